This is an optimization exercise on Yosys and OpenROAD, whose aim is small area, a short achievable clock period and few clock cycles, not a production implementation.
At most, simulation tests tie the RTL to the original design; equivalence was not proved.
The runs stand in the order in which they began. Some may have run side by side, so a run need not build on the results above it, and the first need not be the original design.
The series may have gaps, and a smaller design here may also do less where the tests do not look.
For runs 1 to 5, 12 to 14, 16, 18 and 19, only the layout was checked, not whether the RTL still works.
Power is estimated from default activity; no workload was simulated.

==> design.v <==
module cv_unit (
    input  wire        clk,
    input  wire        rst,       
    input  wire        we,
    input  wire [2:0]  waddr,
    input  wire [63:0] wdata,
    input  wire [2:0]  raddr,
    output reg  [63:0] rdata,
    output wire        busy
);
    localparam A_CFG    = 3'd0;
    localparam A_POLY   = 3'd1;
    localparam A_INIT   = 3'd2;
    localparam A_VALUE  = 3'd3;
    localparam A_DATA   = 3'd4;
    localparam A_CMD    = 3'd5;
    localparam A_RESULT = 3'd6;
    reg  [6:0]  width;
    reg         refin, refout, invert;
    reg  [63:0] poly, init, value;
    reg  [3:0]  nbytes;
    wire [63:0] mask   = {64{1'b1}} >> (7'd64 - width);
    wire [63:0] topbit = 64'd1 << (width - 7'd1);
    wire [63:0] pmask  = poly & mask;
    function [7:0] reflect8(input [7:0] b);
        integer i;
        begin
            for (i = 0; i < 8; i = i + 1)
                reflect8[i] = b[7 - i];
        end
    endfunction
    reg  [63:0] dbuf;
    reg  [6:0]  left;
    reg  [63:0] dload;
    integer n;
    always @* begin
        for (n = 0; n < 8; n = n + 1)
            dload[8*n +: 8] = refin ? wdata[8*n +: 8] : reflect8(wdata[8*n +: 8]);
    end
    wire        top    = (|(value & topbit)) ^ dbuf[0];
    wire [63:0] v_next = ((value << 1) & mask) ^ (top ? pmask : 64'd0);
    reg  [63:0] vrev;
    integer j;
    always @* begin
        for (j = 0; j < 64; j = j + 1)
            vrev[j] = value[63 - j];
    end
    wire [63:0] vref   = vrev >> (7'd64 - width);
    wire [63:0] result = (refout ? vref : (value & mask)) ^ (invert ? mask : 64'd0);
    always @(posedge clk) begin
        if (rst) begin
            width  <= 7'd32;
            refin  <= 1'b0;
            refout <= 1'b0;
            invert <= 1'b0;
            poly   <= 64'd0;
            init   <= 64'd0;
            value  <= 64'd0;
            nbytes <= 4'd8;
            dbuf   <= 64'd0;
            left   <= 7'd0;
        end else if (left != 7'd0) begin
            value <= v_next;
            dbuf  <= dbuf >> 1;
            left  <= left - 7'd1;
        end else if (we) begin
            case (waddr)
                A_CFG: begin
                    invert <= wdata[13];
                    refout <= wdata[12];
                    refin  <= wdata[11];
                    if (wdata[6:0] >= 7'd8 && wdata[6:0] <= 7'd64)
                        width <= wdata[6:0];
                end
                A_POLY:  poly  <= wdata;
                A_INIT:  init  <= wdata;
                A_VALUE: value <= wdata;
                A_DATA: begin
                    dbuf <= dload;
                    left <= {nbytes, 3'd0};
                end
                A_CMD: begin
                    if (wdata[31])
                        value <= init;
                    if (wdata[3:0] >= 4'd1 && wdata[3:0] <= 4'd8)
                        nbytes <= wdata[3:0];
                end
                default: ;
            endcase
        end
    end
    assign busy = (left != 7'd0);
    always @* begin
        case (raddr)
            A_CFG:    rdata = {32'd0, 1'b0, busy, 1'b0, 15'd0, invert, refout, refin, 4'd0, width};
            A_POLY:   rdata = poly;
            A_INIT:   rdata = init;
            A_VALUE:  rdata = value;
            A_CMD:    rdata = {60'd0, nbytes};
            A_RESULT: rdata = result;
            default:  rdata = 64'd0;
        endcase
    end
endmodule
==> run.sh <==
#!/bin/bash
# synth_recipe.tcl (not shown) runs the flow's synth.tcl, then flattens the netlist and writes it again
# the make line also repeats each setting of config.mk as NAME=value (left out here)
make -C /OpenROAD-flow-scripts/flow DESIGN_CONFIG=/design/flow/config.mk WORK_HOME=/design/flow/orfs CLKGATE_MAP_FILE= SYNTH_SCRIPT=/design/flow/synth_recipe.tcl finish
==> config.mk <==
export PLATFORM = sky130hd
export DESIGN_NAME = cv_unit
export DESIGN_NICKNAME = cv_unit
export VERILOG_FILES = /design/flow/design.v
export SDC_FILE = /design/flow/constraint.sdc
export NUM_CORES = 4
export LEC_CHECK = 0
export CAP_MARGIN = 20
export CORE_MARGIN = 2
export CORE_UTILIZATION = 25
export PLACE_DENSITY = 0.4
export SLEW_MARGIN = 20
==> constraint.sdc <==
create_clock -name core_clock -period 16.0 [get_ports {clk}]
set_input_delay 3.2000 -clock core_clock [delete_from_list [all_inputs] [get_ports {clk}]]
set_output_delay 3.2000 -clock core_clock [all_outputs]
set_load 0.01 [all_outputs]
==> results.yml, run 1 <==
outcome:
  status: "timing/DRC/antenna clean"
timing:
  fin_tns_setup_ps: 0
  relSlewSlack_pct: 20.42
  layout_min_cycle_time_ps: 10620
  hold_violations: 0
  worst_slew_pin_slew_ps: 1194
  fmax_mhz: 94.17
  final-setup-viol-count: 0
  slew_viol_final: 0
  clock_skew_ps: 29.75
  fin_crit_sh_pct: 66.37
  rsz0062_at_grt: "false"
layout:
  final_nets: 3166
  drive_gt1_share_pct: 12.91
  fin_cells: 4389
  antennaDiodeCount: 0
  syn_to_final_growth_pct: 14.10
critical_path:
  crit_chain: "inv_2, buf_4, ha_1, inv_1, ha_4, buf_4, nor2b_1, nand2_1, a21oi_1, a21oi_1, a311o_1, o311ai_0, clkdlybuf4s50_1"
  worstPathArrival_ps: 7420
  slowest_delay_ps: 860
  end_kind: "primary output"
  rrSetupSlack_ps: 8470
  crit_start: "width[0]"
  required_ps: 12800
  critPathMaxFanout: 55
  crit_end: "rdata[23]"
  r2r-start: "width[0]"
  slowest_stage: "nor2b_1"
  r2r-end: "value[33]"
  worstSetupPathType: "reg2out"
  worst_setup_path_start_kind: "register"
  rr_worst_depth: 16
global_routing:
  track_usage_pct: 26.85
  gr-total-overflow: 0
  grt_max_degree: 88
  grt_pass1_vias: 24530
  grt_pass1_wl_microns: 194900
  antenna_found_initial: 7
synth:
  synth_ff_type: "dfxtp_1"
  yosys_warnings: 1
  avgSynthCellArea_sq_um: 7.601
  yosysUniqueCellTypes: 90
  ys_ff_latch: 277
  syn_inst: 3197
  synth.cell_area_sq_um: 24300
  synth_area_leaders: "dfxtp_1, nand2_1, mux4_2, mux2i_1, a21oi_1"
  synth_top_area_cell: "dfxtp_1"
  synthesis.nets: 3279
  ys_seq_area_share_pct: 22.82
  synth_top_area_share_pct: 22.82
  synth-edff-count: 0
  async_reset_ff_share_pct: 0
floorplanning:
  initial_core_util_pct: 25.17
  pin_count: 138
  die_x_microns: 315.8
  design.die.area_sq_um: 99710
  std_cell_rows: 114
  core_area_sq_um: 96570
  die_y_microns: 315.8
route:
  wl_met2_microns: 54770
  drt-initial-drc-count: 3610
  route.detailed.wl_per_inst_microns: 31.45
  drc: 0
  drt.antenna.violating_nets: 0
  top_layer: "met5"
  wl_met3_microns: 15530
  vias: 26850
  vias_per_cell: 6.116
  met1_length_microns: 61660
  wl_microns: 138000
  dr.pass1.iters: 8
clock_network:
  ctsHoldBuffers: 0
  cts_buffers: 38
  cts.sinks: 277
  htree_num_levels: 2
  clkTransAtPathRegs_ps: 60
  cts_tree: "done"
  worstSkewPairLatency_ps: 580
  cts_root_buf: "clkbuf_16"
  post_cts_buffers: 0
  cts.path.max_buffers: 3
  post_cts_resized: 0
placement:
  dpl.cell_count: 4319
  dpl.hpwl_microns: 97940
  portBuffers: 137
  gp_congestion: 1.043
pwr:
  fin_total_pwr_w: 0.003290
  powerDensity_nw_per_um2: 118.6
  irDropWorstVdd_mv: 0.09149
  p_leak_nw: 8.886
worst_hold_path:
  hold_class: "reg2reg"
run:
  drv_cap: 0
sequential cells by signal, summed over array words and instances (netlist names):
register,flops
poly,64
left,7
refout,1
value,64
width,7
invert,1
refin,1
dbuf,64
init,64
nbytes,4
layout make-up:
cell class / count / area (sq um)
Clock buffer: 52 / 1095
Clock inverter: 17 / 143.9
Fill cell: 10430 / 68840
Inverter: 73 / 276.5
Multi-Input combinational cell: 2476 / 17090
Sequential cell: 277 / 5555
Tap cell: 1276 / 1597
Timing Repair Buffer: 218 / 1972
critical path: cells and delay by family, from the launching register on:
family / cells / cell delay, ps
DFF: 1 / 490
buffers and inverters: 5 / 2130
AOI/OAI and AO/OA: 4 / 1760
adders and majority gates: 2 / 1240
and+or+nand+nor: 2 / 1110
cells in the mapped netlist (10+ instances only):
master,n
a211o_1,24
a21oi_1,357
a22oi_1,68
a31oi_1,45
buf_1,37
buf_2,38
buf_4,13
clkbuf_1,279
dfxtp_1,277
inv_1,72
mux2_2,96
mux2i_1,200
mux4_2,93
nand2_1,582
nand2b_1,10
nand3_1,98
nand3b_1,15
nand4_1,24
nand4b_1,19
nor2_1,143
nor2b_1,14
nor3_1,95
nor3b_1,12
nor4_1,16
nor4b_1,22
o2111ai_1,35
o211ai_1,86
o21ai_0,115
o221ai_1,12
o22ai_1,34
o311ai_2,12
o32a_1,21
or3_1,12
xnor2_1,21
routing by layer:
metal | up-vias | track usage, %
met5 | - | 0
met4 | 4 | 10.17
met3 | 264 | 7.064
met2 | 1594 | 37.13
met1 | 13360 | 39.26
li1 | 11620 | -
power breakdown:
part,switching (W),total [W],internal (W)
combinational,0.000981,0.00145,0.000471
sequential,0.000207,0.000971,0.000764
clock,0.000369,0.000867,0.000498
total,0.00156,0.00329,0.00173
cell families (layout without fill, tap and decap cells):
logic type / Yosys count / in the layout / synth area share [%]
adder cells (fa/ha/maj): 9 / 9 / 0.4634
AO/OA/AOI/OAI: 934 / 934 / 25.53
buffers and inverters: 444 / 360 / 7.352
AND/OR/NAND/NOR: 1118 / 1118 / 21.56
XOR/XNOR: 26 / 26 / 0.9680
flip-flops: 277 / 277 / 22.82
multiplexers: 389 / 389 / 21.31
worst min path at each step:
stage / startpoint / endpoint / slack [ps] / cells after the start
5_1_grt: dbuf[5] / dbuf[4] / 460 / 2
6_report: dbuf[52] / dbuf[51] / 450 / 2
2_1_floorplan: dbuf[1] / dbuf[0] / 440 / 2
3_3_place_gp: dbuf[18] / dbuf[17] / 450 / 2
3_5_place_dp: dbuf[52] / dbuf[51] / 450 / 2
4_1_cts: dbuf[59] / dbuf[58] / 450 / 2
cells in the final DEF, fill, tap and decap left out, drive strengths merged, types with 9 or more instances in the layout:
master,netlist,final
nor4,21,21
nand3b,15,15
and4b,9,9
o2111ai,35,35
inv,72,73
nand3,98,98
nor2b,14,14
a21oi,358,358
or3,12,12
nand4,24,24
nand4b,19,19
nor4b,22,22
o211ai,86,86
mux4,93,93
nor3b,13,13
o21ai,118,118
dfxtp,277,277
a211o,24,24
o32a,21,21
xnor2,21,21
o22ai,34,34
ha,9,9
mux2,96,96
clkinv,1,13
nor3,96,96
o31ai,11,11
mux2i,200,200
a311o,9,9
nand2b,10,10
a211oi,10,10
nand2,585,585
a22oi,68,68
o311ai,16,16
o221ai,12,12
clkbuf,280,53
nor2,145,145
a31oi,45,45
and2,9,9
buf,91,84
clkdlybuf4s50,0,133
metrics by stage:
stage	area, sq um	hold WS, ps	setup slack (ps)	util, %
final	27730	452.7	5381	28.71
after global routing	27730	461.6	5161	28.71
after CTS	27720	453.5	5499	28.71
after detailed placement	26480	446.4	5517	27.42
after global placement	26480	446.1	5493	27.42
after floorplan	24300	436.5	7889	-
==> inputs of run 2 (changes only) <==
==> design.v (replaced) <==
module cv_unit (
    input  wire        clk,
    input  wire        rst,       
    input  wire        we,
    input  wire [2:0]  waddr,
    input  wire [63:0] wdata,
    input  wire [2:0]  raddr,
    output reg  [63:0] rdata,
    output wire        busy
);
    localparam A_CFG    = 3'd0;
    localparam A_POLY   = 3'd1;
    localparam A_INIT   = 3'd2;
    localparam A_VALUE  = 3'd3;
    localparam A_DATA   = 3'd4;
    localparam A_CMD    = 3'd5;
    localparam A_RESULT = 3'd6;
    localparam Q_VALID = 2'd0;
    localparam Q_LO    = 2'd1;
    localparam Q_HI    = 2'd2;
    reg  [6:0]  width;
    reg         refin, refout, invert;
    reg  [63:0] poly, init, value;
    reg  [3:0]  nbytes;
    reg  [63:0] dbuf;
    reg  [3:0]  pend;
    reg  [31:1] q;
    reg  [1:0]  qst;
    wire        qok = (qst == Q_VALID);
    wire [63:0] mask = {64{1'b1}} >> (7'd64 - width);
    reg  [63:0] vrev, prev;
    integer j;
    always @* begin
        for (j = 0; j < 64; j = j + 1) begin
            vrev[j] = value[63 - j];
            prev[j] = poly[63 - j];
        end
    end
    wire [63:0] vref = vrev >> (7'd64 - width);    
    wire [63:0] pref = prev >> (7'd64 - width);    
    reg  [31:0] qa, qb;
    integer a, m;
    always @* begin
        qa = 32'd1;
        for (a = 1; a < 16; a = a + 1)
            for (m = 1; m <= a; m = m + 1)
                qa[a] = qa[a] ^ (pref[m - 1] & qa[a - m]);
        qb = {16'd0, q[15:1], 1'b1};
        for (a = 16; a < 32; a = a + 1)
            for (m = 1; m <= a; m = m + 1)
                qb[a] = qb[a] ^ (pref[m - 1] & qb[a - m]);
    end
    wire        from_buf = (pend != 4'd0);
    wire [3:0]  cnt   = from_buf ? pend : nbytes;
    wire [2:0]  nch   = (cnt > 4'd4) ? 3'd4 : cnt[2:0];    
    wire [31:0] src   = from_buf ? dbuf[31:0] : wdata[31:0];
    reg  [31:0] s, t, tr;
    integer i, k;
    always @* begin
        for (i = 0; i < 32; i = i + 1)
            s[i] = vref[i] ^ (refin ? src[8*(i/8) + (i%8)] : src[8*(i/8) + 7 - (i%8)]);
        for (i = 0; i < 32; i = i + 1) begin
            t[i] = s[i];
            for (k = 0; k < i; k = k + 1)
                t[i] = t[i] ^ (q[i - k] & s[k]);
        end
        tr = 32'd0;
        case (nch)
            3'd1: for (k = 0; k < 8;  k = k + 1) tr[k] = t[7 - k];
            3'd2: for (k = 0; k < 16; k = k + 1) tr[k] = t[15 - k];
            3'd3: for (k = 0; k < 24; k = k + 1) tr[k] = t[23 - k];
            default: for (k = 0; k < 32; k = k + 1) tr[k] = t[31 - k];
        endcase
    end
    reg  [63:0] vsh, prod;
    integer b;
    always @* begin
        case (nch)
            3'd1:    vsh = value << 8;
            3'd2:    vsh = value << 16;
            3'd3:    vsh = value << 24;
            default: vsh = value << 32;
        endcase
        prod = 64'd0;
        for (b = 0; b < 32; b = b + 1)
            prod = prod ^ ({64{tr[b]}} & (poly << b));
    end
    wire [63:0] vnew = (vsh ^ prod) & mask;
    wire [63:0] result = (refout ? vref : (value & mask)) ^ (invert ? mask : 64'd0);
    always @(posedge clk) begin
        if (rst) begin
            width  <= 7'd32;
            refin  <= 1'b0;
            refout <= 1'b0;
            invert <= 1'b0;
            poly   <= 64'd0;
            init   <= 64'd0;
            value  <= 64'd0;
            nbytes <= 4'd8;
            dbuf   <= 64'd0;
            pend   <= 4'd0;
            q      <= 31'd0;
            qst    <= Q_VALID;
        end else begin
            if (qst == Q_LO) begin
                q[15:1] <= qa[15:1];
                qst     <= Q_HI;
            end else if (qst == Q_HI) begin
                q[31:16] <= qb[31:16];
                qst      <= Q_VALID;
            end
            if (pend != 4'd0) begin
                if (qok) begin
                    value       <= vnew;
                    dbuf[31:0]  <= dbuf[63:32];
                    pend        <= (pend > 4'd4) ? pend - 4'd4 : 4'd0;
                end
            end else if (we) begin
                case (waddr)
                    A_CFG: begin
                        invert <= wdata[13];
                        refout <= wdata[12];
                        refin  <= wdata[11];
                        if (wdata[6:0] >= 7'd8 && wdata[6:0] <= 7'd64)
                            width <= wdata[6:0];
                        qst <= Q_LO;
                    end
                    A_POLY: begin
                        poly <= wdata;
                        qst  <= Q_LO;
                    end
                    A_INIT:  init  <= wdata;
                    A_VALUE: value <= wdata;
                    A_DATA: begin
                        if (qok) begin
                            value      <= vnew;
                            dbuf[31:0] <= wdata[63:32];
                            pend       <= (nbytes > 4'd4) ? nbytes - 4'd4 : 4'd0;
                        end else begin
                            dbuf <= wdata;
                            pend <= nbytes;
                        end
                    end
                    A_CMD: begin
                        if (wdata[31])
                            value <= init;
                        if (wdata[3:0] >= 4'd1 && wdata[3:0] <= 4'd8)
                            nbytes <= wdata[3:0];
                    end
                    default: ;
                endcase
            end
        end
    end
    assign busy = (pend != 4'd0);
    always @* begin
        case (raddr)
            A_CFG:    rdata = {32'd0, 1'b0, busy, 1'b0, 15'd0, invert, refout, refin, 4'd0, width};
            A_POLY:   rdata = poly;
            A_INIT:   rdata = init;
            A_VALUE:  rdata = value;
            A_CMD:    rdata = {60'd0, nbytes};
            A_RESULT: rdata = result;
            default:  rdata = 64'd0;
        endcase
    end
endmodule
==> run 2 against run 1 <==
Against the previous run:
- hold slack improved by 1.2 ps
- via count rose to 2.6 times the previous value
- cell area increased to 2.5 times the previous value
- largest cell class unchanged
- global-route usage rose by 3.1 points
- die area increased to 2.6 times the previous value
- core utilization is 0.91 points lower
- sequential cell count increased by 30
==> results.yml, run 2 <==
outcome:
  status: "timing/DRC/antenna clean"
synth:
  synth_top_area_share_pct: 27.81
  synth_area_leaders: "xnor2_1, nand2_1, dfxtp_1, xor2_1, clkbuf_1"
  ys_ff_latch: 307
  synth_top_area_cell: "xnor2_1"
  yosys-top-cells-count: "nand2_1, xnor2_1, clkbuf_1, nor2_1, a21oi_1"
  synth_ff_type: "dfxtp_1"
  ys_seq_area_share_pct: 9.728
  synth.cell_area_sq_um: 63180
  yosysMostFrequentCell: "nand2_1"
  synthesis.nets: 9729
  avgSynthCellArea_sq_um: 6.549
  yosys_warnings: 1
  synth-edff-count: 0
  yosysUniqueCellTypes: 115
  async_reset_ff_share_pct: 0
  syn_inst: 9646
placement:
  dpl_cell_area_sq_um: 68470
  dpl.cell_count: 12530
  gp_congestion: 1.024
  portBuffers: 137
  dp_slack_ps: 3581
  dpl.hpwl_microns: 278600
clock_network:
  cts_buffers: 40
  post_cts_resized: 0
  cts_root_buf: "clkbuf_16"
  cts_tree: "done"
  htree_num_levels: 2
  ctsHoldBuffers: 0
  worstSkewPairLatency_ps: 660
  clkTransAtPathRegs_ps: 70
  post_cts_buffers: 0
  cts.sinks: 307
  cts.path.max_buffers: 3
timing:
  hold_violations: 0
  clock_skew_ps: 45.20
  fin_crit_sh_pct: 77.81
  worst_slew_pin_slew_ps: 1347
  fin_tns_setup_ps: 0
  fmax_mhz: 80.32
  relSlewSlack_pct: 9.268
  slew_viol_final: 0
  final-setup-viol-count: 0
  setup_ws_ps: 3550
  rsz0062_at_grt: "false"
  layout_min_cycle_time_ps: 12450
worst_hold_path:
  hold_class: "reg2reg"
critical_path:
  worst_setup_path_start_kind: "register"
  rrSetupSlack_ps: 3550
  worstSetupPathType: "reg2reg"
  rr_worst_depth: 35
  crit_start: "width[1]"
  crit_end: "q[31]"
  end_kind: "register"
  slowest_stage: "a2111oi_2"
  slowest_delay_ps: 900
  required_ps: 16480
  critPathMaxFanout: 55
  r2r-start: "width[1]"
  r2r-end: "q[31]"
  worstPathArrival_ps: 12930
global_routing:
  grt_pass1_vias: 64400
  antenna_found_initial: 36
  track_usage_pct: 29.96
  gr-total-overflow: 0
  grt_max_degree: 104
  grt_pass1_wl_microns: 552300
route:
  dr.pass1.iters: 10
  route.detailed.wl_per_inst_microns: 31.80
  drt-initial-drc-count: 9339
  wl_microns: 401300
  vias: 69670
  drt.antenna.violating_nets: 0
  vias_per_cell: 5.522
  drc: 0
floorplanning:
  design.die.area_sq_um: 256700
  die_y_microns: 506.7
  initial_core_util_pct: 25.13
  std_cell_rows: 184
  pin_count: 138
  die_x_microns: 506.7
  core_area_sq_um: 251400
layout:
  syn_to_final_growth_pct: 10.66
  most-common-layout-cells: "nand2_1, xnor2_1, nor2_1, a21oi_1, xor2_1"
  stdcell_area_sq_um: 69910
  layout_commonest_cell: "nand2_1"
  drive_gt1_share_pct: 8.788
  final_nets: 9304
  fin_cells: 12620
pwr:
  powerDensity_nw_per_um2: 95.24
  irDropWorstVdd_mv: 0.1552
  p_leak_nw: 19.94
run:
  drv_cap: 0
## run 2: worst min-delay path by stage
| stage | startpoint | to | cells past startpoint |
|---|---|---|---|
| after floorplan | dbuf[32] | dbuf[32] | 2 |
| after global placement | dbuf[35] | dbuf[35] | 2 |
| after detailed placement | dbuf[63] | dbuf[63] | 2 |
| after CTS | dbuf[35] | dbuf[35] | 2 |
| after global routing | dbuf[63] | dbuf[63] | 2 |
| final | dbuf[51] | dbuf[51] | 2 |
## run 2: stage by stage
step,utilization (%),hold WS (ps),power [W]
6_report,27.81,453.9,0.006658
2_1_floorplan,-,432.2,0.003374
3_5_place_dp,27.24,445.0,0.005563
4_1_cts,27.78,453.9,0.006577
3_3_place_gp,27.23,438.0,0.005566
5_1_grt,27.79,472.9,0.006794
## run 2: final cells by class
class	instances	area, sq um
Tap cell	3348	4189
Multi-Input combinational cell	8339	53890
Clock buffer	50	1100
Clock inverter	22	265.3
Sequential cell	307	6215
Fill cell	27560	181500
Inverter	46	175.2
Timing Repair Buffer	487	4024
Antenna cell	18	45.04
## run 2: kinds of logic after synthesis
| group | Yosys count | share of synthesized area, % |
|---|---|---|
| DFF | 307 | 9.728 |
| buffers and inverters | 1000 | 6.181 |
| xor gates and xnor gates | 2495 | 35.42 |
| AOI/OAI and AO/OA | 1412 | 14.36 |
| and+or+nand+nor | 4013 | 25.13 |
| muxes | 409 | 8.986 |
| adders and majority gates | 10 | 0.1981 |
## run 2: where the power goes
part	total [W]	leakage [nW]	switching, W	internal (W)
Clock	0.00101	0.670	0.000449	0.000558
Sequential	0.000877	2.51	0.0000796	0.000798
Combinational	0.00477	16.8	0.00358	0.00120
## run 2: metal layers
metal	part of all wire, %	wire [microns]	track usage (%)	up-vias
met3	8.6	34680	4.869	738
met4	5.8	23230	15.22	24
met5	0.036	144	0	-
met1	43	172900	41.28	34560
met2	42	170300	44.74	3762
li1	-	-	-	30580
## run 2: critical path: cells and delay by family, from the launching register on
kind,cells,cell delay [ps]
AO/OA/AOI/OAI,13,3310
XOR/XNOR,9,3940
adder cells (fa/ha/maj),2,920
buffers and inverters,4,1140
flip-flops,1,690
multiplexers,2,750
AND/OR/NAND/NOR,5,1450
==> inputs of run 3 (changes only) <==
--- a/design.v
+++ b/design.v
@@ -15,19 +15,17 @@
     localparam A_DATA   = 3'd4;
     localparam A_CMD    = 3'd5;
     localparam A_RESULT = 3'd6;
-    localparam Q_VALID = 2'd0;
-    localparam Q_LO    = 2'd1;
-    localparam Q_HI    = 2'd2;
-    reg  [6:0]  width;
+    reg  [5:0]  sh;                     
+    wire [6:0]  width = 7'd64 - {1'b0, sh};
     reg         refin, refout, invert;
     reg  [63:0] poly, init, value;
     reg  [3:0]  nbytes;
     reg  [63:0] dbuf;
     reg  [3:0]  pend;
     reg  [31:1] q;
-    reg  [1:0]  qst;
-    wire        qok = (qst == Q_VALID);
-    wire [63:0] mask = {64{1'b1}} >> (7'd64 - width);
+    reg         qbad;                   
+    wire        qok = !qbad;
+    wire [63:0] mask = {64{1'b1}} >> sh;
     reg  [63:0] vrev, prev;
     integer j;
     always @* begin
@@ -36,19 +34,18 @@
             prev[j] = poly[63 - j];
         end
     end
-    wire [63:0] vref = vrev >> (7'd64 - width);    
-    wire [63:0] pref = prev >> (7'd64 - width);    
-    reg  [31:0] qa, qb;
-    integer a, m;
+    wire [63:0] vref = vrev >> sh;    
+    wire [63:0] pref = prev >> sh;    
+    reg  [31:0] qn;
+    integer a, u, kk;
     always @* begin
-        qa = 32'd1;
-        for (a = 1; a < 16; a = a + 1)
-            for (m = 1; m <= a; m = m + 1)
-                qa[a] = qa[a] ^ (pref[m - 1] & qa[a - m]);
-        qb = {16'd0, q[15:1], 1'b1};
-        for (a = 16; a < 32; a = a + 1)
-            for (m = 1; m <= a; m = m + 1)
-                qb[a] = qb[a] ^ (pref[m - 1] & qb[a - m]);
+        qn = 32'd1;
+        for (kk = 1; kk < 32; kk = kk * 2)
+            for (a = kk; a < 2 * kk; a = a + 1) begin
+                qn[a] = pref[a - 1];
+                for (u = 2; u <= a; u = u + 2)
+                    qn[a] = qn[a] ^ (qn[u / 2] & ((u == a) ? 1'b1 : pref[a - u - 1]));
+            end
     end
     wire        from_buf = (pend != 4'd0);
     wire [3:0]  cnt   = from_buf ? pend : nbytes;
@@ -89,7 +86,7 @@
     wire [63:0] result = (refout ? vref : (value & mask)) ^ (invert ? mask : 64'd0);
     always @(posedge clk) begin
         if (rst) begin
-            width  <= 7'd32;
+            sh     <= 6'd32;
             refin  <= 1'b0;
             refout <= 1'b0;
             invert <= 1'b0;
@@ -100,14 +97,11 @@
             dbuf   <= 64'd0;
             pend   <= 4'd0;
             q      <= 31'd0;
-            qst    <= Q_VALID;
+            qbad   <= 1'b0;
         end else begin
-            if (qst == Q_LO) begin
-                q[15:1] <= qa[15:1];
-                qst     <= Q_HI;
-            end else if (qst == Q_HI) begin
-                q[31:16] <= qb[31:16];
-                qst      <= Q_VALID;
+            if (qbad) begin
+                q    <= qn[31:1];
+                qbad <= 1'b0;
             end
             if (pend != 4'd0) begin
                 if (qok) begin
@@ -122,12 +116,12 @@
                         refout <= wdata[12];
                         refin  <= wdata[11];
                         if (wdata[6:0] >= 7'd8 && wdata[6:0] <= 7'd64)
-                            width <= wdata[6:0];
-                        qst <= Q_LO;
+                            sh <= 6'd0 - wdata[5:0];
+                        qbad <= 1'b1;
                     end
                     A_POLY: begin
                         poly <= wdata;
-                        qst  <= Q_LO;
+                        qbad <= 1'b1;
                     end
                     A_INIT:  init  <= wdata;
                     A_VALUE: value <= wdata;
==> run 3 against run 2 <==
Against the previous run:
- largest power group unchanged
- power down 22%
- first-iteration DRC count up 30%
- largest cell class unchanged
- hold slack worse by 4.7 ps
- die area up 0.20%
- global-route usage up 3.2 points
- non-clock buffer count up 55
- cell area about the same
- sequential power down 4.9%
==> results.yml, run 3 <==
layout:
  layout_commonest_cell: "nand2_1"
  final_nets: 8400
  drive_gt1_share_pct: 11.30
  most-common-layout-cells: "nand2_1, xnor2_1, a21oi_1, buf_4, nor2_1"
  syn_to_final_growth_pct: 10.39
critical_path:
  worstPathArrival_ps: 7990
  worstSetupPathType: "reg2out"
  slowest_stage: "buf_4"
  end_kind: "primary output"
  worst-path-buf-inv: 3
  worst_setup_path_start_kind: "register"
  critPathMaxFanout: 79
  timing.critical_path.mode_cell: "o22ai_1"
  cp_top_family: "buffers and inverters"
  required_ps: 12800
  slowest_delay_ps: 930
  crit_chain: "buf_12, buf_4, mux4_2, a222oi_1, o22ai_1, nor4_2, nor2_1, o22ai_1, a32oi_1, o22ai_1, clkdlybuf4s50_1"
synth:
  synth_area_leaders: "xnor2_1, nand2_1, xnor3_1, dfxtp_1, mux4_2"
  yosysMostFrequentCell: "nand2_1"
  ys_ff_latch: 305
  synth.cell_area_sq_um: 63310
  ys_seq_area_share_pct: 9.645
  synth_top_area_share_pct: 16.34
  syn_inst: 8655
  synth-edff-count: 0
  synthesis.nets: 8741
  yosys-top-cells-count: "nand2_1, xnor2_1, clkbuf_1, a21oi_1, nor2_1"
  synth_ff_type: "dfxtp_1"
  async_reset_ff_share_pct: 0
  synth_top_area_cell: "xnor2_1"
  avgSynthCellArea_sq_um: 7.314
  yosys_warnings: 1
  yosysUniqueCellTypes: 105
clock_network:
  post_cts_resized: 0
  worstSkewPairLatency_ps: 690
  cts.path.max_buffers: 3
  cts_tree: "done"
  cts_root_buf: "clkbuf_16"
  htree_num_levels: 2
  clkTransAtPathRegs_ps: 60
  cts_buffers: 43
  ctsHoldBuffers: 0
  cts.sinks: 305
  post_cts_buffers: 0
route:
  drt-initial-drc-count: 12130
  vias_per_cell: 5.928
  route.detailed.wl_per_inst_microns: 37.97
  drc: 0
  dr.pass1.iters: 9
  drt.antenna.violating_nets: 0
  wl_microns: 444900
  vias: 69460
timing:
  rsz0062_at_grt: "false"
  final-setup-viol-count: 0
  fin_tns_setup_ps: 0
  layout_min_cycle_time_ps: 11190
  clock_skew_ps: 44.37
  relSlewSlack_pct: 13.80
  worst_slew_pin_slew_ps: 1257
  fin_crit_sh_pct: 69.92
  slew_viol_final: 0
  fmax_mhz: 89.38
  hold_violations: 0
floorplanning:
  std_cell_rows: 184
  core_area_sq_um: 251600
  die_x_microns: 507.2
  initial_core_util_pct: 25.16
  design.die.area_sq_um: 257300
  pin_count: 138
  die_y_microns: 507.2
global_routing:
  grt_max_degree: 80
  grt_pass1_vias: 63590
  track_usage_pct: 33.17
  antenna_found_initial: 36
  gr-total-overflow: 0
  grt_pass1_wl_microns: 591400
placement:
  dpl.hpwl_microns: 306900
  gp_congestion: 1.042
  portBuffers: 137
outcome:
  status: "timing/DRC/antenna clean"
worst_hold_path:
  hold_class: "reg2reg"
pwr:
  fin_total_pwr_w: 0.005174
  p_leak_nw: 24.72
  irDropWorstVdd_mv: 0.1295
  powerDensity_nw_per_um2: 74.03
run:
  drv_cap: 0
==> run 3: cell type report <==
class	count	area [sq um]
fill	27250	181700
multi-input combinational	7367	53340
sequential	305	6195
timing repair buffer	542	4457
tap	3348	4189
clock buffer	58	1204
clock inverter	19	230.2
inverter	55	207.7
antenna	24	60.06
==> run 3: worst paths after layout <==
check                                 end  startpoint  cells after the start  slack, ps
worst min-delay path             dbuf[30]    dbuf[30]                      2        450
worst max register to register  value[59]       sh[1]                     23       4900
worst min register to register   dbuf[30]    dbuf[30]                      2        450
worst max-delay path            rdata[14]       sh[1]                     11       4810
==> run 3: routing by layer <==
layer | vias up | global-route usage (%) | part of all wire, %
li1 | 28330 | - | -
met1 | 34660 | 43.32 | 39
met2 | 5287 | 46.10 | 40
met3 | 1163 | 11.02 | 13
met4 | 18 | 21.78 | 8.0
met5 | - | 0 | 0.039
==> run 3: kinds of logic after synthesis <==
group | synth area share, %
compound gates | 14.82
simple gates | 22.21
buf+inv | 6.890
xor+xnor | 35.11
mux | 11.07
flops | 9.645
fa+ha+maj | 0.2569
==> run 3: stage by stage <==
step	instance area (sq um)	utilization [%]	cells	setup slack [ps]	hold WS, ps
after CTS	69770	27.73	11690	5162	451.0
final	69880	27.77	11720	4812	449.2
after detailed placement	68340	27.16	11610	4669	444.4
after global routing	69830	27.75	11700	4717	469.8
after floorplan	63310	-	8655	8007	431.3
after global placement	68270	27.13	11610	4056	439.7
==> run 3: worst min-delay path, cell delays in order (launching register included) <==
cell and delay (ps):
dfxtp_1 300, nand2_1 50, a21oi_1 50
==> run 3: power breakdown <==
part | internal (W) | switching [W] | leakage, nW
logic | 0.000960 | 0.00231 | 21.5
clock network | 0.000581 | 0.000484 | 0.700
registers | 0.000783 | 0.0000516 | 2.50
total | 0.00232 | 0.00285 | 24.7
==> inputs of run 4 (changes only) <==
--- a/config.mk
+++ b/config.mk
@@ -7,6 +7,8 @@
 export LEC_CHECK = 0
 export CAP_MARGIN = 20
 export CORE_MARGIN = 2
-export CORE_UTILIZATION = 25
-export PLACE_DENSITY = 0.4
+export CORE_UTILIZATION = 50
+export PLACE_DENSITY = 0.65
+export SETUP_SLACK_MARGIN = 5
 export SLEW_MARGIN = 20
+export TNS_END_PERCENT = 100
==> run 4 against run 3 <==
Against the previous run:
- core utilization is 26 points higher
- area after synthesis stayed put
- cell area is 3.6% lower
- synthesized cell count stayed put
- largest power group unchanged
- first-iteration DRC count is 28% higher
- critical path depth is 8 higher
- sequential share of layout area is 0.32 points higher
==> results.yml, run 4 <==
pwr:
  powerDensity_nw_per_um2: 74.73
  irDropWorstVdd_mv: 0.1300
  p_leak_nw: 24.48
  fin_total_pwr_w: 0.005033
critical_path:
  critPathMaxFanout: 38
  slowest_delay_ps: 950
  worstSetupPathType: "in2reg"
  required_ps: 16480
  crit_chain: "clkdlybuf4s50_1, mux2i_1, mux2_2, a21oi_1, or2_1, xor3_1, xnor3_1, xnor3_2, a21oi_2, o221ai_2, and2_2, buf_4, nand2_1, xnor2_1, xnor3_1, xnor2_1, o31ai_1, a222oi_1, a211oi_1"
  slowest_stage: "a21oi_1"
  worstPathArrival_ps: 11390
  end_kind: "register"
  worst_setup_path_start_kind: "input port"
timing:
  layout_min_cycle_time_ps: 10910
  slew_viol_final: 0
  fin_tns_setup_ps: 0
  fin_crit_sh_pct: 68.17
  final-setup-viol-count: 0
  clock_skew_ps: 75.37
  hold_violations: 0
  worst_slew_pin_slew_ps: 1409
  fmax_mhz: 91.68
  relSlewSlack_pct: 5.073
  rsz0062_at_grt: "false"
  hold_ws_ps: 450.9
global_routing:
  gr-total-overflow: 0
  track_usage_pct: 58.32
  grt_pass1_wl_microns: 535200
  grt_max_degree: 141
  grt_pass1_vias: 64740
  antenna_found_initial: 43
route:
  vias_per_cell: 7.304
  route.detailed.wl_per_inst_microns: 39.62
  wl_met2_microns: 144800
  drt-initial-drc-count: 15560
  wl_microns: 395800
  drc: 0
  dr.pass1.iters: 13
  vias: 72970
  top_layer: "met5"
  drt.antenna.violating_nets: 0
  wl_met3_microns: 75920
  met1_length_microns: 134100
clock_network:
  post_cts_buffers: 0
  worstSkewPairLatency_ps: 660
  cts_root_buf: "clkbuf_16"
  cts.sinks: 305
  htree_num_levels: 2
  cts.path.max_buffers: 3
  clkTransAtPathRegs_ps: 70
  cts_tree: "done"
  ctsHoldBuffers: 0
  post_cts_resized: 0
  cts_buffers: 41
synth:
  synth_xor_area_share_pct: 35.11
  synth_ff_type: "dfxtp_1"
  syn_inst: 8655
  synthAdderAreaFrac_pct: 0.2569
  synth-simple-area-share_pct: 22.21
  ys_seq_area_share_pct: 9.645
  synth_comb_area_leader: "XOR/XNOR gates"
  avgSynthCellArea_sq_um: 7.314
  yosysUniqueCellTypes: 105
  synth_compound_area_share_pct: 14.82
  synthMuxAreaShare_pct: 11.07
  async_reset_ff_share_pct: 0
  synth_area_leaders: "xnor2_1, nand2_1, xnor3_1, dfxtp_1, mux4_2"
  yosysMostFrequentCell: "nand2_1"
  yosys-top-cells-count: "nand2_1, xnor2_1, clkbuf_1, a21oi_1, nor2_1"
  yosys_warnings: 1
  synth-edff-count: 0
  synthesis.nets: 8741
  ys_ff_latch: 305
  synth.cell_area_sq_um: 63310
  synth_top_area_share_pct: 16.34
  synth_top_area_cell: "xnor2_1"
outcome:
  status: "timing/DRC/antenna clean"
layout:
  final_nets: 8350
  fin_cells: 9990
  syn_to_final_growth_pct: 6.392
  most-common-layout-cells: "nand2_1, xnor2_1, a21oi_1, nor2_1, xnor3_1"
  layout_commonest_cell: "nand2_1"
  drive_gt1_share_pct: 10.59
floorplanning:
  design.die.area_sq_um: 129500
  die_y_microns: 359.8
  die_x_microns: 359.8
  initial_core_util_pct: 50.41
  std_cell_rows: 130
  pin_count: 138
  core_area_sq_um: 125600
run:
  drv_cap: 0
placement:
  gp_congestion: 1.140
  dpl.hpwl_microns: 269900
  dpl.cell_count: 9871
  portBuffers: 137
worst_hold_path:
  hold_class: "reg2reg"
run 4: routing by layer:
| layer | vias to the layer above | GRT usage (%) |
|---|---|---|
| met1 | 34200 | 68.97 |
| met4 | 20 | 43.36 |
| met5 | - | 1.073 |
| li1 | 28260 | - |
| met3 | 2332 | 33.91 |
| met2 | 8155 | 76.69 |
run 4: worst max-delay path, delay by kind of cell:
family | cells | cell delay (ps)
buffers and inverters | 2 | 1210
XOR/XNOR | 6 | 2520
AO/OA/AOI/OAI | 6 | 2360
multiplexers | 2 | 570
AND/OR/NAND/NOR | 3 | 1410
run 4: kinds of logic after synthesis:
family                   Yosys count
adder cells (fa/ha/maj)           13
AO/OA/AOI/OAI                   1431
AND/OR/NAND/NOR                 3512
buffers and inverters            983
multiplexers                     505
flip-flops                       305
XOR/XNOR                        1906
run 4: area by class of cell:
| type | count | area (sq um) |
|---|---|---|
| fillers | 11970 | 58220 |
| multi-input cells | 7367 | 53260 |
| flip-flops and latches | 305 | 6187 |
| repair buffers | 494 | 4069 |
| well taps | 1650 | 2064 |
| clock buffers | 54 | 1189 |
| clock inverters | 22 | 267.8 |
| inverters | 55 | 207.7 |
| diodes | 43 | 107.6 |
run 4: path summary, 6_finish.rpt:
path / start / end / slack, ps / cells past startpoint
setup / recovery: wdata[15] / value[7] / 5090 / 19
hold / removal: dbuf[17] / dbuf[17] / 450 / 2
setup reg to reg: sh[1] / value[7] / 5150 / 22
hold reg to reg: dbuf[17] / dbuf[17] / 450 / 2
run 4: metrics by stage:
stage	utilization (%)	cell area, sq um	worst slack [ps]
finish	53.64	67350	5093
global route	53.56	67250	5263
CTS	53.54	67230	5648
detailed placement	52.38	65770	4999
global placement	52.38	65770	5026
floorplan	-	63310	8007
run 4: where the power goes:
part | internal, W | switching, W | total [W]
sequential | 0.000783 | 0.0000621 | 0.000845
combinational | 0.000937 | 0.00220 | 0.00313
clock | 0.000596 | 0.000460 | 0.00106
total | 0.00232 | 0.00272 | 0.00503
==> inputs of run 5 (changes only) <==
--- a/design.v
+++ b/design.v
@@ -47,6 +47,84 @@
                     qn[a] = qn[a] ^ (qn[u / 2] & ((u == a) ? 1'b1 : pref[a - u - 1]));
             end
     end
+    function [2:0] cm2(input [1:0] a, input [1:0] b);
+        integer i;
+        begin
+            cm2 = 3'd0;
+            for (i = 0; i < 2; i = i + 1)
+                cm2 = cm2 ^ ({3{a[i]}} & ({1'd0, b} << i));
+        end
+    endfunction
+    function [1:0] lh2(input [1:0] a, input [1:0] b);
+        integer i;
+        begin
+            lh2 = 2'd0;
+            for (i = 0; i < 2; i = i + 1)
+                lh2 = lh2 ^ ({2{a[i]}} & (b << i));
+        end
+    endfunction
+    function [6:0] cm4(input [3:0] a, input [3:0] b);
+        integer i;
+        begin
+            cm4 = 7'd0;
+            for (i = 0; i < 4; i = i + 1)
+                cm4 = cm4 ^ ({7{a[i]}} & ({3'd0, b} << i));
+        end
+    endfunction
+    function [3:0] lh4(input [3:0] a, input [3:0] b);
+        integer i;
+        begin
+            lh4 = 4'd0;
+            for (i = 0; i < 4; i = i + 1)
+                lh4 = lh4 ^ ({4{a[i]}} & (b << i));
+        end
+    endfunction
+    function [14:0] cm8(input [7:0] a, input [7:0] b);
+        integer i;
+        begin
+            cm8 = 15'd0;
+            for (i = 0; i < 8; i = i + 1)
+                cm8 = cm8 ^ ({15{a[i]}} & ({7'd0, b} << i));
+        end
+    endfunction
+    function [7:0] lh8(input [7:0] a, input [7:0] b);
+        integer i;
+        begin
+            lh8 = 8'd0;
+            for (i = 0; i < 8; i = i + 1)
+                lh8 = lh8 ^ ({8{a[i]}} & (b << i));
+        end
+    endfunction
+    function [30:0] cm16(input [15:0] a, input [15:0] b);
+        reg [14:0] lo, hi, mid;
+        begin
+            lo  = cm8(a[7:0], b[7:0]);
+            hi  = cm8(a[15:8], b[15:8]);
+            mid = cm8(a[7:0] ^ a[15:8], b[7:0] ^ b[15:8]) ^ lo ^ hi;
+            cm16 = {16'd0, lo} ^ ({16'd0, mid} << 8) ^ ({16'd0, hi} << 16);
+        end
+    endfunction
+    function [15:0] lh16(input [15:0] a, input [15:0] b);
+        begin
+            lh16 = {1'b0, cm8(a[7:0], b[7:0])} ^
+                   ({lh8(a[7:0], b[15:8]) ^ lh8(a[15:8], b[7:0]), 8'd0});
+        end
+    endfunction
+    function [62:0] cm32(input [31:0] a, input [31:0] b);
+        reg [30:0] lo, hi, mid;
+        begin
+            lo  = cm16(a[15:0], b[15:0]);
+            hi  = cm16(a[31:16], b[31:16]);
+            mid = cm16(a[15:0] ^ a[31:16], b[15:0] ^ b[31:16]) ^ lo ^ hi;
+            cm32 = {32'd0, lo} ^ ({32'd0, mid} << 16) ^ ({32'd0, hi} << 32);
+        end
+    endfunction
+    function [31:0] lh32(input [31:0] a, input [31:0] b);
+        begin
+            lh32 = {1'b0, cm16(a[15:0], b[15:0])} ^
+                   ({lh16(a[15:0], b[31:16]) ^ lh16(a[31:16], b[15:0]), 16'd0});
+        end
+    endfunction
     wire        from_buf = (pend != 4'd0);
     wire [3:0]  cnt   = from_buf ? pend : nbytes;
     wire [2:0]  nch   = (cnt > 4'd4) ? 3'd4 : cnt[2:0];    
@@ -56,11 +134,7 @@
     always @* begin
         for (i = 0; i < 32; i = i + 1)
             s[i] = vref[i] ^ (refin ? src[8*(i/8) + (i%8)] : src[8*(i/8) + 7 - (i%8)]);
-        for (i = 0; i < 32; i = i + 1) begin
-            t[i] = s[i];
-            for (k = 0; k < i; k = k + 1)
-                t[i] = t[i] ^ (q[i - k] & s[k]);
-        end
+        t = lh32({q, 1'b1}, s);
         tr = 32'd0;
         case (nch)
             3'd1: for (k = 0; k < 8;  k = k + 1) tr[k] = t[7 - k];
@@ -70,7 +144,6 @@
         endcase
     end
     reg  [63:0] vsh, prod;
-    integer b;
     always @* begin
         case (nch)
             3'd1:    vsh = value << 8;
@@ -78,9 +151,7 @@
             3'd3:    vsh = value << 24;
             default: vsh = value << 32;
         endcase
-        prod = 64'd0;
-        for (b = 0; b < 32; b = b + 1)
-            prod = prod ^ ({64{tr[b]}} & (poly << b));
+        prod = {1'b0, cm32(tr, poly[31:0])} ^ {lh32(tr, poly[63:32]), 32'd0};
     end
     wire [63:0] vnew = (vsh ^ prod) & mask;
     wire [63:0] result = (refout ? vref : (value & mask)) ^ (invert ? mask : 64'd0);
==> run 5 against run 4 <==
Against the previous run:
- sequential cell count unchanged
- final cell count down 8.4%
- die area down 9.1%
- non-clock buffer count down 40
- wire length down 9.3%
- global-route usage up 0.64 points
- critical endpoint is now value[27]
- largest cell class unchanged
==> results.yml, run 5 <==
timing:
  fmax_mhz: 87.78
  fin_crit_sh_pct: 71.20
  layout_min_cycle_time_ps: 11390
  worst_slew_pin_slew_ps: 1358
  rsz0062_at_grt: "true"
  slew_viol_final: 0
  fin_tns_setup_ps: 0
  hold_violations: 0
  final-setup-viol-count: 0
  clock_skew_ps: 59.70
  relSlewSlack_pct: 6.906
synth:
  async_reset_ff_share_pct: 0
  yosysUniqueCellTypes: 102
  synth.cell_area_sq_um: 57510
  yosys_warnings: 1
  synth_top_area_share_pct: 16.62
  yosys-top-cells-count: "nand2_1, xnor2_1, nor2_1, clkbuf_1, a21oi_1"
  synthesis.nets: 7902
  synth_top_area_cell: "xnor2_1"
  ys_ff_latch: 305
  yosysMostFrequentCell: "nand2_1"
  ys_seq_area_share_pct: 10.62
  avgSynthCellArea_sq_um: 7.358
  synth-edff-count: 0
  synth_ff_type: "dfxtp_1"
  synth_area_leaders: "xnor2_1, nand2_1, xnor3_1, dfxtp_1, mux4_2"
  syn_inst: 7816
pwr:
  p_leak_nw: 22.46
  powerDensity_nw_per_um2: 138.6
  fin_total_pwr_w: 0.008604
  irDropWorstVdd_mv: 0.1108
layout:
  layout_commonest_cell: "nand2_1"
  syn_to_final_growth_pct: 7.941
  fillers: 10990
  drive_gt1_share_pct: 10.13
  stdcell_area_sq_um: 62080
  most-common-layout-cells: "nand2_1, xnor2_1, nor2_1, a21oi_1, buf_4"
  final_nets: 7651
  fin_cells: 9153
  multi_input_comb_area_sq_um: 48700
  final-seq-area_sq_um: 6141
  utilization_pct: 54.36
route:
  dr.pass1.iters: 17
  vias_per_cell: 7.250
  drt.antenna.violating_nets: 0
  wl_microns: 358800
  drt-initial-drc-count: 13570
  route.detailed.wl_per_inst_microns: 39.20
  drc: 0
  vias: 66360
floorplanning:
  initial_core_util_pct: 50.36
  pin_count: 138
  core_area_sq_um: 114200
  std_cell_rows: 124
  die_x_microns: 343.1
  design.die.area_sq_um: 117700
  die_y_microns: 343.1
critical_path:
  timing.critical_path.mode_cell: "xnor3_1"
  critPathMaxFanout: 34
  cp_top_family: "XOR/XNOR gates"
  worstPathArrival_ps: 11890
  slowest_delay_ps: 1180
  slowest_stage: "mux2i_1"
  rrSetupSlack_ps: 4950
  worst-path-buf-inv: 2
  crit_start: "wdata[21]"
  worstSetupPathType: "in2reg"
  crit_end: "value[27]"
  cp_num_cells: 21
  rr_worst_depth: 24
  r2r-end: "value[31]"
  crit_chain: "clkdlybuf4s50_1, mux2i_1, mux2i_1, a21oi_1, or2_1, nand2_1, xnor3_1, xnor3_1, xnor3_1, a2bb2oi_1, o211a_2, buf_4, nand2_1, xor2_1, xnor3_1, xnor3_1, xnor3_1, xnor3_1, o21ai_1, a21oi_1, nor3_1"
  required_ps: 16500
  r2r-start: "sh[1]"
  end_kind: "register"
  worst_setup_path_start_kind: "input port"
global_routing:
  grt_pass1_wl_microns: 485800
  grt_max_degree: 198
  gr-total-overflow: 0
  track_usage_pct: 58.96
  grt_pass1_vias: 58660
  antenna_found_initial: 49
clock_network:
  htree_num_levels: 2
  cts_tree: "done"
  cts.sinks: 305
  cts_root_buf: "clkbuf_16"
  cts_buffers: 35
  clkTransAtPathRegs_ps: 60
  cts.path.max_buffers: 3
  worstSkewPairLatency_ps: 640
placement:
  dpl.hpwl_microns: 255200
  gp_congestion: 1.175
  portBuffers: 137
  dpl_cell_area_sq_um: 60370
  dpl.cell_count: 9028
worst_hold_path:
  hold_class: "reg2reg"
run:
  drv_cap: 0
outcome:
  status: "timing/DRC/antenna clean"
## run 5: changes by cell type in the layout (fill, tap and decap cells not counted), moves of 15 or more
| cell | previous run | this run |
|---|---|---|
| nand2_1 | 2697 | 1902 |
| nor2_1 | 394 | 731 |
| xnor2_1 | 1177 | 1086 |
| o21ai_0 | 245 | 168 |
| xnor3_1 | 369 | 293 |
| buf_4 | 356 | 314 |
| nor3_1 | 58 | 99 |
| dfxtp_2 | 41 | 1 |
| dfxtp_1 | 256 | 295 |
| xor2_1 | 319 | 297 |
| a32o_1 | 24 | 5 |
| a2bb2oi_1 | 8 | 26 |
| a221o_1 | 35 | 20 |
| a22oi_1 | 138 | 123 |
## run 5: cells by family (layout without fill, tap and decap cells)
| kind of cell | after synthesis | after routing | share of synthesized area [%] |
|---|---|---|---|
| xor+xnor | 1721 | 1721 | 33.97 |
| simple gates | 3124 | 3124 | 22.12 |
| flops | 305 | 305 | 10.62 |
| mux | 508 | 508 | 12.04 |
| fa+ha+maj | 13 | 13 | 0.2828 |
| buf+inv | 788 | 564 | 5.461 |
| other cells | 0 | 49 | 0 |
| compound gates | 1357 | 1357 | 15.52 |
## run 5: final cells by class
class,count,share of cell area (%)
tap,1512,3.048
antenna,49,0.1975
sequential,305,9.892
clock inverter,20,0.5079
clock buffer,44,1.562
inverter,46,0.2822
multi-input combinational,6723,78.45
timing repair buffer,454,6.063
## run 5: metrics by stage
stage	hold WS [ps]	worst slack, ps
finish	449.9	4608
global route	474.5	4957
CTS	451.4	5058
detailed placement	444.8	4240
global placement	438.8	4332
floorplan	431.3	7198
## run 5: routing by layer
metal	vias up	GRT usage (%)	part of all wire (%)
met2	6915	74.91	36
met3	2030	34.34	19
met1	31250	70.07	34
met5	-	9.135	0.47
met4	46	46.95	11
li1	26120	-	-
## run 5: timing repair
item | 4_1_cts | 5_1_grt
gates resized for setup | 4 | 15
pin swaps | 0 | 1
setup buffers | 0 | 2
hold buffers | 0 | 0
endpoints found under the setup margin | 7 | 35
## run 5: how the worst min path moves through the flow
stage,startpoint,slack (ps),to,cells past startpoint
after floorplan,dbuf[10],430,dbuf[10],2
after global placement,dbuf[5],440,dbuf[5],2
after detailed placement,dbuf[27],440,dbuf[27],2
after CTS,dbuf[27],450,dbuf[27],2
after global routing,dbuf[44],470,dbuf[44],2
final,dbuf[20],450,dbuf[20],2
## run 5: worst min-delay path, delay by kind of cell, from the launching register on
| family | cells | cell delay (ps) |
|---|---|---|
| DFF | 1 | 300 |
| and+or+nand+nor | 1 | 50 |
| AOI/OAI and AO/OA | 1 | 50 |
## run 5: power by group
group / internal [W] / switching, W
combinational: 0.00216 / 0.00459
clock: 0.000536 / 0.000416
sequential: 0.000808 / 0.0000994
==> inputs of run 6 (changes only) <==
--- a/design.v
+++ b/design.v
@@ -165,10 +165,8 @@
             init   <= 64'd0;
             value  <= 64'd0;
             nbytes <= 4'd8;
-            dbuf   <= 64'd0;
             pend   <= 4'd0;
-            q      <= 31'd0;
-            qbad   <= 1'b0;
+            qbad   <= 1'b1;
         end else begin
             if (qbad) begin
                 q    <= qn[31:1];
--- a/config.mk
+++ b/config.mk
@@ -7,8 +7,8 @@
 export LEC_CHECK = 0
 export CAP_MARGIN = 20
 export CORE_MARGIN = 2
-export CORE_UTILIZATION = 50
-export PLACE_DENSITY = 0.65
+export CORE_UTILIZATION = 35
+export PLACE_DENSITY = 0.5
 export SETUP_SLACK_MARGIN = 5
 export SLEW_MARGIN = 20
 export TNS_END_PERCENT = 100
==> run 6 against run 5 <==
Against the previous run:
- register-to-register slack better by 340 ps
- wire length is 4.3% higher
- clock-buffer cell count is 5 higher
- sequential share of layout area is 1.5 points higher
- highest routed layer unchanged
- hold slack better by 3.0 ps
- critical path type unchanged
- sequential cell count stayed put
==> results.yml, run 6 <==
timing:
  fin_crit_sh_pct: 68.61
  worst_slew_pin_slew_ps: 1333
  final-setup-viol-count: 0
  hold_violations: 0
  fmax_mhz: 91.09
  layout_min_cycle_time_ps: 10980
  clock_skew_ps: 66.56
  relSlewSlack_pct: 10.52
  slew_viol_final: 0
  rsz0062_at_grt: "false"
  hold_ws_ps: 452.8
  setup_ws_ps: 5022
  fin_tns_setup_ps: 0
synth:
  synth.cell_area_sq_um: 56630
  async_reset_ff_share_pct: 0
  syn_inst: 7621
  yosysMostFrequentCell: "nand2_1"
  yosys-top-cells-count: "nand2_1, xnor2_1, nor2_1, clkbuf_1, a21oi_1"
  synth_area_leaders: "xnor2_1, nand2_1, xnor3_1, dfxtp_1, mux4_2"
  synth_ff_type: "dfxtp_1"
  synth-edff-count: 95
  avgSynthCellArea_sq_um: 7.431
  synth_top_area_cell: "xnor2_1"
  ys_seq_area_share_pct: 12.46
  synth_top_area_share_pct: 18.81
  yosys_warnings: 1
  ys_ff_latch: 305
  synthesis.nets: 7707
  yosysUniqueCellTypes: 107
critical_path:
  worstSetupPathType: "in2reg"
  crit_chain: "clkdlybuf4s50_1, mux4_2, a21oi_1, or4b_2, o211ai_1, buf_4, nand2_1, xnor2_1, xnor3_1, xnor3_1, xnor3_1, a21oi_1, a31o_2, o21ai_0, nand2_1, nor2_1, xnor3_1, xnor2_1, xnor2_1, xnor2_2, buf_4, o31ai_1, a222oi_1, a211oi_1"
  worst-path-buf-inv: 3
  end_kind: "register"
  worstPathArrival_ps: 11470
  slowest_stage: "mux4_2"
  worst_setup_path_start_kind: "input port"
  slowest_delay_ps: 830
  timing.critical_path.mode_cell: "xnor3_1"
  critPathMaxFanout: 13
  cp_top_family: "XOR/XNOR gates"
  rr_worst_depth: 25
  cp_num_cells: 24
  required_ps: 16490
clock_network:
  htree_num_levels: 2
  cts_root_buf: "clkbuf_16"
  clkTransAtPathRegs_ps: 60
  ctsHoldBuffers: 0
  cts_tree: "done"
  cts_buffers: 40
  cts.sinks: 305
  worstSkewPairLatency_ps: 670
  cts.path.max_buffers: 3
global_routing:
  track_usage_pct: 43.95
  grt_pass1_wl_microns: 501200
  grt_pass1_vias: 56130
  antenna_found_initial: 49
  gr-total-overflow: 0
  grt_max_degree: 80
route:
  dr.pass1.iters: 10
  drt.antenna.violating_nets: 0
  route.detailed.wl_per_inst_microns: 38.76
  drc: 0
  vias_per_cell: 6.418
  vias: 61970
  wl_microns: 374200
  drt-initial-drc-count: 10540
floorplanning:
  die_x_microns: 406.2
  initial_core_util_pct: 35.27
  design.die.area_sq_um: 165000
  die_y_microns: 406.2
  std_cell_rows: 147
  pin_count: 138
  core_area_sq_um: 160600
placement:
  gp_congestion: 1.076
  portBuffers: 137
  dpl.hpwl_microns: 273800
  dp_slack_ps: 4208
worst_hold_path:
  hold_class: "reg2reg"
  whs_path_depth: 2
layout:
  syn_to_final_growth_pct: 10.19
  layout_commonest_cell: "nand2_1"
  drive_gt1_share_pct: 10.88
  most-common-layout-cells: "nand2_1, xnor2_1, nor2_1, a21oi_1, buf_4"
  fillers: 16660
  final_nets: 7518
  utilization_pct: 38.86
run:
  drv_cap: 0
outcome:
  status: "timing/DRC/antenna clean"
-- run 6: worst min-delay path, cell delays in order, from the launching register on --
cell     delay, ps
dfxtp_1        310
nand2_1         50
a21oi_1         50
-- run 6: repair_timing --
item / 4_1_cts / 5_1_grt
pin swaps: 0 / 1
setup buffers: 0 / 1
endpoints found under the hold margin: 0 / 0
endpoints found under the setup margin: 4 / 25
resized for setup: 4 / 23
-- run 6: path summary, 6_finish.rpt --
check | start | end | slack [ps]
worst max-delay path | wdata[20] | value[40] | 5020
worst min register to register | poly[45] | poly[45] | 450
worst max register to register | sh[1] | value[38] | 5290
worst min-delay path | poly[45] | poly[45] | 450
-- run 6: layout make-up --
class	instances	area, sq um	share of cell area (%)
Sequential cell	305	7088	11.36
Tap cell	2160	2703	4.331
Clock buffer	49	1085	1.739
Antenna cell	32	80.08	0.1283
Timing Repair Buffer	478	3973	6.367
Multi-Input combinational cell	6549	46920	75.20
Inverter	58	222.7	0.3569
Clock inverter	25	324.1	0.5194
-- run 6: cells by family (layout without fill, tap and decap cells) --
kind of cell	Yosys count	in the layout	synth area share, %
fa+ha+maj	13	13	0.2872
compound gates	1312	1312	15.12
flops	305	305	12.46
simple gates	2963	2963	21.20
buf+inv	767	610	5.515
mux	472	472	11.72
xor+xnor	1789	1789	33.69
other cells	0	32	0
-- run 6: routing by layer --
metal	track usage [%]	part of all wire, %	vias up
li1	-	-	25470
met3	15.29	14	1220
met2	62.52	40	4914
met4	28.83	8.4	32
met1	55.86	38	30340
met5	0	0.059	-
-- run 6: through the flow --
step / cell area [sq um] / instances
final: 62400 / 9656
after global routing: 62320 / 9627
after CTS: 62090 / 9621
after detailed placement: 60650 / 9547
after global placement: 60590 / 9546
after floorplan: 56630 / 7621
Testbench counts for the RTL of run 6, summed over its fixed seeds: cycles 7,307.
Power of run 6 is not shown: the default activity estimate is doubtful for this run.
==> inputs of run 7 (changes only) <==
==> flow/run.sh (new file) <==
#!/bin/bash
set -euo pipefail
bash standard.sh SETUP_SLACK_MARGIN=7 cts > make_cts.log 2>&1
bash standard.sh finish > make_finish.log 2>&1
==> standard.sh (new file) <==
#!/bin/bash
# synth_recipe.tcl (not shown) runs the flow's synth.tcl, then flattens the netlist and writes it again
# the make line also repeats each setting of config.mk as NAME=value (left out here)
make -C /OpenROAD-flow-scripts/flow DESIGN_CONFIG=/design/flow/config.mk WORK_HOME=/design/flow/orfs CLKGATE_MAP_FILE= SYNTH_SCRIPT=/design/flow/synth_recipe.tcl "${@:-finish}"
--- a/config.mk
+++ b/config.mk
@@ -7,8 +7,7 @@
 export LEC_CHECK = 0
 export CAP_MARGIN = 20
 export CORE_MARGIN = 2
-export CORE_UTILIZATION = 35
+export CORE_UTILIZATION = 33
 export PLACE_DENSITY = 0.5
-export SETUP_SLACK_MARGIN = 5
 export SLEW_MARGIN = 20
 export TNS_END_PERCENT = 100
removed: run.sh
==> run 7 against run 6 <==
Against the previous run:
- die area rose by 6.0%
- sequential share of layout area fell by 0.76 points
- clock-buffer cell count rose by 3
- critical path depth rose by 10
- global-route usage fell by 2.0 points
- cell area rose by 7.2%
- critical path type is now reg2reg
- largest cell class unchanged
==> results.yml, run 7 <==
route:
  vias_per_cell: 6.395
  vias: 63450
  drt-initial-drc-count: 11020
  drt.antenna.violating_nets: 0
  route.detailed.wl_per_inst_microns: 38.20
  dr.pass1.iters: 9
  wl_microns: 379000
  drc: 0
synth:
  syn_inst: 7621
  synth-edff-count: 95
  ys_seq_area_share_pct: 12.46
  synth.cell_area_sq_um: 56630
  synthesis.nets: 7707
  synth_area_leaders: "xnor2_1, nand2_1, xnor3_1, dfxtp_1, mux4_2"
  async_reset_ff_share_pct: 0
  avgSynthCellArea_sq_um: 7.431
  synth_top_area_cell: "xnor2_1"
  synth_top_area_share_pct: 18.81
  yosysMostFrequentCell: "nand2_1"
  yosys-top-cells-count: "nand2_1, xnor2_1, nor2_1, clkbuf_1, a21oi_1"
  yosysUniqueCellTypes: 107
  synth_ff_type: "dfxtp_1"
  yosys_warnings: 1
  ys_ff_latch: 305
timing:
  slew_viol_final: 0
  final-setup-viol-count: 0
  relSlewSlack_pct: 13.82
  fin_tns_setup_ps: 0
  clock_skew_ps: 41.13
  layout_min_cycle_time_ps: 9544
  fin_crit_sh_pct: 59.65
  fmax_mhz: 104.8
  hold_violations: 0
  rsz0062_at_grt: "false"
  worst_slew_pin_slew_ps: 1293
floorplanning:
  std_cell_rows: 152
  design.die.area_sq_um: 174900
  core_area_sq_um: 171000
  initial_core_util_pct: 33.12
  die_x_microns: 418.2
  pin_count: 138
  die_y_microns: 418.2
worst_hold_path:
  min_to: "poly[50]"
  hold_class: "reg2reg"
  whs_path_depth: 2
  holdCritStartpoint: "poly[50]"
critical_path:
  worstPathArrival_ps: 10040
  end_kind: "register"
  critPathMaxFanout: 28
  rrSetupSlack_ps: 6460
  slowest_stage: "xnor2_2"
  rr_worst_depth: 34
  worst_setup_path_start_kind: "register"
  required_ps: 16500
  timing.critical_path.mode_cell: "buf_4"
  r2r-start: "sh[3]"
  worstSetupPathType: "reg2reg"
  slowest_delay_ps: 760
  r2r-end: "value[39]"
clock_network:
  cts_tree: "done"
  cts_root_buf: "clkbuf_16"
  cts.sinks: 305
  cts_buffers: 40
  cts.path.max_buffers: 3
  htree_num_levels: 2
  worstSkewPairLatency_ps: 660
  clkTransAtPathRegs_ps: 60
placement:
  dpl.hpwl_microns: 268100
  gp_congestion: 1.093
  portBuffers: 137
layout:
  drive_gt1_share_pct: 16.65
  most-common-layout-cells: "nand2_1, xnor2_1, nor2_1, buf_4, a21oi_1"
  layout_commonest_cell: "nand2_1"
  fillers: 17670
  syn_to_final_growth_pct: 18.14
  final_nets: 7713
outcome:
  status: "timing/DRC/antenna clean"
global_routing:
  grt_pass1_wl_microns: 509600
  track_usage_pct: 41.94
  grt_pass1_vias: 57630
  gr-total-overflow: 0
  antenna_found_initial: 42
  grt_max_degree: 173
run:
  drv_cap: 0
## run 7: cell counts after synthesis
Identical to the previous run, type by type.
## run 7: worst max-delay path, delay by kind of cell (launching register included)
family	cells	cell delay, ps
muxes	2	1090
buffers and inverters	13	2620
and+or+nand+nor	3	220
AOI/OAI and AO/OA	6	1430
DFF	1	690
xor gates and xnor gates	10	3210
## run 7: routing by layer
layer | track usage, % | vias up | wire (microns)
met4 | 31.66 | 42 | 36330
met3 | 17.17 | 1344 | 53940
met5 | 0.5835 | - | 402
li1 | - | 25900 | -
met1 | 51.36 | 30910 | 139100
met2 | 58.16 | 5251 | 149200
## run 7: cell type report
| type | count | area [sq um] | share of cell area (%) |
|---|---|---|---|
| well taps | 2233 | 2794 | 4.176 |
| multi-input cells | 6551 | 48960 | 73.18 |
| diodes | 31 | 77.57 | 0.1160 |
| clock inverters | 21 | 360.3 | 0.5387 |
| clock buffers | 52 | 1066 | 1.594 |
| flip-flops and latches | 305 | 7088 | 10.60 |
| repair buffers | 671 | 6332 | 9.466 |
| inverters | 58 | 222.7 | 0.3329 |
## run 7: worst max path at each step
stage                           end  startpoint  cells after the start
final                     value[39]       sh[3]                     34
after global routing      value[39]   wdata[20]                     32
after CTS                 value[29]    wdata[4]                     24
after detailed placement  value[35]   wdata[15]                     22
after global placement    value[36]    wdata[0]                     23
after floorplan           value[29]    wdata[4]                     24
## run 7: metrics by stage
stage                     utilization (%)  setup slack (ps)  hold slack [ps]  instances  instance area [sq um]
after floorplan                         -              7115            437.1       7621                  56630
final                               39.13              6456            452.8       9922                  66900
after CTS                           39.06              6804            454.7       9888                  66780
after global routing                39.09              6435            467.0       9893                  66830
after global placement              35.56              3665            443.2       9628                  60790
after detailed placement            35.58              4103            446.6       9629                  60840
## run 7: kinds of logic after synthesis
logic type	share of synthesized area [%]
AOI/OAI and AO/OA	15.12
xor gates and xnor gates	33.69
adders and majority gates	0.2872
buffers and inverters	5.515
DFF	12.46
muxes	11.72
and+or+nand+nor	21.20
## run 7: repair_timing
action                     in CTS  in global routing
resized for setup             567                  0
setup buffers                 172                  0
setup endpoints to repair     128                  0
hold buffers                    0                  0
Power of run 7 is not shown: default switching activity piles up to over one toggle a cycle in this logic, so the estimate is an artifact.
==> inputs of run 8 (changes only) <==
==> flow/run.sh (replaced) <==
#!/bin/bash
set -euo pipefail
bash standard.sh SETUP_SLACK_MARGIN=7 MATCH_CELL_FOOTPRINT=0 finish > make_finish.log 2>&1
--- a/config.mk
+++ b/config.mk
@@ -7,7 +7,7 @@
 export LEC_CHECK = 0
 export CAP_MARGIN = 20
 export CORE_MARGIN = 2
-export CORE_UTILIZATION = 33
-export PLACE_DENSITY = 0.5
+export CORE_UTILIZATION = 30
+export PLACE_DENSITY = 0.45
 export SLEW_MARGIN = 20
 export TNS_END_PERCENT = 100
==> run 8 against run 7 <==
Against the previous run:
- critical path depth down 7
- sequential share of layout area down 0.46 points
- area after synthesis unchanged
- final cell count up 3.9%
- critical path type is now in2reg
- largest cell class unchanged
- global-route usage down 2.7 points
- highest routed layer unchanged
==> results.yml, run 8 <==
route:
  route.detailed.wl_per_inst_microns: 38.32
  vias: 63270
  dr.pass1.iters: 8
  drt.antenna.violating_nets: 0
  drt-initial-drc-count: 10190
  wl_microns: 395000
  drc: 0
  vias_per_cell: 6.138
critical_path:
  critPathMaxFanout: 8
  worstSetupPathType: "in2reg"
  end_kind: "register"
  r2r-start: "sh[1]"
  required_ps: 16540
  crit_start: "wdata[14]"
  worstPathArrival_ps: 9720
  worst_setup_path_start_kind: "input port"
clock_network:
  cts_root_buf: "clkbuf_16"
  cts_buffers: 39
  cts.path.max_buffers: 3
  htree_num_levels: 2
  clkTransAtPathRegs_ps: 60
  cts_tree: "done"
  ctsHoldBuffers: 0
  worstSkewPairLatency_ps: 690
  cts.sinks: 305
global_routing:
  gr-total-overflow: 0
  grt_pass1_vias: 57220
  track_usage_pct: 39.21
  grt_pass1_wl_microns: 521900
  grt_max_degree: 144
  antenna_found_initial: 41
timing:
  final-setup-viol-count: 0
  clock_skew_ps: 76.22
  fin_tns_setup_ps: 0
  layout_min_cycle_time_ps: 9185
  fin_crit_sh_pct: 57.41
  fmax_mhz: 108.9
  relSlewSlack_pct: 13.09
  slew_viol_final: 0
  worst_slew_pin_slew_ps: 1294
  rsz0062_at_grt: "true"
  hold_violations: 0
synth:
  synthesis.nets: 7707
  synth_top_area_cell: "xnor2_1"
  yosys-top-cells-count: "nand2_1, xnor2_1, nor2_1, clkbuf_1, a21oi_1"
  synth.cell_area_sq_um: 56630
  ys_seq_area_share_pct: 12.46
  avgSynthCellArea_sq_um: 7.431
  synth_area_leaders: "xnor2_1, nand2_1, xnor3_1, dfxtp_1, mux4_2"
  ys_ff_latch: 305
  yosysMostFrequentCell: "nand2_1"
  syn_inst: 7621
  synth_top_area_share_pct: 18.81
  yosys_warnings: 1
  synth-edff-count: 95
  synth_ff_type: "dfxtp_1"
  async_reset_ff_share_pct: 0
  yosysUniqueCellTypes: 107
worst_hold_path:
  hold_class: "reg2reg"
  holdCritStartpoint: "poly[59]"
layout:
  multi_input_comb_area_sq_um: 50400
  most-common-layout-cells: "nand2_1, xnor2_1, nor2_1, buf_4, a21oi_1"
  layout_commonest_cell: "nand2_1"
  final_nets: 7841
  drive_gt1_share_pct: 20.56
  syn_to_final_growth_pct: 23.50
  fillers: 19560
  final-seq-area_sq_um: 7089
floorplanning:
  core_area_sq_um: 187600
  design.die.area_sq_um: 192300
  initial_core_util_pct: 30.19
  std_cell_rows: 159
  die_y_microns: 438.5
  die_x_microns: 438.5
  pin_count: 138
placement:
  dpl.hpwl_microns: 281600
  portBuffers: 137
  gp_congestion: 1.082
outcome:
  status: "timing/DRC/antenna clean"
run:
  drv_cap: 0
-- run 8: worst paths after layout --
kind | end | slack, ps | cells past startpoint
hold reg to reg | poly[59] | 450 | 2
hold / removal | poly[59] | 450 | 2
setup reg to reg | value[15] | 6850 | 29
setup / recovery | value[15] | 6810 | 27
-- run 8: worst max-delay path: stages --
cell and delay, ps:
clkbuf_2 260, mux2i_4 160, mux2i_4 350, xor2_1 260, buf_6 170, buf_4 170
nand2_1 80, xnor3_1 340, xor3_2 570, xnor3_1 450, xnor3_2 340, buf_6 160
o221a_4 300, buf_16 170, buf_12 140, xnor2_2 130, buf_6 150, nor2_1 110
xnor3_1 450, xnor3_1 250, xnor3_2 510, buf_6 160, xor2_4 230, nand2_2 80
o21ai_2 150, a21oi_1 80, nor3_1 220
-- run 8: what timing repair did --
action | in CTS | in global routing
pin swaps | 127 | 204
setup endpoints to repair | 126 | 76
gates resized for setup | 621 | 290
setup buffers | 163 | 129
cloned | 14 | 10
endpoints found under the hold margin | 0 | 0
-- run 8: routing by layer --
layer	wire, microns	global-route usage [%]	up-vias
met2	158100	55.41	4732
met1	151000	49.88	31180
met4	35840	28.34	22
li1	-	-	26150
met3	49820	12.41	1190
met5	336	0.7444	-
-- run 8: layout make-up --
| cell class | count | share of cell area [%] |
|---|---|---|
| diodes | 27 | 0.09661 |
| clock buffers | 49 | 1.464 |
| flip-flops and latches | 305 | 10.14 |
| clock inverters | 23 | 0.3865 |
| well taps | 2495 | 4.464 |
| multi-input cells | 6552 | 72.07 |
| repair buffers | 799 | 11.06 |
| inverters | 58 | 0.3238 |
-- run 8: cell families (layout without fill, tap and decap cells) --
logic type	Yosys count	in the layout	synth area share, %
adders and majority gates	13	13	0.2872
and+or+nand+nor	2963	2965	21.20
buffers and inverters	767	929	5.515
muxes	472	472	11.72
xor gates and xnor gates	1789	1789	33.69
AOI/OAI and AO/OA	1312	1313	15.12
DFF	305	305	12.46
other	0	27	0
-- run 8: through the flow --
stage / hold slack (ps) / std cells / setup WS [ps] / instance area [sq um] / util, %
final: 454.6 / 10310 / 6815 / 69930 / 37.28
after detailed placement: 447.8 / 9892 / 4046 / 61160 / 32.60
after floorplan: 437.1 / 7621 / 7115 / 56630 / -
after global routing: 472.8 / 10280 / 6765 / 69870 / 37.24
after global placement: 442.4 / 9890 / 4121 / 61090 / 32.56
after CTS: 455.7 / 10140 / 6957 / 67110 / 35.78
Power of run 8 is left out for the same reason.
==> inputs of run 9 (changes only) <==
==> flow/run.sh (replaced) <==
#!/bin/bash
set -euo pipefail
bash standard.sh SETUP_SLACK_MARGIN=6 MATCH_CELL_FOOTPRINT=0 finish > make_finish.log 2>&1
==> run 9 against run 8 <==
Against the previous run:
- cell area down 8.6%
- register-to-register slack worse by 670 ps
- wire length shrank 3.3%
- sequential share of layout area up 0.95 points
- core utilization is 3.2 points lower
- final cell count fell by 2.9%
- first-iteration DRC count is 5.7% lower
- die area did not move
- clock skew is 9.3 ps lower
- critical path depth decreased by 19
- setup slack lost 920 ps
- critical path type is now in2out
==> results.yml, run 9 <==
outcome:
  status: "timing/DRC/antenna clean"
synth:
  yosys_warnings: 1
  synth_ff_type: "dfxtp_1"
  synth.cell_area_sq_um: 56630
  synthesis.nets: 7707
  synth_top_area_share_pct: 18.81
  avgSynthCellArea_sq_um: 7.431
  yosysMostFrequentCell: "nand2_1"
  ys_ff_latch: 305
  synth-edff-count: 95
  syn_inst: 7621
  yosysUniqueCellTypes: 107
  synth_top_area_cell: "xnor2_1"
  ys_seq_area_share_pct: 12.46
  yosys-top-cells-count: "nand2_1, xnor2_1, nor2_1, clkbuf_1, a21oi_1"
  synth_area_leaders: "xnor2_1, nand2_1, xnor3_1, dfxtp_1, mux4_2"
  async_reset_ff_share_pct: 0
placement:
  portBuffers: 137
  dpl_cell_area_sq_um: 61160
  dpl.hpwl_microns: 281600
  dp_slack_ps: 4046
  gp_congestion: 1.082
clock_network:
  clkTransAtPathRegs_ps: 60
  htree_num_levels: 2
  cts_buffers: 39
  cts_tree: "done"
  ctsHoldBuffers: 0
  worstSkewPairLatency_ps: 680
  cts.path.max_buffers: 3
  cts_root_buf: "clkbuf_16"
  cts.sinks: 305
worst_hold_path:
  hold_class: "reg2reg"
  whs_path_depth: 2
  holdCritStartpoint: "poly[59]"
  min_to: "poly[59]"
layout:
  most-common-layout-cells: "nand2_1, xnor2_1, nor2_1, a21oi_1, buf_4"
  fillers: 19860
  layout_commonest_cell: "nand2_1"
  final_nets: 7554
  syn_to_final_growth_pct: 12.91
  utilization_pct: 34.08
  drive_gt1_share_pct: 12.49
  stdcell_area_sq_um: 63940
global_routing:
  track_usage_pct: 38.28
  grt_pass1_vias: 55780
  gr-total-overflow: 0
  grt_pass1_wl_microns: 510000
  antenna_found_initial: 36
  grt_max_degree: 144
floorplanning:
  die_y_microns: 438.5
  die_x_microns: 438.5
  pin_count: 138
  std_cell_rows: 159
  design.die.area_sq_um: 192300
  initial_core_util_pct: 30.19
  core_area_sq_um: 187600
timing:
  final-setup-viol-count: 0
  hold_violations: 0
  clock_skew_ps: 66.88
  rsz0062_at_grt: "true"
  fin_crit_sh_pct: 63.15
  fin_tns_setup_ps: 0
  fmax_mhz: 98.97
  layout_min_cycle_time_ps: 10100
  relSlewSlack_pct: 11.74
  setup_ws_ps: 5896
  worst_slew_pin_slew_ps: 1313
  slew_viol_final: 0
critical_path:
  worst-path-buf-inv: 5
  crit_chain: "buf_2, buf_4, buf_8, nor2b_1, nand2_1, buf_4, o22ai_1, clkdlybuf4s50_1"
  end_kind: "primary output"
  worstSetupPathType: "in2out"
  slowest_delay_ps: 930
  worstPathArrival_ps: 6900
  slowest_stage: "o22ai_1"
  rr_worst_depth: 24
  timing.critical_path.mode_cell: "buf_4"
  cp_top_family: "buffers and inverters"
  worst_setup_path_start_kind: "input port"
  crit_start: "raddr[1]"
  r2r-end: "value[34]"
  r2r-start: "sh[1]"
  critPathMaxFanout: 37
  required_ps: 12800
  rrSetupSlack_ps: 6180
route:
  wl_microns: 381800
  dr.pass1.iters: 7
  vias_per_cell: 6.092
  drt.antenna.violating_nets: 0
  drt-initial-drc-count: 9608
  vias: 60980
  route.detailed.wl_per_inst_microns: 38.14
  drc: 0
run:
  drv_cap: 0
[run 9: cell counts after synthesis]
No cell type changed its count.
[run 9: worst max path at each step]
| stage | endpoint | cells past startpoint |
|---|---|---|
| detailed placement | value[34] | 24 |
| global placement | value[20] | 24 |
| global route | value[32] | 23 |
| floorplan | value[29] | 24 |
| CTS | value[22] | 23 |
| finish | rdata[11] | 8 |
[run 9: area by class of cell]
cell class	count	area (sq um)	share of cell area (%)
Clock buffer	49	1023	1.601
Antenna cell	16	40.04	0.06262
Tap cell	2495	3122	4.882
Clock inverter	23	270.3	0.4227
Timing Repair Buffer	514	4501	7.039
Multi-Input combinational cell	6550	47670	74.55
Sequential cell	305	7089	11.09
Inverter	58	226.5	0.3542
[run 9: logic make-up after synthesis]
| group | count (synthesis) | synth area share, % |
|---|---|---|
| DFF | 305 | 12.46 |
| xor gates and xnor gates | 1789 | 33.69 |
| buffers and inverters | 767 | 5.515 |
| and+or+nand+nor | 2963 | 21.20 |
| AOI/OAI and AO/OA | 1312 | 15.12 |
| muxes | 472 | 11.72 |
| adders and majority gates | 13 | 0.2872 |
[run 9: per-layer routing]
metal  vias up  track usage, %  wire (microns)
li1      25530               -               -
met1     30140           49.14          149500
met2      4273           54.40          154700
met3      1010           11.11           44110
met4        22           27.37           33150
met5         -          0.7444             353
[run 9: worst reg2reg max path, stage by stage (launching register included)]
cell and delay [ps]:
dfxtp_4 790, buf_4 900, mux2i_1 320, mux4_2 600, nor2_1 130, a211oi_1 90, o31ai_1 1080, xor2_2 610
nand2_1 120, xnor3_1 380, xnor3_1 390, xnor3_1 530, a21oi_1 340, o221a_4 350, buf_4 350, nand2_1 140
xnor2_1 240, xnor2_1 160, xnor2_1 110, xnor2_1 520, xnor3_1 530, xnor3_2 360, a32o_1 350, a21oi_1 150
nor3_1 70
[run 9: timing repair]
action                     4_1_cts  5_1_grt
setup buffers                    6       21
setup endpoints to repair       97       59
gates resized for setup        141       87
pin swaps                        2        7
cloned                           1        1
[run 9: through the flow]
stage | hold WS (ps) | instances
detailed placement | 447.8 | 9892
floorplan | 437.1 | 7621
CTS | 455.7 | 9971
global route | 472.8 | 9995
global placement | 442.4 | 9890
finish | 453.7 | 10010
Power of run 9 is left out for the same reason.
==> inputs of run 10 (changes only) <==
==> flow/run.sh (replaced) <==
#!/bin/bash
set -euo pipefail
bash standard.sh SETUP_SLACK_MARGIN=6.5 finish > make_finish.log 2>&1
==> run 10 against run 9 <==
Against the previous run:
- still clean on timing, DRC and antenna
- hold slack improved by 1.1 ps
- core utilization up 0.88 points
- clock skew rose by 3.6 ps
==> results.yml, run 10 <==
clock_network:
  cts_buffers: 39
  cts.sinks: 305
  cts_tree: "done"
  cts.path.max_buffers: 3
  ctsHoldBuffers: 0
  htree_num_levels: 2
  worstSkewPairLatency_ps: 690
  cts_root_buf: "clkbuf_16"
  clkTransAtPathRegs_ps: 60
critical_path:
  slowest_stage: "clkdlybuf4s50_1"
  rrSetupSlack_ps: 6630
  critPathMaxFanout: 37
  worstPathArrival_ps: 6400
  worst_setup_path_start_kind: "input port"
  end_kind: "primary output"
  r2r-start: "sh[2]"
  rr_worst_depth: 24
  slowest_delay_ps: 670
  r2r-end: "value[29]"
  required_ps: 12800
  crit_chain: "buf_2, buf_6, buf_12, nor2b_1, nand2_1, buf_4, o22ai_2, clkdlybuf4s50_1"
  worstSetupPathType: "in2out"
worst_hold_path:
  min_to: "poly[59]"
  hold_class: "reg2reg"
  holdCritStartpoint: "poly[59]"
  whs_path_depth: 2
placement:
  dpl.hpwl_microns: 281600
  portBuffers: 137
  dpl_cell_area_sq_um: 61160
  gp_congestion: 1.082
floorplanning:
  pin_count: 138
  die_x_microns: 438.5
  core_area_sq_um: 187600
  design.die.area_sq_um: 192300
  std_cell_rows: 159
  initial_core_util_pct: 30.19
  die_y_microns: 438.5
synth:
  yosys-top-cells-count: "nand2_1, xnor2_1, nor2_1, clkbuf_1, a21oi_1"
  yosys_warnings: 1
  synth-edff-count: 95
  syn_inst: 7621
  synth.cell_area_sq_um: 56630
  synth_area_leaders: "xnor2_1, nand2_1, xnor3_1, dfxtp_1, mux4_2"
  synth_top_area_cell: "xnor2_1"
  synthesis.nets: 7707
  async_reset_ff_share_pct: 0
  synth_top_area_share_pct: 18.81
  synth_ff_type: "dfxtp_1"
  yosysUniqueCellTypes: 107
  ys_ff_latch: 305
  avgSynthCellArea_sq_um: 7.431
  ys_seq_area_share_pct: 12.46
  yosysMostFrequentCell: "nand2_1"
route:
  dr.pass1.iters: 9
  vias: 62040
  route.detailed.wl_per_inst_microns: 38.23
  wl_microns: 385800
  drt.antenna.violating_nets: 0
  drt-initial-drc-count: 9758
  drc: 0
  vias_per_cell: 6.147
timing:
  hold_violations: 0
  worst_slew_pin_slew_ps: 1238
  layout_min_cycle_time_ps: 9601
  relSlewSlack_pct: 16.79
  clock_skew_ps: 70.46
  fmax_mhz: 104.2
  slew_viol_final: 0
  final-setup-viol-count: 0
  fin_tns_setup_ps: 0
  fin_crit_sh_pct: 60.01
  rsz0062_at_grt: "true"
run:
  drv_cap: 0
global_routing:
  antenna_found_initial: 42
  grt_pass1_vias: 56070
  grt_pass1_wl_microns: 513200
  track_usage_pct: 38.53
  grt_max_degree: 144
  gr-total-overflow: 0
outcome:
  status: "timing/DRC/antenna clean"
layout:
  final-seq-area_sq_um: 7089
  fillers: 19790
  layout_commonest_cell: "nand2_1"
  multi_input_comb_area_sq_um: 48490
  final_nets: 7630
  stdcell_area_sq_um: 65590
  syn_to_final_growth_pct: 15.83
  drive_gt1_share_pct: 15.02
  most-common-layout-cells: "nand2_1, xnor2_1, nor2_1, buf_4, a21oi_1"
==> run 10: layout make-up <==
cell class / instances / share of cell area [%]
Antenna cell: 23 / 0.08775
Clock buffer: 49 / 1.560
Clock inverter: 23 / 0.4120
Inverter: 58 / 0.3414
Multi-Input combinational cell: 6550 / 73.92
Sequential cell: 305 / 10.81
Tap cell: 2495 / 4.759
Timing Repair Buffer: 590 / 8.109
==> run 10: what timing repair did <==
action,CTS,global route
cloned,6,2
setup endpoints to repair,123,89
resized for setup,285,163
pin swaps,20,35
hold endpoints to repair,0,0
setup buffers,35,61
==> run 10: per-stage QoR <==
step                instances  util, %  setup slack (ps)  hold slack [ps]
floorplan                7621        -              7115            437.1
global placement         9890    32.56              4121            442.4
detailed placement       9892    32.60              4046            447.8
CTS                     10010    34.18              6281            455.7
global route            10070    34.94              6300            472.8
finish                  10090    34.96              6399            454.9
==> run 10: logic make-up (layout without fill, tap and decap cells) <==
group / count (synthesis) / in the layout / synth area share, %
DFF: 305 / 305 / 12.46
muxes: 472 / 472 / 11.72
other: 0 / 23 / 0
adders and majority gates: 13 / 13 / 0.2872
buffers and inverters: 767 / 720 / 5.515
AOI/OAI and AO/OA: 1312 / 1312 / 15.12
and+or+nand+nor: 2963 / 2964 / 21.20
xor gates and xnor gates: 1789 / 1789 / 33.69
==> run 10: routing by layer <==
layer / global-route usage (%) / routed length (microns) / vias to the layer above / part of all wire, %
met5: 0 / 133 / - / 0.034
met4: 28.05 / 34560 / 20 / 9.0
met3: 11.82 / 46300 / 1153 / 12
met2: 54.45 / 155600 / 4633 / 40
met1: 49.23 / 149200 / 30530 / 39
li1: - / - / 25710 / -
==> run 10: critical path: cells and delay by family <==
| kind | cells | cell delay (ps) |
|---|---|---|
| buffers and inverters | 5 | 1840 |
| and+or+nand+nor | 2 | 490 |
| AOI/OAI and AO/OA | 1 | 640 |
==> run 10: worst max path at each step <==
stage	slack, ps	from	end
global placement	4120	wdata[4]	value[20]
CTS	6280	raddr[1]	rdata[12]
detailed placement	4050	wdata[4]	value[34]
finish	6400	raddr[1]	rdata[5]
global route	6300	wdata[9]	value[29]
floorplan	7110	wdata[4]	value[29]
Power of run 10 is left out for the same reason.
==> inputs of run 11 (changes only) <==
--- a/design.v
+++ b/design.v
@@ -47,82 +47,163 @@
                     qn[a] = qn[a] ^ (qn[u / 2] & ((u == a) ? 1'b1 : pref[a - u - 1]));
             end
     end
-    function [2:0] cm2(input [1:0] a, input [1:0] b);
-        integer i;
-        begin
-            cm2 = 3'd0;
+    function [2:0] t_cm2(input [1:0] a, input [1:0] b);
+        integer i;
+        begin
+            t_cm2 = 3'd0;
             for (i = 0; i < 2; i = i + 1)
-                cm2 = cm2 ^ ({3{a[i]}} & ({1'd0, b} << i));
-        end
-    endfunction
-    function [1:0] lh2(input [1:0] a, input [1:0] b);
-        integer i;
-        begin
-            lh2 = 2'd0;
+                t_cm2 = t_cm2 ^ ({3{a[i]}} & ({1'd0, b} << i));
+        end
+    endfunction
+    function [1:0] t_lh2(input [1:0] a, input [1:0] b);
+        integer i;
+        begin
+            t_lh2 = 2'd0;
             for (i = 0; i < 2; i = i + 1)
-                lh2 = lh2 ^ ({2{a[i]}} & (b << i));
-        end
-    endfunction
-    function [6:0] cm4(input [3:0] a, input [3:0] b);
-        integer i;
-        begin
-            cm4 = 7'd0;
+                t_lh2 = t_lh2 ^ ({2{a[i]}} & (b << i));
+        end
+    endfunction
+    function [6:0] t_cm4(input [3:0] a, input [3:0] b);
+        integer i;
+        begin
+            t_cm4 = 7'd0;
             for (i = 0; i < 4; i = i + 1)
-                cm4 = cm4 ^ ({7{a[i]}} & ({3'd0, b} << i));
-        end
-    endfunction
-    function [3:0] lh4(input [3:0] a, input [3:0] b);
-        integer i;
-        begin
-            lh4 = 4'd0;
+                t_cm4 = t_cm4 ^ ({7{a[i]}} & ({3'd0, b} << i));
+        end
+    endfunction
+    function [3:0] t_lh4(input [3:0] a, input [3:0] b);
+        integer i;
+        begin
+            t_lh4 = 4'd0;
             for (i = 0; i < 4; i = i + 1)
-                lh4 = lh4 ^ ({4{a[i]}} & (b << i));
-        end
-    endfunction
-    function [14:0] cm8(input [7:0] a, input [7:0] b);
-        integer i;
-        begin
-            cm8 = 15'd0;
+                t_lh4 = t_lh4 ^ ({4{a[i]}} & (b << i));
+        end
+    endfunction
+    function [14:0] t_cm8(input [7:0] a, input [7:0] b);
+        integer i;
+        begin
+            t_cm8 = 15'd0;
             for (i = 0; i < 8; i = i + 1)
-                cm8 = cm8 ^ ({15{a[i]}} & ({7'd0, b} << i));
-        end
-    endfunction
-    function [7:0] lh8(input [7:0] a, input [7:0] b);
-        integer i;
-        begin
-            lh8 = 8'd0;
+                t_cm8 = t_cm8 ^ ({15{a[i]}} & ({7'd0, b} << i));
+        end
+    endfunction
+    function [7:0] t_lh8(input [7:0] a, input [7:0] b);
+        integer i;
+        begin
+            t_lh8 = 8'd0;
             for (i = 0; i < 8; i = i + 1)
-                lh8 = lh8 ^ ({8{a[i]}} & (b << i));
-        end
-    endfunction
-    function [30:0] cm16(input [15:0] a, input [15:0] b);
-        reg [14:0] lo, hi, mid;
-        begin
-            lo  = cm8(a[7:0], b[7:0]);
-            hi  = cm8(a[15:8], b[15:8]);
-            mid = cm8(a[7:0] ^ a[15:8], b[7:0] ^ b[15:8]) ^ lo ^ hi;
-            cm16 = {16'd0, lo} ^ ({16'd0, mid} << 8) ^ ({16'd0, hi} << 16);
-        end
-    endfunction
-    function [15:0] lh16(input [15:0] a, input [15:0] b);
-        begin
-            lh16 = {1'b0, cm8(a[7:0], b[7:0])} ^
-                   ({lh8(a[7:0], b[15:8]) ^ lh8(a[15:8], b[7:0]), 8'd0});
-        end
-    endfunction
-    function [62:0] cm32(input [31:0] a, input [31:0] b);
+                t_lh8 = t_lh8 ^ ({8{a[i]}} & (b << i));
+        end
+    endfunction
+    function [30:0] t_cm16(input [15:0] a, input [15:0] b);
+        integer i;
+        begin
+            t_cm16 = 31'd0;
+            for (i = 0; i < 16; i = i + 1)
+                t_cm16 = t_cm16 ^ ({31{a[i]}} & ({15'd0, b} << i));
+        end
+    endfunction
+    function [15:0] t_lh16(input [15:0] a, input [15:0] b);
+        integer i;
+        begin
+            t_lh16 = 16'd0;
+            for (i = 0; i < 16; i = i + 1)
+                t_lh16 = t_lh16 ^ ({16{a[i]}} & (b << i));
+        end
+    endfunction
+    function [62:0] t_cm32(input [31:0] a, input [31:0] b);
+        integer i;
+        begin
+            t_cm32 = 63'd0;
+            for (i = 0; i < 32; i = i + 1)
+                t_cm32 = t_cm32 ^ ({63{a[i]}} & ({31'd0, b} << i));
+        end
+    endfunction
+    function [31:0] t_lh32(input [31:0] a, input [31:0] b);
+        integer i;
+        begin
+            t_lh32 = 32'd0;
+            for (i = 0; i < 32; i = i + 1)
+                t_lh32 = t_lh32 ^ ({32{a[i]}} & (b << i));
+        end
+    endfunction
+    function [2:0] p_cm2(input [1:0] a, input [1:0] b);
+        integer i;
+        begin
+            p_cm2 = 3'd0;
+            for (i = 0; i < 2; i = i + 1)
+                p_cm2 = p_cm2 ^ ({3{a[i]}} & ({1'd0, b} << i));
+        end
+    endfunction
+    function [1:0] p_lh2(input [1:0] a, input [1:0] b);
+        integer i;
+        begin
+            p_lh2 = 2'd0;
+            for (i = 0; i < 2; i = i + 1)
+                p_lh2 = p_lh2 ^ ({2{a[i]}} & (b << i));
+        end
+    endfunction
+    function [6:0] p_cm4(input [3:0] a, input [3:0] b);
+        integer i;
+        begin
+            p_cm4 = 7'd0;
+            for (i = 0; i < 4; i = i + 1)
+                p_cm4 = p_cm4 ^ ({7{a[i]}} & ({3'd0, b} << i));
+        end
+    endfunction
+    function [3:0] p_lh4(input [3:0] a, input [3:0] b);
+        integer i;
+        begin
+            p_lh4 = 4'd0;
+            for (i = 0; i < 4; i = i + 1)
+                p_lh4 = p_lh4 ^ ({4{a[i]}} & (b << i));
+        end
+    endfunction
+    function [14:0] p_cm8(input [7:0] a, input [7:0] b);
+        integer i;
+        begin
+            p_cm8 = 15'd0;
+            for (i = 0; i < 8; i = i + 1)
+                p_cm8 = p_cm8 ^ ({15{a[i]}} & ({7'd0, b} << i));
+        end
+    endfunction
+    function [7:0] p_lh8(input [7:0] a, input [7:0] b);
+        integer i;
+        begin
+            p_lh8 = 8'd0;
+            for (i = 0; i < 8; i = i + 1)
+                p_lh8 = p_lh8 ^ ({8{a[i]}} & (b << i));
+        end
+    endfunction
+    function [30:0] p_cm16(input [15:0] a, input [15:0] b);
+        integer i;
+        begin
+            p_cm16 = 31'd0;
+            for (i = 0; i < 16; i = i + 1)
+                p_cm16 = p_cm16 ^ ({31{a[i]}} & ({15'd0, b} << i));
+        end
+    endfunction
+    function [15:0] p_lh16(input [15:0] a, input [15:0] b);
+        integer i;
+        begin
+            p_lh16 = 16'd0;
+            for (i = 0; i < 16; i = i + 1)
+                p_lh16 = p_lh16 ^ ({16{a[i]}} & (b << i));
+        end
+    endfunction
+    function [62:0] p_cm32(input [31:0] a, input [31:0] b);
         reg [30:0] lo, hi, mid;
         begin
-            lo  = cm16(a[15:0], b[15:0]);
-            hi  = cm16(a[31:16], b[31:16]);
-            mid = cm16(a[15:0] ^ a[31:16], b[15:0] ^ b[31:16]) ^ lo ^ hi;
-            cm32 = {32'd0, lo} ^ ({32'd0, mid} << 16) ^ ({32'd0, hi} << 32);
-        end
-    endfunction
-    function [31:0] lh32(input [31:0] a, input [31:0] b);
-        begin
-            lh32 = {1'b0, cm16(a[15:0], b[15:0])} ^
-                   ({lh16(a[15:0], b[31:16]) ^ lh16(a[31:16], b[15:0]), 16'd0});
+            lo  = p_cm16(a[15:0], b[15:0]);
+            hi  = p_cm16(a[31:16], b[31:16]);
+            mid = p_cm16(a[15:0] ^ a[31:16], b[15:0] ^ b[31:16]) ^ lo ^ hi;
+            p_cm32 = {32'd0, lo} ^ ({32'd0, mid} << 16) ^ ({32'd0, hi} << 32);
+        end
+    endfunction
+    function [31:0] p_lh32(input [31:0] a, input [31:0] b);
+        begin
+            p_lh32 = {1'b0, p_cm16(a[15:0], b[15:0])} ^
+                   ({p_lh16(a[15:0], b[31:16]) ^ p_lh16(a[31:16], b[15:0]), 16'd0});
         end
     endfunction
     wire        from_buf = (pend != 4'd0);
@@ -134,7 +215,7 @@
     always @* begin
         for (i = 0; i < 32; i = i + 1)
             s[i] = vref[i] ^ (refin ? src[8*(i/8) + (i%8)] : src[8*(i/8) + 7 - (i%8)]);
-        t = lh32({q, 1'b1}, s);
+        t = t_lh32({q, 1'b1}, s);
         tr = 32'd0;
         case (nch)
             3'd1: for (k = 0; k < 8;  k = k + 1) tr[k] = t[7 - k];
@@ -151,7 +232,7 @@
             3'd3:    vsh = value << 24;
             default: vsh = value << 32;
         endcase
-        prod = {1'b0, cm32(tr, poly[31:0])} ^ {lh32(tr, poly[63:32]), 32'd0};
+        prod = {1'b0, p_cm32(tr, poly[31:0])} ^ {p_lh32(tr, poly[63:32]), 32'd0};
     end
     wire [63:0] vnew = (vsh ^ prod) & mask;
     wire [63:0] result = (refout ? vref : (value & mask)) ^ (invert ? mask : 64'd0);
==> flow/run.sh (replaced) <==
#!/bin/bash
set -euo pipefail
bash standard.sh SETUP_SLACK_MARGIN=7.5 MATCH_CELL_FOOTPRINT=0 finish > make_finish.log 2>&1
==> run 11 against run 10 <==
Against the previous run:
- wire length grew 4.3%
- setup slack gained 870 ps
- via count is 4.7% higher
- core utilization up 1.9 points
- die area is 2.8% higher
- highest routed layer unchanged
- sequential cell count is the same
- fmax up 9.9%
- non-clock buffer count grew 243
- area after synthesis up 2.9%
- register-to-register slack gained 960 ps
==> results.yml, run 11 <==
outcome:
  status: "timing/DRC/antenna clean"
timing:
  fmax_mhz: 114.5
  relSlewSlack_pct: 9.711
  fin_crit_sh_pct: 54.58
  clock_skew_ps: 56.76
  hold_violations: 0
  fin_tns_setup_ps: 0
  slew_viol_final: 0
  worst_slew_pin_slew_ps: 1354
  rsz0062_at_grt: "true"
  final-setup-viol-count: 0
  layout_min_cycle_time_ps: 8733
placement:
  gp_congestion: 1.079
  dpl.hpwl_microns: 266900
  portBuffers: 137
floorplanning:
  core_area_sq_um: 192800
  die_x_microns: 444.7
  initial_core_util_pct: 30.22
  design.die.area_sq_um: 197700
  pin_count: 138
  std_cell_rows: 161
  die_y_microns: 444.7
clock_network:
  cts.path.max_buffers: 3
  cts_tree: "done"
  cts.sinks: 305
  htree_num_levels: 2
  clkTransAtPathRegs_ps: 70
  ctsHoldBuffers: 0
  cts_buffers: 36
  cts_root_buf: "clkbuf_16"
  worstSkewPairLatency_ps: 660
critical_path:
  worstSetupPathType: "reg2out"
  critPathMaxFanout: 40
  worstPathArrival_ps: 5530
  worst_setup_path_start_kind: "register"
  rrSetupSlack_ps: 7590
  end_kind: "primary output"
  required_ps: 12800
synth:
  synth-edff-count: 95
  yosys_warnings: 1
  yosysMostFrequentCell: "nand2_1"
  yosysUniqueCellTypes: 105
  ys_ff_latch: 305
  async_reset_ff_share_pct: 0
  syn_inst: 7851
  synth_top_area_share_pct: 18.61
  synth_ff_type: "dfxtp_1"
  avgSynthCellArea_sq_um: 7.420
  synth.cell_area_sq_um: 58250
  synth_area_leaders: "xnor2_1, nand2_1, xnor3_1, dfxtp_1, xor2_1"
  yosys-top-cells-count: "nand2_1, xnor2_1, clkbuf_1, nor2_1, xor2_1"
  synth_top_area_cell: "xnor2_1"
  synthesis.nets: 7937
  ys_seq_area_share_pct: 12.11
route:
  vias: 64950
  drt-initial-drc-count: 10800
  drc: 0
  vias_per_cell: 6.183
  dr.pass1.iters: 9
  wl_microns: 402600
  drt.antenna.violating_nets: 0
  route.detailed.wl_per_inst_microns: 38.33
run:
  drv_cap: 0
layout:
  utilization_pct: 36.82
  final_nets: 8015
  most-common-layout-cells: "nand2_1, xnor2_1, buf_4, nor2_1, xor2_1"
  syn_to_final_growth_pct: 21.86
  fillers: 19910
  drive_gt1_share_pct: 19.24
  layout_commonest_cell: "nand2_1"
global_routing:
  grt_pass1_wl_microns: 530200
  grt_max_degree: 83
  antenna_found_initial: 35
  grt_pass1_vias: 57960
  track_usage_pct: 38.65
  gr-total-overflow: 0
worst_hold_path:
  hold_class: "reg2reg"
## run 11: changes by cell type after synthesis, sizes merged, moves of 36 or more
cell / delta
nand2: +421
nor2: -313
buf: +97
xor2: +84
nand3: +53
a21oi: -40
xnor3: +36
## run 11: metrics by stage
step / cell area [sq um] / hold WS, ps / cells / setup WS [ps]
finish: 70990 / 455.8 / 10500 / 7267
global route: 70940 / 471.7 / 10490 / 7309
CTS: 68110 / 457.2 / 10310 / 7319
global placement: 62500 / 445.2 / 10070 / 4646
detailed placement: 62540 / 448.4 / 10080 / 4418
floorplan: 58250 / 445.7 / 7851 / 7675
## run 11: what timing repair did
item / 4_1_cts / 5_1_grt
gates cloned: 32 / 12
pin swaps: 99 / 189
setup endpoints to repair: 128 / 101
gates resized for setup: 556 / 287
setup buffers: 141 / 155
## run 11: area by class of cell
class,instances,area [sq um],area share (%)
Multi-Input combinational cell,6714,50780,71.54
Timing Repair Buffer,833,8537,12.03
Sequential cell,305,7098,9.999
Tap cell,2526,3161,4.452
Clock buffer,48,1037,1.461
Clock inverter,17,162.7,0.2291
Inverter,39,156.4,0.2203
Antenna cell,22,55.05,0.07755
## run 11: worst paths after layout
check,start,to,cells past startpoint
setup / recovery,sh[2],rdata[23],11
hold / removal,poly[41],poly[41],2
setup reg to reg,sh[2],value[16],26
hold reg to reg,poly[41],poly[41],2
## run 11: worst max-delay path, stage by stage, from the launching register on
cell             delay (ps)
dfxtp_4                 380
buf_4                   520
buf_4                   610
nor2b_2                 460
a22oi_1                 150
o2111ai_1               450
buf_4                   310
a22o_1                  230
or2_2                   320
a32oi_1                 200
o22ai_2                 520
clkdlybuf4s50_1         690
## run 11: logic make-up (layout without fill, tap and decap cells)
| kind of cell | after synthesis | after routing | share of synthesized area (%) |
|---|---|---|---|
| adders and majority gates | 13 | 13 | 0.2792 |
| xor gates and xnor gates | 1919 | 1919 | 35.28 |
| and+or+nand+nor | 3061 | 3068 | 21.08 |
| DFF | 305 | 305 | 12.11 |
| AOI/OAI and AO/OA | 1241 | 1241 | 13.94 |
| buffers and inverters | 839 | 937 | 6.072 |
| other | 0 | 22 | 0 |
| muxes | 473 | 473 | 11.24 |
## run 11: routing by layer
metal | share of wire (%) | wire length, microns | GRT usage [%]
met5 | 0.036 | 146 | 0
met4 | 9.1 | 36750 | 28.01
met1 | 38 | 151600 | 48.96
met2 | 39 | 156500 | 53.01
met3 | 14 | 57620 | 14.72
Testbench counts for the RTL of run 11, summed over its fixed seeds: cycles 7,307.
Power of run 11 is not shown: the default activity estimate is doubtful for this run.
==> inputs of run 12 (changes only) <==
--- a/design.v
+++ b/design.v
@@ -192,29 +192,35 @@
         end
     endfunction
     function [62:0] p_cm32(input [31:0] a, input [31:0] b);
-        reg [30:0] lo, hi, mid;
+        integer i;
         begin
-            lo  = p_cm16(a[15:0], b[15:0]);
-            hi  = p_cm16(a[31:16], b[31:16]);
-            mid = p_cm16(a[15:0] ^ a[31:16], b[15:0] ^ b[31:16]) ^ lo ^ hi;
-            p_cm32 = {32'd0, lo} ^ ({32'd0, mid} << 16) ^ ({32'd0, hi} << 32);
+            p_cm32 = 63'd0;
+            for (i = 0; i < 32; i = i + 1)
+                p_cm32 = p_cm32 ^ ({63{a[i]}} & ({31'd0, b} << i));
         end
     endfunction
     function [31:0] p_lh32(input [31:0] a, input [31:0] b);
+        integer i;
         begin
-            p_lh32 = {1'b0, p_cm16(a[15:0], b[15:0])} ^
-                   ({p_lh16(a[15:0], b[31:16]) ^ p_lh16(a[31:16], b[15:0]), 16'd0});
+            p_lh32 = 32'd0;
+            for (i = 0; i < 32; i = i + 1)
+                p_lh32 = p_lh32 ^ ({32{a[i]}} & (b << i));
         end
     endfunction
     wire        from_buf = (pend != 4'd0);
     wire [3:0]  cnt   = from_buf ? pend : nbytes;
     wire [2:0]  nch   = (cnt > 4'd4) ? 3'd4 : cnt[2:0];    
-    wire [31:0] src   = from_buf ? dbuf[31:0] : wdata[31:0];
+    reg  [63:0] wfeed;
+    integer f;
+    always @*
+        for (f = 0; f < 64; f = f + 1)
+            wfeed[f] = refin ? wdata[8*(f/8) + (f%8)] : wdata[8*(f/8) + 7 - (f%8)];
+    wire [31:0] feed  = from_buf ? dbuf[31:0] : wfeed[31:0];
     reg  [31:0] s, t, tr;
     integer i, k;
     always @* begin
         for (i = 0; i < 32; i = i + 1)
-            s[i] = vref[i] ^ (refin ? src[8*(i/8) + (i%8)] : src[8*(i/8) + 7 - (i%8)]);
+            s[i] = vref[i] ^ feed[i];
         t = t_lh32({q, 1'b1}, s);
         tr = 32'd0;
         case (nch)
@@ -278,10 +284,10 @@
                     A_DATA: begin
                         if (qok) begin
                             value      <= vnew;
-                            dbuf[31:0] <= wdata[63:32];
+                            dbuf[31:0] <= wfeed[63:32];
                             pend       <= (nbytes > 4'd4) ? nbytes - 4'd4 : 4'd0;
                         end else begin
-                            dbuf <= wdata;
+                            dbuf <= wfeed;
                             pend <= nbytes;
                         end
                     end
==> flow/run.sh (replaced) <==
#!/bin/bash
set -euo pipefail
bash standard.sh SETUP_SLACK_MARGIN=7 MATCH_CELL_FOOTPRINT=0 finish > make_finish.log 2>&1
==> run 12 against run 11 <==
Against the previous run:
- still clean on timing, DRC and antenna
- non-clock buffer count decreased by 266
- first-iteration DRC count increased by 8.8%
- via count increased by 8.4%
- sequential cell count unchanged
- critical path depth decreased by 2
==> results.yml, run 12 <==
outcome:
  status: "timing/DRC/antenna clean"
floorplanning:
  die_y_microns: 462.5
  design.die.area_sq_um: 213900
  die_x_microns: 462.5
  core_area_sq_um: 209400
  std_cell_rows: 168
  initial_core_util_pct: 30.13
  pin_count: 138
placement:
  gp_congestion: 1.079
  dpl.hpwl_microns: 292600
  dp_slack_ps: 4610
  portBuffers: 137
  dpl_cell_area_sq_um: 67130
timing:
  hold_violations: 0
  setup_ws_ps: 6743
  final-setup-viol-count: 0
  layout_min_cycle_time_ps: 9257
  fin_tns_setup_ps: 0
  worst_slew_pin_slew_ps: 1343
  fin_crit_sh_pct: 57.86
  fmax_mhz: 108.0
  clock_skew_ps: 77.75
  slew_viol_final: 0
  rsz0062_at_grt: "true"
  relSlewSlack_pct: 10.37
route:
  vias: 70410
  vias_per_cell: 6.213
  route.detailed.wl_per_inst_microns: 38.67
  dr.pass1.iters: 6
  drc: 0
  drt.antenna.violating_nets: 0
  wl_microns: 438300
  drt-initial-drc-count: 11750
critical_path:
  crit_start: "sh[2]"
  required_ps: 12800
  end_kind: "primary output"
  slowest_delay_ps: 960
  r2r-end: "value[26]"
  worstSetupPathType: "reg2out"
  cp_top_family: "compound AO/OA/AOI/OAI gates"
  worst_setup_path_start_kind: "register"
  cp_num_cells: 9
  worstPathArrival_ps: 6060
  rrSetupSlack_ps: 7300
  rr_worst_depth: 24
  slowest_stage: "o21ai_0"
  timing.critical_path.mode_cell: "o21ai_0"
  r2r-start: "sh[3]"
  crit_end: "rdata[23]"
  critPathMaxFanout: 123
  crit_chain: "buf_12, mux2i_1, mux4_2, o21ai_0, a211oi_2, o21ai_0, a22oi_1, o22ai_1, clkdlybuf4s50_1"
  worst-path-buf-inv: 2
synth:
  synthAdderAreaFrac_pct: 0.2579
  yosysUniqueCellTypes: 106
  synthesis.nets: 8832
  synth.cell_area_sq_um: 63070
  synth_top_area_cell: "xnor2_1"
  synth_comb_area_leader: "XOR/XNOR gates"
  synth-simple-area-share_pct: 23.48
  synth-edff-count: 95
  synth_area_leaders: "xnor2_1, nand2_1, xnor3_1, dfxtp_1, xor2_1"
  ys_ff_latch: 305
  synth_ff_type: "dfxtp_1"
  avgSynthCellArea_sq_um: 7.211
  async_reset_ff_share_pct: 0
  yosys_warnings: 1
  syn_inst: 8746
  synth_xor_area_share_pct: 34.84
  synth_compound_area_share_pct: 13.60
  yosysMostFrequentCell: "nand2_1"
  ys_seq_area_share_pct: 11.19
  yosys-top-cells-count: "nand2_1, xnor2_1, clkbuf_1, a21oi_1, xor2_1"
  synthMuxAreaShare_pct: 9.901
  synth_top_area_share_pct: 18.04
layout:
  stdcell_area_sq_um: 71000
  drive_gt1_share_pct: 12.75
  final_nets: 8535
  syn_to_final_growth_pct: 12.57
  fillers: 22370
  utilization_pct: 33.91
  most-common-layout-cells: "nand2_1, xnor2_1, a21oi_1, buf_4, xor2_1"
  layout_commonest_cell: "nand2_1"
global_routing:
  gr-total-overflow: 0
  grt_pass1_wl_microns: 577000
  grt_pass1_vias: 62710
  grt_max_degree: 124
  track_usage_pct: 38.66
  antenna_found_initial: 45
clock_network:
  cts_buffers: 42
  ctsHoldBuffers: 0
  cts.path.max_buffers: 3
  cts.sinks: 305
  clkTransAtPathRegs_ps: 60
  cts_tree: "done"
  htree_num_levels: 2
  cts_root_buf: "clkbuf_16"
  worstSkewPairLatency_ps: 690
pwr:
  p_leak_nw: 25.07
  fin_total_pwr_w: 0.01600
  powerDensity_nw_per_um2: 225.3
  irDropWorstVdd_mv: 0.5375
run:
  drv_cap: 0
worst_hold_path:
  hold_class: "reg2reg"
[run 12: changes by cell type in the layout (fill, tap and decap cells not counted), sizes merged, moves of 52 or more]
cell | before | now
a21oi | 331 | 415
nand3 | 138 | 218
xnor2 | 1241 | 1307
nor2 | 438 | 309
nand2 | 2243 | 2840
buf | 671 | 421
a31oi | 22 | 74
xor2 | 410 | 353
[run 12: timing repair]
item                       CTS  global route
pin swaps                   11            20
resized for setup          231           129
setup buffers               18            30
cloned                       6             9
setup endpoints to repair  117            68
[run 12: worst min-delay path, stage by stage (launching register included)]
cell     delay (ps)
dfxtp_2         310
nand2_1          50
a21oi_1          50
[run 12: stage by stage]
step | hold WS (ps) | cells
after floorplan | 441.9 | 8746
after global placement | 440.5 | 11140
after detailed placement | 445.2 | 11150
after CTS | 453.8 | 11250
after global routing | 471.1 | 11290
final | 453.7 | 11330
[run 12: report_power, final]
part / switching (W) / internal, W
clock: 0.000483 / 0.000632
combinational: 0.00968 / 0.00426
sequential: 0.000102 / 0.000842
total: 0.0103 / 0.00573
[run 12: per-layer routing]
metal	up-vias	track usage (%)	share of wire, %
met4	28	26.70	8.7
met1	34480	49.27	38
met5	-	0	0.052
li1	28580	-	-
met2	5928	53.01	39
met3	1394	15.03	15
[run 12: kinds of logic (layout without fill, tap and decap cells)]
family          Yosys count  in the layout
compound gates         1355           1355
xor+xnor               1986           1986
fa+ha+maj                13             13
buf+inv                 960            692
flops                   305            305
mux                     462            462
other cells               0             45
simple gates           3665           3670
[run 12: layout make-up]
class / count / area [sq um] / area share, %
clock inverter: 26 / 369.1 / 0.5199
inverter: 47 / 182.7 / 0.2573
tap: 2805 / 3510 / 4.943
antenna: 45 / 112.6 / 0.1586
clock buffer: 52 / 1181 / 1.664
multi-input combinational: 7486 / 53010 / 74.66
timing repair buffer: 567 / 5492 / 7.735
sequential: 305 / 7146 / 10.06
[run 12: worst min-delay path by stage]
stage	start	end	cells after the start
finish	poly[40]	poly[40]	2
detailed placement	poly[40]	poly[40]	2
floorplan	init[30]	init[30]	2
global route	poly[35]	poly[35]	2
CTS	poly[40]	poly[40]	2
global placement	poly[37]	poly[37]	2
==> inputs of run 13 (changes only) <==
--- a/design.v
+++ b/design.v
@@ -192,19 +192,18 @@
         end
     endfunction
     function [62:0] p_cm32(input [31:0] a, input [31:0] b);
-        integer i;
+        reg [30:0] lo, hi, mid;
         begin
-            p_cm32 = 63'd0;
-            for (i = 0; i < 32; i = i + 1)
-                p_cm32 = p_cm32 ^ ({63{a[i]}} & ({31'd0, b} << i));
+            lo  = p_cm16(a[15:0], b[15:0]);
+            hi  = p_cm16(a[31:16], b[31:16]);
+            mid = p_cm16(a[15:0] ^ a[31:16], b[15:0] ^ b[31:16]) ^ lo ^ hi;
+            p_cm32 = {32'd0, lo} ^ ({32'd0, mid} << 16) ^ ({32'd0, hi} << 32);
         end
     endfunction
     function [31:0] p_lh32(input [31:0] a, input [31:0] b);
-        integer i;
         begin
-            p_lh32 = 32'd0;
-            for (i = 0; i < 32; i = i + 1)
-                p_lh32 = p_lh32 ^ ({32{a[i]}} & (b << i));
+            p_lh32 = {1'b0, p_cm16(a[15:0], b[15:0])} ^
+                   ({p_lh16(a[15:0], b[31:16]) ^ p_lh16(a[31:16], b[15:0]), 16'd0});
         end
     endfunction
     wire        from_buf = (pend != 4'd0);
@@ -240,7 +239,22 @@
         endcase
         prod = {1'b0, p_cm32(tr, poly[31:0])} ^ {p_lh32(tr, poly[63:32]), 32'd0};
     end
-    wire [63:0] vnew = (vsh ^ prod) & mask;
+    wire        vfold = !rst && qok && (from_buf || (we && waddr == A_DATA));
+    reg  [63:0] vother;
+    always @* begin
+        vother = value;
+        if (rst)
+            vother = 64'd0;
+        else if (!from_buf && we) begin
+            if (waddr == A_VALUE)
+                vother = wdata;
+            else if (waddr == A_CMD && wdata[31])
+                vother = init;
+        end
+    end
+    wire [63:0] vkeep = mask & {64{vfold}};
+    always @(posedge clk)
+        value <= ((vsh ^ prod) & vkeep) | (vother & ~{64{vfold}});
     wire [63:0] result = (refout ? vref : (value & mask)) ^ (invert ? mask : 64'd0);
     always @(posedge clk) begin
         if (rst) begin
@@ -250,7 +264,6 @@
             invert <= 1'b0;
             poly   <= 64'd0;
             init   <= 64'd0;
-            value  <= 64'd0;
             nbytes <= 4'd8;
             pend   <= 4'd0;
             qbad   <= 1'b1;
@@ -261,7 +274,6 @@
             end
             if (pend != 4'd0) begin
                 if (qok) begin
-                    value       <= vnew;
                     dbuf[31:0]  <= dbuf[63:32];
                     pend        <= (pend > 4'd4) ? pend - 4'd4 : 4'd0;
                 end
@@ -280,10 +292,8 @@
                         qbad <= 1'b1;
                     end
                     A_INIT:  init  <= wdata;
-                    A_VALUE: value <= wdata;
                     A_DATA: begin
                         if (qok) begin
-                            value      <= vnew;
                             dbuf[31:0] <= wfeed[63:32];
                             pend       <= (nbytes > 4'd4) ? nbytes - 4'd4 : 4'd0;
                         end else begin
@@ -292,8 +302,6 @@
                         end
                     end
                     A_CMD: begin
-                        if (wdata[31])
-                            value <= init;
                         if (wdata[3:0] >= 4'd1 && wdata[3:0] <= 4'd8)
                             nbytes <= wdata[3:0];
                     end
==> flow/run.sh (replaced) <==
#!/bin/bash
set -euo pipefail
bash standard.sh SETUP_SLACK_MARGIN=7 MATCH_CELL_FOOTPRINT=0 \
    'BUFFER_PORTS_ARGS=-buffer_cell sky130_fd_sc_hd__buf_4' finish > make_finish.log 2>&1
==> run 13 against run 12 <==
Against the previous run:
- still clean
- sequential cell count is the same
- core utilization is 0.54 points lower
- register-to-register slack lost 660 ps
- largest cell class unchanged
==> results.yml, run 13 <==
outcome:
  status: "timing/DRC/antenna clean"
synth:
  synth_top_area_cell: "xnor2_1"
  yosysMostFrequentCell: "nand2_1"
  synth-edff-count: 95
  synth_top_area_share_pct: 17.65
  synth_ff_type: "dfxtp_1"
  avgSynthCellArea_sq_um: 7.363
  async_reset_ff_share_pct: 0
  synth_area_leaders: "xnor2_1, nand2_1, xnor3_1, dfxtp_1, xor2_1"
  synthesis.nets: 8020
  yosys_warnings: 1
  yosys-top-cells-count: "nand2_1, xnor2_1, clkbuf_1, nor2_1, xor2_1"
  synth.cell_area_sq_um: 58420
  syn_inst: 7934
  ys_ff_latch: 305
  ys_seq_area_share_pct: 12.08
  yosysUniqueCellTypes: 101
worst_hold_path:
  holdCritStartpoint: "poly[54]"
  min_to: "poly[54]"
  hold_class: "reg2reg"
  whs_path_depth: 2
layout:
  syn_to_final_growth_pct: 10.24
  most-common-layout-cells: "nand2_1, xnor2_1, buf_4, nor2_1, xor2_1"
  drive_gt1_share_pct: 13.01
  layout_commonest_cell: "nand2_1"
  final_nets: 7768
clock_network:
  cts_buffers: 39
  worstSkewPairLatency_ps: 650
  cts.sinks: 305
  htree_num_levels: 2
  clkTransAtPathRegs_ps: 60
  cts_tree: "done"
  cts.path.max_buffers: 3
  ctsHoldBuffers: 0
  cts_root_buf: "clkbuf_16"
floorplanning:
  die_x_microns: 445.3
  initial_core_util_pct: 30.27
  core_area_sq_um: 193000
  die_y_microns: 445.3
  design.die.area_sq_um: 198300
  std_cell_rows: 161
  pin_count: 138
route:
  vias: 62820
  met1_length_microns: 151700
  wl_met3_microns: 48700
  drt.antenna.violating_nets: 0
  vias_per_cell: 6.131
  dr.pass1.iters: 6
  top_layer: "met5"
  wl_microns: 387000
  drc: 0
  route.detailed.wl_per_inst_microns: 37.76
  drt-initial-drc-count: 9837
  wl_met2_microns: 156100
timing:
  fmax_mhz: 106.9
  worst_slew_pin_slew_ps: 1358
  rsz0062_at_grt: "true"
  clock_skew_ps: 51.76
  final-setup-viol-count: 0
  layout_min_cycle_time_ps: 9356
  relSlewSlack_pct: 9.127
  fin_crit_sh_pct: 58.47
  hold_violations: 0
  slew_viol_final: 0
  fin_tns_setup_ps: 0
global_routing:
  track_usage_pct: 37.46
  gr-total-overflow: 0
  grt_max_degree: 98
  grt_pass1_wl_microns: 517300
  antenna_found_initial: 20
  grt_pass1_vias: 57210
critical_path:
  slowest_delay_ps: 1070
  worst_setup_path_start_kind: "register"
  required_ps: 16470
  critPathMaxFanout: 31
  rr_worst_depth: 21
  slowest_stage: "xnor2_1"
  rrSetupSlack_ps: 6640
  r2r-start: "sh[3]"
  timing.critical_path.mode_cell: "xnor3_1"
  worstSetupPathType: "reg2reg"
  cp_num_cells: 21
  end_kind: "register"
  worstPathArrival_ps: 9830
  r2r-end: "value[18]"
  crit_chain: "buf_4, buf_4, or2_2, o22ai_1, nor3_1, a21oi_1, o21ai_0, xnor2_1, xnor2_1, xnor3_1, xnor3_1, xnor3_1, o22ai_1, or2_2, buf_6, buf_6, nand2_1, xnor2_1, xnor3_1, xor2_1, o22ai_1"
  worst-path-buf-inv: 4
  cp_top_family: "XOR/XNOR gates"
placement:
  dpl.hpwl_microns: 275600
  portBuffers: 137
  gp_congestion: 1.154
run:
  drv_cap: 0
[run 13: changes by cell type after synthesis, moves of 29 or more]
cell      delta
buf_4       -31
a21oi_1     -74
nand2_1    -448
clkbuf_1    -33
nor2_1     +116
a31oi_1     -54
a221oi_1    +29
xor2_1      +29
buf_1       -46
a22oi_1     -29
xnor2_1    -122
[run 13: logic make-up after synthesis]
logic type                 after synthesis  synth area share [%]
AOI/OAI and AO/OA                     1198                 13.17
DFF                                    305                 12.08
buffers and inverters                  820                 5.890
adders and majority gates               13                0.2784
muxes                                  444                 10.52
and+or+nand+nor                       3282                 22.61
xor gates and xnor gates              1872                 35.45
[run 13: layout make-up]
cell class	instances	area, sq um
Antenna cell	11	27.53
Tap cell	2526	3161
Multi-Input combinational cell	6809	48810
Clock inverter	21	309.0
Inverter	43	165.2
Clock buffer	48	1044
Timing Repair Buffer	484	3796
Sequential cell	305	7097
Fill cell	20600	128600
[run 13: timing repair]
| action | 4_1_cts | 5_1_grt |
|---|---|---|
| resized for setup | 77 | 62 |
| pin swaps | 1 | 1 |
| cloned | 0 | 1 |
| setup buffers | 1 | 1 |
| endpoints found under the setup margin | 79 | 42 |
[run 13: through the flow]
step | hold WS [ps] | instance area [sq um] | utilization (%) | setup slack [ps] | std cells
floorplan | 446.4 | 58420 | - | 7918 | 7934
global placement | 445.2 | 62310 | 32.29 | 5691 | 10160
detailed placement | 450.9 | 62320 | 32.29 | 5627 | 10160
CTS | 459.6 | 64040 | 33.19 | 7015 | 10230
global route | 483.3 | 64380 | 33.36 | 6889 | 10240
finish | 460.1 | 64400 | 33.37 | 6644 | 10250
[run 13: how the worst max path moves through the flow]
stage,from,to
3_5_place_dp,wdata[6],value[40]
6_report,sh[3],value[18]
4_1_cts,wdata[16],value[28]
3_3_place_gp,wdata[6],value[40]
2_1_floorplan,wdata[16],value[28]
5_1_grt,wdata[20],value[14]
[run 13: worst reg2reg max path: stages, from the launching register on]
cell and delay, ps:
dfxtp_4 460, buf_4 410, buf_4 420, or2_2 500
o22ai_1 350, nor3_1 100, a21oi_1 860, o21ai_0 670
xnor2_1 1080, xnor2_1 210, xnor3_1 420, xnor3_1 390
xnor3_1 440, o22ai_1 320, or2_2 190, buf_6 360
buf_6 420, nand2_1 110, xnor2_1 470, xnor3_1 430
xor2_1 470, o22ai_1 170
[run 13: routing by layer]
| layer | up-vias | global-route usage, % |
|---|---|---|
| met3 | 1038 | 11.87 |
| met5 | - | 0.7570 |
| met4 | 19 | 22.40 |
| met1 | 31070 | 48.77 |
| li1 | 26030 | - |
| met2 | 4665 | 53.68 |
Power of run 13 is not shown: the default activity estimate is doubtful for this run.
==> inputs of run 14 (changes only) <==
==> flow/run.sh (replaced) <==
#!/bin/bash
set -euo pipefail
bash standard.sh SETUP_SLACK_MARGIN=7 MATCH_CELL_FOOTPRINT=0 finish > make_finish.log 2>&1
==> run 14 against run 13 <==
Against the previous run:
- via count increased by 1.8%
- final cell count increased by 0.79%
- register-to-register slack improved by 410 ps
- largest cell class unchanged
- first-iteration DRC count increased by 3.2%
- setup slack improved by 220 ps
- still clean on timing, DRC and antenna
- wire length increased by 2.2%
- critical path depth decreased by 15
- clock skew increased by 9.9 ps
- area after synthesis unchanged
==> results.yml, run 14 <==
clock_network:
  worstSkewPairLatency_ps: 690
  htree_num_levels: 2
  cts_buffers: 40
  cts_tree: "done"
  clkTransAtPathRegs_ps: 60
  ctsHoldBuffers: 0
  cts_root_buf: "clkbuf_16"
  cts.path.max_buffers: 3
  cts.sinks: 305
layout:
  layout_commonest_cell: "nand2_1"
  final_nets: 7828
  syn_to_final_growth_pct: 13.16
  fin_cells: 10330
  most-common-layout-cells: "nand2_1, xnor2_1, nor2_1, xor2_1, buf_4"
  stdcell_area_sq_um: 66110
  drive_gt1_share_pct: 12.76
floorplanning:
  initial_core_util_pct: 30.27
  die_x_microns: 445.3
  pin_count: 138
  design.die.area_sq_um: 198300
  std_cell_rows: 161
  core_area_sq_um: 193000
  die_y_microns: 445.3
synth:
  yosys_warnings: 1
  synth_area_leaders: "xnor2_1, nand2_1, xnor3_1, dfxtp_1, xor2_1"
  ys_ff_latch: 305
  synth-edff-count: 95
  synthesis.nets: 8020
  synth_xor_area_share_pct: 35.45
  yosys-top-cells-count: "nand2_1, xnor2_1, clkbuf_1, nor2_1, xor2_1"
  yosysUniqueCellTypes: 101
  synth_top_area_share_pct: 17.65
  synth-simple-area-share_pct: 22.61
  synthAdderAreaFrac_pct: 0.2784
  synth_top_area_cell: "xnor2_1"
  synth_compound_area_share_pct: 13.17
  syn_inst: 7934
  async_reset_ff_share_pct: 0
  avgSynthCellArea_sq_um: 7.363
  ys_seq_area_share_pct: 12.08
  synth.cell_area_sq_um: 58420
  yosysMostFrequentCell: "nand2_1"
  synthMuxAreaShare_pct: 10.52
  synth_ff_type: "dfxtp_1"
  synth_comb_area_leader: "XOR/XNOR gates"
timing:
  fin_tns_setup_ps: 0
  relSlewSlack_pct: 13.04
  slew_viol_final: 0
  layout_min_cycle_time_ps: 9135
  final-setup-viol-count: 0
  hold_violations: 0
  fin_crit_sh_pct: 57.09
  rsz0062_at_grt: "true"
  clock_skew_ps: 61.66
  fmax_mhz: 109.5
  worst_slew_pin_slew_ps: 1268
run:
  drv_cap: 0
worst_hold_path:
  holdCritStartpoint: "poly[40]"
  hold_class: "reg2reg"
placement:
  gp_congestion: 1.080
  dpl_cell_area_sq_um: 62790
  portBuffers: 137
  dpl.hpwl_microns: 275200
  dpl.cell_count: 10180
critical_path:
  end_kind: "primary output"
  worstPathArrival_ps: 5930
  r2r-start: "sh[1]"
  worstSetupPathType: "in2out"
  crit_start: "raddr[0]"
  required_ps: 12800
  worst_setup_path_start_kind: "input port"
  critPathMaxFanout: 36
global_routing:
  antenna_found_initial: 45
  grt_max_degree: 90
  gr-total-overflow: 0
  grt_pass1_wl_microns: 529200
  grt_pass1_vias: 58510
  track_usage_pct: 38.38
route:
  drt.antenna.violating_nets: 0
  drc: 0
  route.detailed.wl_per_inst_microns: 38.29
  wl_microns: 395400
  vias: 63960
  vias_per_cell: 6.192
  drt-initial-drc-count: 10150
  dr.pass1.iters: 7
outcome:
  status: "timing/DRC/antenna clean"
[run 14: cell count changes in the layout (fill, tap and decap cells not counted), sizes merged]
cell and change:
and2 +2, buf -77, bufinv -1, clkbuf +2, clkdlybuf4s50 +118, clkinv +5, clkinvlp -1, diode +17
dlymetal6s2s +14, inv +2
[run 14: per-stage QoR]
step / utilization (%) / worst slack (ps) / hold slack (ps)
CTS: 33.91 / 7002 / 456.5
global route: 34.22 / 6888 / 483.3
global placement: 32.48 / 4616 / 444.9
floorplan: - / 7918 / 446.4
finish: 34.26 / 6865 / 453.3
detailed placement: 32.54 / 4923 / 448.4
[run 14: kinds of logic (layout without fill, tap and decap cells)]
kind of cell	after synthesis	count (layout)
AND/OR/NAND/NOR	3282	3284
XOR/XNOR	1872	1872
AO/OA/AOI/OAI	1198	1198
buffers and inverters	820	658
multiplexers	444	444
flip-flops	305	305
adder cells (fa/ha/maj)	13	13
other	0	28
[run 14: final timing paths]
kind,to,slack (ps),depth (start not counted)
hold / removal,poly[40],450,2
hold reg to reg,poly[40],450,2
setup / recovery,rdata[37],6870,6
setup reg to reg,value[37],7050,21
[run 14: critical path: stages]
cell	delay, ps
buf_2	80
buf_4	470
buf_4	620
a22oi_1	160
o22ai_1	680
clkdlybuf4s50_1	680
[run 14: cell type report]
cell class | instances | area (sq um)
Inverter | 43 | 165.2
Antenna cell | 28 | 70.07
Clock buffer | 48 | 1071
Fill cell | 20480 | 126900
Tap cell | 2526 | 3161
Timing Repair Buffer | 541 | 4868
Clock inverter | 26 | 392.9
Multi-Input combinational cell | 6811 | 49280
Sequential cell | 305 | 7096
[run 14: routing by layer]
metal,routed length (microns),global-route usage [%]
met3,52730,14.90
met4,30200,23.61
met1,152600,48.47
met5,222,0
met2,159600,54.53
[run 14: what timing repair did]
item	CTS	global route
gates resized for setup	206	84
pin swaps	12	10
gates cloned	3	1
setup endpoints to repair	110	61
setup buffers	26	17
Power of run 14 is not shown: the default activity estimate is doubtful for this run.
==> inputs of run 15 (changes only) <==
==> design.v: back to that of run 11 <==
==> run 15 against run 14 <==
Against the previous run:
- still clean on timing, DRC and antenna
- core utilization increased by 0.082 points
- fmax increased by 0.47%
- clock-buffer cell count unchanged
- area after synthesis shrank 0.29%
- final cell count down 0.93%
- synthesized cell count fell by 1.0%
- first-iteration DRC count fell by 1.0%
- hold slack improved by 1.8 ps
- die area is 0.28% lower
- critical endpoint is now rdata[39]
==> results.yml, run 15 <==
outcome:
  status: "timing/DRC/antenna clean"
clock_network:
  cts.sinks: 305
  htree_num_levels: 2
  worstSkewPairLatency_ps: 650
  cts_root_buf: "clkbuf_16"
  cts_buffers: 36
  cts_tree: "done"
  cts.path.max_buffers: 3
  clkTransAtPathRegs_ps: 60
  ctsHoldBuffers: 0
synth:
  yosysUniqueCellTypes: 105
  synth_top_area_share_pct: 18.61
  synth_ff_type: "dfxtp_1"
  synth_area_leaders: "xnor2_1, nand2_1, xnor3_1, dfxtp_1, xor2_1"
  avgSynthCellArea_sq_um: 7.420
  yosysMostFrequentCell: "nand2_1"
  ys_ff_latch: 305
  async_reset_ff_share_pct: 0
  synth.cell_area_sq_um: 58250
  synthesis.nets: 7937
  yosys-top-cells-count: "nand2_1, xnor2_1, clkbuf_1, nor2_1, xor2_1"
  yosys_warnings: 1
  syn_inst: 7851
  synth_top_area_cell: "xnor2_1"
  synth-edff-count: 95
  ys_seq_area_share_pct: 12.11
floorplanning:
  design.die.area_sq_um: 197700
  initial_core_util_pct: 30.22
  die_y_microns: 444.7
  std_cell_rows: 161
  die_x_microns: 444.7
  core_area_sq_um: 192800
  pin_count: 138
timing:
  fin_tns_setup_ps: 0
  rsz0062_at_grt: "true"
  slew_viol_final: 0
  relSlewSlack_pct: 10.53
  final-setup-viol-count: 0
  layout_min_cycle_time_ps: 9092
  hold_ws_ps: 455.1
  clock_skew_ps: 52.37
  fmax_mhz: 110.0
  setup_ws_ps: 6908
  hold_violations: 0
  worst_slew_pin_slew_ps: 1305
  fin_crit_sh_pct: 56.83
critical_path:
  worst_setup_path_start_kind: "input port"
  r2r-start: "sh[0]"
  required_ps: 12800
  rrSetupSlack_ps: 7030
  critPathMaxFanout: 49
  worstSetupPathType: "in2out"
  slowest_delay_ps: 540
  end_kind: "primary output"
  crit_chain: "buf_2, buf_4, buf_12, mux2_2, a22oi_1, o22ai_2, clkdlybuf4s50_1"
  cp_top_family: "buffers and inverters"
  slowest_stage: "clkdlybuf4s50_1"
  worst-path-buf-inv: 4
  worstPathArrival_ps: 5890
  r2r-end: "value[34]"
  rr_worst_depth: 23
layout:
  most-common-layout-cells: "nand2_1, xnor2_1, nor2_1, xor2_1, buf_4"
  fillers: 20260
  utilization_pct: 34.34
  syn_to_final_growth_pct: 13.63
  final_nets: 7749
  layout_commonest_cell: "nand2_1"
  drive_gt1_share_pct: 13.64
route:
  vias: 62590
  drt-initial-drc-count: 10050
  vias_per_cell: 6.117
  dr.pass1.iters: 9
  drt.antenna.violating_nets: 0
  drc: 0
  wl_microns: 386700
  route.detailed.wl_per_inst_microns: 37.80
worst_hold_path:
  min_to: "poly[41]"
  holdCritStartpoint: "poly[41]"
  whs_path_depth: 2
  hold_class: "reg2reg"
run:
  drv_cap: 0
global_routing:
  antenna_found_initial: 40
  grt_pass1_wl_microns: 513800
  grt_pass1_vias: 56600
  track_usage_pct: 37.28
  grt_max_degree: 83
  gr-total-overflow: 0
placement:
  dpl.hpwl_microns: 266900
  portBuffers: 137
  gp_congestion: 1.079
  dp_slack_ps: 4418
run 15: cell count changes in the layout (fill, tap and decap cells not counted), sizes merged, moves of 16 or more:
| cell | before | now |
|---|---|---|
| nand2 | 2388 | 2243 |
| clkbuf | 52 | 68 |
| mux2i | 192 | 217 |
| a32oi | 30 | 51 |
| buf | 405 | 421 |
| a2bb2oi | 6 | 27 |
| nand3 | 242 | 138 |
| a22oi | 96 | 118 |
| o32ai | 27 | 7 |
| xnor3 | 290 | 258 |
| o22ai | 167 | 132 |
| xnor2 | 1180 | 1241 |
| xor2 | 382 | 410 |
| a222oi | 7 | 30 |
run 15: worst reg2reg max path, cell delays in order (launching register included):
cell and delay, ps:
dfxtp_4 540, inv_4 500, buf_4 800, mux2i_1 550
mux2_2 420, o21ai_0 890, xor2_1 250, buf_4 240
nand2_1 100, xnor2_1 190, xnor3_1 400, xnor3_1 450
xnor3_2 590, nand2_1 190, and2_2 180, clkbuf_8 390
nand2_1 210, xnor2_1 220, xnor2_1 160, xnor3_2 460
xnor3_2 500, a222oi_1 360, a2bb2oi_1 180, nor2_1 50
run 15: metrics by stage:
stage | cells | cell area, sq um
6_report | 10230 | 66200
5_1_grt | 10220 | 66160
4_1_cts | 10180 | 65350
3_5_place_dp | 10080 | 62540
3_3_place_gp | 10070 | 62500
2_1_floorplan | 7851 | 58250
run 15: kinds of logic after synthesis:
family	Yosys count	synth area share [%]
buffers and inverters	839	6.072
flip-flops	305	12.11
multiplexers	473	11.24
XOR/XNOR	1919	35.28
adder cells (fa/ha/maj)	13	0.2792
AND/OR/NAND/NOR	3061	21.08
AO/OA/AOI/OAI	1241	13.94
run 15: worst max-delay path by stage:
stage,start,to,slack (ps),cells after the start
2_1_floorplan,wdata[5],value[33],7670,21
5_1_grt,wdata[4],value[33],6850,22
4_1_cts,raddr[0],rdata[63],6960,7
3_3_place_gp,wdata[2],value[25],4650,20
3_5_place_dp,wdata[2],value[25],4420,20
6_report,raddr[0],rdata[39],6910,7
run 15: timing repair:
item	4_1_cts	5_1_grt
pin swaps	18	16
setup buffers	33	27
setup endpoints to repair	121	53
gates resized for setup	278	78
gates cloned	8	7
run 15: cell type report:
cell class,instances,area [sq um],area share [%]
well taps,2526,3161,4.775
inverters,39,153.9,0.2325
multi-input cells,6712,49240,74.38
diodes,16,40.04,0.06048
repair buffers,569,5305,8.014
flip-flops and latches,305,7098,10.72
clock buffers,48,1037,1.567
clock inverters,17,162.7,0.2457
run 15: per-layer routing:
metal | vias to the layer above | share of wire (%) | global-route usage [%]
met1 | 30810 | 38 | 47.51
met3 | 1101 | 13 | 13.10
li1 | 25970 | - | -
met2 | 4666 | 40 | 52.48
met4 | 36 | 8.5 | 25.15
met5 | - | 0.064 | 0
Testbench counts for the RTL of run 15, summed over its fixed seeds: cycles 7,307.
Power of run 15 is not shown: the default activity estimate is doubtful for this run.
==> inputs of run 16 (changes only) <==
--- a/design.v
+++ b/design.v
@@ -112,19 +112,18 @@
         end
     endfunction
     function [62:0] t_cm32(input [31:0] a, input [31:0] b);
-        integer i;
+        reg [30:0] lo, hi, mid;
         begin
-            t_cm32 = 63'd0;
-            for (i = 0; i < 32; i = i + 1)
-                t_cm32 = t_cm32 ^ ({63{a[i]}} & ({31'd0, b} << i));
+            lo  = t_cm16(a[15:0], b[15:0]);
+            hi  = t_cm16(a[31:16], b[31:16]);
+            mid = t_cm16(a[15:0] ^ a[31:16], b[15:0] ^ b[31:16]) ^ lo ^ hi;
+            t_cm32 = {32'd0, lo} ^ ({32'd0, mid} << 16) ^ ({32'd0, hi} << 32);
         end
     endfunction
     function [31:0] t_lh32(input [31:0] a, input [31:0] b);
-        integer i;
         begin
-            t_lh32 = 32'd0;
-            for (i = 0; i < 32; i = i + 1)
-                t_lh32 = t_lh32 ^ ({32{a[i]}} & (b << i));
+            t_lh32 = {1'b0, t_cm16(a[15:0], b[15:0])} ^
+                   ({t_lh16(a[15:0], b[31:16]) ^ t_lh16(a[31:16], b[15:0]), 16'd0});
         end
     endfunction
     function [2:0] p_cm2(input [1:0] a, input [1:0] b);
@@ -209,12 +208,17 @@
     wire        from_buf = (pend != 4'd0);
     wire [3:0]  cnt   = from_buf ? pend : nbytes;
     wire [2:0]  nch   = (cnt > 4'd4) ? 3'd4 : cnt[2:0];    
-    wire [31:0] src   = from_buf ? dbuf[31:0] : wdata[31:0];
+    reg  [63:0] wfeed;
+    integer f;
+    always @*
+        for (f = 0; f < 64; f = f + 1)
+            wfeed[f] = refin ? wdata[8*(f/8) + (f%8)] : wdata[8*(f/8) + 7 - (f%8)];
+    wire [31:0] feed  = from_buf ? dbuf[31:0] : wfeed[31:0];
     reg  [31:0] s, t, tr;
     integer i, k;
     always @* begin
         for (i = 0; i < 32; i = i + 1)
-            s[i] = vref[i] ^ (refin ? src[8*(i/8) + (i%8)] : src[8*(i/8) + 7 - (i%8)]);
+            s[i] = vref[i] ^ feed[i];
         t = t_lh32({q, 1'b1}, s);
         tr = 32'd0;
         case (nch)
@@ -234,7 +238,22 @@
         endcase
         prod = {1'b0, p_cm32(tr, poly[31:0])} ^ {p_lh32(tr, poly[63:32]), 32'd0};
     end
-    wire [63:0] vnew = (vsh ^ prod) & mask;
+    wire        vfold = !rst && qok && (from_buf || (we && waddr == A_DATA));
+    reg  [63:0] vother;
+    always @* begin
+        vother = value;
+        if (rst)
+            vother = 64'd0;
+        else if (!from_buf && we) begin
+            if (waddr == A_VALUE)
+                vother = wdata;
+            else if (waddr == A_CMD && wdata[31])
+                vother = init;
+        end
+    end
+    wire [63:0] vkeep = mask & {64{vfold}};
+    always @(posedge clk)
+        value <= ((vsh ^ prod) & vkeep) | (vother & ~{64{vfold}});
     wire [63:0] result = (refout ? vref : (value & mask)) ^ (invert ? mask : 64'd0);
     always @(posedge clk) begin
         if (rst) begin
@@ -244,7 +263,6 @@
             invert <= 1'b0;
             poly   <= 64'd0;
             init   <= 64'd0;
-            value  <= 64'd0;
             nbytes <= 4'd8;
             pend   <= 4'd0;
             qbad   <= 1'b1;
@@ -255,7 +273,6 @@
             end
             if (pend != 4'd0) begin
                 if (qok) begin
-                    value       <= vnew;
                     dbuf[31:0]  <= dbuf[63:32];
                     pend        <= (pend > 4'd4) ? pend - 4'd4 : 4'd0;
                 end
@@ -274,20 +291,16 @@
                         qbad <= 1'b1;
                     end
                     A_INIT:  init  <= wdata;
-                    A_VALUE: value <= wdata;
                     A_DATA: begin
                         if (qok) begin
-                            value      <= vnew;
-                            dbuf[31:0] <= wdata[63:32];
+                            dbuf[31:0] <= wfeed[63:32];
                             pend       <= (nbytes > 4'd4) ? nbytes - 4'd4 : 4'd0;
                         end else begin
-                            dbuf <= wdata;
+                            dbuf <= wfeed;
                             pend <= nbytes;
                         end
                     end
                     A_CMD: begin
-                        if (wdata[31])
-                            value <= init;
                         if (wdata[3:0] >= 4'd1 && wdata[3:0] <= 4'd8)
                             nbytes <= wdata[3:0];
                     end
==> run 16 against run 15 <==
Against the previous run:
- still clean
- global-route usage up 1.4 points
- fmax down 2.1%
- synthesized cell count up 1.7%
- sequential share of layout area down 0.072 points
- cell area up 0.60%
- core utilization down 0.25 points
- critical path depth up 5
- hold slack better by 1.3 ps
==> results.yml, run 16 <==
route:
  drt-initial-drc-count: 9956
  route.detailed.wl_per_inst_microns: 38.38
  dr.pass1.iters: 8
  vias: 64020
  drt.antenna.violating_nets: 0
  wl_microns: 400600
  drc: 0
  vias_per_cell: 6.135
synth:
  yosys-top-cells-count: "nand2_1, xnor2_1, clkbuf_1, nor2_1, xor2_1"
  synth.cell_area_sq_um: 59140
  synth-edff-count: 95
  synth_area_leaders: "xnor2_1, nand2_1, xnor3_1, dfxtp_1, xor2_1"
  ys_seq_area_share_pct: 11.93
  yosysMostFrequentCell: "nand2_1"
  synth_top_area_share_pct: 17.28
  yosys_warnings: 1
  async_reset_ff_share_pct: 0
  synthesis.nets: 8072
  ys_ff_latch: 305
  synth_top_area_cell: "xnor2_1"
  avgSynthCellArea_sq_um: 7.406
  syn_inst: 7986
  synth_ff_type: "dfxtp_1"
  yosysUniqueCellTypes: 105
worst_hold_path:
  min_to: "poly[45]"
  holdCritStartpoint: "poly[45]"
  hold_class: "reg2reg"
  whs_path_depth: 2
global_routing:
  track_usage_pct: 38.72
  gr-total-overflow: 0
  grt_pass1_wl_microns: 535700
  grt_pass1_vias: 58690
  antenna_found_initial: 40
  grt_max_degree: 65
clock_network:
  cts_tree: "done"
  cts_root_buf: "clkbuf_16"
  cts_buffers: 43
  htree_num_levels: 2
  clkTransAtPathRegs_ps: 60
  cts.path.max_buffers: 3
  worstSkewPairLatency_ps: 680
  cts.sinks: 305
  ctsHoldBuffers: 0
timing:
  worst_slew_pin_slew_ps: 1365
  hold_violations: 0
  final-setup-viol-count: 0
  fmax_mhz: 107.7
  clock_skew_ps: 43.99
  fin_crit_sh_pct: 58.02
  rsz0062_at_grt: "true"
  layout_min_cycle_time_ps: 9284
  fin_tns_setup_ps: 0
  slew_viol_final: 0
  relSlewSlack_pct: 9.002
floorplanning:
  core_area_sq_um: 195400
  design.die.area_sq_um: 200700
  die_x_microns: 448
  die_y_microns: 448
  std_cell_rows: 162
  initial_core_util_pct: 30.27
  pin_count: 138
critical_path:
  required_ps: 12800
  critPathMaxFanout: 34
  worst_setup_path_start_kind: "register"
  rrSetupSlack_ps: 7060
  r2r-start: "sh[3]"
  r2r-end: "value[29]"
  end_kind: "primary output"
  worstPathArrival_ps: 6080
  worstSetupPathType: "reg2out"
  rr_worst_depth: 21
layout:
  syn_to_final_growth_pct: 12.61
  final_nets: 7848
  drive_gt1_share_pct: 12.72
  layout_commonest_cell: "nand2_1"
  most-common-layout-cells: "nand2_1, xnor2_1, nor2_1, xor2_1, buf_4"
placement:
  portBuffers: 137
  gp_congestion: 1.096
  dpl.hpwl_microns: 282800
outcome:
  status: "timing/DRC/antenna clean"
run:
  drv_cap: 0
## run 16: worst max-delay path by stage
stage,startpoint,endpoint,slack (ps),cells past startpoint
floorplan,wdata[3],value[27],7920,21
global placement,wdata[4],value[39],4600,20
detailed placement,wdata[4],value[29],4810,20
CTS,wdata[13],value[29],6900,20
global route,raddr[1],rdata[38],6830,7
finish,sh[3],rdata[6],6720,12
## run 16: through the flow
stage	hold slack [ps]	instances	instance area (sq um)	util (%)	setup WS [ps]
floorplan	441.9	7986	59140	-	7920
global placement	443.9	10310	63590	32.54	4596
detailed placement	448.5	10310	63650	32.57	4814
CTS	456.3	10410	66120	33.84	6903
global route	477.2	10420	66560	34.06	6828
finish	456.4	10440	66600	34.08	6716
## run 16: layer usage
metal | vias to the layer above | routed length [microns] | share of wire (%) | GRT usage [%]
met1 | 31840 | 157400 | 39 | 50.41
met3 | 1100 | 51310 | 13 | 13.15
met4 | 28 | 31320 | 7.8 | 24.39
met2 | 4723 | 160400 | 40 | 54.34
li1 | 26340 | - | - | -
met5 | - | 178 | 0.044 | 0
## run 16: logic make-up after synthesis
kind of cell	share of synthesized area (%)
flip-flops	11.93
buffers and inverters	5.960
adder cells (fa/ha/maj)	0.2750
AND/OR/NAND/NOR	22.98
multiplexers	10.80
AO/OA/AOI/OAI	12.70
XOR/XNOR	35.35
## run 16: critical path, stage by stage, from the launching register on
cell and delay [ps]:
dfxtp_4 740, buf_4 520, or2_4 450, nor2_1 170
buf_4 290, a31oi_1 700, o2111ai_1 430, nor2_1 680
nand2_1 120, o21ai_0 120, a21oi_1 140, o21ai_0 350
clkdlybuf4s50_1 610
## run 16: timing repair
| action | 4_1_cts | 5_1_grt |
|---|---|---|
| resized for setup | 195 | 86 |
| pin swaps | 5 | 5 |
| gates cloned | 2 | 1 |
| endpoints found under the setup margin | 132 | 66 |
| setup buffers | 20 | 5 |
## run 16: cell type report
class	instances	area [sq um]
antenna	15	37.54
clock buffer	60	1190
clock inverter	20	246.5
fill	20780	128800
inverter	52	210.2
multi-input combinational	6838	49880
sequential	305	7093
tap	2624	3283
timing repair buffer	521	4649
timing repair inverter	1	5.005
Power of run 16 is not shown: the default activity estimate is doubtful for this run.
==> inputs of run 17 (changes only) <==
--- a/design.v
+++ b/design.v
@@ -112,18 +112,19 @@
         end
     endfunction
     function [62:0] t_cm32(input [31:0] a, input [31:0] b);
-        reg [30:0] lo, hi, mid;
+        integer i;
         begin
-            lo  = t_cm16(a[15:0], b[15:0]);
-            hi  = t_cm16(a[31:16], b[31:16]);
-            mid = t_cm16(a[15:0] ^ a[31:16], b[15:0] ^ b[31:16]) ^ lo ^ hi;
-            t_cm32 = {32'd0, lo} ^ ({32'd0, mid} << 16) ^ ({32'd0, hi} << 32);
+            t_cm32 = 63'd0;
+            for (i = 0; i < 32; i = i + 1)
+                t_cm32 = t_cm32 ^ ({63{a[i]}} & ({31'd0, b} << i));
         end
     endfunction
     function [31:0] t_lh32(input [31:0] a, input [31:0] b);
+        integer i;
         begin
-            t_lh32 = {1'b0, t_cm16(a[15:0], b[15:0])} ^
-                   ({t_lh16(a[15:0], b[31:16]) ^ t_lh16(a[31:16], b[15:0]), 16'd0});
+            t_lh32 = 32'd0;
+            for (i = 0; i < 32; i = i + 1)
+                t_lh32 = t_lh32 ^ ({32{a[i]}} & (b << i));
         end
     endfunction
     function [2:0] p_cm2(input [1:0] a, input [1:0] b);
@@ -175,19 +176,18 @@
         end
     endfunction
     function [30:0] p_cm16(input [15:0] a, input [15:0] b);
-        integer i;
+        reg [14:0] lo, hi, mid;
         begin
-            p_cm16 = 31'd0;
-            for (i = 0; i < 16; i = i + 1)
-                p_cm16 = p_cm16 ^ ({31{a[i]}} & ({15'd0, b} << i));
+            lo  = p_cm8(a[7:0], b[7:0]);
+            hi  = p_cm8(a[15:8], b[15:8]);
+            mid = p_cm8(a[7:0] ^ a[15:8], b[7:0] ^ b[15:8]) ^ lo ^ hi;
+            p_cm16 = {16'd0, lo} ^ ({16'd0, mid} << 8) ^ ({16'd0, hi} << 16);
         end
     endfunction
     function [15:0] p_lh16(input [15:0] a, input [15:0] b);
-        integer i;
         begin
-            p_lh16 = 16'd0;
-            for (i = 0; i < 16; i = i + 1)
-                p_lh16 = p_lh16 ^ ({16{a[i]}} & (b << i));
+            p_lh16 = {1'b0, p_cm8(a[7:0], b[7:0])} ^
+                   ({p_lh8(a[7:0], b[15:8]) ^ p_lh8(a[15:8], b[7:0]), 8'd0});
         end
     endfunction
     function [62:0] p_cm32(input [31:0] a, input [31:0] b);
==> run 17 against run 16 <==
Against the previous run:
- sequential share of layout area grew 0.30 points
- cell area decreased by 2.7%
- wire length decreased by 2.7%
- setup slack improved by 55 ps
- critical path depth is 2 lower
- critical endpoint is now rdata[7]
- largest cell class unchanged
==> results.yml, run 17 <==
layout:
  syn_to_final_growth_pct: 14.60
  layout_commonest_cell: "nand2_1"
  fin_cells: 10080
  drive_gt1_share_pct: 13.60
  final_nets: 7595
  utilization_pct: 34.57
  most-common-layout-cells: "nand2_1, xnor2_1, nor2_1, xor2_1, a21oi_1"
  stdcell_area_sq_um: 64780
clock_network:
  cts_tree: "done"
  cts_buffers: 43
  cts.path.max_buffers: 3
  worstSkewPairLatency_ps: 680
  htree_num_levels: 2
  cts.sinks: 305
  clkTransAtPathRegs_ps: 60
  cts_root_buf: "clkbuf_16"
  ctsHoldBuffers: 0
critical_path:
  end_kind: "primary output"
  rrSetupSlack_ps: 6830
  timing.critical_path.mode_cell: "nor2_1"
  required_ps: 12800
  worstPathArrival_ps: 6030
  slowest_delay_ps: 750
  worst_setup_path_start_kind: "register"
  worstSetupPathType: "reg2out"
  slowest_stage: "nor2_1"
  crit_chain: "buf_4, nor2_1, a221o_1, o21ai_4, nor2_1, nor2_1, a211oi_1, a21oi_1, o22ai_1, clkdlybuf4s50_1"
  r2r-end: "value[13]"
  rr_worst_depth: 22
  crit_end: "rdata[7]"
  crit_start: "sh[0]"
  r2r-start: "sh[1]"
  critPathMaxFanout: 47
global_routing:
  grt_pass1_wl_microns: 517100
  antenna_found_initial: 49
  gr-total-overflow: 0
  track_usage_pct: 39.06
  grt_max_degree: 78
  grt_pass1_vias: 56800
route:
  wl_met2_microns: 153700
  wl_microns: 389700
  dr.pass1.iters: 9
  vias_per_cell: 6.211
  route.detailed.wl_per_inst_microns: 38.66
  top_layer: "met5"
  drt-initial-drc-count: 9560
  met1_length_microns: 149900
  vias: 62620
  drc: 0
  wl_met3_microns: 53970
  drt.antenna.violating_nets: 0
timing:
  final-setup-viol-count: 0
  fin_crit_sh_pct: 57.68
  layout_min_cycle_time_ps: 9228
  fin_tns_setup_ps: 0
  relSlewSlack_pct: 13.76
  clock_skew_ps: 54.00
  hold_violations: 0
  slew_viol_final: 0
  worst_slew_pin_slew_ps: 1285
  rsz0062_at_grt: "true"
  fmax_mhz: 108.4
synth:
  synth_top_area_share_pct: 18.31
  synth_top_area_cell: "xnor2_1"
  yosysMostFrequentCell: "nand2_1"
  ys_seq_area_share_pct: 12.48
  synthesis.nets: 7722
  synth-edff-count: 95
  synth_ff_type: "dfxtp_1"
  async_reset_ff_share_pct: 0
  yosys-top-cells-count: "nand2_1, xnor2_1, nor2_1, clkbuf_1, xor2_1"
  yosys_warnings: 1
  yosysUniqueCellTypes: 102
  synth_area_leaders: "xnor2_1, nand2_1, xnor3_1, dfxtp_1, xor2_1"
  avgSynthCellArea_sq_um: 7.402
  syn_inst: 7636
  synth.cell_area_sq_um: 56530
  ys_ff_latch: 305
floorplanning:
  std_cell_rows: 159
  design.die.area_sq_um: 191900
  core_area_sq_um: 187400
  die_x_microns: 438.1
  die_y_microns: 438.1
  pin_count: 138
  initial_core_util_pct: 30.16
worst_hold_path:
  hold_class: "reg2reg"
placement:
  portBuffers: 137
  dpl.cell_count: 9892
  dpl.hpwl_microns: 282500
  gp_congestion: 1.099
  dpl_cell_area_sq_um: 60990
run:
  drv_cap: 0
outcome:
  status: "timing/DRC/antenna clean"
==> run 17: layer usage <==
metal | vias up | global-route usage [%]
met2 | 4859 | 54.29
met4 | 22 | 25.11
met1 | 31090 | 49.49
li1 | 25450 | -
met5 | - | 1.861
met3 | 1195 | 15.65
==> run 17: what timing repair did <==
| item | in CTS | in global routing |
|---|---|---|
| gates cloned | 9 | 2 |
| pin swaps | 21 | 11 |
| setup buffers | 42 | 12 |
| endpoints found under the hold margin | 0 | 0 |
| gates resized for setup | 271 | 76 |
| endpoints found under the setup margin | 122 | 80 |
==> run 17: logic make-up (layout without fill, tap and decap cells) <==
family,after synthesis,after routing,share of synthesized area (%)
AND/OR/NAND/NOR,3047,3048,21.72
buffers and inverters,765,671,5.505
AO/OA/AOI/OAI,1192,1192,13.33
XOR/XNOR,1818,1818,34.69
adder cells (fa/ha/maj),13,13,0.2878
flip-flops,305,305,12.48
other,0,43,0
multiplexers,496,496,11.99
==> run 17: area by class of cell <==
class / instances / area (sq um)
timing repair buffer: 539 / 4910
antenna: 43 / 107.6
tap: 2495 / 3122
clock inverter: 22 / 255.2
clock buffer: 57 / 1159
inverter: 53 / 202.7
fill: 20030 / 122600
multi-input combinational: 6567 / 47930
sequential: 305 / 7091
==> run 17: worst min path at each step <==
stage,startpoint,to,slack [ps],depth (start not counted)
5_1_grt,init[51],init[51],490,2
2_1_floorplan,init[30],init[30],450,2
3_5_place_dp,init[58],init[58],470,2
6_report,init[55],init[55],470,2
4_1_cts,init[58],init[58],470,2
3_3_place_gp,poly[24],poly[24],450,2
==> run 17: critical path, delay by kind of cell (launching register included) <==
| family | cells | cell delay [ps] |
|---|---|---|
| buffers and inverters | 2 | 1270 |
| DFF | 1 | 670 |
| AOI/OAI and AO/OA | 5 | 1930 |
| and+or+nand+nor | 3 | 1440 |
==> run 17: metrics by stage <==
stage / setup slack (ps) / hold slack (ps)
4_1_cts: 6921 / 473.5
6_report: 6772 / 474.7
2_1_floorplan: 7622 / 445.8
3_3_place_gp: 4656 / 454.2
3_5_place_dp: 4752 / 465.5
5_1_grt: 6967 / 489.8
Testbench counts for the RTL of run 17, summed over its fixed seeds: cycles 7,307.
Power of run 17 is not shown: default switching activity piles up to over one toggle a cycle in this logic, so the estimate is an artifact.
==> inputs of run 18 (changes only) <==
--- a/design.v
+++ b/design.v
@@ -160,19 +160,18 @@
         end
     endfunction
     function [14:0] p_cm8(input [7:0] a, input [7:0] b);
-        integer i;
+        reg [6:0] lo, hi, mid;
         begin
-            p_cm8 = 15'd0;
-            for (i = 0; i < 8; i = i + 1)
-                p_cm8 = p_cm8 ^ ({15{a[i]}} & ({7'd0, b} << i));
+            lo  = p_cm4(a[3:0], b[3:0]);
+            hi  = p_cm4(a[7:4], b[7:4]);
+            mid = p_cm4(a[3:0] ^ a[7:4], b[3:0] ^ b[7:4]) ^ lo ^ hi;
+            p_cm8 = {8'd0, lo} ^ ({8'd0, mid} << 4) ^ ({8'd0, hi} << 8);
         end
     endfunction
     function [7:0] p_lh8(input [7:0] a, input [7:0] b);
-        integer i;
         begin
-            p_lh8 = 8'd0;
-            for (i = 0; i < 8; i = i + 1)
-                p_lh8 = p_lh8 ^ ({8{a[i]}} & (b << i));
+            p_lh8 = {1'b0, p_cm4(a[3:0], b[3:0])} ^
+                   ({p_lh4(a[3:0], b[7:4]) ^ p_lh4(a[7:4], b[3:0]), 4'd0});
         end
     endfunction
     function [30:0] p_cm16(input [15:0] a, input [15:0] b);
==> run 18 against run 17 <==
Against the previous run:
- sequential share of layout area fell by 0.20 points
- sequential cell count stayed put
- first-iteration DRC count is 1.5% higher
- fmax decreased by 0.27%
- cell area grew 1.9%
- register-to-register slack improved by 40 ps
- synthesized cell count down 1.8%
- global-route usage decreased by 0.25 points
- core utilization up 1.1 points
- non-clock buffer count is 85 higher
- clock-buffer cell count down 6
==> results.yml, run 18 <==
critical_path:
  required_ps: 12800
  worst_setup_path_start_kind: "register"
  slowest_delay_ps: 1030
  worstPathArrival_ps: 6050
  end_kind: "primary output"
  worst-path-buf-inv: 1
  critPathMaxFanout: 13
  rr_worst_depth: 21
  rrSetupSlack_ps: 6870
  r2r-start: "sh[1]"
  crit_chain: "mux2i_1, o22ai_1, o21ai_0, o211ai_1, o21ai_0, o21ai_0, xor2_1, o22ai_1, clkdlybuf4s50_1"
  worstSetupPathType: "reg2out"
  slowest_stage: "mux2i_1"
  cp_top_family: "compound AO/OA/AOI/OAI gates"
  timing.critical_path.mode_cell: "o21ai_0"
  r2r-end: "value[20]"
route:
  vias_per_cell: 6.130
  met1_length_microns: 150700
  drt-initial-drc-count: 9699
  wl_met3_microns: 52380
  wl_met2_microns: 152100
  drt.antenna.violating_nets: 0
  wl_microns: 385900
  route.detailed.wl_per_inst_microns: 38.41
  dr.pass1.iters: 8
  drc: 0
  top_layer: "met5"
  vias: 61590
synth:
  synth_ff_type: "dfxtp_1"
  syn_inst: 7500
  synth_top_area_share_pct: 19.31
  synth.cell_area_sq_um: 55750
  ys_ff_latch: 305
  avgSynthCellArea_sq_um: 7.434
  yosys_warnings: 1
  synth-edff-count: 95
  synthesis.nets: 7586
  async_reset_ff_share_pct: 0
  ys_seq_area_share_pct: 12.66
  yosysMostFrequentCell: "nand2_1"
  yosysUniqueCellTypes: 109
  yosys-top-cells-count: "nand2_1, xnor2_1, nor2_1, clkbuf_1, a21oi_1"
  synth_top_area_cell: "xnor2_1"
  synth_area_leaders: "xnor2_1, nand2_1, xnor3_1, dfxtp_1, xor2_1"
clock_network:
  htree_num_levels: 2
  cts.sinks: 305
  cts_root_buf: "clkbuf_16"
  ctsHoldBuffers: 0
  cts_buffers: 43
  cts_tree: "done"
  cts.path.max_buffers: 3
  clkTransAtPathRegs_ps: 60
  worstSkewPairLatency_ps: 670
floorplanning:
  die_y_microns: 435.1
  pin_count: 138
  design.die.area_sq_um: 189300
  die_x_microns: 435.1
  core_area_sq_um: 185000
  std_cell_rows: 158
  initial_core_util_pct: 30.13
global_routing:
  grt_pass1_wl_microns: 509900
  grt_max_degree: 96
  antenna_found_initial: 39
  gr-total-overflow: 0
  grt_pass1_vias: 55910
  track_usage_pct: 38.81
placement:
  gp_congestion: 1.102
  dpl.hpwl_microns: 285200
  portBuffers: 137
timing:
  hold_violations: 0
  layout_min_cycle_time_ps: 9254
  clock_skew_ps: 24.16
  slew_viol_final: 0
  final-setup-viol-count: 0
  fmax_mhz: 108.1
  hold_ws_ps: 453.4
  worst_slew_pin_slew_ps: 1309
  fin_tns_setup_ps: 0
  rsz0062_at_grt: "true"
  relSlewSlack_pct: 12.75
  fin_crit_sh_pct: 57.83
worst_hold_path:
  min_to: "poly[56]"
  holdCritStartpoint: "poly[56]"
  hold_class: "reg2reg"
  whs_path_depth: 2
layout:
  layout_commonest_cell: "nand2_1"
  final_nets: 7602
  most-common-layout-cells: "nand2_1, xnor2_1, nor2_1, buf_4, a21oi_1"
  drive_gt1_share_pct: 16.88
  syn_to_final_growth_pct: 18.37
outcome:
  status: "timing/DRC/antenna clean"
run:
  drv_cap: 0
## run 18: cell count changes after synthesis, moves of 47 or more
| cell | delta |
|---|---|
| o21ai_0 | +62 |
| clkbuf_1 | -70 |
| xnor2_1 | +47 |
| o22ai_1 | -49 |
| nand3_1 | -66 |
| nand2_1 | -176 |
## run 18: routing by layer
layer / track usage (%) / vias up
li1: - / 25390
met1: 49.86 / 30380
met2: 53.96 / 4671
met3: 14.78 / 1134
met4: 24.72 / 20
met5: 0 / -
## run 18: cells by family (layout without fill, tap and decap cells)
kind of cell / count (synthesis) / after routing / share of synthesized area, %
AO/OA/AOI/OAI: 1275 / 1275 / 14.83
XOR/XNOR: 1827 / 1827 / 34.57
adder cells (fa/ha/maj): 13 / 13 / 0.2917
flip-flops: 305 / 305 / 12.66
AND/OR/NAND/NOR: 2884 / 2886 / 21.14
buffers and inverters: 714 / 759 / 5.215
other: 0 / 20 / 0
multiplexers: 482 / 482 / 11.30
## run 18: cell type report
cell class	instances	area, sq um
well taps	2480	3103
inverters	59	227.7
clock buffers	51	1136
multi-input cells	6483	48400
fillers	19570	119000
clock inverters	25	309.0
repair buffers	624	5678
flip-flops and latches	305	7091
diodes	20	50.05
## run 18: what timing repair did
item                       4_1_cts  5_1_grt
pin swaps                       70       76
gates resized for setup        415      136
cloned                           6        4
setup endpoints to repair      122       56
setup buffers                   89       60
## run 18: worst max path at each step
stage | startpoint | to | slack, ps | cells after the start
floorplan | wdata[5] | value[31] | 7220 | 23
global route | wdata[0] | value[31] | 6910 | 24
detailed placement | wdata[28] | value[30] | 4080 | 22
global placement | wdata[28] | value[30] | 3860 | 22
CTS | raddr[1] | rdata[36] | 6850 | 8
finish | sh[1] | rdata[24] | 6750 | 9
## run 18: metrics by stage
stage               util [%]  worst slack (ps)  cell area (sq um)  cells
floorplan                  -              7223              55750   7500
global placement       32.59              3855              60300   9790
detailed placement     32.61              4084              60340   9791
CTS                    34.92              6847              64620   9962
global route           35.64              6908              65950  10030
finish                 35.67              6746              66000  10050
## run 18: worst reg2reg max path, cell delays in order, from the launching register on
cell,delay [ps]
dfxtp_4,690
mux2i_1,1070
o22ai_1,620
o21ai_0,300
nand2_1,120
o41ai_4,980
mux2i_1,480
xnor3_1,470
xnor3_1,390
xnor3_2,530
o22ai_1,210
a221o_1,190
buf_8,290
nand2_1,180
xnor3_2,420
buf_4,160
xnor2_2,290
buf_4,310
xnor2_1,190
xnor2_1,110
xnor2_1,830
o32ai_1,150
Power of run 18 is left out for the same reason.
==> inputs of run 19 (changes only) <==
--- a/design.v
+++ b/design.v
@@ -112,19 +112,18 @@
         end
     endfunction
     function [62:0] t_cm32(input [31:0] a, input [31:0] b);
-        integer i;
+        reg [30:0] lo, hi, mid;
         begin
-            t_cm32 = 63'd0;
-            for (i = 0; i < 32; i = i + 1)
-                t_cm32 = t_cm32 ^ ({63{a[i]}} & ({31'd0, b} << i));
+            lo  = t_cm16(a[15:0], b[15:0]);
+            hi  = t_cm16(a[31:16], b[31:16]);
+            mid = t_cm16(a[15:0] ^ a[31:16], b[15:0] ^ b[31:16]) ^ lo ^ hi;
+            t_cm32 = {32'd0, lo} ^ ({32'd0, mid} << 16) ^ ({32'd0, hi} << 32);
         end
     endfunction
     function [31:0] t_lh32(input [31:0] a, input [31:0] b);
-        integer i;
         begin
-            t_lh32 = 32'd0;
-            for (i = 0; i < 32; i = i + 1)
-                t_lh32 = t_lh32 ^ ({32{a[i]}} & (b << i));
+            t_lh32 = {1'b0, t_cm16(a[15:0], b[15:0])} ^
+                   ({t_lh16(a[15:0], b[31:16]) ^ t_lh16(a[31:16], b[15:0]), 16'd0});
         end
     endfunction
     function [2:0] p_cm2(input [1:0] a, input [1:0] b);
@@ -160,18 +159,19 @@
         end
     endfunction
     function [14:0] p_cm8(input [7:0] a, input [7:0] b);
-        reg [6:0] lo, hi, mid;
+        integer i;
         begin
-            lo  = p_cm4(a[3:0], b[3:0]);
-            hi  = p_cm4(a[7:4], b[7:4]);
-            mid = p_cm4(a[3:0] ^ a[7:4], b[3:0] ^ b[7:4]) ^ lo ^ hi;
-            p_cm8 = {8'd0, lo} ^ ({8'd0, mid} << 4) ^ ({8'd0, hi} << 8);
+            p_cm8 = 15'd0;
+            for (i = 0; i < 8; i = i + 1)
+                p_cm8 = p_cm8 ^ ({15{a[i]}} & ({7'd0, b} << i));
         end
     endfunction
     function [7:0] p_lh8(input [7:0] a, input [7:0] b);
+        integer i;
         begin
-            p_lh8 = {1'b0, p_cm4(a[3:0], b[3:0])} ^
-                   ({p_lh4(a[3:0], b[7:4]) ^ p_lh4(a[7:4], b[3:0]), 4'd0});
+            p_lh8 = 8'd0;
+            for (i = 0; i < 8; i = i + 1)
+                p_lh8 = p_lh8 ^ ({8{a[i]}} & (b << i));
         end
     endfunction
     function [30:0] p_cm16(input [15:0] a, input [15:0] b);
==> run 19 against run 18 <==
Against the previous run:
- sequential cell count did not move
- still clean
- synthesized cell count rose by 2.2%
- hold slack improved by 0.96 ps
- first-iteration DRC count fell by 2.1%
- setup slack improved by 21 ps
- critical endpoint is now rdata[31]
- fmax up 0.23%
- global-route usage is 0.17 points higher
- sequential share of layout area up 0.22 points
==> results.yml, run 19 <==
outcome:
  status: "timing/DRC/antenna clean"
floorplanning:
  initial_core_util_pct: 30.11
  std_cell_rows: 159
  core_area_sq_um: 187200
  die_y_microns: 437.5
  pin_count: 138
  die_x_microns: 437.5
  design.die.area_sq_um: 191400
synth:
  synth_ff_type: "dfxtp_1"
  avgSynthCellArea_sq_um: 7.352
  synthMuxAreaShare_pct: 10.62
  synth_top_area_cell: "xnor2_1"
  synth_top_area_share_pct: 18.09
  async_reset_ff_share_pct: 0
  synth.cell_area_sq_um: 56360
  yosys_warnings: 1
  synth-edff-count: 95
  yosysUniqueCellTypes: 100
  synth-simple-area-share_pct: 22.19
  syn_inst: 7667
  synth_xor_area_share_pct: 34.76
  ys_seq_area_share_pct: 12.52
  synthesis.nets: 7753
  synth_compound_area_share_pct: 14.20
  ys_ff_latch: 305
  synthAdderAreaFrac_pct: 0.2886
  yosysMostFrequentCell: "nand2_1"
  yosys-top-cells-count: "nand2_1, xnor2_1, nor2_1, clkbuf_1, a21oi_1"
  synth_comb_area_leader: "XOR/XNOR gates"
  synth_area_leaders: "xnor2_1, nand2_1, xnor3_1, dfxtp_1, edfxtp_1"
layout:
  drive_gt1_share_pct: 13.62
  syn_to_final_growth_pct: 14.77
  most-common-layout-cells: "nand2_1, xnor2_1, nor2_1, a21oi_1, buf_4"
  fillers: 19860
  final_nets: 7638
  layout_commonest_cell: "nand2_1"
clock_network:
  cts.path.max_buffers: 3
  htree_num_levels: 2
  cts_buffers: 42
  cts.sinks: 305
  worstSkewPairLatency_ps: 720
  cts_root_buf: "clkbuf_16"
  cts_tree: "done"
  clkTransAtPathRegs_ps: 70
critical_path:
  worst-path-buf-inv: 1
  cp_top_family: "compound AO/OA/AOI/OAI gates"
  worstSetupPathType: "reg2out"
  r2r-end: "value[50]"
  required_ps: 12800
  rr_worst_depth: 24
  end_kind: "primary output"
  worstPathArrival_ps: 6030
  worst_setup_path_start_kind: "register"
  slowest_stage: "dfxtp_1"
  slowest_delay_ps: 1070
  timing.critical_path.mode_cell: "o22ai_1"
  crit_chain: "mux2i_1, nand2_1, nand3_1, o21ai_1, a21oi_1, o22ai_1, o22ai_1, a32oi_1, o22ai_1, clkdlybuf4s50_1"
  critPathMaxFanout: 9
  rrSetupSlack_ps: 7050
  r2r-start: "sh[0]"
run:
  drv_cap: 0
route:
  dr.pass1.iters: 7
  wl_microns: 389600
  vias_per_cell: 6.120
  vias: 61740
  drt.antenna.violating_nets: 0
  drc: 0
  route.detailed.wl_per_inst_microns: 38.62
  drt-initial-drc-count: 9500
timing:
  slew_viol_final: 0
  hold_violations: 0
  final-setup-viol-count: 0
  relSlewSlack_pct: 11.03
  clock_skew_ps: 94.71
  layout_min_cycle_time_ps: 9233
  fin_tns_setup_ps: 0
  fin_crit_sh_pct: 57.70
  fmax_mhz: 108.3
  rsz0062_at_grt: "false"
  worst_slew_pin_slew_ps: 1333
worst_hold_path:
  min_to: "poly[42]"
  hold_class: "reg2reg"
  holdCritStartpoint: "poly[42]"
  whs_path_depth: 2
global_routing:
  track_usage_pct: 38.98
  gr-total-overflow: 0
  grt_pass1_wl_microns: 515600
  antenna_found_initial: 35
  grt_pass1_vias: 56340
  grt_max_degree: 82
placement:
  dpl.hpwl_microns: 283000
  gp_congestion: 1.091
  portBuffers: 137
run 19: changes by cell type in the layout (fill, tap and decap cells not counted), sizes merged, moves of 25 or more:
cell | before | now
xnor2 | 1238 | 1165
buf | 483 | 416
nor2 | 656 | 631
o21ai | 272 | 220
o22ai | 144 | 187
a21oi | 370 | 424
mux2i | 238 | 183
xnor3 | 205 | 260
a221oi | 44 | 11
xor2 | 360 | 321
nand2 | 1822 | 2027
nand3 | 78 | 184
run 19: area by class of cell:
| class | count | area [sq um] | area share [%] |
|---|---|---|---|
| Antenna cell | 9 | 22.52 | 0.03481 |
| Clock buffer | 49 | 1139 | 1.760 |
| Clock inverter | 28 | 362.8 | 0.5609 |
| Inverter | 53 | 202.7 | 0.3133 |
| Multi-Input combinational cell | 6592 | 47640 | 73.64 |
| Sequential cell | 305 | 7091 | 10.96 |
| Tap cell | 2495 | 3122 | 4.826 |
| Timing Repair Buffer | 558 | 5112 | 7.903 |
run 19: timing repair:
| item | 4_1_cts | 5_1_grt |
|---|---|---|
| hold buffers | 0 | 0 |
| pin swaps | 30 | 17 |
| cloned | 11 | 4 |
| setup buffers | 40 | 30 |
| endpoints found under the setup margin | 122 | 43 |
| resized for setup | 274 | 74 |
| endpoints found under the hold margin | 0 | 0 |
run 19: tightest hold or removal path, cell delays in order, from the launching register on:
cell     delay, ps
dfxtp_1        310
nand2_1         50
a21oi_1         50
run 19: worst max-delay path by stage:
stage / startpoint / to / slack (ps) / cells after the start
floorplan: wdata[16] / value[32] / 7370 / 19
global placement: wdata[6] / value[32] / 4290 / 21
detailed placement: wdata[5] / value[27] / 4620 / 22
CTS: wdata[13] / value[32] / 7000 / 21
global route: wdata[4] / value[32] / 6990 / 21
finish: value[9] / rdata[31] / 6770 / 10
run 19: through the flow:
step | instance area (sq um) | worst slack, ps | util (%) | cells | hold slack (ps)
4_1_cts | 64020 | 7001 | 34.20 | 10040 | 455.4
2_1_floorplan | 56360 | 7366 | - | 7667 | 446.4
3_3_place_gp | 60790 | 4295 | 32.48 | 9915 | 442.8
6_report | 64690 | 6767 | 34.56 | 10090 | 454.3
5_1_grt | 64670 | 6993 | 34.54 | 10080 | 478.0
3_5_place_dp | 60830 | 4622 | 32.49 | 9916 | 447.4
run 19: layer usage:
layer  track usage [%]  vias to the layer above  share of wire, %
li1                  -                    25590                 -
met1             50.43                    30640                39
met2             55.07                     4445                40
met3             13.14                     1042                13
met4             24.67                       30               8.1
met5                 0                        -             0.048
run 19: kinds of logic (layout without fill, tap and decap cells):
logic type | count (synthesis) | in the layout
AOI/OAI and AO/OA | 1268 | 1268
xor gates and xnor gates | 1776 | 1776
adders and majority gates | 13 | 13
buffers and inverters | 773 | 688
DFF | 305 | 305
muxes | 431 | 432
other | 0 | 9
and+or+nand+nor | 3101 | 3103
Power of run 19 is left out for the same reason.
==> inputs of run 20 (changes only) <==
--- a/design.v
+++ b/design.v
@@ -112,18 +112,19 @@
         end
     endfunction
     function [62:0] t_cm32(input [31:0] a, input [31:0] b);
-        reg [30:0] lo, hi, mid;
+        integer i;
         begin
-            lo  = t_cm16(a[15:0], b[15:0]);
-            hi  = t_cm16(a[31:16], b[31:16]);
-            mid = t_cm16(a[15:0] ^ a[31:16], b[15:0] ^ b[31:16]) ^ lo ^ hi;
-            t_cm32 = {32'd0, lo} ^ ({32'd0, mid} << 16) ^ ({32'd0, hi} << 32);
+            t_cm32 = 63'd0;
+            for (i = 0; i < 32; i = i + 1)
+                t_cm32 = t_cm32 ^ ({63{a[i]}} & ({31'd0, b} << i));
         end
     endfunction
     function [31:0] t_lh32(input [31:0] a, input [31:0] b);
+        integer i;
         begin
-            t_lh32 = {1'b0, t_cm16(a[15:0], b[15:0])} ^
-                   ({t_lh16(a[15:0], b[31:16]) ^ t_lh16(a[31:16], b[15:0]), 16'd0});
+            t_lh32 = 32'd0;
+            for (i = 0; i < 32; i = i + 1)
+                t_lh32 = t_lh32 ^ ({32{a[i]}} & (b << i));
         end
     endfunction
     function [2:0] p_cm2(input [1:0] a, input [1:0] b);
==> flow/run.sh (replaced) <==
#!/bin/bash
set -euo pipefail
bash standard.sh SETUP_SLACK_MARGIN=6.75 MATCH_CELL_FOOTPRINT=0 finish > make_finish.log 2>&1
==> run 20 against run 19 <==
Against the previous run:
- core utilization fell by 0.46 points
- register-to-register slack got worse by 350 ps
- area after synthesis rose by 0.29%
- clock skew fell by 45 ps
- critical path type unchanged
- critical path depth did not move
- final cell count fell by 0.57%
- first-iteration DRC count rose by 6.1%
- non-clock buffer count fell by 53
- via count rose by 0.44%
- fmax fell by 4.0%
- setup slack got worse by 390 ps
- sequential cell count did not move
==> results.yml, run 20 <==
outcome:
  status: "timing/DRC/antenna clean"
worst_hold_path:
  whs_path_depth: 2
  min_to: "init[55]"
  hold_class: "reg2reg"
  holdCritStartpoint: "init[55]"
clock_network:
  cts_buffers: 43
  clkTransAtPathRegs_ps: 60
  worstSkewPairLatency_ps: 680
  ctsHoldBuffers: 0
  cts_root_buf: "clkbuf_16"
  cts.sinks: 305
  cts.path.max_buffers: 3
  cts_tree: "done"
  htree_num_levels: 2
timing:
  rsz0062_at_grt: "true"
  fin_tns_setup_ps: 0
  fmax_mhz: 104.0
  clock_skew_ps: 49.43
  layout_min_cycle_time_ps: 9618
  hold_violations: 0
  worst_slew_pin_slew_ps: 1308
  relSlewSlack_pct: 11.08
  slew_viol_final: 0
  final-setup-viol-count: 0
  fin_crit_sh_pct: 60.11
synth:
  syn_inst: 7636
  synthesis.nets: 7722
  yosysUniqueCellTypes: 102
  ys_seq_area_share_pct: 12.48
  yosysMostFrequentCell: "nand2_1"
  synth_top_area_cell: "xnor2_1"
  async_reset_ff_share_pct: 0
  ys_ff_latch: 305
  yosys_warnings: 1
  avgSynthCellArea_sq_um: 7.402
  synth-edff-count: 95
  synth_top_area_share_pct: 18.31
  synth_ff_type: "dfxtp_1"
  yosys-top-cells-count: "nand2_1, xnor2_1, nor2_1, clkbuf_1, xor2_1"
  synth.cell_area_sq_um: 56530
  synth_area_leaders: "xnor2_1, nand2_1, xnor3_1, dfxtp_1, xor2_1"
route:
  route.detailed.wl_per_inst_microns: 38.52
  dr.pass1.iters: 8
  vias: 62010
  drt-initial-drc-count: 10080
  drt.antenna.violating_nets: 0
  drc: 0
  wl_microns: 386400
  vias_per_cell: 6.182
global_routing:
  grt_pass1_wl_microns: 511000
  grt_pass1_vias: 56290
  grt_max_degree: 138
  track_usage_pct: 38.55
  gr-total-overflow: 0
  antenna_found_initial: 51
placement:
  portBuffers: 137
  dpl.hpwl_microns: 282500
  gp_congestion: 1.099
critical_path:
  crit_chain: "buf_16, mux2i_1, mux4_2, nor2_1, o21ai_0, o21ai_0, mux2i_1, xnor2_1, o22ai_1, clkdlybuf4s50_1"
  end_kind: "primary output"
  cp_top_family: "compound AO/OA/AOI/OAI gates"
  worst_setup_path_start_kind: "register"
  worstSetupPathType: "reg2out"
  slowest_delay_ps: 850
  r2r-start: "sh[1]"
  r2r-end: "value[48]"
  rrSetupSlack_ps: 6700
  required_ps: 12800
  worst-path-buf-inv: 2
  worstPathArrival_ps: 6420
  slowest_stage: "dfxtp_4"
  critPathMaxFanout: 69
  rr_worst_depth: 22
floorplanning:
  design.die.area_sq_um: 191900
  initial_core_util_pct: 30.16
  die_x_microns: 438.1
  core_area_sq_um: 187400
  std_cell_rows: 159
  die_y_microns: 438.1
  pin_count: 138
layout:
  layout_commonest_cell: "nand2_1"
  most-common-layout-cells: "nand2_1, xnor2_1, nor2_1, xor2_1, a21oi_1"
  drive_gt1_share_pct: 12.49
  syn_to_final_growth_pct: 13.05
  final_nets: 7561
run:
  drv_cap: 0
==> run 20: what timing repair did <==
| action | CTS | global route |
|---|---|---|
| setup buffers | 13 | 11 |
| gates cloned | 1 | 5 |
| setup endpoints to repair | 112 | 53 |
| pin swaps | 7 | 7 |
| resized for setup | 182 | 60 |
==> run 20: logic make-up after synthesis <==
| logic type | count (synthesis) | share of synthesized area, % |
|---|---|---|
| mux | 496 | 11.99 |
| fa+ha+maj | 13 | 0.2878 |
| simple gates | 3047 | 21.72 |
| flops | 305 | 12.48 |
| xor+xnor | 1818 | 34.69 |
| buf+inv | 765 | 5.505 |
| compound gates | 1192 | 13.33 |
==> run 20: stage by stage <==
step | util (%) | worst slack (ps) | instance area [sq um] | hold WS [ps] | cells
6_report | 34.10 | 6382 | 63900 | 475.1 | 10030
5_1_grt | 34.06 | 6711 | 63840 | 489.8 | 10010
4_1_cts | 33.83 | 6753 | 63400 | 473.5 | 9985
3_5_place_dp | 32.54 | 4752 | 60990 | 465.5 | 9892
3_3_place_gp | 32.52 | 4656 | 60950 | 454.2 | 9889
2_1_floorplan | - | 7622 | 56530 | 445.8 | 7636
==> run 20: worst max path at each step <==
stage	slack, ps	depth (start not counted)	startpoint	to
after floorplan	7620	19	wdata[16]	value[29]
after global placement	4660	20	wdata[1]	value[34]
after detailed placement	4750	19	wdata[5]	value[12]
after CTS	6750	24	wdata[12]	value[27]
after global routing	6710	23	wdata[16]	value[27]
final	6380	10	sh[1]	rdata[32]
==> run 20: cell type report <==
type,count,area (sq um)
multi-input combinational,6567,47540
clock buffer,57,1159
timing repair buffer,505,4466
inverter,53,202.7
sequential,305,7091
tap,2495,3122
antenna,27,67.56
fill,20100,123500
clock inverter,22,255.2
==> run 20: tightest hold or removal path, cell delays in order, from the launching register on <==
cell and delay [ps]:
dfxtp_1 320, nand2_1 60, a21oi_1 50
==> run 20: layer usage <==
layer	track usage [%]	vias up	wire length, microns
li1	-	25340	-
met1	49.42	30760	148800
met2	54.04	4799	153400
met3	14.77	1083	53720
met4	23.70	28	30290
met5	0	-	195
Testbench counts for the RTL of run 20, summed over its fixed seeds: cycles 7,307.
Power of run 20 is not shown: the default activity estimate is doubtful for this run.
==> inputs of run 21 (changes only) <==
==> flow/run.sh (replaced) <==
#!/bin/bash
set -euo pipefail
bash standard.sh SETUP_SLACK_MARGIN=7 MATCH_CELL_FOOTPRINT=0 finish > make_finish.log 2>&1
--- a/config.mk
+++ b/config.mk
@@ -7,7 +7,7 @@
 export LEC_CHECK = 0
 export CAP_MARGIN = 20
 export CORE_MARGIN = 2
-export CORE_UTILIZATION = 30
-export PLACE_DENSITY = 0.45
+export CORE_UTILIZATION = 25
+export PLACE_DENSITY = 0.4
 export SLEW_MARGIN = 20
 export TNS_END_PERCENT = 100
==> run 21 against run 20 <==
Against the previous run:
- final cell count is 5.0% higher
- synthesized cell count unchanged
- largest cell class unchanged
- still clean
- critical endpoint is now rdata[30]
- highest routed layer unchanged
- setup slack improved by 400 ps
==> results.yml, run 21 <==
synth:
  synthMuxAreaShare_pct: 11.99
  yosys-top-cells-count: "nand2_1, xnor2_1, nor2_1, clkbuf_1, xor2_1"
  yosysMostFrequentCell: "nand2_1"
  synthesis.nets: 7722
  synthAdderAreaFrac_pct: 0.2878
  syn_inst: 7636
  async_reset_ff_share_pct: 0
  synth-simple-area-share_pct: 21.72
  avgSynthCellArea_sq_um: 7.402
  yosys_warnings: 1
  synth-edff-count: 95
  synth_comb_area_leader: "XOR/XNOR gates"
  synth_area_leaders: "xnor2_1, nand2_1, xnor3_1, dfxtp_1, xor2_1"
  synth_ff_type: "dfxtp_1"
  synth_top_area_cell: "xnor2_1"
  synth_compound_area_share_pct: 13.33
  synth.cell_area_sq_um: 56530
  ys_seq_area_share_pct: 12.48
  synth_xor_area_share_pct: 34.69
  ys_ff_latch: 305
  yosysUniqueCellTypes: 102
  synth_top_area_share_pct: 18.31
layout:
  fillers: 24440
  stdcell_area_sq_um: 64900
  final_nets: 7570
  drive_gt1_share_pct: 13.42
  multi_input_comb_area_sq_um: 47780
  final-seq-area_sq_um: 7091
  syn_to_final_growth_pct: 14.81
  layout_commonest_cell: "nand2_1"
  most-common-layout-cells: "nand2_1, xnor2_1, nor2_1, xor2_1, a21oi_1"
timing:
  relSlewSlack_pct: 9.902
  worst_slew_pin_slew_ps: 1351
  final-setup-viol-count: 0
  fin_crit_sh_pct: 57.59
  fmax_mhz: 108.5
  fin_tns_setup_ps: 0
  layout_min_cycle_time_ps: 9215
  clock_skew_ps: 56.98
  setup_ws_ps: 6785
  hold_ws_ps: 459.1
  hold_violations: 0
  slew_viol_final: 0
  rsz0062_at_grt: "true"
placement:
  dpl_cell_area_sq_um: 61590
  dp_slack_ps: 4635
  portBuffers: 137
  gp_congestion: 1.110
  dpl.hpwl_microns: 280900
global_routing:
  antenna_found_initial: 53
  grt_pass1_vias: 55810
  gr-total-overflow: 0
  grt_pass1_wl_microns: 511100
  track_usage_pct: 32.09
  grt_max_degree: 107
critical_path:
  worstSetupPathType: "reg2out"
  critPathMaxFanout: 77
  slowest_delay_ps: 1040
  slowest_stage: "o22ai_1"
  crit_chain: "buf_16, mux2i_1, a222oi_1, nand2_1, mux4_2, o22ai_1, a32oi_1, o22ai_1, clkdlybuf4s50_1"
  timing.critical_path.mode_cell: "o22ai_1"
  worst_setup_path_start_kind: "register"
  worstPathArrival_ps: 6020
  required_ps: 12800
  end_kind: "primary output"
  worst-path-buf-inv: 2
  cp_top_family: "compound AO/OA/AOI/OAI gates"
clock_network:
  worstSkewPairLatency_ps: 680
  cts_buffers: 42
  ctsHoldBuffers: 0
  htree_num_levels: 2
  cts.path.max_buffers: 3
  cts.sinks: 305
  clkTransAtPathRegs_ps: 60
  cts_tree: "done"
  cts_root_buf: "clkbuf_16"
route:
  vias: 60500
  dr.pass1.iters: 8
  drt.antenna.violating_nets: 0
  vias_per_cell: 5.744
  wl_microns: 385000
  drc: 0
  drt-initial-drc-count: 8914
  route.detailed.wl_per_inst_microns: 36.56
floorplanning:
  die_y_microns: 479.5
  initial_core_util_pct: 25.13
  die_x_microns: 479.5
  pin_count: 138
  std_cell_rows: 174
  core_area_sq_um: 224900
  design.die.area_sq_um: 229900
outcome:
  status: "timing/DRC/antenna clean"
worst_hold_path:
  hold_class: "reg2reg"
run:
  drv_cap: 0
-- run 21: cell families (layout without fill, tap and decap cells) --
| family | count (synthesis) | after routing |
|---|---|---|
| xor+xnor | 1818 | 1818 |
| mux | 496 | 496 |
| compound gates | 1192 | 1192 |
| simple gates | 3047 | 3048 |
| buf+inv | 765 | 644 |
| fa+ha+maj | 13 | 13 |
| flops | 305 | 305 |
| other cells | 0 | 24 |
-- run 21: per-layer routing --
metal  vias up  global-route usage (%)  share of wire (%)
li1      25360                       -                  -
met1     30100                   41.71                 40
met2      4053                   45.64                 41
met3       956                   11.04                 12
met4        30                   18.73                6.9
met5         -                       0              0.051
-- run 21: cell type report --
| type | count | area share, % |
|---|---|---|
| clock buffers | 58 | 1.868 |
| repair buffers | 515 | 7.082 |
| clock inverters | 18 | 0.3316 |
| diodes | 24 | 0.09254 |
| flip-flops and latches | 305 | 10.93 |
| inverters | 53 | 0.3123 |
| well taps | 2992 | 5.769 |
| multi-input cells | 6567 | 73.62 |
-- run 21: worst register-to-register path, cell delays in order, from the launching register on --
cell and delay [ps]:
dfxtp_4 660, buf_4 530, buf_6 390, nor2_1 130
buf_4 270, nand2_1 530, o21ai_0 210, nor3_2 740
buf_4 320, xor2_1 170, buf_4 290, nand2_1 120
xnor3_1 370, xor3_1 450, xnor3_2 590, a211oi_4 360
buf_12 210, buf_12 140, xor2_2 390, nand2_1 130
xor2_1 230, xnor3_1 510, xnor2_1 220, xnor2_1 620
o22ai_1 230
-- run 21: final timing paths --
kind                            slack (ps)         to      from  cells after the start
worst max register to register        7020  value[19]     sh[5]                     24
worst min register to register         460   poly[56]  poly[56]                      2
worst max-delay path                  6780  rdata[30]     sh[1]                      9
worst min-delay path                   460   poly[56]  poly[56]                      2
-- run 21: what timing repair did --
item / CTS / global route
gates cloned: 5 / 2
setup endpoints to repair: 108 / 49
resized for setup: 269 / 70
pin swaps: 22 / 19
setup buffers: 33 / 15
-- run 21: metrics by stage --
stage / cells / utilization, %
after floorplan: 7636 / -
after global placement: 10370 / 27.36
after detailed placement: 10380 / 27.39
after CTS: 10490 / 28.65
after global routing: 10510 / 28.83
final: 10530 / 28.86
Power of run 21 is left out: the tool's default activity adds up to more than one toggle a clock period on the data nets, which glitch-free logic cannot reach.
==> inputs of run 22 (changes only) <==
--- a/config.mk
+++ b/config.mk
@@ -7,7 +7,7 @@
 export LEC_CHECK = 0
 export CAP_MARGIN = 20
 export CORE_MARGIN = 2
-export CORE_UTILIZATION = 25
-export PLACE_DENSITY = 0.4
+export CORE_UTILIZATION = 20
+export PLACE_DENSITY = 0.35
 export SLEW_MARGIN = 20
 export TNS_END_PERCENT = 100
==> run 22 against run 21 <==
Against the previous run:
- still clean on timing, DRC and antenna
- non-clock buffer count increased by 15
- sequential cell count did not move
- final cell count increased by 7.3%
- sequential share of layout area shrank 0.26 points
- register-to-register slack gained 110 ps
- area after synthesis unchanged
- largest cell class unchanged
==> results.yml, run 22 <==
synth:
  async_reset_ff_share_pct: 0
  yosysMostFrequentCell: "nand2_1"
  ys_ff_latch: 305
  synth_top_area_cell: "xnor2_1"
  avgSynthCellArea_sq_um: 7.402
  synth_ff_type: "dfxtp_1"
  synth_top_area_share_pct: 18.31
  ys_seq_area_share_pct: 12.48
  synth-edff-count: 95
  syn_inst: 7636
  synth_area_leaders: "xnor2_1, nand2_1, xnor3_1, dfxtp_1, xor2_1"
  yosys_warnings: 1
  synthesis.nets: 7722
  yosys-top-cells-count: "nand2_1, xnor2_1, nor2_1, clkbuf_1, xor2_1"
  yosysUniqueCellTypes: 102
  synth.cell_area_sq_um: 56530
clock_network:
  cts.sinks: 305
  clkTransAtPathRegs_ps: 60
  htree_num_levels: 2
  ctsHoldBuffers: 0
  cts_buffers: 44
  cts_root_buf: "clkbuf_16"
  worstSkewPairLatency_ps: 690
  cts.path.max_buffers: 3
  cts_tree: "done"
layout:
  layout_commonest_cell: "nand2_1"
  most-common-layout-cells: "nand2_1, xnor2_1, nor2_1, xor2_1, a21oi_1"
  syn_to_final_growth_pct: 17.62
  drive_gt1_share_pct: 14.11
  fillers: 31240
  final_nets: 7586
  utilization_pct: 23.59
floorplanning:
  pin_count: 138
  core_area_sq_um: 281800
  std_cell_rows: 195
  die_x_microns: 535.6
  die_y_microns: 535.6
  initial_core_util_pct: 20.06
  design.die.area_sq_um: 286900
global_routing:
  grt_pass1_vias: 56330
  grt_pass1_wl_microns: 540200
  track_usage_pct: 27.52
  grt_max_degree: 87
  gr-total-overflow: 0
  antenna_found_initial: 53
critical_path:
  rrSetupSlack_ps: 7130
  slowest_delay_ps: 710
  critPathMaxFanout: 31
  crit_chain: "buf_6, nor2b_4, buf_4, nand2_1, buf_4, o22ai_1, clkdlybuf4s50_1"
  worst_setup_path_start_kind: "input port"
  timing.critical_path.mode_cell: "buf_4"
  end_kind: "primary output"
  worstPathArrival_ps: 5910
  slowest_stage: "clkdlybuf4s50_1"
  worst-path-buf-inv: 4
  cp_top_family: "buffers and inverters"
  worstSetupPathType: "in2out"
  required_ps: 12800
placement:
  dpl.hpwl_microns: 302900
  gp_congestion: 1.046
  dp_slack_ps: 4288
  portBuffers: 137
timing:
  setup_ws_ps: 6888
  hold_violations: 0
  slew_viol_final: 0
  fin_crit_sh_pct: 56.95
  fin_tns_setup_ps: 0
  rsz0062_at_grt: "true"
  hold_ws_ps: 453.4
  final-setup-viol-count: 0
  relSlewSlack_pct: 12.28
  clock_skew_ps: 41.09
  layout_min_cycle_time_ps: 9112
  worst_slew_pin_slew_ps: 1302
  fmax_mhz: 109.7
route:
  drt.antenna.violating_nets: 0
  drt-initial-drc-count: 8407
  vias_per_cell: 5.353
  vias: 60500
  drc: 0
  route.detailed.wl_per_inst_microns: 36.37
  dr.pass1.iters: 8
  wl_microns: 411000
outcome:
  status: "timing/DRC/antenna clean"
worst_hold_path:
  hold_class: "reg2reg"
run:
  drv_cap: 0
==> run 22: cell count changes in the layout (fill, tap and decap cells not counted), sizes merged, moves of 2 or more <==
cell | previous run | this run
dlymetal6s2s | 15 | 19
bufinv | 3 | 5
clkbuf | 79 | 82
clkdlybuf4s50 | 104 | 102
buf | 374 | 389
==> run 22: cell type report <==
| cell class | count | area (sq um) | share of cell area (%) |
|---|---|---|---|
| Inverter | 53 | 202.7 | 0.3049 |
| Clock inverter | 18 | 289.0 | 0.4347 |
| Clock buffer | 64 | 1236 | 1.859 |
| Timing Repair Buffer | 530 | 4786 | 7.198 |
| Tap cell | 3743 | 4683 | 7.044 |
| Sequential cell | 305 | 7092 | 10.67 |
| Antenna cell | 23 | 57.56 | 0.08657 |
| Multi-Input combinational cell | 6566 | 48140 | 72.41 |
==> run 22: final timing paths <==
| kind | from | endpoint | cells past startpoint |
|---|---|---|---|
| worst min register to register | poly[40] | poly[40] | 2 |
| worst min-delay path | poly[40] | poly[40] | 2 |
| worst max register to register | sh[3] | value[29] | 25 |
| worst max-delay path | raddr[1] | rdata[28] | 7 |
==> run 22: logic make-up (layout without fill, tap and decap cells) <==
group	count (synthesis)	in the layout	synth area share (%)
other	0	23	0
adders and majority gates	13	13	0.2878
xor gates and xnor gates	1818	1818	34.69
buffers and inverters	765	665	5.505
DFF	305	305	12.48
AOI/OAI and AO/OA	1192	1192	13.33
muxes	496	496	11.99
and+or+nand+nor	3047	3047	21.72
==> run 22: worst reg2reg max path: cells and delay by family (launching register included) <==
kind | cells | cell delay [ps]
flip-flops | 1 | 520
XOR/XNOR | 8 | 3100
buffers and inverters | 7 | 2510
AND/OR/NAND/NOR | 5 | 1170
AO/OA/AOI/OAI | 5 | 1510
==> run 22: repair_timing <==
item / 4_1_cts / 5_1_grt
setup buffers: 47 / 5
setup endpoints to repair: 122 / 71
gates cloned: 4 / 0
gates resized for setup: 320 / 72
pin swaps: 23 / 12
==> run 22: through the flow <==
step | instance area (sq um) | std cells
6_report | 66490 | 11300
5_1_grt | 66430 | 11280
4_1_cts | 66080 | 11270
3_5_place_dp | 62620 | 11140
3_3_place_gp | 62550 | 11140
2_1_floorplan | 56530 | 7636
==> run 22: per-layer routing <==
layer	global-route usage [%]	part of all wire, %	wire length (microns)	up-vias
met5	0.1666	0.050	205	-
met4	16.91	7.4	30540	30
met3	7.398	10	41190	912
met2	40.24	41	169600	3595
met1	35.75	41	169500	30580
li1	-	-	-	25380
Power of run 22 is left out for the same reason.
==> inputs of run 23 (changes only) <==
--- a/config.mk
+++ b/config.mk
@@ -7,7 +7,7 @@
 export LEC_CHECK = 0
 export CAP_MARGIN = 20
 export CORE_MARGIN = 2
-export CORE_UTILIZATION = 20
-export PLACE_DENSITY = 0.35
+export CORE_UTILIZATION = 25
+export PLACE_DENSITY = 0.5
 export SLEW_MARGIN = 20
 export TNS_END_PERCENT = 100
==> run 23 against run 22 <==
Against the previous run:
- die area decreased by 20%
- register-to-register slack got worse by 20 ps
- fmax down 0.25%
- clock-buffer cell count decreased by 9
- first-iteration DRC count grew 19%
- global-route usage is 2.7 points higher
- area after synthesis is the same
- sequential cell count stayed put
==> results.yml, run 23 <==
outcome:
  status: "timing/DRC/antenna clean"
synth:
  yosysUniqueCellTypes: 102
  yosysMostFrequentCell: "nand2_1"
  yosys_warnings: 1
  yosys-top-cells-count: "nand2_1, xnor2_1, nor2_1, clkbuf_1, xor2_1"
  synth_area_leaders: "xnor2_1, nand2_1, xnor3_1, dfxtp_1, xor2_1"
  synthesis.nets: 7722
  synth.cell_area_sq_um: 56530
  synth-edff-count: 95
  avgSynthCellArea_sq_um: 7.402
  ys_ff_latch: 305
  async_reset_ff_share_pct: 0
  ys_seq_area_share_pct: 12.48
  syn_inst: 7636
  synth_top_area_share_pct: 18.31
  synth_top_area_cell: "xnor2_1"
  synth_ff_type: "dfxtp_1"
timing:
  slew_viol_final: 0
  fin_crit_sh_pct: 57.09
  clock_skew_ps: 113.9
  final-setup-viol-count: 0
  rsz0062_at_grt: "true"
  worst_slew_pin_slew_ps: 1266
  fmax_mhz: 109.5
  hold_violations: 0
  setup_ws_ps: 6865
  relSlewSlack_pct: 14.99
  hold_ws_ps: 465.1
  fin_tns_setup_ps: 0
  layout_min_cycle_time_ps: 9135
critical_path:
  worst-path-buf-inv: 4
  r2r-end: "value[17]"
  slowest_delay_ps: 660
  worstPathArrival_ps: 5930
  worst_setup_path_start_kind: "input port"
  critPathMaxFanout: 43
  slowest_stage: "clkdlybuf4s50_1"
  r2r-start: "sh[1]"
  rrSetupSlack_ps: 7110
  worstSetupPathType: "in2out"
  required_ps: 12800
  cp_top_family: "buffers and inverters"
  crit_chain: "buf_8, nor2b_4, buf_6, nand2_2, buf_4, o22ai_1, clkdlybuf4s50_1"
  end_kind: "primary output"
  rr_worst_depth: 22
layout:
  final_nets: 7553
  syn_to_final_growth_pct: 15.24
  drive_gt1_share_pct: 13.37
  most-common-layout-cells: "nand2_1, xnor2_1, nor2_1, xor2_1, a21oi_1"
  fillers: 24140
  layout_commonest_cell: "nand2_1"
floorplanning:
  std_cell_rows: 174
  die_y_microns: 479.5
  design.die.area_sq_um: 229900
  pin_count: 138
  die_x_microns: 479.5
  initial_core_util_pct: 25.13
  core_area_sq_um: 224900
route:
  drt.antenna.violating_nets: 0
  dr.pass1.iters: 7
  vias_per_cell: 5.828
  vias: 61280
  wl_microns: 361900
  drt-initial-drc-count: 10010
  route.detailed.wl_per_inst_microns: 34.42
  drc: 0
placement:
  dp_slack_ps: 4481
  dpl.hpwl_microns: 258600
  gp_congestion: 1.083
  portBuffers: 137
global_routing:
  grt_max_degree: 97
  gr-total-overflow: 0
  track_usage_pct: 30.23
  grt_pass1_vias: 56270
  antenna_found_initial: 38
  grt_pass1_wl_microns: 489100
clock_network:
  cts_root_buf: "clkbuf_16"
  worstSkewPairLatency_ps: 690
  cts.sinks: 305
  clkTransAtPathRegs_ps: 60
  cts_tree: "done"
  htree_num_levels: 2
  cts.path.max_buffers: 3
  cts_buffers: 41
  ctsHoldBuffers: 0
worst_hold_path:
  holdCritStartpoint: "poly[53]"
  hold_class: "reg2reg"
  whs_path_depth: 2
  min_to: "poly[53]"
run:
  drv_cap: 0
run 23: changes by cell type in the layout (fill, tap and decap cells not counted), moves of 5 or more:
cell and delta:
clkbuf_2 -5, buf_4 -27, o22ai_4 +6, dlymetal6s2s_1 +6
mux2i_2 -9, nor2_1 +6, xnor2_2 -7, o22ai_2 -7
clkbuf_1 -8, xnor2_4 -8, buf_6 -9, mux2i_1 +8
nor2_2 -6, xnor2_1 +15
run 23: cell families after synthesis:
logic type | synth area share (%)
compound gates | 13.33
xor+xnor | 34.69
fa+ha+maj | 0.2878
buf+inv | 5.505
flops | 12.48
mux | 11.99
simple gates | 21.72
run 23: worst min-delay path: stages, from the launching register on:
cell and delay [ps]:
dfxtp_1 310, nand2_1 50, a21oi_1 50
run 23: stage by stage:
step	cells	util, %	instance area, sq um
after floorplan	7636	-	56530
after global placement	10350	27.27	61320
after detailed placement	10350	27.29	61370
after CTS	10470	28.66	64460
after global routing	10490	28.94	65070
final	10520	28.97	65140
run 23: what timing repair did:
item / in CTS / in global routing
gates resized for setup: 291 / 77
setup endpoints to repair: 120 / 45
hold endpoints to repair: 0 / 0
pin swaps: 22 / 19
setup buffers: 35 / 16
gates cloned: 6 / 1
run 23: worst max path at each step:
stage | startpoint | end | slack [ps] | cells past startpoint
after floorplan | wdata[16] | value[29] | 7620 | 19
after global placement | wdata[15] | value[18] | 4520 | 21
after detailed placement | wdata[15] | value[18] | 4480 | 21
after CTS | wdata[6] | value[15] | 6980 | 21
after global routing | sh[2] | rdata[3] | 6890 | 12
final | raddr[1] | rdata[5] | 6870 | 7
run 23: area by class of cell:
| class | count | area [sq um] | share of cell area [%] |
|---|---|---|---|
| clock inverter | 18 | 212.7 | 0.3265 |
| sequential | 305 | 7093 | 10.89 |
| inverter | 53 | 202.7 | 0.3112 |
| multi-input combinational | 6566 | 47980 | 73.66 |
| tap | 2992 | 3744 | 5.747 |
| timing repair buffer | 500 | 4648 | 7.136 |
| antenna | 27 | 67.56 | 0.1037 |
| clock buffer | 55 | 1192 | 1.830 |
run 23: routing by layer:
| metal | GRT usage (%) | wire, microns |
|---|---|---|
| met1 | 38.08 | 136500 |
| met2 | 42.65 | 144900 |
| met3 | 10.36 | 48130 |
| met5 | 0 | 183 |
| met4 | 21.73 | 32160 |
Power of run 23 is left out for the same reason.

afterwards: timing with drivers on the ports:
No port has a modelled driver above. Below, the same layouts with a new extraction and two added sets of constraints. Step 1 sets driving cells, clkbuf_16 on the clock port and buf_2 on the other inputs (assumed; they add their load-dependent delay and slew). Step 2, shift: input delay + t, output delay - t, t = (earliest + latest rising clock arrival at the registers) / 2. This alone moves slack from input paths to output paths. Slacks: no drivers / after step 1 / after step 2; pairs: no drivers / after step 1.
run	shift t [ns]	slack for setup (ns)	pins driven straight from the clock port
run 1	0.643	5.381 / 5.305 / 5.480	1
run 2	0.730	3.550 / 3.550 / 3.550	1
run 3	0.770	4.812 / 4.712 / 4.220	1
run 4	0.712	5.093 / 5.153 / 4.444	1
run 5	0.666	4.608 / 4.645 / 3.979	1
run 6	0.718	5.022 / 5.083 / 4.366	1
run 7	0.727	6.456 / 6.432 / 5.822	1
run 8	0.748	6.815 / 6.850 / 6.127	1
run 9	0.744	5.896 / 5.850 / 5.319	1
run 10	0.745	6.399 / 6.379 / 5.721	1
run 11	0.705	7.267 / 7.193 / 6.717	1
run 12	0.741	6.743 / 6.650 / 6.308	1
run 13	0.702	6.644 / 6.644 / 6.236	1
run 14	0.728	6.865 / 6.831 / 6.251	1
run 15	0.698	6.908 / 6.865 / 6.261	1
run 16	0.738	6.716 / 6.640 / 6.259	1
run 17	0.722	6.772 / 6.706 / 6.321	1
run 18	0.732	6.746 / 6.673 / 6.285	1
run 19	0.756	6.767 / 6.679 / 6.239	1
run 20	0.724	6.382 / 6.318 / 6.020	1
run 21	0.710	6.785 / 6.723 / 6.191	1
run 22	0.742	6.888 / 6.825 / 6.259	1
run 23	0.708	6.865 / 6.799 / 6.384	1
After both steps every run listed still meets setup and hold. The setup slack of run 8, which loses most, moves by +0.035 ns with the drivers and by -0.688 ns with both steps.
